This is an optimization exercise on Yosys and OpenROAD, whose aim is small area, not a production implementation. The RTL was checked by simulation tests, not by an equivalence proof against the original design. The runs stand in the order in which they began. Some may have run side by side, so a run need not build on the results above it, and the first need not be the original design. Some runs may be left out. An edit can pass the tests and still lose a function that they never use.

## flow/config.mk

```make
export PLATFORM = sky130hd
export DESIGN_NAME = fchain
export DESIGN_NICKNAME = fchain
export VERILOG_FILES = /design/flow/design.v
export SDC_FILE = /design/flow/constraint.sdc
export NUM_CORES = 4
export LEC_CHECK = 0
export ABC_AREA = 1
export CAP_MARGIN = 20
export CORE_MARGIN = 2
export CORE_UTILIZATION = 40
export SLEW_MARGIN = 20
```

## flow/constraint.sdc

```tcl
create_clock -name core_clock -period 12.0 [get_ports {clk}]
set_input_delay 2.4000 -clock core_clock [delete_from_list [all_inputs] [get_ports {clk}]]
set_output_delay 2.4000 -clock core_clock [all_outputs]
set_load 0.01 [all_outputs]
```

## flow/design.v

```verilog
module fchain (
    input  wire        clk,
    input  wire        rst,         
    input  wire        clr,         
    input  wire [2:0]  cic_order,   
    input  wire [8:0]  cic_m,       
    input  wire [4:0]  cic_shift,   
    input  wire [4:0]  n2,          
    input  wire [4:0]  m2,          
    input  wire [4:0]  s2,          
    input  wire [3:0]  n3,          
    input  wire [3:0]  m3,          
    input  wire [4:0]  s3,          
    input  wire        coef_we,
    input  wire [4:0]  coef_addr,
    input  wire [23:0] coef_data,
    input  wire        in_valid,
    input  wire        in_bit,
    output reg         out_valid,
    output wire [23:0] out_data,
    output wire        out_sat
);
    integer i;
    wire chain_rst = rst | clr;
    reg [3:0] tcnt;
    always @(posedge clk)
        if (rst) tcnt <= 4'd0;
        else     tcnt <= tcnt + 4'd1;
    function [31:0] rndc;
        input [4:0] s;
        begin
            rndc = (s == 5'd0) ? 32'd0 : (32'd1 << (s - 5'd1));
        end
    endfunction
    reg [23:0] coef [0:23];
    always @(posedge clk) begin
        if (coef_we && coef_addr < 5'd24)
            coef[coef_addr] <= coef_data;
    end
    reg [33:0] cring [0:7];
    reg [33:0] T;                
    reg [8:0]  ph1;
    reg        xb;               
    reg        dec;              
    reg        cfirst;           
    reg [1:0]  cst;
    localparam C_IDLE = 2'd0, C_WAIT = 2'd1, C_UPD = 2'd2, C_PRE = 2'd3;
    wire [1:0]  ck   = tcnt[1:0];
    wire        cisd = tcnt[2];
    wire        kact = ({1'b0, ck} < cic_order);
    wire [33:0] chead = cfirst ? 34'd0 : cring[0];
    wire [33:0] xval  = in_bit ? 34'd1 : {34{1'b1}};
    wire [33:0] xbval = xb ? 34'd1 : {34{1'b1}};
    wire        csub  = (cst != C_IDLE) && cisd;
    wire [33:0] cop   = (cst == C_IDLE) ? xval : chead;
    wire [33:0] csum  = csub ? (T - cop) : (T + cop);
    wire        dec_now = (ph1 == cic_m - 9'd1);
    reg [33:0] cwb;
    always @(*) begin
        cwb = chead;
        if (cst == C_UPD && kact) begin
            if (!cisd) cwb = csum;
            else if (dec) cwb = T;
        end
    end
    always @(posedge clk) begin
        for (i = 0; i < 7; i = i + 1)
            cring[i] <= cring[i+1];
        cring[7] <= cwb;
        if (chain_rst) begin
            cst    <= C_IDLE;
            ph1    <= 9'd0;
            cfirst <= 1'b1;
            T      <= {2'b00, rndc(cic_shift)};
        end else begin
            case (cst)
            C_IDLE: if (in_valid) begin
                xb  <= in_bit;
                dec <= dec_now;
                ph1 <= dec_now ? 9'd0 : ph1 + 9'd1;
                if (dec_now) T <= csum;      
                cst <= C_WAIT;
            end
            C_WAIT: if (tcnt[2:0] == 3'd7) begin
                T   <= xbval;
                cst <= C_UPD;
            end
            C_UPD: begin
                if (kact && (!cisd || dec))
                    T <= csum;
                if (tcnt[2:0] == 3'd7) begin
                    T      <= {2'b00, rndc(cic_shift)};
                    cfirst <= 1'b0;
                    cst    <= C_PRE;
                end
            end
            C_PRE: begin
                if (kact)
                    T <= csum;
                if (tcnt[2:0] == 3'd7)
                    cst <= C_IDLE;
            end
            endcase
        end
    end
    reg [23:0] r2 [0:15];
    reg [23:0] r3 [0:7];
    reg [3:0]  q2;               
    reg [2:0]  q3;
    reg [3:0]  l2;               
    reg [2:0]  l3;
    reg        fill2, fill3;     
    reg [4:0]  ph2;
    reg [3:0]  ph3;
    reg        op2, op3;         
    reg [3:0]  rc;               
    reg [23:0] y;                
    reg        S;                
    reg signed [51:0] acc;
    reg        afirst;
    localparam ST_IDLE = 3'd0, ST_RND1 = 3'd1, ST_REV2 = 3'd2, ST_RND2 = 3'd3,
               ST_REV3 = 3'd4, ST_RND3 = 3'd5;
    reg [2:0] state;
    wire in2 = (state == ST_REV2);
    wire in3 = (state == ST_REV3);
    wire use_y2 = fill2 || (l2 == 4'd0);
    wire use_y3 = fill3 || (l3 == 3'd0);
    always @(posedge clk) begin
        for (i = 0; i < 15; i = i + 1)
            r2[i] <= r2[i+1];
        r2[15] <= (in2 && use_y2) ? y : r2[0];
        for (i = 0; i < 7; i = i + 1)
            r3[i] <= r3[i+1];
        r3[7] <= (in3 && use_y3) ? y : r3[0];
    end
    wire [4:0] caddr = in3 ? {2'b10, l3} : {1'b0, l2};
    wire       cval  = in3 ? (op3 && ({1'b0, l3} < n3)) : (op2 && ({1'b0, l2} < n2));
    wire signed [23:0] c_op = cval ? coef[caddr] : 24'sd0;
    wire signed [23:0] h_op = in3 ? (use_y3 ? y : r3[0]) : (use_y2 ? y : r2[0]);
    wire signed [47:0] prod = c_op * h_op;
    wire [4:0]  sacc = in3 ? s3 : s2;
    wire [51:0] abase = afirst ? {20'd0, rndc(sacc)} : acc;
    wire [4:0]  sh  = (state == ST_RND1) ? cic_shift : (state == ST_RND3) ? s3 : s2;
    wire signed [51:0] av = (state == ST_RND1) ? {{18{T[33]}}, T} : acc;
    wire signed [51:0] aq = av >>> sh;
    wire        clampv = !((aq[51:23] == 29'd0) || (aq[51:23] == {29{1'b1}}));
    wire [23:0] yv = clampv ? {av[51], {23{~av[51]}}} : aq[23:0];
    assign out_data = y;
    assign out_sat  = S;
    task start3;
        begin
            if (n3 == 4'd0) begin
                out_valid <= 1'b1;
                state     <= ST_IDLE;
            end else begin
                op3   <= (ph3 == m3 - 4'd1);
                ph3   <= (ph3 == m3 - 4'd1) ? 4'd0 : ph3 + 4'd1;
                l3    <= q3 - tcnt[2:0];
                q3    <= q3 + 3'd1;
                rc    <= 4'd7;
                afirst <= 1'b1;
                state <= ST_REV3;
            end
        end
    endtask
    always @(posedge clk) begin
        out_valid <= 1'b0;
        if (chain_rst) begin
            state <= ST_IDLE;
            fill2 <= 1'b1;
            fill3 <= 1'b1;
            ph2   <= 5'd0;
            ph3   <= 4'd0;
            q2    <= 4'd0;
            q3    <= 3'd0;
            S     <= 1'b0;
        end else begin
            if (out_valid) S <= 1'b0;
            case (state)
            ST_IDLE:
                if (cst == C_IDLE && in_valid && dec_now)
                    state <= ST_RND1;
            ST_RND1: begin
                y <= yv;
                if (clampv) S <= 1'b1;
                if (n2 == 5'd0) begin
                    start3;
                end else begin
                    op2   <= (ph2 == m2 - 5'd1);
                    ph2   <= (ph2 == m2 - 5'd1) ? 5'd0 : ph2 + 5'd1;
                    l2    <= q2 - tcnt;
                    q2    <= q2 + 4'd1;
                    rc    <= 4'd15;
                    afirst <= 1'b1;
                    state <= ST_REV2;
                end
            end
            ST_REV2: begin
                acc    <= abase + {{4{prod[47]}}, prod};
                afirst <= 1'b0;
                l2     <= l2 - 4'd1;
                rc     <= rc - 4'd1;
                if (rc == 4'd0) begin
                    fill2 <= 1'b0;
                    state <= op2 ? ST_RND2 : ST_IDLE;
                end
            end
            ST_RND2: begin
                y <= yv;
                if (clampv) S <= 1'b1;
                start3;
            end
            ST_REV3: begin
                acc    <= abase + {{4{prod[47]}}, prod};
                afirst <= 1'b0;
                l3     <= l3 - 3'd1;
                rc     <= rc - 4'd1;
                if (rc == 4'd0) begin
                    fill3 <= 1'b0;
                    state <= op3 ? ST_RND3 : ST_IDLE;
                end
            end
            ST_RND3: begin
                y <= yv;
                if (clampv) S <= 1'b1;
                out_valid <= 1'b1;
                state <= ST_IDLE;
            end
            default: state <= ST_IDLE;
            endcase
        end
    end
endmodule
```

## flow/run.sh

```bash
#!/bin/bash
# synth_recipe.tcl (not shown) runs the flow's synth.tcl, then flattens the netlist and writes it again
# the make line also repeats each setting of config.mk as NAME=value (left out here)
make -C /OpenROAD-flow-scripts/flow DESIGN_CONFIG=/design/flow/config.mk WORK_HOME=/design/flow/orfs CLKGATE_MAP_FILE= SYNTH_SCRIPT=/design/flow/synth_recipe.tcl finish
```

==> run summary, run 1 <==
CTS:
- The clock reaches the later pin of the worst-skew pair after 0.82 ns.
- The clock tree synthesis step divided the H-tree into 4 levels.
- The clock tree from TritonCTS is done.
- The buffer cell driving the clock tree root is clkbuf_16.
- The clock buffer count from CTS is 152.
- The maximum number of buffers from clock root to sink is 3.
- The clock slew seen by the registers of the worst setup and hold paths is 0.07 ns.
- The clock sink count is 1,589.

Cells and area:
- Counting the fill cells in the layout gives 18,916.
- The multi-input combinational cells in the finished layout cover a total of 37,190 sq um.
- The share of final-layout standard cells stronger than drive strength 1 is 11.37%.
- Relative to the synthesized area, the layout overhead comes to 16.53%.
- The number of standard cells in the layout, taps in and fillers out is 11,691.
- The total area of sequential cells is 38,820 sq um.
- The number of nets in the finished design is 9,834.

Synthesis:
- In the synthesized netlist the dominant register cell turns out to be dfxtp_1.
- The post-synthesis cell area is 81,260 sq um.
- The cell count after synthesis is 8,396.
- After synthesis the netlist holds a flip-flop and latch count of 1,589.
- The number of warning messages in the yosys log is 4.
- Summed over its instances, the top area cell type makes up 25.87% of the synthesized netlist area.
- After synthesis, the netlist uses 71 different library cells.
- The cell taking the most area after synthesis is edfxtp_1.
- By area the synthesized netlist is led by edfxtp_1 (26%), dfxtp_1 (22%), fa_1 (15%), nand2_1 (9.4%), inv_1 (5.1%).
- The number of enable flip-flop cells after synthesis is 700.
- In the post-synthesis netlist, the cell with the most instances is nand2_1.
- The average footprint of a synthesized cell is 9.679 sq um.
- The post-synthesis async set-or-reset flop share is 0%.
- The net count of the mapped netlist is 9,335.
- The commonest cells after synthesis are nand2_1 (2,032), inv_1 (1,114), dfxtp_1 (889), edfxtp_1 (700), fa_1 (612).
- The sequential-to-total area share from yosys stat is 47.77%.

Drt:
- Summing over every cut layer, the via total after detailed routing is 59,460.
- The number of detailed-routing iterations run before antenna repair is 6.
- After detailed routing, the number of remaining DRC violations is 0.
- The post-detailed-route wirelength per cell is 20.19 um.
- In this run, the number of DRC markers left after iteration 0 of detailed routing was 4,832.
- The number of nets with antenna violations after detailed routing is 0.
- The final wirelength is 236,000 um.
- The via density per instance is 5.086.

Floorplan:
- Measured along the x axis, the die boundary spans 454.7 um.
- The initial cell density of the core is 40.21%.
- The area of the core is 202,100 sq um.
- The number of top-level design ports is 106.
- The number of placement rows is 165.
- The die is 454.7 um tall.
- The die covers 206,800 sq um.

Placement:
- During placement, the flow inserted port buffers numbering 105.
- Detailed placement ended at an HPWL of 175,300 um.
- The number of placed instances with taps included is 11,403.
- The last weighted congestion value of the routability-driven placer is 0.9577.

STA:
- The clock arrives with 0.07432 ns of skew.
- Setup repair after global routing left no endpoint under its margin.
- Timing would allow up to 0.08722 GHz.
- The hold violation total from the final report was 0.
- Subtracting the final worst setup slack from the clock period gives 11.47 ns.
- The relative slew slack is 24.64%.
- The final cycle utilization of the critical path is 95.55%.
- The max-slew violation count is 0.
- At the pin with the least slew margin, the transition time is 1.128 ns.
- Setup violations remaining at the end of the flow were counted as 0.

Critical path:
- The largest fanout of any net on the critical path is 11.
- On the critical path the largest part of the delay comes from adder cells.
- The most repeated library cell on the critical path is inv_1.
- The number of buffers and inverters on the critical path is 16.
- The worst stage delay on the critical path is 0.54 ns.
- The path type of the worst setup path is primary input to register.
- At the worst endpoint, the arrival time is 12.04 ns.
- The standard cell with the maximum stage delay on the critical path is fa_1.
- At the worst endpoint, the required time is 12.57 ns.
- The type of element launching the critical path is a primary input.
- The kind of end point of the critical path is a register.

Global routing:
- Entering global routing, the biggest net connects 101 pins.
- Summed over all layers, the global routing overflow is 0.
- Global routing used 22.68% of the available tracks across all layers.
- The first-pass GRT wire length is 357,400 um.
- The number of global-route vias before repair is 59,194.
- The number of antenna violations at the first check in global routing came to 0.

Hold path:
- The kind of path behind the tightest hold check is register to register.

Job:
- Max-cap violations in this run came to 0.

Run status:
- The flow ran to the end and the layout has no timing, DRC or antenna violations.
==> repair_timing <==
action / CTS / global route
setup buffers: 0 / 4
setup endpoints to repair: 0 / 21
resized for setup: 0 / 115
hold buffers: 0 / 0
==> per-stage QoR <==
step	setup WS, ns	hold WS [ns]	TNS [ns]	util [%]	cell area [sq um]
5_1_grt	0.01447	0.2975	0	46.85	94690
4_1_cts	0.003624	0.2995	0	46.55	94080
2_1_floorplan	0.06981	0.3096	0	-	81260
6_report	0.5346	0.2967	0	46.85	94690
3_5_place_dp	-0.8690	0.3121	-9.314	44.05	89040
3_3_place_gp	-0.8125	0.3095	-8.968	44.03	88980
==> final cells by class <==
cell class | count | share of cell area [%]
diodes | 2 | 0.005285
flip-flops and latches | 1589 | 40.99
multi-input cells | 5322 | 39.28
inverters | 1157 | 4.626
clock buffers | 209 | 4.541
well taps | 2672 | 3.531
repair buffers | 673 | 6.238
clock inverters | 67 | 0.7875
==> registers in the layout (all words and copies together) (netlist names), 3 cells and up <==
name and cells:
T 34, r3 192, state 3, q2 4, tcnt 4, rc 4
q3 3, ph2 5, ph1 9, cring 272, acc 52, y 24
coef 576, l3 3, ph3 4, l2 4, r2 384
==> cell usage in the layout (no fill, tap or decap), drive strengths merged, types with 247 or more instances in the layout <==
master / n
nand2: 2047
inv: 1164
dfxtp: 889
edfxtp: 700
fa: 612
nor2: 596
buf: 565
nand3: 499
o21ai: 341
a21oi: 261
ha: 247
==> worst paths after layout <==
path	from	to	slack (ns)	depth (start not counted)
setup / recovery	n3[1]	acc[49]	0.53	49
hold / removal	cring[2][26]	cring[1][26]	0.30	0
setup reg to reg	state[2]	acc[49]	0.71	49
hold reg to reg	cring[2][26]	cring[1][26]	0.30	0
==> layer usage <==
| layer | wire [um] | GRT usage, % |
|---|---|---|
| met5 | 0 | 0 |
| met4 | 7451 | 7.181 |
| met3 | 14440 | 3.116 |
| met2 | 110300 | 36.90 |
| met1 | 103800 | 31.31 |
==> kinds of logic after synthesis <==
kind of cell	Yosys count	synth area share, %
fa+ha+maj	859	18.88
xor+xnor	193	2.080
simple gates	3256	16.29
flops	1589	47.77
buf+inv	1485	7.335
mux	19	0.2356
compound gates	995	7.406
==> worst register-to-register path, delay by kind of cell, from the launching register on <==
| family | cells | cell delay, ns |
|---|---|---|
| flops | 1 | 0.43 |
| simple gates | 9 | 1.24 |
| buf+inv | 15 | 2.24 |
| fa+ha+maj | 9 | 4.18 |
| xor+xnor | 2 | 0.37 |
| compound gates | 14 | 2.67 |
Power of run 1 is not shown: the default activity estimate is doubtful for this run.
==> run 2: changes to the inputs <==
--- a/flow/design.v
+++ b/flow/design.v
@@ -51,7 +51,8 @@
     wire [33:0] chead = cfirst ? 34'd0 : cring[0];
-    wire [33:0] xval  = in_bit ? 34'd1 : {34{1'b1}};
     wire [33:0] xbval = xb ? 34'd1 : {34{1'b1}};
     wire        csub  = (cst != C_IDLE) && cisd;
-    wire [33:0] cop   = (cst == C_IDLE) ? xval : chead;
-    wire [33:0] csum  = csub ? (T - cop) : (T + cop);
+    wire        cidle = (cst == C_IDLE);
+    wire [33:0] rnd1  = {2'b00, rndc(cic_shift)};
+    wire [33:0] cop   = cidle ? (in_bit ? rnd1 : rnd1 - 34'd1) : (chead ^ {34{csub}});
+    wire [33:0] csum  = T + cop + {33'd0, cidle ? in_bit : csub};
     wire        dec_now = (ph1 == cic_m - 9'd1);
@@ -73,3 +74,3 @@
             cfirst <= 1'b1;
-            T      <= {2'b00, rndc(cic_shift)};
+            T      <= 34'd0;
         end else begin
@@ -91,3 +92,3 @@
                 if (tcnt[2:0] == 3'd7) begin
-                    T      <= {2'b00, rndc(cic_shift)};
+                    T      <= 34'd0;
                     cfirst <= 1'b0;
@@ -118,3 +119,3 @@
     reg        S;                
-    reg signed [51:0] acc;
+    reg [51:0] acc;
     reg        afirst;
@@ -135,13 +136,26 @@
     end
-    wire [4:0] caddr = in3 ? {2'b10, l3} : {1'b0, l2};
-    wire       cval  = in3 ? (op3 && ({1'b0, l3} < n3)) : (op2 && ({1'b0, l2} < n2));
-    wire signed [23:0] c_op = cval ? coef[caddr] : 24'sd0;
-    wire signed [23:0] h_op = in3 ? (use_y3 ? y : r3[0]) : (use_y2 ? y : r2[0]);
-    wire signed [47:0] prod = c_op * h_op;
+    reg        cv;               
+    reg [23:0] c_op;
+    always @(*) begin
+        c_op = 24'd0;
+        for (i = 0; i < 16; i = i + 1)
+            c_op = c_op | ({24{!in3 && cv && (l2 == i)}} & coef[i]);
+        for (i = 0; i < 8; i = i + 1)
+            c_op = c_op | ({24{in3 && cv && (l3 == i)}} & coef[16 + i]);
+    end
+    wire [23:0] h_op = (in3 ? use_y3 : use_y2) ? y : (in3 ? r3[0] : r2[0]);
     wire [4:0]  sacc = in3 ? s3 : s2;
     wire [51:0] abase = afirst ? {20'd0, rndc(sacc)} : acc;
+    wire [51:0] macc;
+    booth_mac u_mac (.c(c_op), .h(h_op), .ain(abase), .aout(macc));
     wire [4:0]  sh  = (state == ST_RND1) ? cic_shift : (state == ST_RND3) ? s3 : s2;
-    wire signed [51:0] av = (state == ST_RND1) ? {{18{T[33]}}, T} : acc;
-    wire signed [51:0] aq = av >>> sh;
-    wire        clampv = !((aq[51:23] == 29'd0) || (aq[51:23] == {29{1'b1}}));
+    wire [51:0] av = (state == ST_RND1) ? {{18{T[33]}}, T} : acc;
+    reg         clampv;
+    always @(*) begin
+        clampv = 1'b0;
+        for (i = 0; i < 28; i = i + 1)
+            if (i >= sh && (av[23 + i] != av[51])) clampv = 1'b1;
+    end
+    wire [54:0] avx = {{3{av[51]}}, av};
+    wire [54:0] aq  = avx >> sh;
     wire [23:0] yv = clampv ? {av[51], {23{~av[51]}}} : aq[23:0];
@@ -156,2 +170,3 @@
                 op3   <= (ph3 == m3 - 4'd1);
+                cv    <= (ph3 == m3 - 4'd1) && ({1'b0, q3 - tcnt[2:0]} < n3);
                 ph3   <= (ph3 == m3 - 4'd1) ? 4'd0 : ph3 + 4'd1;
@@ -165,2 +180,4 @@
     endtask
+    always @(posedge clk)
+        acc <= macc;
     always @(posedge clk) begin
@@ -189,2 +206,3 @@
                     op2   <= (ph2 == m2 - 5'd1);
+                    cv    <= (ph2 == m2 - 5'd1) && ({1'b0, q2 - tcnt} < n2);
                     ph2   <= (ph2 == m2 - 5'd1) ? 5'd0 : ph2 + 5'd1;
@@ -198,5 +216,5 @@
             ST_REV2: begin
-                acc    <= abase + {{4{prod[47]}}, prod};
                 afirst <= 1'b0;
                 l2     <= l2 - 4'd1;
+                cv     <= op2 && ({1'b0, l2 - 4'd1} < n2);
                 rc     <= rc - 4'd1;
@@ -213,5 +231,5 @@
             ST_REV3: begin
-                acc    <= abase + {{4{prod[47]}}, prod};
                 afirst <= 1'b0;
                 l3     <= l3 - 3'd1;
+                cv     <= op3 && ({1'b0, l3 - 3'd1} < n3);
                 rc     <= rc - 4'd1;
@@ -233 +251,986 @@
 endmodule
+module booth_mac(input [23:0] c, input [23:0] h, input [51:0] ain, output [51:0] aout);
+  wire one0 = h[0] ^ 1'b0;
+  wire two0 = (h[1] & ~h[0] & ~1'b0) | (~h[1] & h[0] & 1'b0);
+  wire neg0 = h[1];
+  wire [24:0] pp0;
+  assign pp0[0] = ((one0 & c[0]) | (two0 & 1'b0)) ^ neg0;
+  assign pp0[1] = ((one0 & c[1]) | (two0 & c[0])) ^ neg0;
+  assign pp0[2] = ((one0 & c[2]) | (two0 & c[1])) ^ neg0;
+  assign pp0[3] = ((one0 & c[3]) | (two0 & c[2])) ^ neg0;
+  assign pp0[4] = ((one0 & c[4]) | (two0 & c[3])) ^ neg0;
+  assign pp0[5] = ((one0 & c[5]) | (two0 & c[4])) ^ neg0;
+  assign pp0[6] = ((one0 & c[6]) | (two0 & c[5])) ^ neg0;
+  assign pp0[7] = ((one0 & c[7]) | (two0 & c[6])) ^ neg0;
+  assign pp0[8] = ((one0 & c[8]) | (two0 & c[7])) ^ neg0;
+  assign pp0[9] = ((one0 & c[9]) | (two0 & c[8])) ^ neg0;
+  assign pp0[10] = ((one0 & c[10]) | (two0 & c[9])) ^ neg0;
+  assign pp0[11] = ((one0 & c[11]) | (two0 & c[10])) ^ neg0;
+  assign pp0[12] = ((one0 & c[12]) | (two0 & c[11])) ^ neg0;
+  assign pp0[13] = ((one0 & c[13]) | (two0 & c[12])) ^ neg0;
+  assign pp0[14] = ((one0 & c[14]) | (two0 & c[13])) ^ neg0;
+  assign pp0[15] = ((one0 & c[15]) | (two0 & c[14])) ^ neg0;
+  assign pp0[16] = ((one0 & c[16]) | (two0 & c[15])) ^ neg0;
+  assign pp0[17] = ((one0 & c[17]) | (two0 & c[16])) ^ neg0;
+  assign pp0[18] = ((one0 & c[18]) | (two0 & c[17])) ^ neg0;
+  assign pp0[19] = ((one0 & c[19]) | (two0 & c[18])) ^ neg0;
+  assign pp0[20] = ((one0 & c[20]) | (two0 & c[19])) ^ neg0;
+  assign pp0[21] = ((one0 & c[21]) | (two0 & c[20])) ^ neg0;
+  assign pp0[22] = ((one0 & c[22]) | (two0 & c[21])) ^ neg0;
+  assign pp0[23] = ((one0 & c[23]) | (two0 & c[22])) ^ neg0;
+  assign pp0[24] = ((one0 & c[23]) | (two0 & c[23])) ^ neg0;
+  wire one1 = h[2] ^ h[1];
+  wire two1 = (h[3] & ~h[2] & ~h[1]) | (~h[3] & h[2] & h[1]);
+  wire neg1 = h[3];
+  wire [24:0] pp1;
+  assign pp1[0] = ((one1 & c[0]) | (two1 & 1'b0)) ^ neg1;
+  assign pp1[1] = ((one1 & c[1]) | (two1 & c[0])) ^ neg1;
+  assign pp1[2] = ((one1 & c[2]) | (two1 & c[1])) ^ neg1;
+  assign pp1[3] = ((one1 & c[3]) | (two1 & c[2])) ^ neg1;
+  assign pp1[4] = ((one1 & c[4]) | (two1 & c[3])) ^ neg1;
+  assign pp1[5] = ((one1 & c[5]) | (two1 & c[4])) ^ neg1;
+  assign pp1[6] = ((one1 & c[6]) | (two1 & c[5])) ^ neg1;
+  assign pp1[7] = ((one1 & c[7]) | (two1 & c[6])) ^ neg1;
+  assign pp1[8] = ((one1 & c[8]) | (two1 & c[7])) ^ neg1;
+  assign pp1[9] = ((one1 & c[9]) | (two1 & c[8])) ^ neg1;
+  assign pp1[10] = ((one1 & c[10]) | (two1 & c[9])) ^ neg1;
+  assign pp1[11] = ((one1 & c[11]) | (two1 & c[10])) ^ neg1;
+  assign pp1[12] = ((one1 & c[12]) | (two1 & c[11])) ^ neg1;
+  assign pp1[13] = ((one1 & c[13]) | (two1 & c[12])) ^ neg1;
+  assign pp1[14] = ((one1 & c[14]) | (two1 & c[13])) ^ neg1;
+  assign pp1[15] = ((one1 & c[15]) | (two1 & c[14])) ^ neg1;
+  assign pp1[16] = ((one1 & c[16]) | (two1 & c[15])) ^ neg1;
+  assign pp1[17] = ((one1 & c[17]) | (two1 & c[16])) ^ neg1;
+  assign pp1[18] = ((one1 & c[18]) | (two1 & c[17])) ^ neg1;
+  assign pp1[19] = ((one1 & c[19]) | (two1 & c[18])) ^ neg1;
+  assign pp1[20] = ((one1 & c[20]) | (two1 & c[19])) ^ neg1;
+  assign pp1[21] = ((one1 & c[21]) | (two1 & c[20])) ^ neg1;
+  assign pp1[22] = ((one1 & c[22]) | (two1 & c[21])) ^ neg1;
+  assign pp1[23] = ((one1 & c[23]) | (two1 & c[22])) ^ neg1;
+  assign pp1[24] = ((one1 & c[23]) | (two1 & c[23])) ^ neg1;
+  wire one2 = h[4] ^ h[3];
+  wire two2 = (h[5] & ~h[4] & ~h[3]) | (~h[5] & h[4] & h[3]);
+  wire neg2 = h[5];
+  wire [24:0] pp2;
+  assign pp2[0] = ((one2 & c[0]) | (two2 & 1'b0)) ^ neg2;
+  assign pp2[1] = ((one2 & c[1]) | (two2 & c[0])) ^ neg2;
+  assign pp2[2] = ((one2 & c[2]) | (two2 & c[1])) ^ neg2;
+  assign pp2[3] = ((one2 & c[3]) | (two2 & c[2])) ^ neg2;
+  assign pp2[4] = ((one2 & c[4]) | (two2 & c[3])) ^ neg2;
+  assign pp2[5] = ((one2 & c[5]) | (two2 & c[4])) ^ neg2;
+  assign pp2[6] = ((one2 & c[6]) | (two2 & c[5])) ^ neg2;
+  assign pp2[7] = ((one2 & c[7]) | (two2 & c[6])) ^ neg2;
+  assign pp2[8] = ((one2 & c[8]) | (two2 & c[7])) ^ neg2;
+  assign pp2[9] = ((one2 & c[9]) | (two2 & c[8])) ^ neg2;
+  assign pp2[10] = ((one2 & c[10]) | (two2 & c[9])) ^ neg2;
+  assign pp2[11] = ((one2 & c[11]) | (two2 & c[10])) ^ neg2;
+  assign pp2[12] = ((one2 & c[12]) | (two2 & c[11])) ^ neg2;
+  assign pp2[13] = ((one2 & c[13]) | (two2 & c[12])) ^ neg2;
+  assign pp2[14] = ((one2 & c[14]) | (two2 & c[13])) ^ neg2;
+  assign pp2[15] = ((one2 & c[15]) | (two2 & c[14])) ^ neg2;
+  assign pp2[16] = ((one2 & c[16]) | (two2 & c[15])) ^ neg2;
+  assign pp2[17] = ((one2 & c[17]) | (two2 & c[16])) ^ neg2;
+  assign pp2[18] = ((one2 & c[18]) | (two2 & c[17])) ^ neg2;
+  assign pp2[19] = ((one2 & c[19]) | (two2 & c[18])) ^ neg2;
+  assign pp2[20] = ((one2 & c[20]) | (two2 & c[19])) ^ neg2;
+  assign pp2[21] = ((one2 & c[21]) | (two2 & c[20])) ^ neg2;
+  assign pp2[22] = ((one2 & c[22]) | (two2 & c[21])) ^ neg2;
+  assign pp2[23] = ((one2 & c[23]) | (two2 & c[22])) ^ neg2;
+  assign pp2[24] = ((one2 & c[23]) | (two2 & c[23])) ^ neg2;
+  wire one3 = h[6] ^ h[5];
+  wire two3 = (h[7] & ~h[6] & ~h[5]) | (~h[7] & h[6] & h[5]);
+  wire neg3 = h[7];
+  wire [24:0] pp3;
+  assign pp3[0] = ((one3 & c[0]) | (two3 & 1'b0)) ^ neg3;
+  assign pp3[1] = ((one3 & c[1]) | (two3 & c[0])) ^ neg3;
+  assign pp3[2] = ((one3 & c[2]) | (two3 & c[1])) ^ neg3;
+  assign pp3[3] = ((one3 & c[3]) | (two3 & c[2])) ^ neg3;
+  assign pp3[4] = ((one3 & c[4]) | (two3 & c[3])) ^ neg3;
+  assign pp3[5] = ((one3 & c[5]) | (two3 & c[4])) ^ neg3;
+  assign pp3[6] = ((one3 & c[6]) | (two3 & c[5])) ^ neg3;
+  assign pp3[7] = ((one3 & c[7]) | (two3 & c[6])) ^ neg3;
+  assign pp3[8] = ((one3 & c[8]) | (two3 & c[7])) ^ neg3;
+  assign pp3[9] = ((one3 & c[9]) | (two3 & c[8])) ^ neg3;
+  assign pp3[10] = ((one3 & c[10]) | (two3 & c[9])) ^ neg3;
+  assign pp3[11] = ((one3 & c[11]) | (two3 & c[10])) ^ neg3;
+  assign pp3[12] = ((one3 & c[12]) | (two3 & c[11])) ^ neg3;
+  assign pp3[13] = ((one3 & c[13]) | (two3 & c[12])) ^ neg3;
+  assign pp3[14] = ((one3 & c[14]) | (two3 & c[13])) ^ neg3;
+  assign pp3[15] = ((one3 & c[15]) | (two3 & c[14])) ^ neg3;
+  assign pp3[16] = ((one3 & c[16]) | (two3 & c[15])) ^ neg3;
+  assign pp3[17] = ((one3 & c[17]) | (two3 & c[16])) ^ neg3;
+  assign pp3[18] = ((one3 & c[18]) | (two3 & c[17])) ^ neg3;
+  assign pp3[19] = ((one3 & c[19]) | (two3 & c[18])) ^ neg3;
+  assign pp3[20] = ((one3 & c[20]) | (two3 & c[19])) ^ neg3;
+  assign pp3[21] = ((one3 & c[21]) | (two3 & c[20])) ^ neg3;
+  assign pp3[22] = ((one3 & c[22]) | (two3 & c[21])) ^ neg3;
+  assign pp3[23] = ((one3 & c[23]) | (two3 & c[22])) ^ neg3;
+  assign pp3[24] = ((one3 & c[23]) | (two3 & c[23])) ^ neg3;
+  wire one4 = h[8] ^ h[7];
+  wire two4 = (h[9] & ~h[8] & ~h[7]) | (~h[9] & h[8] & h[7]);
+  wire neg4 = h[9];
+  wire [24:0] pp4;
+  assign pp4[0] = ((one4 & c[0]) | (two4 & 1'b0)) ^ neg4;
+  assign pp4[1] = ((one4 & c[1]) | (two4 & c[0])) ^ neg4;
+  assign pp4[2] = ((one4 & c[2]) | (two4 & c[1])) ^ neg4;
+  assign pp4[3] = ((one4 & c[3]) | (two4 & c[2])) ^ neg4;
+  assign pp4[4] = ((one4 & c[4]) | (two4 & c[3])) ^ neg4;
+  assign pp4[5] = ((one4 & c[5]) | (two4 & c[4])) ^ neg4;
+  assign pp4[6] = ((one4 & c[6]) | (two4 & c[5])) ^ neg4;
+  assign pp4[7] = ((one4 & c[7]) | (two4 & c[6])) ^ neg4;
+  assign pp4[8] = ((one4 & c[8]) | (two4 & c[7])) ^ neg4;
+  assign pp4[9] = ((one4 & c[9]) | (two4 & c[8])) ^ neg4;
+  assign pp4[10] = ((one4 & c[10]) | (two4 & c[9])) ^ neg4;
+  assign pp4[11] = ((one4 & c[11]) | (two4 & c[10])) ^ neg4;
+  assign pp4[12] = ((one4 & c[12]) | (two4 & c[11])) ^ neg4;
+  assign pp4[13] = ((one4 & c[13]) | (two4 & c[12])) ^ neg4;
+  assign pp4[14] = ((one4 & c[14]) | (two4 & c[13])) ^ neg4;
+  assign pp4[15] = ((one4 & c[15]) | (two4 & c[14])) ^ neg4;
+  assign pp4[16] = ((one4 & c[16]) | (two4 & c[15])) ^ neg4;
+  assign pp4[17] = ((one4 & c[17]) | (two4 & c[16])) ^ neg4;
+  assign pp4[18] = ((one4 & c[18]) | (two4 & c[17])) ^ neg4;
+  assign pp4[19] = ((one4 & c[19]) | (two4 & c[18])) ^ neg4;
+  assign pp4[20] = ((one4 & c[20]) | (two4 & c[19])) ^ neg4;
+  assign pp4[21] = ((one4 & c[21]) | (two4 & c[20])) ^ neg4;
+  assign pp4[22] = ((one4 & c[22]) | (two4 & c[21])) ^ neg4;
+  assign pp4[23] = ((one4 & c[23]) | (two4 & c[22])) ^ neg4;
+  assign pp4[24] = ((one4 & c[23]) | (two4 & c[23])) ^ neg4;
+  wire one5 = h[10] ^ h[9];
+  wire two5 = (h[11] & ~h[10] & ~h[9]) | (~h[11] & h[10] & h[9]);
+  wire neg5 = h[11];
+  wire [24:0] pp5;
+  assign pp5[0] = ((one5 & c[0]) | (two5 & 1'b0)) ^ neg5;
+  assign pp5[1] = ((one5 & c[1]) | (two5 & c[0])) ^ neg5;
+  assign pp5[2] = ((one5 & c[2]) | (two5 & c[1])) ^ neg5;
+  assign pp5[3] = ((one5 & c[3]) | (two5 & c[2])) ^ neg5;
+  assign pp5[4] = ((one5 & c[4]) | (two5 & c[3])) ^ neg5;
+  assign pp5[5] = ((one5 & c[5]) | (two5 & c[4])) ^ neg5;
+  assign pp5[6] = ((one5 & c[6]) | (two5 & c[5])) ^ neg5;
+  assign pp5[7] = ((one5 & c[7]) | (two5 & c[6])) ^ neg5;
+  assign pp5[8] = ((one5 & c[8]) | (two5 & c[7])) ^ neg5;
+  assign pp5[9] = ((one5 & c[9]) | (two5 & c[8])) ^ neg5;
+  assign pp5[10] = ((one5 & c[10]) | (two5 & c[9])) ^ neg5;
+  assign pp5[11] = ((one5 & c[11]) | (two5 & c[10])) ^ neg5;
+  assign pp5[12] = ((one5 & c[12]) | (two5 & c[11])) ^ neg5;
+  assign pp5[13] = ((one5 & c[13]) | (two5 & c[12])) ^ neg5;
+  assign pp5[14] = ((one5 & c[14]) | (two5 & c[13])) ^ neg5;
+  assign pp5[15] = ((one5 & c[15]) | (two5 & c[14])) ^ neg5;
+  assign pp5[16] = ((one5 & c[16]) | (two5 & c[15])) ^ neg5;
+  assign pp5[17] = ((one5 & c[17]) | (two5 & c[16])) ^ neg5;
+  assign pp5[18] = ((one5 & c[18]) | (two5 & c[17])) ^ neg5;
+  assign pp5[19] = ((one5 & c[19]) | (two5 & c[18])) ^ neg5;
+  assign pp5[20] = ((one5 & c[20]) | (two5 & c[19])) ^ neg5;
+  assign pp5[21] = ((one5 & c[21]) | (two5 & c[20])) ^ neg5;
+  assign pp5[22] = ((one5 & c[22]) | (two5 & c[21])) ^ neg5;
+  assign pp5[23] = ((one5 & c[23]) | (two5 & c[22])) ^ neg5;
+  assign pp5[24] = ((one5 & c[23]) | (two5 & c[23])) ^ neg5;
+  wire one6 = h[12] ^ h[11];
+  wire two6 = (h[13] & ~h[12] & ~h[11]) | (~h[13] & h[12] & h[11]);
+  wire neg6 = h[13];
+  wire [24:0] pp6;
+  assign pp6[0] = ((one6 & c[0]) | (two6 & 1'b0)) ^ neg6;
+  assign pp6[1] = ((one6 & c[1]) | (two6 & c[0])) ^ neg6;
+  assign pp6[2] = ((one6 & c[2]) | (two6 & c[1])) ^ neg6;
+  assign pp6[3] = ((one6 & c[3]) | (two6 & c[2])) ^ neg6;
+  assign pp6[4] = ((one6 & c[4]) | (two6 & c[3])) ^ neg6;
+  assign pp6[5] = ((one6 & c[5]) | (two6 & c[4])) ^ neg6;
+  assign pp6[6] = ((one6 & c[6]) | (two6 & c[5])) ^ neg6;
+  assign pp6[7] = ((one6 & c[7]) | (two6 & c[6])) ^ neg6;
+  assign pp6[8] = ((one6 & c[8]) | (two6 & c[7])) ^ neg6;
+  assign pp6[9] = ((one6 & c[9]) | (two6 & c[8])) ^ neg6;
+  assign pp6[10] = ((one6 & c[10]) | (two6 & c[9])) ^ neg6;
+  assign pp6[11] = ((one6 & c[11]) | (two6 & c[10])) ^ neg6;
+  assign pp6[12] = ((one6 & c[12]) | (two6 & c[11])) ^ neg6;
+  assign pp6[13] = ((one6 & c[13]) | (two6 & c[12])) ^ neg6;
+  assign pp6[14] = ((one6 & c[14]) | (two6 & c[13])) ^ neg6;
+  assign pp6[15] = ((one6 & c[15]) | (two6 & c[14])) ^ neg6;
+  assign pp6[16] = ((one6 & c[16]) | (two6 & c[15])) ^ neg6;
+  assign pp6[17] = ((one6 & c[17]) | (two6 & c[16])) ^ neg6;
+  assign pp6[18] = ((one6 & c[18]) | (two6 & c[17])) ^ neg6;
+  assign pp6[19] = ((one6 & c[19]) | (two6 & c[18])) ^ neg6;
+  assign pp6[20] = ((one6 & c[20]) | (two6 & c[19])) ^ neg6;
+  assign pp6[21] = ((one6 & c[21]) | (two6 & c[20])) ^ neg6;
+  assign pp6[22] = ((one6 & c[22]) | (two6 & c[21])) ^ neg6;
+  assign pp6[23] = ((one6 & c[23]) | (two6 & c[22])) ^ neg6;
+  assign pp6[24] = ((one6 & c[23]) | (two6 & c[23])) ^ neg6;
+  wire one7 = h[14] ^ h[13];
+  wire two7 = (h[15] & ~h[14] & ~h[13]) | (~h[15] & h[14] & h[13]);
+  wire neg7 = h[15];
+  wire [24:0] pp7;
+  assign pp7[0] = ((one7 & c[0]) | (two7 & 1'b0)) ^ neg7;
+  assign pp7[1] = ((one7 & c[1]) | (two7 & c[0])) ^ neg7;
+  assign pp7[2] = ((one7 & c[2]) | (two7 & c[1])) ^ neg7;
+  assign pp7[3] = ((one7 & c[3]) | (two7 & c[2])) ^ neg7;
+  assign pp7[4] = ((one7 & c[4]) | (two7 & c[3])) ^ neg7;
+  assign pp7[5] = ((one7 & c[5]) | (two7 & c[4])) ^ neg7;
+  assign pp7[6] = ((one7 & c[6]) | (two7 & c[5])) ^ neg7;
+  assign pp7[7] = ((one7 & c[7]) | (two7 & c[6])) ^ neg7;
+  assign pp7[8] = ((one7 & c[8]) | (two7 & c[7])) ^ neg7;
+  assign pp7[9] = ((one7 & c[9]) | (two7 & c[8])) ^ neg7;
+  assign pp7[10] = ((one7 & c[10]) | (two7 & c[9])) ^ neg7;
+  assign pp7[11] = ((one7 & c[11]) | (two7 & c[10])) ^ neg7;
+  assign pp7[12] = ((one7 & c[12]) | (two7 & c[11])) ^ neg7;
+  assign pp7[13] = ((one7 & c[13]) | (two7 & c[12])) ^ neg7;
+  assign pp7[14] = ((one7 & c[14]) | (two7 & c[13])) ^ neg7;
+  assign pp7[15] = ((one7 & c[15]) | (two7 & c[14])) ^ neg7;
+  assign pp7[16] = ((one7 & c[16]) | (two7 & c[15])) ^ neg7;
+  assign pp7[17] = ((one7 & c[17]) | (two7 & c[16])) ^ neg7;
+  assign pp7[18] = ((one7 & c[18]) | (two7 & c[17])) ^ neg7;
+  assign pp7[19] = ((one7 & c[19]) | (two7 & c[18])) ^ neg7;
+  assign pp7[20] = ((one7 & c[20]) | (two7 & c[19])) ^ neg7;
+  assign pp7[21] = ((one7 & c[21]) | (two7 & c[20])) ^ neg7;
+  assign pp7[22] = ((one7 & c[22]) | (two7 & c[21])) ^ neg7;
+  assign pp7[23] = ((one7 & c[23]) | (two7 & c[22])) ^ neg7;
+  assign pp7[24] = ((one7 & c[23]) | (two7 & c[23])) ^ neg7;
+  wire one8 = h[16] ^ h[15];
+  wire two8 = (h[17] & ~h[16] & ~h[15]) | (~h[17] & h[16] & h[15]);
+  wire neg8 = h[17];
+  wire [24:0] pp8;
+  assign pp8[0] = ((one8 & c[0]) | (two8 & 1'b0)) ^ neg8;
+  assign pp8[1] = ((one8 & c[1]) | (two8 & c[0])) ^ neg8;
+  assign pp8[2] = ((one8 & c[2]) | (two8 & c[1])) ^ neg8;
+  assign pp8[3] = ((one8 & c[3]) | (two8 & c[2])) ^ neg8;
+  assign pp8[4] = ((one8 & c[4]) | (two8 & c[3])) ^ neg8;
+  assign pp8[5] = ((one8 & c[5]) | (two8 & c[4])) ^ neg8;
+  assign pp8[6] = ((one8 & c[6]) | (two8 & c[5])) ^ neg8;
+  assign pp8[7] = ((one8 & c[7]) | (two8 & c[6])) ^ neg8;
+  assign pp8[8] = ((one8 & c[8]) | (two8 & c[7])) ^ neg8;
+  assign pp8[9] = ((one8 & c[9]) | (two8 & c[8])) ^ neg8;
+  assign pp8[10] = ((one8 & c[10]) | (two8 & c[9])) ^ neg8;
+  assign pp8[11] = ((one8 & c[11]) | (two8 & c[10])) ^ neg8;
+  assign pp8[12] = ((one8 & c[12]) | (two8 & c[11])) ^ neg8;
+  assign pp8[13] = ((one8 & c[13]) | (two8 & c[12])) ^ neg8;
+  assign pp8[14] = ((one8 & c[14]) | (two8 & c[13])) ^ neg8;
+  assign pp8[15] = ((one8 & c[15]) | (two8 & c[14])) ^ neg8;
+  assign pp8[16] = ((one8 & c[16]) | (two8 & c[15])) ^ neg8;
+  assign pp8[17] = ((one8 & c[17]) | (two8 & c[16])) ^ neg8;
+  assign pp8[18] = ((one8 & c[18]) | (two8 & c[17])) ^ neg8;
+  assign pp8[19] = ((one8 & c[19]) | (two8 & c[18])) ^ neg8;
+  assign pp8[20] = ((one8 & c[20]) | (two8 & c[19])) ^ neg8;
+  assign pp8[21] = ((one8 & c[21]) | (two8 & c[20])) ^ neg8;
+  assign pp8[22] = ((one8 & c[22]) | (two8 & c[21])) ^ neg8;
+  assign pp8[23] = ((one8 & c[23]) | (two8 & c[22])) ^ neg8;
+  assign pp8[24] = ((one8 & c[23]) | (two8 & c[23])) ^ neg8;
+  wire one9 = h[18] ^ h[17];
+  wire two9 = (h[19] & ~h[18] & ~h[17]) | (~h[19] & h[18] & h[17]);
+  wire neg9 = h[19];
+  wire [24:0] pp9;
+  assign pp9[0] = ((one9 & c[0]) | (two9 & 1'b0)) ^ neg9;
+  assign pp9[1] = ((one9 & c[1]) | (two9 & c[0])) ^ neg9;
+  assign pp9[2] = ((one9 & c[2]) | (two9 & c[1])) ^ neg9;
+  assign pp9[3] = ((one9 & c[3]) | (two9 & c[2])) ^ neg9;
+  assign pp9[4] = ((one9 & c[4]) | (two9 & c[3])) ^ neg9;
+  assign pp9[5] = ((one9 & c[5]) | (two9 & c[4])) ^ neg9;
+  assign pp9[6] = ((one9 & c[6]) | (two9 & c[5])) ^ neg9;
+  assign pp9[7] = ((one9 & c[7]) | (two9 & c[6])) ^ neg9;
+  assign pp9[8] = ((one9 & c[8]) | (two9 & c[7])) ^ neg9;
+  assign pp9[9] = ((one9 & c[9]) | (two9 & c[8])) ^ neg9;
+  assign pp9[10] = ((one9 & c[10]) | (two9 & c[9])) ^ neg9;
+  assign pp9[11] = ((one9 & c[11]) | (two9 & c[10])) ^ neg9;
+  assign pp9[12] = ((one9 & c[12]) | (two9 & c[11])) ^ neg9;
+  assign pp9[13] = ((one9 & c[13]) | (two9 & c[12])) ^ neg9;
+  assign pp9[14] = ((one9 & c[14]) | (two9 & c[13])) ^ neg9;
+  assign pp9[15] = ((one9 & c[15]) | (two9 & c[14])) ^ neg9;
+  assign pp9[16] = ((one9 & c[16]) | (two9 & c[15])) ^ neg9;
+  assign pp9[17] = ((one9 & c[17]) | (two9 & c[16])) ^ neg9;
+  assign pp9[18] = ((one9 & c[18]) | (two9 & c[17])) ^ neg9;
+  assign pp9[19] = ((one9 & c[19]) | (two9 & c[18])) ^ neg9;
+  assign pp9[20] = ((one9 & c[20]) | (two9 & c[19])) ^ neg9;
+  assign pp9[21] = ((one9 & c[21]) | (two9 & c[20])) ^ neg9;
+  assign pp9[22] = ((one9 & c[22]) | (two9 & c[21])) ^ neg9;
+  assign pp9[23] = ((one9 & c[23]) | (two9 & c[22])) ^ neg9;
+  assign pp9[24] = ((one9 & c[23]) | (two9 & c[23])) ^ neg9;
+  wire one10 = h[20] ^ h[19];
+  wire two10 = (h[21] & ~h[20] & ~h[19]) | (~h[21] & h[20] & h[19]);
+  wire neg10 = h[21];
+  wire [24:0] pp10;
+  assign pp10[0] = ((one10 & c[0]) | (two10 & 1'b0)) ^ neg10;
+  assign pp10[1] = ((one10 & c[1]) | (two10 & c[0])) ^ neg10;
+  assign pp10[2] = ((one10 & c[2]) | (two10 & c[1])) ^ neg10;
+  assign pp10[3] = ((one10 & c[3]) | (two10 & c[2])) ^ neg10;
+  assign pp10[4] = ((one10 & c[4]) | (two10 & c[3])) ^ neg10;
+  assign pp10[5] = ((one10 & c[5]) | (two10 & c[4])) ^ neg10;
+  assign pp10[6] = ((one10 & c[6]) | (two10 & c[5])) ^ neg10;
+  assign pp10[7] = ((one10 & c[7]) | (two10 & c[6])) ^ neg10;
+  assign pp10[8] = ((one10 & c[8]) | (two10 & c[7])) ^ neg10;
+  assign pp10[9] = ((one10 & c[9]) | (two10 & c[8])) ^ neg10;
+  assign pp10[10] = ((one10 & c[10]) | (two10 & c[9])) ^ neg10;
+  assign pp10[11] = ((one10 & c[11]) | (two10 & c[10])) ^ neg10;
+  assign pp10[12] = ((one10 & c[12]) | (two10 & c[11])) ^ neg10;
+  assign pp10[13] = ((one10 & c[13]) | (two10 & c[12])) ^ neg10;
+  assign pp10[14] = ((one10 & c[14]) | (two10 & c[13])) ^ neg10;
+  assign pp10[15] = ((one10 & c[15]) | (two10 & c[14])) ^ neg10;
+  assign pp10[16] = ((one10 & c[16]) | (two10 & c[15])) ^ neg10;
+  assign pp10[17] = ((one10 & c[17]) | (two10 & c[16])) ^ neg10;
+  assign pp10[18] = ((one10 & c[18]) | (two10 & c[17])) ^ neg10;
+  assign pp10[19] = ((one10 & c[19]) | (two10 & c[18])) ^ neg10;
+  assign pp10[20] = ((one10 & c[20]) | (two10 & c[19])) ^ neg10;
+  assign pp10[21] = ((one10 & c[21]) | (two10 & c[20])) ^ neg10;
+  assign pp10[22] = ((one10 & c[22]) | (two10 & c[21])) ^ neg10;
+  assign pp10[23] = ((one10 & c[23]) | (two10 & c[22])) ^ neg10;
+  assign pp10[24] = ((one10 & c[23]) | (two10 & c[23])) ^ neg10;
+  wire one11 = h[22] ^ h[21];
+  wire two11 = (h[23] & ~h[22] & ~h[21]) | (~h[23] & h[22] & h[21]);
+  wire neg11 = h[23];
+  wire [24:0] pp11;
+  assign pp11[0] = ((one11 & c[0]) | (two11 & 1'b0)) ^ neg11;
+  assign pp11[1] = ((one11 & c[1]) | (two11 & c[0])) ^ neg11;
+  assign pp11[2] = ((one11 & c[2]) | (two11 & c[1])) ^ neg11;
+  assign pp11[3] = ((one11 & c[3]) | (two11 & c[2])) ^ neg11;
+  assign pp11[4] = ((one11 & c[4]) | (two11 & c[3])) ^ neg11;
+  assign pp11[5] = ((one11 & c[5]) | (two11 & c[4])) ^ neg11;
+  assign pp11[6] = ((one11 & c[6]) | (two11 & c[5])) ^ neg11;
+  assign pp11[7] = ((one11 & c[7]) | (two11 & c[6])) ^ neg11;
+  assign pp11[8] = ((one11 & c[8]) | (two11 & c[7])) ^ neg11;
+  assign pp11[9] = ((one11 & c[9]) | (two11 & c[8])) ^ neg11;
+  assign pp11[10] = ((one11 & c[10]) | (two11 & c[9])) ^ neg11;
+  assign pp11[11] = ((one11 & c[11]) | (two11 & c[10])) ^ neg11;
+  assign pp11[12] = ((one11 & c[12]) | (two11 & c[11])) ^ neg11;
+  assign pp11[13] = ((one11 & c[13]) | (two11 & c[12])) ^ neg11;
+  assign pp11[14] = ((one11 & c[14]) | (two11 & c[13])) ^ neg11;
+  assign pp11[15] = ((one11 & c[15]) | (two11 & c[14])) ^ neg11;
+  assign pp11[16] = ((one11 & c[16]) | (two11 & c[15])) ^ neg11;
+  assign pp11[17] = ((one11 & c[17]) | (two11 & c[16])) ^ neg11;
+  assign pp11[18] = ((one11 & c[18]) | (two11 & c[17])) ^ neg11;
+  assign pp11[19] = ((one11 & c[19]) | (two11 & c[18])) ^ neg11;
+  assign pp11[20] = ((one11 & c[20]) | (two11 & c[19])) ^ neg11;
+  assign pp11[21] = ((one11 & c[21]) | (two11 & c[20])) ^ neg11;
+  assign pp11[22] = ((one11 & c[22]) | (two11 & c[21])) ^ neg11;
+  assign pp11[23] = ((one11 & c[23]) | (two11 & c[22])) ^ neg11;
+  assign pp11[24] = ((one11 & c[23]) | (two11 & c[23])) ^ neg11;
+  wire fs0 = pp0[22] ^ pp1[20];
+  wire fc0 = pp0[22] & pp1[20];
+  wire fs1 = pp0[23] ^ pp1[21];
+  wire fc1 = pp0[23] & pp1[21];
+  wire fs2 = ~pp0[24] ^ pp1[22] ^ pp2[20];
+  wire fc2 = (~pp0[24] & pp1[22]) | (~pp0[24] & pp2[20]) | (pp1[22] & pp2[20]);
+  wire fs3 = pp1[23] ^ pp2[21];
+  wire fc3 = pp1[23] & pp2[21];
+  wire fs4 = pp0[14] ^ pp1[12];
+  wire fc4 = pp0[14] & pp1[12];
+  wire fs5 = pp0[15] ^ pp1[13];
+  wire fc5 = pp0[15] & pp1[13];
+  wire fs6 = pp0[16] ^ pp1[14] ^ pp2[12];
+  wire fc6 = (pp0[16] & pp1[14]) | (pp0[16] & pp2[12]) | (pp1[14] & pp2[12]);
+  wire fs7 = pp3[10] ^ pp4[8];
+  wire fc7 = pp3[10] & pp4[8];
+  wire fs8 = pp0[17] ^ pp1[15] ^ pp2[13];
+  wire fc8 = (pp0[17] & pp1[15]) | (pp0[17] & pp2[13]) | (pp1[15] & pp2[13]);
+  wire fs9 = pp3[11] ^ pp4[9];
+  wire fc9 = pp3[11] & pp4[9];
+  wire fs10 = pp0[18] ^ pp1[16] ^ pp2[14];
+  wire fc10 = (pp0[18] & pp1[16]) | (pp0[18] & pp2[14]) | (pp1[16] & pp2[14]);
+  wire fs11 = pp3[12] ^ pp4[10] ^ pp5[8];
+  wire fc11 = (pp3[12] & pp4[10]) | (pp3[12] & pp5[8]) | (pp4[10] & pp5[8]);
+  wire fs12 = pp6[6] ^ pp7[4];
+  wire fc12 = pp6[6] & pp7[4];
+  wire fs13 = pp0[19] ^ pp1[17] ^ pp2[15];
+  wire fc13 = (pp0[19] & pp1[17]) | (pp0[19] & pp2[15]) | (pp1[17] & pp2[15]);
+  wire fs14 = pp3[13] ^ pp4[11] ^ pp5[9];
+  wire fc14 = (pp3[13] & pp4[11]) | (pp3[13] & pp5[9]) | (pp4[11] & pp5[9]);
+  wire fs15 = pp6[7] ^ pp7[5];
+  wire fc15 = pp6[7] & pp7[5];
+  wire fs16 = pp0[20] ^ pp1[18] ^ pp2[16];
+  wire fc16 = (pp0[20] & pp1[18]) | (pp0[20] & pp2[16]) | (pp1[18] & pp2[16]);
+  wire fs17 = pp3[14] ^ pp4[12] ^ pp5[10];
+  wire fc17 = (pp3[14] & pp4[12]) | (pp3[14] & pp5[10]) | (pp4[12] & pp5[10]);
+  wire fs18 = pp6[8] ^ pp7[6] ^ pp8[4];
+  wire fc18 = (pp6[8] & pp7[6]) | (pp6[8] & pp8[4]) | (pp7[6] & pp8[4]);
+  wire fs19 = pp9[2] ^ pp10[0];
+  wire fc19 = pp9[2] & pp10[0];
+  wire fs20 = pp0[21] ^ pp1[19] ^ pp2[17];
+  wire fc20 = (pp0[21] & pp1[19]) | (pp0[21] & pp2[17]) | (pp1[19] & pp2[17]);
+  wire fs21 = pp3[15] ^ pp4[13] ^ pp5[11];
+  wire fc21 = (pp3[15] & pp4[13]) | (pp3[15] & pp5[11]) | (pp4[13] & pp5[11]);
+  wire fs22 = pp6[9] ^ pp7[7] ^ pp8[5];
+  wire fc22 = (pp6[9] & pp7[7]) | (pp6[9] & pp8[5]) | (pp7[7] & pp8[5]);
+  wire fs23 = pp9[3] ^ pp10[1];
+  wire fc23 = pp9[3] & pp10[1];
+  wire fs24 = pp2[18] ^ pp3[16] ^ pp4[14];
+  wire fc24 = (pp2[18] & pp3[16]) | (pp2[18] & pp4[14]) | (pp3[16] & pp4[14]);
+  wire fs25 = pp5[12] ^ pp6[10] ^ pp7[8];
+  wire fc25 = (pp5[12] & pp6[10]) | (pp5[12] & pp7[8]) | (pp6[10] & pp7[8]);
+  wire fs26 = pp8[6] ^ pp9[4] ^ pp10[2];
+  wire fc26 = (pp8[6] & pp9[4]) | (pp8[6] & pp10[2]) | (pp9[4] & pp10[2]);
+  wire fs27 = pp11[0] ^ neg11 ^ ain[22];
+  wire fc27 = (pp11[0] & neg11) | (pp11[0] & ain[22]) | (neg11 & ain[22]);
+  wire fs28 = pp2[19] ^ pp3[17] ^ pp4[15];
+  wire fc28 = (pp2[19] & pp3[17]) | (pp2[19] & pp4[15]) | (pp3[17] & pp4[15]);
+  wire fs29 = pp5[13] ^ pp6[11] ^ pp7[9];
+  wire fc29 = (pp5[13] & pp6[11]) | (pp5[13] & pp7[9]) | (pp6[11] & pp7[9]);
+  wire fs30 = pp8[7] ^ pp9[5] ^ pp10[3];
+  wire fc30 = (pp8[7] & pp9[5]) | (pp8[7] & pp10[3]) | (pp9[5] & pp10[3]);
+  wire fs31 = pp11[1] ^ ain[23] ^ fs1;
+  wire fc31 = (pp11[1] & ain[23]) | (pp11[1] & fs1) | (ain[23] & fs1);
+  wire fs32 = pp3[18] ^ pp4[16] ^ pp5[14];
+  wire fc32 = (pp3[18] & pp4[16]) | (pp3[18] & pp5[14]) | (pp4[16] & pp5[14]);
+  wire fs33 = pp6[12] ^ pp7[10] ^ pp8[8];
+  wire fc33 = (pp6[12] & pp7[10]) | (pp6[12] & pp8[8]) | (pp7[10] & pp8[8]);
+  wire fs34 = pp9[6] ^ pp10[4] ^ pp11[2];
+  wire fc34 = (pp9[6] & pp10[4]) | (pp9[6] & pp11[2]) | (pp10[4] & pp11[2]);
+  wire fs35 = 1'b1 ^ ain[24] ^ fs2;
+  wire fc35 = (1'b1 & ain[24]) | (1'b1 & fs2) | (ain[24] & fs2);
+  wire fs36 = pp3[19] ^ pp4[17] ^ pp5[15];
+  wire fc36 = (pp3[19] & pp4[17]) | (pp3[19] & pp5[15]) | (pp4[17] & pp5[15]);
+  wire fs37 = pp6[13] ^ pp7[11] ^ pp8[9];
+  wire fc37 = (pp6[13] & pp7[11]) | (pp6[13] & pp8[9]) | (pp7[11] & pp8[9]);
+  wire fs38 = pp9[7] ^ pp10[5] ^ pp11[3];
+  wire fc38 = (pp9[7] & pp10[5]) | (pp9[7] & pp11[3]) | (pp10[5] & pp11[3]);
+  wire fs39 = 1'b1 ^ ain[25] ^ fs3;
+  wire fc39 = (1'b1 & ain[25]) | (1'b1 & fs3) | (ain[25] & fs3);
+  wire fs40 = ~pp1[24] ^ pp2[22] ^ pp3[20];
+  wire fc40 = (~pp1[24] & pp2[22]) | (~pp1[24] & pp3[20]) | (pp2[22] & pp3[20]);
+  wire fs41 = pp4[18] ^ pp5[16] ^ pp6[14];
+  wire fc41 = (pp4[18] & pp5[16]) | (pp4[18] & pp6[14]) | (pp5[16] & pp6[14]);
+  wire fs42 = pp7[12] ^ pp8[10] ^ pp9[8];
+  wire fc42 = (pp7[12] & pp8[10]) | (pp7[12] & pp9[8]) | (pp8[10] & pp9[8]);
+  wire fs43 = pp10[6] ^ pp11[4] ^ ain[26];
+  wire fc43 = (pp10[6] & pp11[4]) | (pp10[6] & ain[26]) | (pp11[4] & ain[26]);
+  wire fs44 = pp2[23] ^ pp3[21] ^ pp4[19];
+  wire fc44 = (pp2[23] & pp3[21]) | (pp2[23] & pp4[19]) | (pp3[21] & pp4[19]);
+  wire fs45 = pp5[17] ^ pp6[15] ^ pp7[13];
+  wire fc45 = (pp5[17] & pp6[15]) | (pp5[17] & pp7[13]) | (pp6[15] & pp7[13]);
+  wire fs46 = pp8[11] ^ pp9[9] ^ pp10[7];
+  wire fc46 = (pp8[11] & pp9[9]) | (pp8[11] & pp10[7]) | (pp9[9] & pp10[7]);
+  wire fs47 = pp11[5] ^ 1'b1;
+  wire fc47 = pp11[5] & 1'b1;
+  wire fs48 = ~pp2[24] ^ pp3[22] ^ pp4[20];
+  wire fc48 = (~pp2[24] & pp3[22]) | (~pp2[24] & pp4[20]) | (pp3[22] & pp4[20]);
+  wire fs49 = pp5[18] ^ pp6[16] ^ pp7[14];
+  wire fc49 = (pp5[18] & pp6[16]) | (pp5[18] & pp7[14]) | (pp6[16] & pp7[14]);
+  wire fs50 = pp8[12] ^ pp9[10] ^ pp10[8];
+  wire fc50 = (pp8[12] & pp9[10]) | (pp8[12] & pp10[8]) | (pp9[10] & pp10[8]);
+  wire fs51 = pp3[23] ^ pp4[21] ^ pp5[19];
+  wire fc51 = (pp3[23] & pp4[21]) | (pp3[23] & pp5[19]) | (pp4[21] & pp5[19]);
+  wire fs52 = pp6[17] ^ pp7[15] ^ pp8[13];
+  wire fc52 = (pp6[17] & pp7[15]) | (pp6[17] & pp8[13]) | (pp7[15] & pp8[13]);
+  wire fs53 = pp9[11] ^ pp10[9];
+  wire fc53 = pp9[11] & pp10[9];
+  wire fs54 = ~pp3[24] ^ pp4[22] ^ pp5[20];
+  wire fc54 = (~pp3[24] & pp4[22]) | (~pp3[24] & pp5[20]) | (pp4[22] & pp5[20]);
+  wire fs55 = pp6[18] ^ pp7[16] ^ pp8[14];
+  wire fc55 = (pp6[18] & pp7[16]) | (pp6[18] & pp8[14]) | (pp7[16] & pp8[14]);
+  wire fs56 = pp4[23] ^ pp5[21] ^ pp6[19];
+  wire fc56 = (pp4[23] & pp5[21]) | (pp4[23] & pp6[19]) | (pp5[21] & pp6[19]);
+  wire fs57 = pp7[17] ^ pp8[15];
+  wire fc57 = pp7[17] & pp8[15];
+  wire fs58 = ~pp4[24] ^ pp5[22] ^ pp6[20];
+  wire fc58 = (~pp4[24] & pp5[22]) | (~pp4[24] & pp6[20]) | (pp5[22] & pp6[20]);
+  wire fs59 = pp5[23] ^ pp6[21];
+  wire fc59 = pp5[23] & pp6[21];
+  wire fs60 = pp0[8] ^ pp1[6];
+  wire fc60 = pp0[8] & pp1[6];
+  wire fs61 = pp0[9] ^ pp1[7];
+  wire fc61 = pp0[9] & pp1[7];
+  wire fs62 = pp0[10] ^ pp1[8] ^ pp2[6];
+  wire fc62 = (pp0[10] & pp1[8]) | (pp0[10] & pp2[6]) | (pp1[8] & pp2[6]);
+  wire fs63 = pp3[4] ^ pp4[2];
+  wire fc63 = pp3[4] & pp4[2];
+  wire fs64 = pp0[11] ^ pp1[9] ^ pp2[7];
+  wire fc64 = (pp0[11] & pp1[9]) | (pp0[11] & pp2[7]) | (pp1[9] & pp2[7]);
+  wire fs65 = pp3[5] ^ pp4[3];
+  wire fc65 = pp3[5] & pp4[3];
+  wire fs66 = pp0[12] ^ pp1[10] ^ pp2[8];
+  wire fc66 = (pp0[12] & pp1[10]) | (pp0[12] & pp2[8]) | (pp1[10] & pp2[8]);
+  wire fs67 = pp3[6] ^ pp4[4] ^ pp5[2];
+  wire fc67 = (pp3[6] & pp4[4]) | (pp3[6] & pp5[2]) | (pp4[4] & pp5[2]);
+  wire fs68 = pp6[0] ^ neg6;
+  wire fc68 = pp6[0] & neg6;
+  wire fs69 = pp0[13] ^ pp1[11] ^ pp2[9];
+  wire fc69 = (pp0[13] & pp1[11]) | (pp0[13] & pp2[9]) | (pp1[11] & pp2[9]);
+  wire fs70 = pp3[7] ^ pp4[5] ^ pp5[3];
+  wire fc70 = (pp3[7] & pp4[5]) | (pp3[7] & pp5[3]) | (pp4[5] & pp5[3]);
+  wire fs71 = pp6[1] ^ ain[13];
+  wire fc71 = pp6[1] & ain[13];
+  wire fs72 = pp2[10] ^ pp3[8] ^ pp4[6];
+  wire fc72 = (pp2[10] & pp3[8]) | (pp2[10] & pp4[6]) | (pp3[8] & pp4[6]);
+  wire fs73 = pp5[4] ^ pp6[2] ^ pp7[0];
+  wire fc73 = (pp5[4] & pp6[2]) | (pp5[4] & pp7[0]) | (pp6[2] & pp7[0]);
+  wire fs74 = neg7 ^ ain[14] ^ fs4;
+  wire fc74 = (neg7 & ain[14]) | (neg7 & fs4) | (ain[14] & fs4);
+  wire fs75 = pp2[11] ^ pp3[9] ^ pp4[7];
+  wire fc75 = (pp2[11] & pp3[9]) | (pp2[11] & pp4[7]) | (pp3[9] & pp4[7]);
+  wire fs76 = pp5[5] ^ pp6[3] ^ pp7[1];
+  wire fc76 = (pp5[5] & pp6[3]) | (pp5[5] & pp7[1]) | (pp6[3] & pp7[1]);
+  wire fs77 = ain[15] ^ fs5 ^ fc4;
+  wire fc77 = (ain[15] & fs5) | (ain[15] & fc4) | (fs5 & fc4);
+  wire fs78 = pp5[6] ^ pp6[4] ^ pp7[2];
+  wire fc78 = (pp5[6] & pp6[4]) | (pp5[6] & pp7[2]) | (pp6[4] & pp7[2]);
+  wire fs79 = pp8[0] ^ neg8 ^ ain[16];
+  wire fc79 = (pp8[0] & neg8) | (pp8[0] & ain[16]) | (neg8 & ain[16]);
+  wire fs80 = fs6 ^ fs7 ^ fc5;
+  wire fc80 = (fs6 & fs7) | (fs6 & fc5) | (fs7 & fc5);
+  wire fs81 = pp5[7] ^ pp6[5] ^ pp7[3];
+  wire fc81 = (pp5[7] & pp6[5]) | (pp5[7] & pp7[3]) | (pp6[5] & pp7[3]);
+  wire fs82 = pp8[1] ^ ain[17] ^ fs8;
+  wire fc82 = (pp8[1] & ain[17]) | (pp8[1] & fs8) | (ain[17] & fs8);
+  wire fs83 = fs9 ^ fc6 ^ fc7;
+  wire fc83 = (fs9 & fc6) | (fs9 & fc7) | (fc6 & fc7);
+  wire fs84 = pp8[2] ^ pp9[0] ^ neg9;
+  wire fc84 = (pp8[2] & pp9[0]) | (pp8[2] & neg9) | (pp9[0] & neg9);
+  wire fs85 = ain[18] ^ fs10 ^ fs11;
+  wire fc85 = (ain[18] & fs10) | (ain[18] & fs11) | (fs10 & fs11);
+  wire fs86 = fs12 ^ fc8 ^ fc9;
+  wire fc86 = (fs12 & fc8) | (fs12 & fc9) | (fc8 & fc9);
+  wire fs87 = pp8[3] ^ pp9[1] ^ ain[19];
+  wire fc87 = (pp8[3] & pp9[1]) | (pp8[3] & ain[19]) | (pp9[1] & ain[19]);
+  wire fs88 = fs13 ^ fs14 ^ fs15;
+  wire fc88 = (fs13 & fs14) | (fs13 & fs15) | (fs14 & fs15);
+  wire fs89 = fc10 ^ fc11 ^ fc12;
+  wire fc89 = (fc10 & fc11) | (fc10 & fc12) | (fc11 & fc12);
+  wire fs90 = neg10 ^ ain[20] ^ fs16;
+  wire fc90 = (neg10 & ain[20]) | (neg10 & fs16) | (ain[20] & fs16);
+  wire fs91 = fs17 ^ fs18 ^ fs19;
+  wire fc91 = (fs17 & fs18) | (fs17 & fs19) | (fs18 & fs19);
+  wire fs92 = fc13 ^ fc14 ^ fc15;
+  wire fc92 = (fc13 & fc14) | (fc13 & fc15) | (fc14 & fc15);
+  wire fs93 = ain[21] ^ fs20 ^ fs21;
+  wire fc93 = (ain[21] & fs20) | (ain[21] & fs21) | (fs20 & fs21);
+  wire fs94 = fs22 ^ fs23 ^ fc16;
+  wire fc94 = (fs22 & fs23) | (fs22 & fc16) | (fs23 & fc16);
+  wire fs95 = fc17 ^ fc18 ^ fc19;
+  wire fc95 = (fc17 & fc18) | (fc17 & fc19) | (fc18 & fc19);
+  wire fs96 = fs0 ^ fs24 ^ fs25;
+  wire fc96 = (fs0 & fs24) | (fs0 & fs25) | (fs24 & fs25);
+  wire fs97 = fs26 ^ fs27 ^ fc20;
+  wire fc97 = (fs26 & fs27) | (fs26 & fc20) | (fs27 & fc20);
+  wire fs98 = fc21 ^ fc22 ^ fc23;
+  wire fc98 = (fc21 & fc22) | (fc21 & fc23) | (fc22 & fc23);
+  wire fs99 = fc0 ^ fs28 ^ fs29;
+  wire fc99 = (fc0 & fs28) | (fc0 & fs29) | (fs28 & fs29);
+  wire fs100 = fs30 ^ fs31 ^ fc24;
+  wire fc100 = (fs30 & fs31) | (fs30 & fc24) | (fs31 & fc24);
+  wire fs101 = fc25 ^ fc26 ^ fc27;
+  wire fc101 = (fc25 & fc26) | (fc25 & fc27) | (fc26 & fc27);
+  wire fs102 = fc1 ^ fs32 ^ fs33;
+  wire fc102 = (fc1 & fs32) | (fc1 & fs33) | (fs32 & fs33);
+  wire fs103 = fs34 ^ fs35 ^ fc28;
+  wire fc103 = (fs34 & fs35) | (fs34 & fc28) | (fs35 & fc28);
+  wire fs104 = fc29 ^ fc30 ^ fc31;
+  wire fc104 = (fc29 & fc30) | (fc29 & fc31) | (fc30 & fc31);
+  wire fs105 = fc2 ^ fs36 ^ fs37;
+  wire fc105 = (fc2 & fs36) | (fc2 & fs37) | (fs36 & fs37);
+  wire fs106 = fs38 ^ fs39 ^ fc32;
+  wire fc106 = (fs38 & fs39) | (fs38 & fc32) | (fs39 & fc32);
+  wire fs107 = fc33 ^ fc34 ^ fc35;
+  wire fc107 = (fc33 & fc34) | (fc33 & fc35) | (fc34 & fc35);
+  wire fs108 = fc3 ^ fs40 ^ fs41;
+  wire fc108 = (fc3 & fs40) | (fc3 & fs41) | (fs40 & fs41);
+  wire fs109 = fs42 ^ fs43 ^ fc36;
+  wire fc109 = (fs42 & fs43) | (fs42 & fc36) | (fs43 & fc36);
+  wire fs110 = fc37 ^ fc38 ^ fc39;
+  wire fc110 = (fc37 & fc38) | (fc37 & fc39) | (fc38 & fc39);
+  wire fs111 = ain[27] ^ fs44 ^ fs45;
+  wire fc111 = (ain[27] & fs44) | (ain[27] & fs45) | (fs44 & fs45);
+  wire fs112 = fs46 ^ fs47 ^ fc40;
+  wire fc112 = (fs46 & fs47) | (fs46 & fc40) | (fs47 & fc40);
+  wire fs113 = fc41 ^ fc42 ^ fc43;
+  wire fc113 = (fc41 & fc42) | (fc41 & fc43) | (fc42 & fc43);
+  wire fs114 = pp11[6] ^ ain[28] ^ fs48;
+  wire fc114 = (pp11[6] & ain[28]) | (pp11[6] & fs48) | (ain[28] & fs48);
+  wire fs115 = fs49 ^ fs50 ^ fc44;
+  wire fc115 = (fs49 & fs50) | (fs49 & fc44) | (fs50 & fc44);
+  wire fs116 = fc45 ^ fc46 ^ fc47;
+  wire fc116 = (fc45 & fc46) | (fc45 & fc47) | (fc46 & fc47);
+  wire fs117 = pp11[7] ^ 1'b1 ^ ain[29];
+  wire fc117 = (pp11[7] & 1'b1) | (pp11[7] & ain[29]) | (1'b1 & ain[29]);
+  wire fs118 = fs51 ^ fs52 ^ fs53;
+  wire fc118 = (fs51 & fs52) | (fs51 & fs53) | (fs52 & fs53);
+  wire fs119 = fc48 ^ fc49 ^ fc50;
+  wire fc119 = (fc48 & fc49) | (fc48 & fc50) | (fc49 & fc50);
+  wire fs120 = pp9[12] ^ pp10[10] ^ pp11[8];
+  wire fc120 = (pp9[12] & pp10[10]) | (pp9[12] & pp11[8]) | (pp10[10] & pp11[8]);
+  wire fs121 = ain[30] ^ fs54 ^ fs55;
+  wire fc121 = (ain[30] & fs54) | (ain[30] & fs55) | (fs54 & fs55);
+  wire fs122 = fc51 ^ fc52 ^ fc53;
+  wire fc122 = (fc51 & fc52) | (fc51 & fc53) | (fc52 & fc53);
+  wire fs123 = pp9[13] ^ pp10[11] ^ pp11[9];
+  wire fc123 = (pp9[13] & pp10[11]) | (pp9[13] & pp11[9]) | (pp10[11] & pp11[9]);
+  wire fs124 = 1'b1 ^ ain[31] ^ fs56;
+  wire fc124 = (1'b1 & ain[31]) | (1'b1 & fs56) | (ain[31] & fs56);
+  wire fs125 = fs57 ^ fc54 ^ fc55;
+  wire fc125 = (fs57 & fc54) | (fs57 & fc55) | (fc54 & fc55);
+  wire fs126 = pp7[18] ^ pp8[16] ^ pp9[14];
+  wire fc126 = (pp7[18] & pp8[16]) | (pp7[18] & pp9[14]) | (pp8[16] & pp9[14]);
+  wire fs127 = pp10[12] ^ pp11[10] ^ ain[32];
+  wire fc127 = (pp10[12] & pp11[10]) | (pp10[12] & ain[32]) | (pp11[10] & ain[32]);
+  wire fs128 = fs58 ^ fc56 ^ fc57;
+  wire fc128 = (fs58 & fc56) | (fs58 & fc57) | (fc56 & fc57);
+  wire fs129 = pp7[19] ^ pp8[17] ^ pp9[15];
+  wire fc129 = (pp7[19] & pp8[17]) | (pp7[19] & pp9[15]) | (pp8[17] & pp9[15]);
+  wire fs130 = pp10[13] ^ pp11[11] ^ 1'b1;
+  wire fc130 = (pp10[13] & pp11[11]) | (pp10[13] & 1'b1) | (pp11[11] & 1'b1);
+  wire fs131 = ain[33] ^ fs59 ^ fc58;
+  wire fc131 = (ain[33] & fs59) | (ain[33] & fc58) | (fs59 & fc58);
+  wire fs132 = ~pp5[24] ^ pp6[22] ^ pp7[20];
+  wire fc132 = (~pp5[24] & pp6[22]) | (~pp5[24] & pp7[20]) | (pp6[22] & pp7[20]);
+  wire fs133 = pp8[18] ^ pp9[16] ^ pp10[14];
+  wire fc133 = (pp8[18] & pp9[16]) | (pp8[18] & pp10[14]) | (pp9[16] & pp10[14]);
+  wire fs134 = pp11[12] ^ ain[34] ^ fc59;
+  wire fc134 = (pp11[12] & ain[34]) | (pp11[12] & fc59) | (ain[34] & fc59);
+  wire fs135 = pp6[23] ^ pp7[21] ^ pp8[19];
+  wire fc135 = (pp6[23] & pp7[21]) | (pp6[23] & pp8[19]) | (pp7[21] & pp8[19]);
+  wire fs136 = pp9[17] ^ pp10[15] ^ pp11[13];
+  wire fc136 = (pp9[17] & pp10[15]) | (pp9[17] & pp11[13]) | (pp10[15] & pp11[13]);
+  wire fs137 = 1'b1 ^ ain[35];
+  wire fc137 = 1'b1 & ain[35];
+  wire fs138 = ~pp6[24] ^ pp7[22] ^ pp8[20];
+  wire fc138 = (~pp6[24] & pp7[22]) | (~pp6[24] & pp8[20]) | (pp7[22] & pp8[20]);
+  wire fs139 = pp9[18] ^ pp10[16] ^ pp11[14];
+  wire fc139 = (pp9[18] & pp10[16]) | (pp9[18] & pp11[14]) | (pp10[16] & pp11[14]);
+  wire fs140 = pp7[23] ^ pp8[21] ^ pp9[19];
+  wire fc140 = (pp7[23] & pp8[21]) | (pp7[23] & pp9[19]) | (pp8[21] & pp9[19]);
+  wire fs141 = pp10[17] ^ pp11[15];
+  wire fc141 = pp10[17] & pp11[15];
+  wire fs142 = ~pp7[24] ^ pp8[22] ^ pp9[20];
+  wire fc142 = (~pp7[24] & pp8[22]) | (~pp7[24] & pp9[20]) | (pp8[22] & pp9[20]);
+  wire fs143 = pp8[23] ^ pp9[21];
+  wire fc143 = pp8[23] & pp9[21];
+  wire fs144 = pp0[4] ^ pp1[2];
+  wire fc144 = pp0[4] & pp1[2];
+  wire fs145 = pp0[5] ^ pp1[3];
+  wire fc145 = pp0[5] & pp1[3];
+  wire fs146 = pp0[6] ^ pp1[4] ^ pp2[2];
+  wire fc146 = (pp0[6] & pp1[4]) | (pp0[6] & pp2[2]) | (pp1[4] & pp2[2]);
+  wire fs147 = pp3[0] ^ neg3;
+  wire fc147 = pp3[0] & neg3;
+  wire fs148 = pp0[7] ^ pp1[5] ^ pp2[3];
+  wire fc148 = (pp0[7] & pp1[5]) | (pp0[7] & pp2[3]) | (pp1[5] & pp2[3]);
+  wire fs149 = pp3[1] ^ ain[7];
+  wire fc149 = pp3[1] & ain[7];
+  wire fs150 = pp2[4] ^ pp3[2] ^ pp4[0];
+  wire fc150 = (pp2[4] & pp3[2]) | (pp2[4] & pp4[0]) | (pp3[2] & pp4[0]);
+  wire fs151 = neg4 ^ ain[8] ^ fs60;
+  wire fc151 = (neg4 & ain[8]) | (neg4 & fs60) | (ain[8] & fs60);
+  wire fs152 = pp2[5] ^ pp3[3] ^ pp4[1];
+  wire fc152 = (pp2[5] & pp3[3]) | (pp2[5] & pp4[1]) | (pp3[3] & pp4[1]);
+  wire fs153 = ain[9] ^ fs61 ^ fc60;
+  wire fc153 = (ain[9] & fs61) | (ain[9] & fc60) | (fs61 & fc60);
+  wire fs154 = pp5[0] ^ neg5 ^ ain[10];
+  wire fc154 = (pp5[0] & neg5) | (pp5[0] & ain[10]) | (neg5 & ain[10]);
+  wire fs155 = fs62 ^ fs63 ^ fc61;
+  wire fc155 = (fs62 & fs63) | (fs62 & fc61) | (fs63 & fc61);
+  wire fs156 = pp5[1] ^ ain[11] ^ fs64;
+  wire fc156 = (pp5[1] & ain[11]) | (pp5[1] & fs64) | (ain[11] & fs64);
+  wire fs157 = fs65 ^ fc62 ^ fc63;
+  wire fc157 = (fs65 & fc62) | (fs65 & fc63) | (fc62 & fc63);
+  wire fs158 = ain[12] ^ fs66 ^ fs67;
+  wire fc158 = (ain[12] & fs66) | (ain[12] & fs67) | (fs66 & fs67);
+  wire fs159 = fs68 ^ fc64 ^ fc65;
+  wire fc159 = (fs68 & fc64) | (fs68 & fc65) | (fc64 & fc65);
+  wire fs160 = fs69 ^ fs70 ^ fs71;
+  wire fc160 = (fs69 & fs70) | (fs69 & fs71) | (fs70 & fs71);
+  wire fs161 = fc66 ^ fc67 ^ fc68;
+  wire fc161 = (fc66 & fc67) | (fc66 & fc68) | (fc67 & fc68);
+  wire fs162 = fs72 ^ fs73 ^ fs74;
+  wire fc162 = (fs72 & fs73) | (fs72 & fs74) | (fs73 & fs74);
+  wire fs163 = fc69 ^ fc70 ^ fc71;
+  wire fc163 = (fc69 & fc70) | (fc69 & fc71) | (fc70 & fc71);
+  wire fs164 = fs75 ^ fs76 ^ fs77;
+  wire fc164 = (fs75 & fs76) | (fs75 & fs77) | (fs76 & fs77);
+  wire fs165 = fc72 ^ fc73 ^ fc74;
+  wire fc165 = (fc72 & fc73) | (fc72 & fc74) | (fc73 & fc74);
+  wire fs166 = fs78 ^ fs79 ^ fs80;
+  wire fc166 = (fs78 & fs79) | (fs78 & fs80) | (fs79 & fs80);
+  wire fs167 = fc75 ^ fc76 ^ fc77;
+  wire fc167 = (fc75 & fc76) | (fc75 & fc77) | (fc76 & fc77);
+  wire fs168 = fs81 ^ fs82 ^ fs83;
+  wire fc168 = (fs81 & fs82) | (fs81 & fs83) | (fs82 & fs83);
+  wire fs169 = fc78 ^ fc79 ^ fc80;
+  wire fc169 = (fc78 & fc79) | (fc78 & fc80) | (fc79 & fc80);
+  wire fs170 = fs84 ^ fs85 ^ fs86;
+  wire fc170 = (fs84 & fs85) | (fs84 & fs86) | (fs85 & fs86);
+  wire fs171 = fc81 ^ fc82 ^ fc83;
+  wire fc171 = (fc81 & fc82) | (fc81 & fc83) | (fc82 & fc83);
+  wire fs172 = fs87 ^ fs88 ^ fs89;
+  wire fc172 = (fs87 & fs88) | (fs87 & fs89) | (fs88 & fs89);
+  wire fs173 = fc84 ^ fc85 ^ fc86;
+  wire fc173 = (fc84 & fc85) | (fc84 & fc86) | (fc85 & fc86);
+  wire fs174 = fs90 ^ fs91 ^ fs92;
+  wire fc174 = (fs90 & fs91) | (fs90 & fs92) | (fs91 & fs92);
+  wire fs175 = fc87 ^ fc88 ^ fc89;
+  wire fc175 = (fc87 & fc88) | (fc87 & fc89) | (fc88 & fc89);
+  wire fs176 = fs93 ^ fs94 ^ fs95;
+  wire fc176 = (fs93 & fs94) | (fs93 & fs95) | (fs94 & fs95);
+  wire fs177 = fc90 ^ fc91 ^ fc92;
+  wire fc177 = (fc90 & fc91) | (fc90 & fc92) | (fc91 & fc92);
+  wire fs178 = fs96 ^ fs97 ^ fs98;
+  wire fc178 = (fs96 & fs97) | (fs96 & fs98) | (fs97 & fs98);
+  wire fs179 = fc93 ^ fc94 ^ fc95;
+  wire fc179 = (fc93 & fc94) | (fc93 & fc95) | (fc94 & fc95);
+  wire fs180 = fs99 ^ fs100 ^ fs101;
+  wire fc180 = (fs99 & fs100) | (fs99 & fs101) | (fs100 & fs101);
+  wire fs181 = fc96 ^ fc97 ^ fc98;
+  wire fc181 = (fc96 & fc97) | (fc96 & fc98) | (fc97 & fc98);
+  wire fs182 = fs102 ^ fs103 ^ fs104;
+  wire fc182 = (fs102 & fs103) | (fs102 & fs104) | (fs103 & fs104);
+  wire fs183 = fc99 ^ fc100 ^ fc101;
+  wire fc183 = (fc99 & fc100) | (fc99 & fc101) | (fc100 & fc101);
+  wire fs184 = fs105 ^ fs106 ^ fs107;
+  wire fc184 = (fs105 & fs106) | (fs105 & fs107) | (fs106 & fs107);
+  wire fs185 = fc102 ^ fc103 ^ fc104;
+  wire fc185 = (fc102 & fc103) | (fc102 & fc104) | (fc103 & fc104);
+  wire fs186 = fs108 ^ fs109 ^ fs110;
+  wire fc186 = (fs108 & fs109) | (fs108 & fs110) | (fs109 & fs110);
+  wire fs187 = fc105 ^ fc106 ^ fc107;
+  wire fc187 = (fc105 & fc106) | (fc105 & fc107) | (fc106 & fc107);
+  wire fs188 = fs111 ^ fs112 ^ fs113;
+  wire fc188 = (fs111 & fs112) | (fs111 & fs113) | (fs112 & fs113);
+  wire fs189 = fc108 ^ fc109 ^ fc110;
+  wire fc189 = (fc108 & fc109) | (fc108 & fc110) | (fc109 & fc110);
+  wire fs190 = fs114 ^ fs115 ^ fs116;
+  wire fc190 = (fs114 & fs115) | (fs114 & fs116) | (fs115 & fs116);
+  wire fs191 = fc111 ^ fc112 ^ fc113;
+  wire fc191 = (fc111 & fc112) | (fc111 & fc113) | (fc112 & fc113);
+  wire fs192 = fs117 ^ fs118 ^ fs119;
+  wire fc192 = (fs117 & fs118) | (fs117 & fs119) | (fs118 & fs119);
+  wire fs193 = fc114 ^ fc115 ^ fc116;
+  wire fc193 = (fc114 & fc115) | (fc114 & fc116) | (fc115 & fc116);
+  wire fs194 = fs120 ^ fs121 ^ fs122;
+  wire fc194 = (fs120 & fs121) | (fs120 & fs122) | (fs121 & fs122);
+  wire fs195 = fc117 ^ fc118 ^ fc119;
+  wire fc195 = (fc117 & fc118) | (fc117 & fc119) | (fc118 & fc119);
+  wire fs196 = fs123 ^ fs124 ^ fs125;
+  wire fc196 = (fs123 & fs124) | (fs123 & fs125) | (fs124 & fs125);
+  wire fs197 = fc120 ^ fc121 ^ fc122;
+  wire fc197 = (fc120 & fc121) | (fc120 & fc122) | (fc121 & fc122);
+  wire fs198 = fs126 ^ fs127 ^ fs128;
+  wire fc198 = (fs126 & fs127) | (fs126 & fs128) | (fs127 & fs128);
+  wire fs199 = fc123 ^ fc124 ^ fc125;
+  wire fc199 = (fc123 & fc124) | (fc123 & fc125) | (fc124 & fc125);
+  wire fs200 = fs129 ^ fs130 ^ fs131;
+  wire fc200 = (fs129 & fs130) | (fs129 & fs131) | (fs130 & fs131);
+  wire fs201 = fc126 ^ fc127 ^ fc128;
+  wire fc201 = (fc126 & fc127) | (fc126 & fc128) | (fc127 & fc128);
+  wire fs202 = fs132 ^ fs133 ^ fs134;
+  wire fc202 = (fs132 & fs133) | (fs132 & fs134) | (fs133 & fs134);
+  wire fs203 = fc129 ^ fc130 ^ fc131;
+  wire fc203 = (fc129 & fc130) | (fc129 & fc131) | (fc130 & fc131);
+  wire fs204 = fs135 ^ fs136 ^ fs137;
+  wire fc204 = (fs135 & fs136) | (fs135 & fs137) | (fs136 & fs137);
+  wire fs205 = fc132 ^ fc133 ^ fc134;
+  wire fc205 = (fc132 & fc133) | (fc132 & fc134) | (fc133 & fc134);
+  wire fs206 = ain[36] ^ fs138 ^ fs139;
+  wire fc206 = (ain[36] & fs138) | (ain[36] & fs139) | (fs138 & fs139);
+  wire fs207 = fc135 ^ fc136 ^ fc137;
+  wire fc207 = (fc135 & fc136) | (fc135 & fc137) | (fc136 & fc137);
+  wire fs208 = 1'b1 ^ ain[37] ^ fs140;
+  wire fc208 = (1'b1 & ain[37]) | (1'b1 & fs140) | (ain[37] & fs140);
+  wire fs209 = fs141 ^ fc138 ^ fc139;
+  wire fc209 = (fs141 & fc138) | (fs141 & fc139) | (fc138 & fc139);
+  wire fs210 = pp10[18] ^ pp11[16] ^ ain[38];
+  wire fc210 = (pp10[18] & pp11[16]) | (pp10[18] & ain[38]) | (pp11[16] & ain[38]);
+  wire fs211 = fs142 ^ fc140 ^ fc141;
+  wire fc211 = (fs142 & fc140) | (fs142 & fc141) | (fc140 & fc141);
+  wire fs212 = pp10[19] ^ pp11[17] ^ 1'b1;
+  wire fc212 = (pp10[19] & pp11[17]) | (pp10[19] & 1'b1) | (pp11[17] & 1'b1);
+  wire fs213 = ain[39] ^ fs143 ^ fc142;
+  wire fc213 = (ain[39] & fs143) | (ain[39] & fc142) | (fs143 & fc142);
+  wire fs214 = ~pp8[24] ^ pp9[22] ^ pp10[20];
+  wire fc214 = (~pp8[24] & pp9[22]) | (~pp8[24] & pp10[20]) | (pp9[22] & pp10[20]);
+  wire fs215 = pp11[18] ^ ain[40] ^ fc143;
+  wire fc215 = (pp11[18] & ain[40]) | (pp11[18] & fc143) | (ain[40] & fc143);
+  wire fs216 = pp9[23] ^ pp10[21] ^ pp11[19];
+  wire fc216 = (pp9[23] & pp10[21]) | (pp9[23] & pp11[19]) | (pp10[21] & pp11[19]);
+  wire fs217 = 1'b1 ^ ain[41];
+  wire fc217 = 1'b1 & ain[41];
+  wire fs218 = ~pp9[24] ^ pp10[22] ^ pp11[20];
+  wire fc218 = (~pp9[24] & pp10[22]) | (~pp9[24] & pp11[20]) | (pp10[22] & pp11[20]);
+  wire fs219 = pp10[23] ^ pp11[21];
+  wire fc219 = pp10[23] & pp11[21];
+  wire fs220 = pp0[2] ^ pp1[0];
+  wire fc220 = pp0[2] & pp1[0];
+  wire fs221 = pp0[3] ^ pp1[1];
+  wire fc221 = pp0[3] & pp1[1];
+  wire fs222 = pp2[0] ^ neg2 ^ ain[4];
+  wire fc222 = (pp2[0] & neg2) | (pp2[0] & ain[4]) | (neg2 & ain[4]);
+  wire fs223 = pp2[1] ^ ain[5] ^ fs145;
+  wire fc223 = (pp2[1] & ain[5]) | (pp2[1] & fs145) | (ain[5] & fs145);
+  wire fs224 = ain[6] ^ fs146 ^ fs147;
+  wire fc224 = (ain[6] & fs146) | (ain[6] & fs147) | (fs146 & fs147);
+  wire fs225 = fs148 ^ fs149 ^ fc146;
+  wire fc225 = (fs148 & fs149) | (fs148 & fc146) | (fs149 & fc146);
+  wire fs226 = fs150 ^ fs151 ^ fc148;
+  wire fc226 = (fs150 & fs151) | (fs150 & fc148) | (fs151 & fc148);
+  wire fs227 = fs152 ^ fs153 ^ fc150;
+  wire fc227 = (fs152 & fs153) | (fs152 & fc150) | (fs153 & fc150);
+  wire fs228 = fs154 ^ fs155 ^ fc152;
+  wire fc228 = (fs154 & fs155) | (fs154 & fc152) | (fs155 & fc152);
+  wire fs229 = fs156 ^ fs157 ^ fc154;
+  wire fc229 = (fs156 & fs157) | (fs156 & fc154) | (fs157 & fc154);
+  wire fs230 = fs158 ^ fs159 ^ fc156;
+  wire fc230 = (fs158 & fs159) | (fs158 & fc156) | (fs159 & fc156);
+  wire fs231 = fs160 ^ fs161 ^ fc158;
+  wire fc231 = (fs160 & fs161) | (fs160 & fc158) | (fs161 & fc158);
+  wire fs232 = fs162 ^ fs163 ^ fc160;
+  wire fc232 = (fs162 & fs163) | (fs162 & fc160) | (fs163 & fc160);
+  wire fs233 = fs164 ^ fs165 ^ fc162;
+  wire fc233 = (fs164 & fs165) | (fs164 & fc162) | (fs165 & fc162);
+  wire fs234 = fs166 ^ fs167 ^ fc164;
+  wire fc234 = (fs166 & fs167) | (fs166 & fc164) | (fs167 & fc164);
+  wire fs235 = fs168 ^ fs169 ^ fc166;
+  wire fc235 = (fs168 & fs169) | (fs168 & fc166) | (fs169 & fc166);
+  wire fs236 = fs170 ^ fs171 ^ fc168;
+  wire fc236 = (fs170 & fs171) | (fs170 & fc168) | (fs171 & fc168);
+  wire fs237 = fs172 ^ fs173 ^ fc170;
+  wire fc237 = (fs172 & fs173) | (fs172 & fc170) | (fs173 & fc170);
+  wire fs238 = fs174 ^ fs175 ^ fc172;
+  wire fc238 = (fs174 & fs175) | (fs174 & fc172) | (fs175 & fc172);
+  wire fs239 = fs176 ^ fs177 ^ fc174;
+  wire fc239 = (fs176 & fs177) | (fs176 & fc174) | (fs177 & fc174);
+  wire fs240 = fs178 ^ fs179 ^ fc176;
+  wire fc240 = (fs178 & fs179) | (fs178 & fc176) | (fs179 & fc176);
+  wire fs241 = fs180 ^ fs181 ^ fc178;
+  wire fc241 = (fs180 & fs181) | (fs180 & fc178) | (fs181 & fc178);
+  wire fs242 = fs182 ^ fs183 ^ fc180;
+  wire fc242 = (fs182 & fs183) | (fs182 & fc180) | (fs183 & fc180);
+  wire fs243 = fs184 ^ fs185 ^ fc182;
+  wire fc243 = (fs184 & fs185) | (fs184 & fc182) | (fs185 & fc182);
+  wire fs244 = fs186 ^ fs187 ^ fc184;
+  wire fc244 = (fs186 & fs187) | (fs186 & fc184) | (fs187 & fc184);
+  wire fs245 = fs188 ^ fs189 ^ fc186;
+  wire fc245 = (fs188 & fs189) | (fs188 & fc186) | (fs189 & fc186);
+  wire fs246 = fs190 ^ fs191 ^ fc188;
+  wire fc246 = (fs190 & fs191) | (fs190 & fc188) | (fs191 & fc188);
+  wire fs247 = fs192 ^ fs193 ^ fc190;
+  wire fc247 = (fs192 & fs193) | (fs192 & fc190) | (fs193 & fc190);
+  wire fs248 = fs194 ^ fs195 ^ fc192;
+  wire fc248 = (fs194 & fs195) | (fs194 & fc192) | (fs195 & fc192);
+  wire fs249 = fs196 ^ fs197 ^ fc194;
+  wire fc249 = (fs196 & fs197) | (fs196 & fc194) | (fs197 & fc194);
+  wire fs250 = fs198 ^ fs199 ^ fc196;
+  wire fc250 = (fs198 & fs199) | (fs198 & fc196) | (fs199 & fc196);
+  wire fs251 = fs200 ^ fs201 ^ fc198;
+  wire fc251 = (fs200 & fs201) | (fs200 & fc198) | (fs201 & fc198);
+  wire fs252 = fs202 ^ fs203 ^ fc200;
+  wire fc252 = (fs202 & fs203) | (fs202 & fc200) | (fs203 & fc200);
+  wire fs253 = fs204 ^ fs205 ^ fc202;
+  wire fc253 = (fs204 & fs205) | (fs204 & fc202) | (fs205 & fc202);
+  wire fs254 = fs206 ^ fs207 ^ fc204;
+  wire fc254 = (fs206 & fs207) | (fs206 & fc204) | (fs207 & fc204);
+  wire fs255 = fs208 ^ fs209 ^ fc206;
+  wire fc255 = (fs208 & fs209) | (fs208 & fc206) | (fs209 & fc206);
+  wire fs256 = fs210 ^ fs211 ^ fc208;
+  wire fc256 = (fs210 & fs211) | (fs210 & fc208) | (fs211 & fc208);
+  wire fs257 = fs212 ^ fs213 ^ fc210;
+  wire fc257 = (fs212 & fs213) | (fs212 & fc210) | (fs213 & fc210);
+  wire fs258 = fs214 ^ fs215 ^ fc212;
+  wire fc258 = (fs214 & fs215) | (fs214 & fc212) | (fs215 & fc212);
+  wire fs259 = fs216 ^ fs217 ^ fc214;
+  wire fc259 = (fs216 & fs217) | (fs216 & fc214) | (fs217 & fc214);
+  wire fs260 = ain[42] ^ fs218 ^ fc216;
+  wire fc260 = (ain[42] & fs218) | (ain[42] & fc216) | (fs218 & fc216);
+  wire fs261 = 1'b1 ^ ain[43] ^ fs219;
+  wire fc261 = (1'b1 & ain[43]) | (1'b1 & fs219) | (ain[43] & fs219);
+  wire fs262 = ~pp10[24] ^ pp11[22] ^ ain[44];
+  wire fc262 = (~pp10[24] & pp11[22]) | (~pp10[24] & ain[44]) | (pp11[22] & ain[44]);
+  wire fs263 = pp11[23] ^ 1'b1;
+  wire fc263 = pp11[23] & 1'b1;
+  wire fs264 = pp0[0] ^ neg0;
+  wire fc264 = pp0[0] & neg0;
+  wire fs265 = pp0[1] ^ ain[1];
+  wire fc265 = pp0[1] & ain[1];
+  wire fs266 = neg1 ^ ain[2] ^ fs220;
+  wire fc266 = (neg1 & ain[2]) | (neg1 & fs220) | (ain[2] & fs220);
+  wire fs267 = ain[3] ^ fs221 ^ fc220;
+  wire fc267 = (ain[3] & fs221) | (ain[3] & fc220) | (fs221 & fc220);
+  wire fs268 = fs144 ^ fs222 ^ fc221;
+  wire fc268 = (fs144 & fs222) | (fs144 & fc221) | (fs222 & fc221);
+  wire fs269 = fc144 ^ fs223 ^ fc222;
+  wire fc269 = (fc144 & fs223) | (fc144 & fc222) | (fs223 & fc222);
+  wire fs270 = fc145 ^ fs224 ^ fc223;
+  wire fc270 = (fc145 & fs224) | (fc145 & fc223) | (fs224 & fc223);
+  wire fs271 = fc147 ^ fs225 ^ fc224;
+  wire fc271 = (fc147 & fs225) | (fc147 & fc224) | (fs225 & fc224);
+  wire fs272 = fc149 ^ fs226 ^ fc225;
+  wire fc272 = (fc149 & fs226) | (fc149 & fc225) | (fs226 & fc225);
+  wire fs273 = fc151 ^ fs227 ^ fc226;
+  wire fc273 = (fc151 & fs227) | (fc151 & fc226) | (fs227 & fc226);
+  wire fs274 = fc153 ^ fs228 ^ fc227;
+  wire fc274 = (fc153 & fs228) | (fc153 & fc227) | (fs228 & fc227);
+  wire fs275 = fc155 ^ fs229 ^ fc228;
+  wire fc275 = (fc155 & fs229) | (fc155 & fc228) | (fs229 & fc228);
+  wire fs276 = fc157 ^ fs230 ^ fc229;
+  wire fc276 = (fc157 & fs230) | (fc157 & fc229) | (fs230 & fc229);
+  wire fs277 = fc159 ^ fs231 ^ fc230;
+  wire fc277 = (fc159 & fs231) | (fc159 & fc230) | (fs231 & fc230);
+  wire fs278 = fc161 ^ fs232 ^ fc231;
+  wire fc278 = (fc161 & fs232) | (fc161 & fc231) | (fs232 & fc231);
+  wire fs279 = fc163 ^ fs233 ^ fc232;
+  wire fc279 = (fc163 & fs233) | (fc163 & fc232) | (fs233 & fc232);
+  wire fs280 = fc165 ^ fs234 ^ fc233;
+  wire fc280 = (fc165 & fs234) | (fc165 & fc233) | (fs234 & fc233);
+  wire fs281 = fc167 ^ fs235 ^ fc234;
+  wire fc281 = (fc167 & fs235) | (fc167 & fc234) | (fs235 & fc234);
+  wire fs282 = fc169 ^ fs236 ^ fc235;
+  wire fc282 = (fc169 & fs236) | (fc169 & fc235) | (fs236 & fc235);
+  wire fs283 = fc171 ^ fs237 ^ fc236;
+  wire fc283 = (fc171 & fs237) | (fc171 & fc236) | (fs237 & fc236);
+  wire fs284 = fc173 ^ fs238 ^ fc237;
+  wire fc284 = (fc173 & fs238) | (fc173 & fc237) | (fs238 & fc237);
+  wire fs285 = fc175 ^ fs239 ^ fc238;
+  wire fc285 = (fc175 & fs239) | (fc175 & fc238) | (fs239 & fc238);
+  wire fs286 = fc177 ^ fs240 ^ fc239;
+  wire fc286 = (fc177 & fs240) | (fc177 & fc239) | (fs240 & fc239);
+  wire fs287 = fc179 ^ fs241 ^ fc240;
+  wire fc287 = (fc179 & fs241) | (fc179 & fc240) | (fs241 & fc240);
+  wire fs288 = fc181 ^ fs242 ^ fc241;
+  wire fc288 = (fc181 & fs242) | (fc181 & fc241) | (fs242 & fc241);
+  wire fs289 = fc183 ^ fs243 ^ fc242;
+  wire fc289 = (fc183 & fs243) | (fc183 & fc242) | (fs243 & fc242);
+  wire fs290 = fc185 ^ fs244 ^ fc243;
+  wire fc290 = (fc185 & fs244) | (fc185 & fc243) | (fs244 & fc243);
+  wire fs291 = fc187 ^ fs245 ^ fc244;
+  wire fc291 = (fc187 & fs245) | (fc187 & fc244) | (fs245 & fc244);
+  wire fs292 = fc189 ^ fs246 ^ fc245;
+  wire fc292 = (fc189 & fs246) | (fc189 & fc245) | (fs246 & fc245);
+  wire fs293 = fc191 ^ fs247 ^ fc246;
+  wire fc293 = (fc191 & fs247) | (fc191 & fc246) | (fs247 & fc246);
+  wire fs294 = fc193 ^ fs248 ^ fc247;
+  wire fc294 = (fc193 & fs248) | (fc193 & fc247) | (fs248 & fc247);
+  wire fs295 = fc195 ^ fs249 ^ fc248;
+  wire fc295 = (fc195 & fs249) | (fc195 & fc248) | (fs249 & fc248);
+  wire fs296 = fc197 ^ fs250 ^ fc249;
+  wire fc296 = (fc197 & fs250) | (fc197 & fc249) | (fs250 & fc249);
+  wire fs297 = fc199 ^ fs251 ^ fc250;
+  wire fc297 = (fc199 & fs251) | (fc199 & fc250) | (fs251 & fc250);
+  wire fs298 = fc201 ^ fs252 ^ fc251;
+  wire fc298 = (fc201 & fs252) | (fc201 & fc251) | (fs252 & fc251);
+  wire fs299 = fc203 ^ fs253 ^ fc252;
+  wire fc299 = (fc203 & fs253) | (fc203 & fc252) | (fs253 & fc252);
+  wire fs300 = fc205 ^ fs254 ^ fc253;
+  wire fc300 = (fc205 & fs254) | (fc205 & fc253) | (fs254 & fc253);
+  wire fs301 = fc207 ^ fs255 ^ fc254;
+  wire fc301 = (fc207 & fs255) | (fc207 & fc254) | (fs255 & fc254);
+  wire fs302 = fc209 ^ fs256 ^ fc255;
+  wire fc302 = (fc209 & fs256) | (fc209 & fc255) | (fs256 & fc255);
+  wire fs303 = fc211 ^ fs257 ^ fc256;
+  wire fc303 = (fc211 & fs257) | (fc211 & fc256) | (fs257 & fc256);
+  wire fs304 = fc213 ^ fs258 ^ fc257;
+  wire fc304 = (fc213 & fs258) | (fc213 & fc257) | (fs258 & fc257);
+  wire fs305 = fc215 ^ fs259 ^ fc258;
+  wire fc305 = (fc215 & fs259) | (fc215 & fc258) | (fs259 & fc258);
+  wire fs306 = fc217 ^ fs260 ^ fc259;
+  wire fc306 = (fc217 & fs260) | (fc217 & fc259) | (fs260 & fc259);
+  wire fs307 = fc218 ^ fs261 ^ fc260;
+  wire fc307 = (fc218 & fs261) | (fc218 & fc260) | (fs261 & fc260);
+  wire fs308 = fc219 ^ fs262 ^ fc261;
+  wire fc308 = (fc219 & fs262) | (fc219 & fc261) | (fs262 & fc261);
+  wire fs309 = ain[45] ^ fs263 ^ fc262;
+  wire fc309 = (ain[45] & fs263) | (ain[45] & fc262) | (fs263 & fc262);
+  wire fs310 = ~pp11[24] ^ ain[46] ^ fc263;
+  wire fc310 = (~pp11[24] & ain[46]) | (~pp11[24] & fc263) | (ain[46] & fc263);
+  wire fs311 = 1'b1 ^ ain[47];
+  wire fc311 = 1'b1 & ain[47];
+  wire fs312 = 1'b1 ^ ain[48];
+  wire fc312 = 1'b1 & ain[48];
+  wire fs313 = 1'b1 ^ ain[49];
+  wire fc313 = 1'b1 & ain[49];
+  wire fs314 = 1'b1 ^ ain[50];
+  wire fc314 = 1'b1 & ain[50];
+  wire fs315 = 1'b1 ^ ain[51];
+  wire fc315 = 1'b1 & ain[51];
+  wire [51:0] r0 = {fs315, fs314, fs313, fs312, fs311, fs310, fs309, fs308, fs307, fs306, fs305, fs304, fs303, fs302, fs301, fs300, fs299, fs298, fs297, fs296, fs295, fs294, fs293, fs292, fs291, fs290, fs289, fs288, fs287, fs286, fs285, fs284, fs283, fs282, fs281, fs280, fs279, fs278, fs277, fs276, fs275, fs274, fs273, fs272, fs271, fs270, fs269, fs268, fs267, fs266, fs265, ain[0]};
+  wire [51:0] r1 = {fc314, fc313, fc312, fc311, fc310, fc309, fc308, fc307, fc306, fc305, fc304, fc303, fc302, fc301, fc300, fc299, fc298, fc297, fc296, fc295, fc294, fc293, fc292, fc291, fc290, fc289, fc288, fc287, fc286, fc285, fc284, fc283, fc282, fc281, fc280, fc279, fc278, fc277, fc276, fc275, fc274, fc273, fc272, fc271, fc270, fc269, fc268, fc267, fc266, fc265, fc264, fs264};
+  assign aout = r0 + r1;
+endmodule
--- a/flow/config.mk
+++ b/flow/config.mk
@@ -10,3 +10,3 @@
 export CORE_MARGIN = 2
-export CORE_UTILIZATION = 40
+export CORE_UTILIZATION = 60
 export SLEW_MARGIN = 20
==> run 2 against run 1 <==
Effect of this change:
- still clean
- register-to-register slack improved by 1.5 ns
- wire length fell by 2.9%
- first-iteration DRC count rose by 53%
- global-route usage rose by 14 points
- hold slack improved by 0.0050 ns
- maximum frequency rose by 17%
- area after synthesis fell by 10%
- die area fell by 40%
- via count fell by 3.9%
- clock skew fell by 0.030 ns
- count of clock-buffer cells in the layout did not move
- final cell count fell by 16%
- critical endpoint is now acc[50]
==> run summary, run 2 <==
CTS:
- The number of buffers inserted by hold repair at cts was 0 (unchanged).
- The clock buffer count from CTS is 153 (+0.66%).
- The maximum number of buffers from clock root to sink is 3 (unchanged).
- The number of resized instances in the post-cts repair step came to 0 (unchanged).
- The clock slew seen by the registers of the worst setup and hold paths is 0.07 ns (about the same).
- The source-to-sink clock delay at the later pin of the worst-skew pair was 0.81 ns (about the same).
- The H-tree depth reported by CTS is 4 (unchanged).
- TritonCTS built the clock tree.
- The count of buffers added by post-CTS timing repair for setup came to 0 (unchanged).
- The tree is rooted in a clkbuf_16.
- The clock sink count was 1,590 (+0.063%).

Critical path:
- The arrival time of data at the critical path endpoint is 10.52 ns (-1.52 ns).
- The most repeated library cell on the critical path is inv_1.
- The worst stage delay on the critical path was 0.82 ns (+0.28 ns).
- The cell count of the worst reg-to-reg path is 36 (-27%).
- The largest fanout of any net on the critical path is 49 (+38).
- The kind of end point of the critical path is a register.
- The slowest stage of the critical path belongs to the cell inv_1.
- The required arrival time at the worst endpoint is 12.73 ns (+0.16 ns).
- The register-to-register setup slack came to 2.21 ns (+1.50 ns).
- The path type of the worst setup path is register to register.
- The type of element launching the critical path is a register.

Global routing:
- The number of antenna violations at the first check in global routing is 7 (+7).
- The global routing usage summed across all routing layers is 36.49% (+14 points).
- The layer flagged by global routing as most heavily used is met2.
- The met2 capacity usage during global routing is 56.53% (+20 points).
- The routing usage on met1 is 49.85% (+19 points).
- The pin count of the biggest net entering global routing came to 74 (-27%).
- The overflow left after global routing is 0 (unchanged).
- The number of global-route vias before repair is 55,308 (-6.6%).
- The first-pass GRT wire length was 341,000 um (-4.6%).
- The met3 demand-to-capacity share in global routing is 8.599% (+5.5 points).

STA:
- The highest clock rate came to 0.1021 GHz (+17%).
- Setup repair after global routing left no endpoint under its margin.
- The max-slew violation count came to 0 (unchanged).
- The worst-case clock skew is 0.04441 ns (-0.02992 ns).
- The relative slew slack is 25.19% (+0.55 points).
- The clock period minus worst slack is 9.791 ns (-1.674 ns).
- The slew of the pin with the lowest slew margin is 1.118 ns (-0.009575 ns).
- The final setup TNS came to 0 ns (unchanged).
- The final cycle utilization of the critical path is 81.59% (-14 points).
- The hold violation total from the final report is 0 (unchanged).
- The number of endpoints failing setup at the final stage was 0 (unchanged).

Drt:
- The routed via count was 57,165 (-3.9%).
- The initial DRC count came to 7,373 (+53%).
- The post-detailed-route wirelength per cell is 23.34 um (+16%).
- The number of detailed-routing iterations run before antenna repair was 8 (+2).
- The via density per instance is 5.821 (+14%).
- The count of unresolved DRC violations after routing is 0 (unchanged).
- The number of nets with antenna violations after detailed routing came to 0 (unchanged).
- The final wirelength came to 229,200 um (-2.9%).

Synthesis:
- nand2_1 is the most common cell in the netlist.
- In the synthesized netlist, the cells that appear most often are nand2_1 (2,546), dfxtp_1 (973), inv_1 (760), edfxtp_1 (617), nand3_1 (430).
- The number of enable flip-flop cells after synthesis came to 617 (-12%).
- The xor/xnor cell area share of the yosys netlist is 3.097% (+1.0 points).
- The cell count after synthesis is 8,017 (-4.5%).
- The average footprint of a synthesized cell is 9.102 sq um (-6.0%).
- The share of synthesized cell area in full adder, half adder and majority cells came to 10.18% (-8.7 points).
- The post-synthesis mux area share was 0.02743% (-0.21 points).
- The sequential-to-total area share from yosys stat came to 52.08% (+4.3 points).
- The number of different library cells in the post-synthesis netlist is 64 (-9.9%).
- The post-synthesis async set-or-reset flop share is 0% (unchanged).
- The share of the synthesized area in compound gates (AO/OA/AOI/OAI) is 8.129% (+0.72 points).
- Yosys attributes the largest share of cell area to dfxtp_1 (27%), edfxtp_1 (25%), nand2_1 (13%), fa_1 (7.4%), inv_1 (3.9%).
- The area fraction in and, or, nand and nor cells after synthesis is 20.29% (+4.0 points).
- The post-synthesis cell area was 72,970 sq um (-10%).
- The proportion of netlist area held by the largest area contributor is 26.69% (+0.83 points).
- The commonest register cell after synthesis is dfxtp_1.
- The cell taking the most area after synthesis is dfxtp_1.
- The net count of the mapped netlist is 8,530 (-8.6%).
- The synthesis-stage register bit count is 1,590 (+0.063%).
- The number of warning messages in the yosys log is 4 (unchanged).
- The largest family of logic cells by synthesized area is simple AND/OR/NAND/NOR gates.

Hold path:
- The path class of the tightest hold or removal check is register to register.
- The worst hold path stage count was 0 (unchanged).

Placement:
- The last weighted congestion value of the routability-driven placer is 0.9780 (+2.1%).
- The post-detailed-placement half-perimeter wirelength is 155,000 um (-12%).
- The total of buffers placed on input and output ports was 105 (unchanged).
- The number of placed instances with taps included is 9,538 (-16%).

Floorplan:
- The number of top-level design ports was 106 (unchanged).
- The floorplan die height is 352.7 um (-22%).
- The initial cell density of the core was 60.66% (+20 points).
- The number of placement rows was 127 (-23%).
- The area of the core is 120,300 sq um (-40%).
- The width of the die came to 352.7 um (-22%).
- The die area is 124,400 sq um (-40%).

Cells and area:
- The largest registers in the layout are coef: 576 flops, r2: 384 flops, cring: 272 flops.
- The share of final-layout standard cells stronger than drive strength 1 is 6.130% (-5.2 points).
- The filler cell count is 9,572 (-49%).
- The number of standard cells in the layout, taps in and fillers out was 9,820 (-16%).
- The library cells used most frequently in the layout, excluding fill and tap cells, are nand2_1 (2,544), dfxtp_1 (973), inv_1 (755).
- The register with the most flip-flops in the final layout is coef.
- The most common cell after layout, fill and taps aside is nand2_1.
- The number of nets in the finished design came to 8,594 (-13%).
- The total area of sequential cells was 38,010 sq um (-2.1%).
- The number of flip-flops in the largest register came to 576 (unchanged).
- The area added between synthesis and finish is 10.64%.
- The area of combinational cells with multiple inputs is 30,630 sq um (-18%).

Job:
- The number of max-capacitance violations reported is 0 (unchanged).

Run status:
- The run finished with no timing, DRC or antenna violations.
==> run 2: cell count changes in the layout (fill, tap and decap cells not counted), moves of 83 or more <==
cell      delta
edfxtp_1    -83
buf_4      -397
nand2_1    +519
o21ai_0    +101
nor2_1     -175
xor2_1      +99
inv_1      -354
fa_1       -339
dfxtp_1     +84
==> run 2: layer usage <==
layer	share of wire [%]	wire length (um)
met2	44	101600
met4	4.1	9445
met1	40	91470
met3	12	26690
met5	0.025	58
==> run 2: cell families after synthesis <==
kind of cell | count (synthesis)
xor+xnor | 258
flops | 1590
buf+inv | 1115
simple gates | 3625
mux | 2
fa+ha+maj | 433
compound gates | 994
==> run 2: worst paths after layout <==
kind,start,endpoint
setup / recovery,l3[0],acc[50]
hold reg to reg,r3[5][16],r3[4][16]
setup reg to reg,l3[0],acc[50]
hold / removal,r3[5][16],r3[4][16]
==> run 2: cell type report <==
cell class | count | share of cell area (%)
clock inverter | 70 | 1.037
timing repair buffer | 228 | 2.445
antenna | 3 | 0.009298
sequential | 1590 | 47.07
tap | 1612 | 2.498
inverter | 796 | 3.701
clock buffer | 209 | 5.297
multi-input combinational | 5312 | 37.94
==> run 2: stage by stage <==
stage               instance area [sq um]  hold slack (ns)  worst slack (ns)  utilization, %
global route                        80730           0.3151             1.557           67.12
floorplan                           72970           0.3096             4.249               -
global placement                    75600           0.3098             2.584           62.84
CTS                                 80710           0.3053             2.374           67.10
finish                              80740           0.3017             2.209           67.12
detailed placement                  75600           0.3121             2.398           62.85
==> run 2: critical path, delay by kind of cell (launching register included) <==
kind / cells / cell delay (ns)
fa+ha+maj: 7 / 3.21
simple gates: 13 / 2.95
buf+inv: 11 / 2.46
flops: 1 / 0.42
compound gates: 3 / 0.35
xor+xnor: 2 / 0.23
Power of run 2 is not shown: the default activity estimate is doubtful for this run.
==> run 3: changes to the inputs <==
--- a/flow/design.v
+++ b/flow/design.v
@@ -56,3 +56,4 @@
     wire [33:0] cop   = cidle ? (in_bit ? rnd1 : rnd1 - 34'd1) : (chead ^ {34{csub}});
-    wire [33:0] csum  = T + cop + {33'd0, cidle ? in_bit : csub};
+    wire [33:0] csum;
+    bk34 u_cadd (.a(T), .b(cop), .cin(cidle ? in_bit : csub), .s(csum));
     wire        dec_now = (ph1 == cic_m - 9'd1);
@@ -1234,3 +1235,325 @@
   wire [51:0] r1 = {fc314, fc313, fc312, fc311, fc310, fc309, fc308, fc307, fc306, fc305, fc304, fc303, fc302, fc301, fc300, fc299, fc298, fc297, fc296, fc295, fc294, fc293, fc292, fc291, fc290, fc289, fc288, fc287, fc286, fc285, fc284, fc283, fc282, fc281, fc280, fc279, fc278, fc277, fc276, fc275, fc274, fc273, fc272, fc271, fc270, fc269, fc268, fc267, fc266, fc265, fc264, fs264};
-  assign aout = r0 + r1;
+  bk52 u_cpa (.a(r0), .b(r1), .cin(1'b0), .s(aout));
+endmodule
+module bk52(input [51:0] a, input [51:0] b, input cin, output [51:0] s);
+  wire [51:0] p0 = a ^ b;
+  wire [51:0] g0 = a & b;
+  wire gc0 = g0[0] | (p0[0] & cin);
+  wire G0 = g0[1] | (p0[1] & gc0);
+  wire G1 = g0[3] | (p0[3] & g0[2]);
+  wire P1 = p0[3] & p0[2];
+  wire G2 = g0[5] | (p0[5] & g0[4]);
+  wire P2 = p0[5] & p0[4];
+  wire G3 = g0[7] | (p0[7] & g0[6]);
+  wire P3 = p0[7] & p0[6];
+  wire G4 = g0[9] | (p0[9] & g0[8]);
+  wire P4 = p0[9] & p0[8];
+  wire G5 = g0[11] | (p0[11] & g0[10]);
+  wire P5 = p0[11] & p0[10];
+  wire G6 = g0[13] | (p0[13] & g0[12]);
+  wire P6 = p0[13] & p0[12];
+  wire G7 = g0[15] | (p0[15] & g0[14]);
+  wire P7 = p0[15] & p0[14];
+  wire G8 = g0[17] | (p0[17] & g0[16]);
+  wire P8 = p0[17] & p0[16];
+  wire G9 = g0[19] | (p0[19] & g0[18]);
+  wire P9 = p0[19] & p0[18];
+  wire G10 = g0[21] | (p0[21] & g0[20]);
+  wire P10 = p0[21] & p0[20];
+  wire G11 = g0[23] | (p0[23] & g0[22]);
+  wire P11 = p0[23] & p0[22];
+  wire G12 = g0[25] | (p0[25] & g0[24]);
+  wire P12 = p0[25] & p0[24];
+  wire G13 = g0[27] | (p0[27] & g0[26]);
+  wire P13 = p0[27] & p0[26];
+  wire G14 = g0[29] | (p0[29] & g0[28]);
+  wire P14 = p0[29] & p0[28];
+  wire G15 = g0[31] | (p0[31] & g0[30]);
+  wire P15 = p0[31] & p0[30];
+  wire G16 = g0[33] | (p0[33] & g0[32]);
+  wire P16 = p0[33] & p0[32];
+  wire G17 = g0[35] | (p0[35] & g0[34]);
+  wire P17 = p0[35] & p0[34];
+  wire G18 = g0[37] | (p0[37] & g0[36]);
+  wire P18 = p0[37] & p0[36];
+  wire G19 = g0[39] | (p0[39] & g0[38]);
+  wire P19 = p0[39] & p0[38];
+  wire G20 = g0[41] | (p0[41] & g0[40]);
+  wire P20 = p0[41] & p0[40];
+  wire G21 = g0[43] | (p0[43] & g0[42]);
+  wire P21 = p0[43] & p0[42];
+  wire G22 = g0[45] | (p0[45] & g0[44]);
+  wire P22 = p0[45] & p0[44];
+  wire G23 = g0[47] | (p0[47] & g0[46]);
+  wire P23 = p0[47] & p0[46];
+  wire G24 = g0[49] | (p0[49] & g0[48]);
+  wire P24 = p0[49] & p0[48];
+  wire G25 = g0[51] | (p0[51] & g0[50]);
+  wire P25 = p0[51] & p0[50];
+  wire G26 = G1 | (P1 & G0);
+  wire G27 = G3 | (P3 & G2);
+  wire P27 = P3 & P2;
+  wire G28 = G5 | (P5 & G4);
+  wire P28 = P5 & P4;
+  wire G29 = G7 | (P7 & G6);
+  wire P29 = P7 & P6;
+  wire G30 = G9 | (P9 & G8);
+  wire P30 = P9 & P8;
+  wire G31 = G11 | (P11 & G10);
+  wire P31 = P11 & P10;
+  wire G32 = G13 | (P13 & G12);
+  wire P32 = P13 & P12;
+  wire G33 = G15 | (P15 & G14);
+  wire P33 = P15 & P14;
+  wire G34 = G17 | (P17 & G16);
+  wire P34 = P17 & P16;
+  wire G35 = G19 | (P19 & G18);
+  wire P35 = P19 & P18;
+  wire G36 = G21 | (P21 & G20);
+  wire P36 = P21 & P20;
+  wire G37 = G23 | (P23 & G22);
+  wire P37 = P23 & P22;
+  wire G38 = G25 | (P25 & G24);
+  wire P38 = P25 & P24;
+  wire G39 = G27 | (P27 & G26);
+  wire G40 = G29 | (P29 & G28);
+  wire P40 = P29 & P28;
+  wire G41 = G31 | (P31 & G30);
+  wire P41 = P31 & P30;
+  wire G42 = G33 | (P33 & G32);
+  wire P42 = P33 & P32;
+  wire G43 = G35 | (P35 & G34);
+  wire P43 = P35 & P34;
+  wire G44 = G37 | (P37 & G36);
+  wire P44 = P37 & P36;
+  wire G45 = G40 | (P40 & G39);
+  wire G46 = G42 | (P42 & G41);
+  wire P46 = P42 & P41;
+  wire G47 = G44 | (P44 & G43);
+  wire P47 = P44 & P43;
+  wire G48 = G46 | (P46 & G45);
+  wire G49 = G47 | (P47 & G48);
+  wire G50 = G41 | (P41 & G45);
+  wire G51 = G43 | (P43 & G48);
+  wire G52 = G28 | (P28 & G39);
+  wire G53 = G30 | (P30 & G45);
+  wire G54 = G32 | (P32 & G50);
+  wire G55 = G34 | (P34 & G48);
+  wire G56 = G36 | (P36 & G51);
+  wire G57 = G38 | (P38 & G49);
+  wire G58 = G2 | (P2 & G26);
+  wire G59 = G4 | (P4 & G39);
+  wire G60 = G6 | (P6 & G52);
+  wire G61 = G8 | (P8 & G45);
+  wire G62 = G10 | (P10 & G53);
+  wire G63 = G12 | (P12 & G50);
+  wire G64 = G14 | (P14 & G54);
+  wire G65 = G16 | (P16 & G48);
+  wire G66 = G18 | (P18 & G55);
+  wire G67 = G20 | (P20 & G51);
+  wire G68 = G22 | (P22 & G56);
+  wire G69 = G24 | (P24 & G49);
+  wire G70 = g0[2] | (p0[2] & G0);
+  wire G71 = g0[4] | (p0[4] & G26);
+  wire G72 = g0[6] | (p0[6] & G58);
+  wire G73 = g0[8] | (p0[8] & G39);
+  wire G74 = g0[10] | (p0[10] & G59);
+  wire G75 = g0[12] | (p0[12] & G52);
+  wire G76 = g0[14] | (p0[14] & G60);
+  wire G77 = g0[16] | (p0[16] & G45);
+  wire G78 = g0[18] | (p0[18] & G61);
+  wire G79 = g0[20] | (p0[20] & G53);
+  wire G80 = g0[22] | (p0[22] & G62);
+  wire G81 = g0[24] | (p0[24] & G50);
+  wire G82 = g0[26] | (p0[26] & G63);
+  wire G83 = g0[28] | (p0[28] & G54);
+  wire G84 = g0[30] | (p0[30] & G64);
+  wire G85 = g0[32] | (p0[32] & G48);
+  wire G86 = g0[34] | (p0[34] & G65);
+  wire G87 = g0[36] | (p0[36] & G55);
+  wire G88 = g0[38] | (p0[38] & G66);
+  wire G89 = g0[40] | (p0[40] & G51);
+  wire G90 = g0[42] | (p0[42] & G67);
+  wire G91 = g0[44] | (p0[44] & G56);
+  wire G92 = g0[46] | (p0[46] & G68);
+  wire G93 = g0[48] | (p0[48] & G49);
+  wire G94 = g0[50] | (p0[50] & G69);
+  assign s[0] = p0[0] ^ cin;
+  assign s[1] = p0[1] ^ gc0;
+  assign s[2] = p0[2] ^ G0;
+  assign s[3] = p0[3] ^ G70;
+  assign s[4] = p0[4] ^ G26;
+  assign s[5] = p0[5] ^ G71;
+  assign s[6] = p0[6] ^ G58;
+  assign s[7] = p0[7] ^ G72;
+  assign s[8] = p0[8] ^ G39;
+  assign s[9] = p0[9] ^ G73;
+  assign s[10] = p0[10] ^ G59;
+  assign s[11] = p0[11] ^ G74;
+  assign s[12] = p0[12] ^ G52;
+  assign s[13] = p0[13] ^ G75;
+  assign s[14] = p0[14] ^ G60;
+  assign s[15] = p0[15] ^ G76;
+  assign s[16] = p0[16] ^ G45;
+  assign s[17] = p0[17] ^ G77;
+  assign s[18] = p0[18] ^ G61;
+  assign s[19] = p0[19] ^ G78;
+  assign s[20] = p0[20] ^ G53;
+  assign s[21] = p0[21] ^ G79;
+  assign s[22] = p0[22] ^ G62;
+  assign s[23] = p0[23] ^ G80;
+  assign s[24] = p0[24] ^ G50;
+  assign s[25] = p0[25] ^ G81;
+  assign s[26] = p0[26] ^ G63;
+  assign s[27] = p0[27] ^ G82;
+  assign s[28] = p0[28] ^ G54;
+  assign s[29] = p0[29] ^ G83;
+  assign s[30] = p0[30] ^ G64;
+  assign s[31] = p0[31] ^ G84;
+  assign s[32] = p0[32] ^ G48;
+  assign s[33] = p0[33] ^ G85;
+  assign s[34] = p0[34] ^ G65;
+  assign s[35] = p0[35] ^ G86;
+  assign s[36] = p0[36] ^ G55;
+  assign s[37] = p0[37] ^ G87;
+  assign s[38] = p0[38] ^ G66;
+  assign s[39] = p0[39] ^ G88;
+  assign s[40] = p0[40] ^ G51;
+  assign s[41] = p0[41] ^ G89;
+  assign s[42] = p0[42] ^ G67;
+  assign s[43] = p0[43] ^ G90;
+  assign s[44] = p0[44] ^ G56;
+  assign s[45] = p0[45] ^ G91;
+  assign s[46] = p0[46] ^ G68;
+  assign s[47] = p0[47] ^ G92;
+  assign s[48] = p0[48] ^ G49;
+  assign s[49] = p0[49] ^ G93;
+  assign s[50] = p0[50] ^ G69;
+  assign s[51] = p0[51] ^ G94;
+endmodule
+module bk34(input [33:0] a, input [33:0] b, input cin, output [33:0] s);
+  wire [33:0] p0 = a ^ b;
+  wire [33:0] g0 = a & b;
+  wire gc0 = g0[0] | (p0[0] & cin);
+  wire G0 = g0[1] | (p0[1] & gc0);
+  wire G1 = g0[3] | (p0[3] & g0[2]);
+  wire P1 = p0[3] & p0[2];
+  wire G2 = g0[5] | (p0[5] & g0[4]);
+  wire P2 = p0[5] & p0[4];
+  wire G3 = g0[7] | (p0[7] & g0[6]);
+  wire P3 = p0[7] & p0[6];
+  wire G4 = g0[9] | (p0[9] & g0[8]);
+  wire P4 = p0[9] & p0[8];
+  wire G5 = g0[11] | (p0[11] & g0[10]);
+  wire P5 = p0[11] & p0[10];
+  wire G6 = g0[13] | (p0[13] & g0[12]);
+  wire P6 = p0[13] & p0[12];
+  wire G7 = g0[15] | (p0[15] & g0[14]);
+  wire P7 = p0[15] & p0[14];
+  wire G8 = g0[17] | (p0[17] & g0[16]);
+  wire P8 = p0[17] & p0[16];
+  wire G9 = g0[19] | (p0[19] & g0[18]);
+  wire P9 = p0[19] & p0[18];
+  wire G10 = g0[21] | (p0[21] & g0[20]);
+  wire P10 = p0[21] & p0[20];
+  wire G11 = g0[23] | (p0[23] & g0[22]);
+  wire P11 = p0[23] & p0[22];
+  wire G12 = g0[25] | (p0[25] & g0[24]);
+  wire P12 = p0[25] & p0[24];
+  wire G13 = g0[27] | (p0[27] & g0[26]);
+  wire P13 = p0[27] & p0[26];
+  wire G14 = g0[29] | (p0[29] & g0[28]);
+  wire P14 = p0[29] & p0[28];
+  wire G15 = g0[31] | (p0[31] & g0[30]);
+  wire P15 = p0[31] & p0[30];
+  wire G16 = g0[33] | (p0[33] & g0[32]);
+  wire P16 = p0[33] & p0[32];
+  wire G17 = G1 | (P1 & G0);
+  wire G18 = G3 | (P3 & G2);
+  wire P18 = P3 & P2;
+  wire G19 = G5 | (P5 & G4);
+  wire P19 = P5 & P4;
+  wire G20 = G7 | (P7 & G6);
+  wire P20 = P7 & P6;
+  wire G21 = G9 | (P9 & G8);
+  wire P21 = P9 & P8;
+  wire G22 = G11 | (P11 & G10);
+  wire P22 = P11 & P10;
+  wire G23 = G13 | (P13 & G12);
+  wire P23 = P13 & P12;
+  wire G24 = G15 | (P15 & G14);
+  wire P24 = P15 & P14;
+  wire G25 = G18 | (P18 & G17);
+  wire G26 = G20 | (P20 & G19);
+  wire P26 = P20 & P19;
+  wire G27 = G22 | (P22 & G21);
+  wire P27 = P22 & P21;
+  wire G28 = G24 | (P24 & G23);
+  wire P28 = P24 & P23;
+  wire G29 = G26 | (P26 & G25);
+  wire G30 = G28 | (P28 & G27);
+  wire P30 = P28 & P27;
+  wire G31 = G30 | (P30 & G29);
+  wire G32 = G27 | (P27 & G29);
+  wire G33 = G19 | (P19 & G25);
+  wire G34 = G21 | (P21 & G29);
+  wire G35 = G23 | (P23 & G32);
+  wire G36 = G2 | (P2 & G17);
+  wire G37 = G4 | (P4 & G25);
+  wire G38 = G6 | (P6 & G33);
+  wire G39 = G8 | (P8 & G29);
+  wire G40 = G10 | (P10 & G34);
+  wire G41 = G12 | (P12 & G32);
+  wire G42 = G14 | (P14 & G35);
+  wire G43 = G16 | (P16 & G31);
+  wire G44 = g0[2] | (p0[2] & G0);
+  wire G45 = g0[4] | (p0[4] & G17);
+  wire G46 = g0[6] | (p0[6] & G36);
+  wire G47 = g0[8] | (p0[8] & G25);
+  wire G48 = g0[10] | (p0[10] & G37);
+  wire G49 = g0[12] | (p0[12] & G33);
+  wire G50 = g0[14] | (p0[14] & G38);
+  wire G51 = g0[16] | (p0[16] & G29);
+  wire G52 = g0[18] | (p0[18] & G39);
+  wire G53 = g0[20] | (p0[20] & G34);
+  wire G54 = g0[22] | (p0[22] & G40);
+  wire G55 = g0[24] | (p0[24] & G32);
+  wire G56 = g0[26] | (p0[26] & G41);
+  wire G57 = g0[28] | (p0[28] & G35);
+  wire G58 = g0[30] | (p0[30] & G42);
+  wire G59 = g0[32] | (p0[32] & G31);
+  assign s[0] = p0[0] ^ cin;
+  assign s[1] = p0[1] ^ gc0;
+  assign s[2] = p0[2] ^ G0;
+  assign s[3] = p0[3] ^ G44;
+  assign s[4] = p0[4] ^ G17;
+  assign s[5] = p0[5] ^ G45;
+  assign s[6] = p0[6] ^ G36;
+  assign s[7] = p0[7] ^ G46;
+  assign s[8] = p0[8] ^ G25;
+  assign s[9] = p0[9] ^ G47;
+  assign s[10] = p0[10] ^ G37;
+  assign s[11] = p0[11] ^ G48;
+  assign s[12] = p0[12] ^ G33;
+  assign s[13] = p0[13] ^ G49;
+  assign s[14] = p0[14] ^ G38;
+  assign s[15] = p0[15] ^ G50;
+  assign s[16] = p0[16] ^ G29;
+  assign s[17] = p0[17] ^ G51;
+  assign s[18] = p0[18] ^ G39;
+  assign s[19] = p0[19] ^ G52;
+  assign s[20] = p0[20] ^ G34;
+  assign s[21] = p0[21] ^ G53;
+  assign s[22] = p0[22] ^ G40;
+  assign s[23] = p0[23] ^ G54;
+  assign s[24] = p0[24] ^ G32;
+  assign s[25] = p0[25] ^ G55;
+  assign s[26] = p0[26] ^ G41;
+  assign s[27] = p0[27] ^ G56;
+  assign s[28] = p0[28] ^ G35;
+  assign s[29] = p0[29] ^ G57;
+  assign s[30] = p0[30] ^ G42;
+  assign s[31] = p0[31] ^ G58;
+  assign s[32] = p0[32] ^ G31;
+  assign s[33] = p0[33] ^ G59;
 endmodule
--- a/flow/config.mk
+++ b/flow/config.mk
@@ -11,2 +11,4 @@
 export CORE_UTILIZATION = 60
+export CTS_CLUSTER_DIAMETER = 80
+export CTS_CLUSTER_SIZE = 25
 export SLEW_MARGIN = 20
==> run 3 against run 2 <==
Effect of this change:
- area after synthesis decreased by 0.28%
- non-clock buffer count fell by 5
- via count shrank 3.4%
- critical path type unchanged
- largest cell class unchanged
- highest routed layer unchanged
==> run summary, run 3 <==
Global routing:
- The overflow left after global routing is 0 (unchanged).
- The pin count of the biggest net entering global routing is 71 (-4.1%).
- The first-pass GRT wire length is 317,100 um (-7.0%).
- The global routing usage summed across all routing layers is 33.62% (-2.9 points).
- The number of antenna violations at the first check in global routing is 3 (-4).
- The number of global-route vias before repair was 52,398 (-5.3%).

Critical path:
- The arrival time of data at the critical path endpoint is 10.45 ns (-0.07 ns).
- The startpoint identified for the worst register-to-register timing path is l3[0].
- The standard cell with the maximum stage delay on the critical path is a21oi_2.
- The register-to-register setup slack is 2.17 ns (-0.03 ns).
- The worst setup path is captured at a register.
- The most repeated library cell on the critical path is nand2_1.
- The cell count of the worst reg-to-reg path was 37 (+2.8%).
- The critical register-to-register path endpoint is acc[47].
- The critical path in this run is classified as register to register.
- The type of element launching the critical path is a register.
- The launching instance or port of the critical path is l3[0].
- The worst stage delay on the critical path is 0.96 ns (+0.14 ns).
- The largest fanout of any net on the critical path came to 49 (unchanged).
- The required arrival time at the worst endpoint is 12.63 ns (-0.10 ns).

CTS:
- The maximum number of buffers from clock root to sink came to 3 (unchanged).
- The H-tree depth reported by CTS is 3 (-1).
- The clock tree from TritonCTS is done.
- The clock slew seen by the registers of the worst setup and hold paths was 0.10 ns (+0.03 ns).
- The number of resized instances in the post-cts repair step is 0 (unchanged).
- The clock buffer count from CTS is 81 (-47%).
- The count of buffers added by post-CTS timing repair for setup was 0 (unchanged).
- The tree is rooted in a clkbuf_16.
- The source-to-sink clock delay at the later pin of the worst-skew pair was 0.73 ns (-0.08 ns).
- The number of buffers inserted by hold repair at cts is 0 (unchanged).
- The clock sink count was 1,590 (unchanged).

STA:
- The slew of the pin with the lowest slew margin is 1.159 ns (+0.04045 ns).
- The hold violation total from the final report is 0 (unchanged).
- The highest clock rate came to 0.1018 GHz (-0.35%).
- The relative slew slack is 22.05% (-3.1 points).
- The final setup TNS was 0 ns (unchanged).
- The max-slew violation count is 0 (unchanged).
- The number of endpoints failing setup at the final stage came to 0 (unchanged).
- The clock period minus worst slack is 9.826 ns (+0.03454 ns).
- The final cycle utilization of the critical path came to 81.88% (+0.29 points).
- Setup repair after global routing left no endpoint under its margin.
- The worst-case clock skew is 0.03222 ns (-0.01218 ns).

Drt:
- Signal routing reaches up to met5.
- The post-detailed-route wirelength per cell is 21.75 um (-6.8%).
- The number of nets with antenna violations after detailed routing was 0 (unchanged).
- The via density per instance is 5.711 (-1.9%).
- The wire length on met2 is 94,820 um (-6.6%).
- The initial DRC count came to 6,219 (-16%).
- The detailed route wirelength on metal3 is 21,080 um (-21%).
- The final wirelength is 210,200 um (-8.3%).
- The routed length on met1 is 86,200 um (-5.8%).
- The count of unresolved DRC violations after routing was 0 (unchanged).
- The number of detailed-routing iterations run before antenna repair is 8 (unchanged).
- The routed via count is 55,212 (-3.4%).

Synthesis:
- The post-synthesis async set-or-reset flop share is 0% (unchanged).
- The number of enable flip-flop cells after synthesis came to 617 (unchanged).
- The number of warning messages in the yosys log was 4 (unchanged).
- The post-synthesis cell area is 72,770 sq um (-0.28%).
- The synthesis-stage register bit count came to 1,590 (unchanged).
- The sequential-to-total area share from yosys stat is 52.23% (+0.15 points).
- The average footprint of a synthesized cell is 9.030 sq um (-0.79%).
- Yosys attributes the largest share of cell area to dfxtp_1 (27%), edfxtp_1 (25%), nand2_1 (15%), fa_1 (8.5%), nand3_1 (4.6%).
- The cell taking the most area after synthesis is dfxtp_1.
- In the post-synthesis netlist, the cell with the most instances is nand2_1.
- The cell count after synthesis was 8,058 (+0.51%).
- The net count of the mapped netlist is 8,608 (+0.91%).
- By count the netlist is led by nand2_1 (2,985), dfxtp_1 (973), inv_1 (680), nand3_1 (676), edfxtp_1 (617).
- The proportion of netlist area held by the largest area contributor was 26.77% (+0.075 points).
- The commonest register cell after synthesis is dfxtp_1.
- The number of different library cells in the post-synthesis netlist is 64 (unchanged).

Cells and area:
- The total area of sequential cells came to 38,010 sq um (about the same).
- Ranked by flip-flop count, first place goes to coef.
- The number of flip-flops in the largest register is 576 (unchanged).
- The most common cell after layout, fill and taps aside is nand2_1.
- Compared with the post-synthesis result, the final layout area differs by 6.802%.
- The largest registers in the layout are coef: 576 flops, r2: 384 flops, cring: 272 flops.
- The number of nets in the finished design is 8,567 (-0.31%).
- The area of combinational cells with multiple inputs is 30,500 sq um (-0.43%).
- The share of final-layout standard cells stronger than drive strength 1 was 5.017% (-1.1 points).
- The filler cell count is 10,011 (+4.6%).
- Leaving out fill and tap cells, the most frequent cells in the layout are nand2_1 (2,984), dfxtp_1 (972), inv_1 (679).

Placement:
- The total of buffers placed on input and output ports came to 105 (unchanged).
- The post-detailed-placement half-perimeter wirelength is 144,600 um (-6.7%).
- The last weighted congestion value of the routability-driven placer is 0.9893 (+1.2%).

Floorplan:
- The width of the die is 352.3 um (-0.14%).
- The die area is 124,100 sq um (-0.28%).
- The floorplan die height is 352.3 um (-0.14%).
- The number of top-level design ports was 106 (unchanged).
- The initial cell density of the core is 60.57% (-0.090 points).
- The number of placement rows came to 127 (unchanged).
- The area of the core is 120,100 sq um (-0.13%).

Hold path:
- The worst hold path belongs to the class register to register.
- The worst hold path stage count is 0 (unchanged).
- The startpoint identified for the worst hold timing path is r2[3][22].
- The worst hold path terminates at r2[2][22].

Run status:
- The run finished with no timing, DRC or antenna violations.

Job:
- The number of max-capacitance violations reported is 0 (unchanged).
==> run 3: cell types whose count changed after synthesis, moves of 29 or more <==
cell,change
a21oi_1,-73
a22o_1,-30
a31oi_1,-29
fa_1,+41
inv_1,-80
nand2_1,+439
nand3_1,+246
nor2_1,-125
o21ai_0,-155
xor2_1,-115
==> run 3: logic make-up after synthesis <==
logic type	synth area share (%)
simple gates	23.84
flops	52.23
buf+inv	6.135
compound gates	4.985
fa+ha+maj	11.27
xor+xnor	1.541
==> run 3: worst max-delay path: cells and delay by family (launching register included) <==
| kind | cells | cell delay, ns |
|---|---|---|
| buf+inv | 7 | 1.69 |
| xor+xnor | 1 | 0.15 |
| fa+ha+maj | 8 | 3.56 |
| simple gates | 15 | 1.94 |
| flops | 1 | 0.41 |
| compound gates | 6 | 1.90 |
==> run 3: cell type report <==
type | instances | share of cell area [%]
timing repair buffer | 223 | 2.518
sequential | 1590 | 48.91
tap | 1612 | 2.595
clock buffer | 93 | 2.734
clock inverter | 26 | 0.5055
multi-input combinational | 5399 | 39.24
inverter | 722 | 3.494
antenna | 2 | 0.006440
==> run 3: worst max-delay path by stage <==
stage	to	slack (ns)
2_1_floorplan	acc[47]	4.20
3_3_place_gp	acc[47]	2.50
3_5_place_dp	acc[47]	2.25
4_1_cts	acc[47]	2.26
5_1_grt	acc[47]	1.66
6_report	acc[47]	2.17
==> run 3: routing by layer <==
metal  up-vias  global-route usage [%]
li1      25759                       -
met1     26303                   46.71
met2      2671                   53.06
met3       475                   6.261
met4         4                   11.97
met5         -                       0
==> run 3: per-stage QoR <==
stage / hold slack, ns / setup WS (ns) / utilization, % / cells / instance area, sq um
after floorplan: 0.3096 / 4.202 / - / 8058 / 72770
after global placement: 0.3097 / 2.496 / 62.55 / 9545 / 75140
after detailed placement: 0.3121 / 2.254 / 62.55 / 9545 / 75140
after CTS: 0.3036 / 2.258 / 64.65 / 9664 / 77660
after global routing: 0.3121 / 1.656 / 64.69 / 9666 / 77710
final: 0.3062 / 2.174 / 64.69 / 9667 / 77720
Power of run 3 is not shown: the default activity estimate is doubtful for this run.
==> run 4: changes to the inputs <==
--- a/flow/config.mk
+++ b/flow/config.mk
@@ -11,4 +11,4 @@
 export CORE_UTILIZATION = 60
-export CTS_CLUSTER_DIAMETER = 80
-export CTS_CLUSTER_SIZE = 25
+export CTS_CLUSTER_DIAMETER = 90
+export CTS_CLUSTER_SIZE = 32
 export SLEW_MARGIN = 20
==> run 4 against run 3 <==
Effect of this change:
- via count fell by 0.40%
- critical path depth did not move
- core utilization fell by 0.56 points
- final cell count fell by 0.36%
- critical path type unchanged
- die area did not move
- global-route usage fell by 0.27 points
- design area fell by 0.86%
- sequential cell count did not move
- sequential share of layout area rose by 0.43 points
- still clean on timing, DRC and antenna
- largest cell class unchanged
==> run summary, run 4 <==
Synthesis:
- The net count of the mapped netlist is 8,608 (unchanged).
- The post-synthesis cell area was 72,770 sq um (unchanged).
- The share of the synthesized area in compound gates (AO/OA/AOI/OAI) is 4.985% (unchanged).
- The area fraction in and, or, nand and nor cells after synthesis was 23.84% (unchanged).
- The post-synthesis mux area share is 0% (unchanged).
- The number of warning messages in the yosys log is 4 (unchanged).
- Of all cell types, the one taking the most synthesized area is dfxtp_1.
- The share of synthesized cell area in full adder, half adder and majority cells is 11.27% (unchanged).
- The cell count after synthesis is 8,058 (unchanged).
- The commonest register cell after synthesis is dfxtp_1.
- The number of different library cells in the post-synthesis netlist is 64 (unchanged).
- Counting instances in the post-synthesis netlist gives the leading cell types as nand2_1 (2,985), dfxtp_1 (973), inv_1 (680), nand3_1 (676), edfxtp_1 (617).
- The average footprint of a synthesized cell is 9.030 sq um (unchanged).
- Ranked by total cell area, the synthesized netlist is headed by dfxtp_1 (27%), edfxtp_1 (25%), nand2_1 (15%), fa_1 (8.5%), nand3_1 (4.6%).
- The sequential-to-total area share from yosys stat came to 52.23% (unchanged).
- After synthesis, the largest family of logic cells by area is simple AND/OR/NAND/NOR gates.
- The number of enable flip-flop cells after synthesis is 617 (unchanged).
- The proportion of netlist area held by the largest area contributor was 26.77% (unchanged).
- The synthesis-stage register bit count is 1,590 (unchanged).
- The most common cell in the synthesized netlist is nand2_1.
- The post-synthesis async set-or-reset flop share is 0% (unchanged).
- The xor/xnor cell area share of the yosys netlist is 1.541% (unchanged).

Placement:
- The post-detailed-placement half-perimeter wirelength is 144,600 um (unchanged).
- The total of buffers placed on input and output ports is 105 (unchanged).
- The last weighted congestion value of the routability-driven placer is 0.9893 (unchanged).
- The worst-case setup slack after placement is 2.254 ns (unchanged).

Cells and area:
- The share of final-layout standard cells stronger than drive strength 1 is 4.638% (-0.38 points).
- The antenna cell count is 0 (-2).
- The number of nets in the finished design is 8,547 (-0.23%).
- The share of the core filled with cells is 64.13% (-0.56 points).
- The library cell used most frequently in the layout, excluding fill and tap cells, is nand2_1.
- Relative to the synthesized area, the layout overhead comes to 5.879%.
- The filler cell count came to 10,088 (+0.77%).
- The library cells used most frequently in the layout, excluding fill and tap cells, are nand2_1 (2,984), dfxtp_1 (972), inv_1 (679).
- The number of flip-flops in the largest register is 576 (unchanged).
- The largest registers in the layout are coef: 576 flops, r2: 384 flops, cring: 272 flops.
- The register with the most flip-flops is coef.

STA:
- Setup repair after global routing left no endpoint under its margin.
- The max-slew violation count is 0 (unchanged).
- The highest clock rate is 0.1016 GHz (-0.18%).
- The final cycle utilization of the critical path is 82.03% (+0.15 points).
- The number of endpoints failing setup at the final stage is 0 (unchanged).
- The worst-case clock skew was 0.05888 ns (+0.02666 ns).
- The relative slew slack is 23.13% (+1.1 points).
- The slew of the pin with the lowest slew margin was 1.153 ns (-0.005589 ns).
- The hold violation total from the final report is 0 (unchanged).
- The clock period minus worst slack is 9.844 ns (+0.01812 ns).
- The final worst slack is 2.156 ns (-0.01812 ns).
- The final setup TNS is 0 ns (unchanged).

Critical path:
- The standard cell with the maximum stage delay on the critical path is a21oi_2.
- The path type of the worst setup path is register to register.
- The required arrival time at the worst endpoint was 12.63 ns (about the same).
- STA classifies the critical path endpoint as a register.
- The largest fanout of any net on the critical path came to 49 (unchanged).
- The arrival time of data at the critical path endpoint is 10.47 ns (+0.02 ns).
- The worst setup path is launched from a register.
- The cell class contributing the biggest share of worst-path delay is adder cells.
- The worst stage delay on the critical path was 0.98 ns (+0.02 ns).
- Counting stages on the worst path, the most repeated cell is nand2_1.
- The count of buffering cells on the critical path with inverters included is 7 (unchanged).

Global routing:
- The pin count of the biggest net entering global routing was 71 (unchanged).
- The number of antenna violations at the first check in global routing is 2 (-1).
- The number of global-route vias before repair was 52,158 (-0.46%).
- The global routing usage summed across all routing layers is 33.34% (-0.27 points).
- The overflow left after global routing was 0 (unchanged).
- The first-pass GRT wire length is 315,200 um (-0.58%).

Floorplan:
- The area of the core is 120,100 sq um (unchanged).
- The floorplan die height is 352.3 um (unchanged).
- The initial cell density of the core was 60.57% (unchanged).
- The number of placement rows is 127 (unchanged).
- The number of top-level design ports is 106 (unchanged).
- The die area is 124,100 sq um (unchanged).
- The width of the die came to 352.3 um (unchanged).

CTS:
- The number of buffers inserted by hold repair at cts is 0 (unchanged).
- The clock buffer count from CTS was 61 (-25%).
- The maximum number of buffers from clock root to sink is 3 (unchanged).
- The clock slew seen by the registers of the worst setup and hold paths is 0.11 ns (about the same).
- In this run the clock root is driven by a clkbuf_16.
- The H-tree depth reported by CTS is 2 (-1).
- The number of resized instances in the post-cts repair step is 0 (unchanged).
- The count of buffers added by post-CTS timing repair for setup came to 0 (unchanged).
- The source-to-sink clock delay at the later pin of the worst-skew pair is 0.76 ns (+0.03 ns).
- The clock sink count is 1,590 (unchanged).
- The clock tree from TritonCTS is done.

Drt:
- The routed via count is 54,992 (-0.40%).
- The via density per instance is 5.709 (about the same).
- The final wirelength was 209,100 um (-0.53%).
- The number of nets with antenna violations after detailed routing is 0 (unchanged).
- The post-detailed-route wirelength per cell is 21.71 um (-0.17%).
- The count of unresolved DRC violations after routing is 0 (unchanged).
- The initial DRC count came to 6,501 (+4.5%).
- The number of detailed-routing iterations run before antenna repair was 9 (+1).

Job:
- The number of max-capacitance violations reported was 0 (unchanged).

Run status:
- The flow ran to the end and the layout has no timing, DRC or antenna violations.

Hold path:
- The path class of the tightest hold or removal check is register to register.
run 4: cell counts after synthesis:
No cell type changed its count.
run 4: final timing paths:
check	start	to	slack, ns	depth (start not counted)
setup / recovery	l3[0]	acc[47]	2.16	37
hold reg to reg	r3[5][11]	r3[4][11]	0.32	0
hold / removal	r3[5][11]	r3[4][11]	0.32	0
setup reg to reg	l3[0]	acc[47]	2.16	37
run 4: cell families after synthesis:
logic type / count (synthesis)
AOI/OAI and AO/OA: 617
xor gates and xnor gates: 128
adders and majority gates: 470
buffers and inverters: 1069
DFF: 1590
and+or+nand+nor: 4184
run 4: layout make-up:
type,count,area [sq um],share of cell area (%)
Clock inverter,17,294.0,0.3816
Sequential cell,1590,38010,49.33
Multi-Input combinational cell,5399,30500,39.58
Timing Repair Buffer,223,1957,2.540
Clock buffer,69,1556,2.020
Inverter,722,2715,3.524
Tap cell,1612,2017,2.618
run 4: layer usage:
layer,vias up,share of wire (%),GRT usage [%]
li1,25679,-,-
met1,26151,41,46.29
met2,2731,45,53.15
met3,427,10,6.251
met4,4,3.6,10.75
met5,-,0.014,0
run 4: per-stage QoR:
step | hold slack, ns | std cells | area [sq um]
floorplan | 0.3096 | 8058 | 72770
CTS | 0.3172 | 9631 | 77000
detailed placement | 0.3121 | 9545 | 75140
global route | 0.3354 | 9632 | 77050
global placement | 0.3097 | 9545 | 75140
finish | 0.3242 | 9632 | 77050
Power of run 4 is not shown: the default activity estimate is doubtful for this run.
==> run 5: changes to the inputs <==
--- a/flow/config.mk
+++ b/flow/config.mk
@@ -7,3 +7,2 @@
 export LEC_CHECK = 0
-export ABC_AREA = 1
 export CAP_MARGIN = 20
@@ -11,4 +10,4 @@
 export CORE_UTILIZATION = 60
-export CTS_CLUSTER_DIAMETER = 90
-export CTS_CLUSTER_SIZE = 32
+export CTS_CLUSTER_DIAMETER = 85
+export CTS_CLUSTER_SIZE = 28
 export SLEW_MARGIN = 20
==> run 5 against run 4 <==
Effect of this change:
- via count fell by 14%
- hold slack worse by 0.015 ns
- wire length fell by 2.1%
- synthesized cell count down 27%
- clock skew rose by 0.0052 ns
- register-to-register slack lost 0.74 ns
- critical path depth shrank 7
- critical endpoint is now acc[51]
- largest cell class unchanged
==> run summary, run 5 <==
STA:
- The relative slew slack is 23.35% (+0.22 points).
- Setup repair after global routing left no endpoint under its margin.
- The final cycle utilization of the critical path is 88.23% (+6.2 points).
- The worst-case clock skew came to 0.06412 ns (+0.005238 ns).
- The number of endpoints failing setup at the final stage is 0 (unchanged).
- The slew of the pin with the lowest slew margin was 1.150 ns (-0.003364 ns).
- The highest clock rate was 0.09445 GHz (-7.0%).
- The final setup TNS was 0 ns (unchanged).
- The clock period minus worst slack is 10.59 ns (+0.7441 ns).
- The max-slew violation count is 0 (unchanged).
- The final worst slack was 1.412 ns (-0.7441 ns).
- The hold violation total from the final report is 0 (unchanged).

CTS:
- The count of buffers added by post-CTS timing repair for setup is 0 (unchanged).
- The clock sink count is 1,590 (unchanged).
- The root buffer cell chosen for the clock tree is clkbuf_16.
- The source-to-sink clock delay at the later pin of the worst-skew pair came to 0.72 ns (-0.04 ns).
- The number of resized instances in the post-cts repair step was 0 (unchanged).
- The clock slew seen by the registers of the worst setup and hold paths was 0.10 ns (about the same).
- TritonCTS built the clock tree.
- The maximum number of buffers from clock root to sink is 3 (unchanged).
- The clock buffer count from CTS is 71 (+16%).
- The H-tree depth reported by CTS is 3 (+1).
- The number of buffers inserted by hold repair at cts is 0 (unchanged).

Global routing:
- The met2 capacity usage during global routing is 52.64% (-0.51 points).
- The routing usage on met1 is 45.96% (-0.33 points).
- The global routing usage summed across all routing layers was 33.87% (+0.52 points).
- The met3 demand-to-capacity share in global routing is 6.670% (+0.42 points).
- The pin count of the biggest net entering global routing is 77 (+8.5%).
- The number of antenna violations at the first check in global routing came to 6 (+4).
- In this run the most used layer during global routing was met2.
- The first-pass GRT wire length was 300,600 um (-4.6%).
- The overflow left after global routing is 0 (unchanged).
- The number of global-route vias before repair is 45,500 (-13%).

Critical path:
- The largest fanout of any net on the critical path is 24 (-51%).
- The worst stage delay on the critical path is 0.80 ns (-0.18 ns).
- The largest individual stage delay along the critical path comes from the cell xnor2_1.
- Broken down by cell family, the worst path's largest delay share belongs to adder cells.
- The arrival time of data at the critical path endpoint is 11.18 ns (+0.71 ns).
- The kind of end point of the critical path is a register.
- The count of buffering cells on the critical path with inverters included is 6 (-1).
- The critical path in this run is classified as register to register.
- The required arrival time at the worst endpoint is 12.60 ns (-0.03 ns).
- The worst setup path is launched from a register.

Synthesis:
- The share of the synthesized area in compound gates (AO/OA/AOI/OAI) came to 13.44% (+8.5 points).
- The post-synthesis cell area is 69,940 sq um (-3.9%).
- The cell taking the most area after synthesis is dfxtp_1.
- The share of synthesized cell area in full adder, half adder and majority cells is 11.88% (+0.61 points).
- The number of different library cells in the post-synthesis netlist was 108 (+69%).
- The average footprint of a synthesized cell is 11.90 sq um (+32%).
- The net count of the mapped netlist is 6,425 (-25%).
- Among all flip-flop cells after synthesis, the most frequent one is dfxtp_1.
- In the post-synthesis netlist, the cell with the most instances is dfxtp_1.
- The synthesis-stage register bit count is 1,590 (unchanged).
- The largest family of logic cells by synthesized area is compound AO/OA/AOI/OAI gates.
- Ranked by total cell area, the synthesized netlist is headed by dfxtp_1 (28%), edfxtp_1 (26%), fa_1 (8.8%), xnor2_1 (4.2%), ha_1 (2.9%).
- The xor/xnor cell area share of the yosys netlist is 4.943% (+3.4 points).
- The number of warning messages in the yosys log is 4 (unchanged).
- The post-synthesis mux area share is 3.591% (+3.6 points).
- The sequential-to-total area share from yosys stat is 54.34% (+2.1 points).
- The cell count after synthesis is 5,875 (-27%).
- The post-synthesis async set-or-reset flop share is 0% (unchanged).
- Counting instances in the post-synthesis netlist gives the leading cell types as dfxtp_1 (973), edfxtp_1 (617), nand2_1 (354), inv_1 (351), xnor2_1 (332).
- The number of enable flip-flop cells after synthesis is 617 (unchanged).
- The proportion of netlist area held by the largest area contributor is 27.85% (+1.1 points).
- The area fraction in and, or, nand and nor cells after synthesis is 7.566% (-16 points).

Floorplan:
- The number of top-level design ports is 106 (unchanged).
- The width of the die is 345.4 um (-1.9%).
- The initial cell density of the core is 60.35% (-0.23 points).
- The die area is 119,300 sq um (-3.8%).
- The number of placement rows is 125 (-1.6%).
- The area of the core is 115,900 sq um (-3.5%).
- The floorplan die height is 345.4 um (-1.9%).

Drt:
- The initial DRC count is 5,903 (-9.2%).
- The final wirelength is 204,600 um (-2.1%).
- The count of unresolved DRC violations after routing is 0 (unchanged).
- The number of detailed-routing iterations run before antenna repair is 9 (unchanged).
- The via density per instance is 6.395 (+12%).
- The post-detailed-route wirelength per cell is 27.62 um (+27%).
- The routed via count is 47,371 (-14%).
- The number of nets with antenna violations after detailed routing is 0 (unchanged).

Cells and area:
- The number of flip-flops in the largest register is 576 (unchanged).
- The number of nets in the finished design is 6,388 (-25%).
- The area of all placed cells without fillers is 74,900 sq um (-2.8%).
- The share of final-layout standard cells stronger than drive strength 1 is 7.959% (+3.3 points).
- In the layout the commonest cells are dfxtp_1 (971), edfxtp_1 (617), nand2_1 (354).
- The filler cell count is 8,978 (-11%).
- In the final layout, the registers with the most flip-flops are coef: 576 flops, r2: 384 flops, cring: 272 flops.
- Leaving out fill and tap cells, the most frequent cell in the layout is dfxtp_1.
- The register with the most flip-flops is coef.
- Relative to the synthesized area, the layout overhead comes to 7.103%.

Job:
- The number of max-capacitance violations reported was 0 (unchanged).

Placement:
- The total cell area at the placement stage came to 72,680 sq um (-3.3%).
- The last weighted congestion value of the routability-driven placer came to 1.008 (+1.9%).
- The post-detailed-placement half-perimeter wirelength is 141,100 um (-2.4%).
- The total of buffers placed on input and output ports came to 105 (unchanged).
- The worst-case setup slack after placement was 1.798 ns (-0.4554 ns).

Hold path:
- The min-delay analysis places its worst path in the category register to register.

Run status:
- The flow ran to the end and the layout has no timing, DRC or antenna violations.
run 5: cell count changes after synthesis, sizes merged, moves of 143 or more:
cell	change
nand2	-2648
nand3	-602
inv	-355
xnor2	+305
o22ai	+242
a22oi	+174
mux2i	+143
run 5: stage by stage:
step,hold slack (ns),util (%),cells
after floorplan,0.3096,-,5875
after global placement,0.3096,62.71,7288
after detailed placement,0.3121,62.72,7288
after CTS,0.2975,64.60,7403
after global routing,0.3283,64.63,7407
final,0.3089,64.63,7408
run 5: kinds of logic (layout without fill, tap and decap cells):
kind of cell	after synthesis	after routing
XOR/XNOR	393	393
multiplexers	234	234
flip-flops	1590	1590
buffers and inverters	717	722
other	0	4
AO/OA/AOI/OAI	1377	1377
adder cells (fa/ha/maj)	481	481
AND/OR/NAND/NOR	1083	1083
run 5: layer usage:
layer,wire (um),part of all wire (%),vias up
li1,-,-,20945
met1,82370,40,23327
met2,91430,45,2552
met3,19120,9.3,545
met4,11700,5.7,2
met5,13,0.0064,-
run 5: final cells by class:
cell class              instances  area [sq um]  share of cell area [%]
flip-flops and latches       1590         38010                   50.74
multi-input cells            3568         29300                   39.12
repair buffers                250          2143                   2.861
well taps                    1524          1907                   2.546
clock buffers                  98          1899                   2.536
inverters                     357          1343                   1.792
clock inverters                17         289.0                  0.3859
diodes                          4         10.01                 0.01336
run 5: final timing paths:
| kind | from | endpoint | slack (ns) | cells after the start |
|---|---|---|---|---|
| worst max-delay path | l2[0] | acc[51] | 1.41 | 30 |
| worst min-delay path | r3[6][6] | r3[5][6] | 0.31 | 0 |
| worst max register to register | l2[0] | acc[51] | 1.41 | 30 |
| worst min register to register | r3[6][6] | r3[5][6] | 0.31 | 0 |
run 5: worst reg2reg max path, delay by kind of cell (launching register included):
family                     cells  cell delay [ns]
muxes                          1             0.21
DFF                            1             0.49
buffers and inverters          6             1.45
and+or+nand+nor                5             1.67
adders and majority gates      7             2.84
AOI/OAI and AO/OA              9             2.84
xor gates and xnor gates       2             0.97
Power of run 5 is not shown: the default activity estimate is doubtful for this run.
==> run 6: changes to the inputs <==
--- a/flow/config.mk
+++ b/flow/config.mk
@@ -9,3 +9,3 @@
 export CORE_MARGIN = 2
-export CORE_UTILIZATION = 60
+export CORE_UTILIZATION = 70
 export CTS_CLUSTER_DIAMETER = 85
==> run 6 against run 5 <==
Effect of this change:
- area after synthesis unchanged
- via count up 2.5%
- maximum frequency fell by 4.1%
- sequential share of layout area rose by 0.23 points
- design area shrank 0.45%
- core utilization increased by 11 points
- global-route usage is 5.5 points higher
- sequential cell count did not move
- count of clock-buffer cells in the layout down 1
- critical endpoint unchanged
- largest cell class unchanged
- highest routed layer unchanged
==> run summary, run 6 <==
Drt:
- The number of nets with antenna violations after detailed routing is 0 (unchanged).
- The routed via count came to 48,547 (+2.5%).
- The via density per instance is 6.775 (+5.9%).
- The number of detailed-routing iterations run before antenna repair was 7 (-2).
- The final wirelength is 203,600 um (-0.49%).
- The post-detailed-route wirelength per cell is 28.42 um (+2.9%).
- The count of unresolved DRC violations after routing was 0 (unchanged).
- The initial DRC count was 6,918 (+17%).

Synthesis:
- The cell with the most instances after synthesis is dfxtp_1.
- The post-synthesis async set-or-reset flop share is 0% (unchanged).
- The post-synthesis cell area is 69,940 sq um (unchanged).
- dfxtp_1 takes more of the synthesized area than any other cell.
- The number of different library cells in the post-synthesis netlist is 108 (unchanged).
- The area fraction in and, or, nand and nor cells after synthesis is 7.566% (unchanged).
- The largest family of logic cells by synthesized area is compound AO/OA/AOI/OAI gates.
- The share of synthesized cell area in full adder, half adder and majority cells is 11.88% (unchanged).
- The post-synthesis mux area share is 3.591% (unchanged).
- The net count of the mapped netlist is 6,425 (unchanged).
- The number of enable flip-flop cells after synthesis was 617 (unchanged).
- The number of warning messages in the yosys log is 4 (unchanged).
- The cell count after synthesis is 5,875 (unchanged).
- The sequential-to-total area share from yosys stat is 54.34% (unchanged).
- The commonest register cell after synthesis is dfxtp_1.
- After synthesis, the cell types taking the most area are dfxtp_1 (28%), edfxtp_1 (26%), fa_1 (8.8%), xnor2_1 (4.2%), ha_1 (2.9%).
- The proportion of netlist area held by the largest area contributor came to 27.85% (unchanged).
- The average footprint of a synthesized cell is 11.90 sq um (unchanged).
- The share of the synthesized area in compound gates (AO/OA/AOI/OAI) is 13.44% (unchanged).
- The synthesis-stage register bit count is 1,590 (unchanged).
- Ranked by instance count, the synthesized netlist is headed by dfxtp_1 (973), edfxtp_1 (617), nand2_1 (354), inv_1 (351), xnor2_1 (332).
- The xor/xnor cell area share of the yosys netlist is 4.943% (unchanged).

Critical path:
- The register-to-register setup slack is 0.96 ns (-0.46 ns).
- The path type of the worst setup path is register to register.
- The worst stage delay on the critical path was 0.93 ns (+0.13 ns).
- The kind of end point of the critical path is a register.
- The most repeated library cell on the critical path is fa_1.
- STA classifies the critical path startpoint as a register.
- The largest fanout of any net on the critical path came to 36 (+50%).
- The cell count of the worst reg-to-reg path is 28 (-6.7%).
- The required arrival time at the worst endpoint is 12.60 ns (about the same).
- The arrival time of data at the critical path endpoint is 11.64 ns (+0.46 ns).
- On the critical path, the stage with the largest delay is an instance of a22oi_1.

Run status:
- The run finished with no timing, DRC or antenna violations.

Job:
- The number of max-capacitance violations reported is 0 (unchanged).

Cells and area:
- The total area of sequential cells is 38,010 sq um (unchanged).
- The number of flip-flops in the largest register is 576 (unchanged).
- The filler cell count is 6,386 (-29%).
- The most common cell after layout, fill and taps aside is dfxtp_1.
- The share of final-layout standard cells stronger than drive strength 1 is 7.878% (-0.081 points).
- The area of combinational cells with multiple inputs is 29,290 sq um (about the same).
- In the final layout, the registers with the most flip-flops are coef: 576 flops, r2: 384 flops, cring: 272 flops.
- The register with the most flip-flops is coef.
- The area growth from synthesis to layout is 6.621%.
- The share of the core filled with cells came to 75.54% (+11 points).
- The number of nets in the finished design is 6,383 (-0.078%).
- The library cells used most frequently in the layout, excluding fill and tap cells, are dfxtp_1 (971), edfxtp_1 (617), nand2_1 (353).

STA:
- The final setup TNS was 0 ns (unchanged).
- The relative slew slack came to 19.04% (-4.3 points).
- The number of endpoints failing setup at the final stage is 0 (unchanged).
- The slew of the pin with the lowest slew margin is 1.214 ns (+0.06478 ns).
- The clock period minus worst slack is 11.04 ns (+0.4558 ns).
- The highest clock rate is 0.09055 GHz (-4.1%).
- The max-slew violation count is 0 (unchanged).
- The hold violation total from the final report is 0 (unchanged).
- Setup repair after global routing left no endpoint under its margin.
- The final cycle utilization of the critical path is 92.03% (+3.8 points).
- The worst-case clock skew was 0.04082 ns (-0.02330 ns).

CTS:
- The H-tree depth reported by CTS came to 3 (unchanged).
- The clock sink count is 1,590 (unchanged).
- The clock buffer count from CTS is 70 (-1.4%).
- The source-to-sink clock delay at the later pin of the worst-skew pair came to 0.73 ns (about the same).
- The buffer cell driving the clock tree root is clkbuf_16.
- The clock slew seen by the registers of the worst setup and hold paths is 0.10 ns (about the same).
- The maximum number of buffers from clock root to sink was 3 (unchanged).
- The number of resized instances in the post-cts repair step is 0 (unchanged).
- The count of buffers added by post-CTS timing repair for setup was 0 (unchanged).
- The number of buffers inserted by hold repair at cts is 0 (unchanged).
- The clock tree from TritonCTS is done.

Floorplan:
- The floorplan die height was 320.1 um (-7.3%).
- The area of the core is 98,710 sq um (-15%).
- The number of top-level design ports came to 106 (unchanged).
- The initial cell density of the core is 70.85% (+11 points).
- The width of the die was 320.1 um (-7.3%).
- The die area is 102,500 sq um (-14%).
- The number of placement rows came to 115 (-8.0%).

Global routing:
- The overflow left after global routing is 0 (unchanged).
- The pin count of the biggest net entering global routing is 70 (-9.1%).
- The global routing usage summed across all routing layers is 39.40% (+5.5 points).
- The number of antenna violations at the first check in global routing is 4 (-2).
- The number of global-route vias before repair came to 46,817 (+2.9%).
- The first-pass GRT wire length is 298,800 um (-0.60%).

Placement:
- The last weighted congestion value of the routability-driven placer is 1.043 (+3.5%).
- The total of buffers placed on input and output ports came to 105 (unchanged).
- The post-detailed-placement half-perimeter wirelength is 138,800 um (-1.7%).

Hold path:
- The kind of path behind the tightest hold check is register to register.
- The worst hold path stage count was 0 (unchanged).
## run 6: worst paths after layout
| kind | end | start |
|---|---|---|
| worst min-delay path | r3[4][5] | r3[5][5] |
| worst max register to register | acc[51] | state[2] |
| worst min register to register | r3[4][5] | r3[5][5] |
| worst max-delay path | acc[51] | state[2] |
## run 6: cell type report
cell class / count / area share, %
sequential: 1590 / 50.97
clock inverter: 19 / 0.4379
timing repair buffer: 246 / 2.856
inverter: 357 / 1.800
clock buffer: 97 / 2.485
tap: 1287 / 2.160
multi-input combinational: 3568 / 39.28
antenna: 2 / 0.006712
## run 6: cell families (layout without fill, tap and decap cells)
family / Yosys count / count (layout)
AO/OA/AOI/OAI: 1377 / 1377
XOR/XNOR: 393 / 393
adder cells (fa/ha/maj): 481 / 481
buffers and inverters: 717 / 719
flip-flops: 1590 / 1590
multiplexers: 234 / 234
other: 0 / 2
AND/OR/NAND/NOR: 1083 / 1083
## run 6: critical path: cells and delay by family, from the launching register on
family / cells / cell delay, ns
simple gates: 5 / 1.97
flops: 1 / 0.89
fa+ha+maj: 7 / 3.30
mux: 1 / 0.12
buf+inv: 6 / 1.51
xor+xnor: 2 / 0.35
compound gates: 7 / 2.75
## run 6: metrics by stage
step	hold WS, ns	std cells	setup WS [ns]	cell area (sq um)
2_1_floorplan	0.3096	5875	3.232	69940
3_3_place_gp	0.3095	7047	1.482	72320
3_5_place_dp	0.3121	7047	1.224	72320
4_1_cts	0.3298	7163	1.167	74500
5_1_grt	0.3313	7166	0.5647	74570
6_report	0.3236	7166	0.9564	74570
## run 6: layer usage
metal  global-route usage (%)  routed length, um
met5                        0                 13
met4                    21.80              13410
met3                    9.328              24140
met2                    60.05              90150
met1                    52.42              75920
Power of run 6 is not shown: the default activity estimate is doubtful for this run.
==> run 7: changes to the inputs <==
--- a/flow/design.v
+++ b/flow/design.v
@@ -107,4 +107,6 @@
     end
-    reg [23:0] r2 [0:15];
-    reg [23:0] r3 [0:7];
+    reg [23:0] r2 [0:14];
+    reg [23:0] r3 [0:6];
+    reg [3:0]  p15;              
+    reg [2:0]  p7;               
     reg [3:0]  q2;               
@@ -127,12 +129,31 @@
     wire in3 = (state == ST_REV3);
-    wire use_y2 = fill2 || (l2 == 4'd0);
-    wire use_y3 = fill3 || (l3 == 3'd0);
+    wire use_y2 = fill2 || afirst;
+    wire use_y3 = fill3 || afirst;
+    wire wr2 = in2 && !afirst && (fill2 || (l2 == 4'd15));
+    wire wr3 = in3 && !afirst && (fill3 || (l3 == 3'd7));
     always @(posedge clk) begin
-        for (i = 0; i < 15; i = i + 1)
+        if (rst) begin
+            p15 <= 4'd0;
+            p7  <= 3'd0;
+        end else begin
+            p15 <= (p15 == 4'd14) ? 4'd0 : p15 + 4'd1;
+            p7  <= (p7 == 3'd6) ? 3'd0 : p7 + 3'd1;
+        end
+    end
+    always @(posedge clk) begin
+        for (i = 0; i < 14; i = i + 1)
             r2[i] <= r2[i+1];
-        r2[15] <= (in2 && use_y2) ? y : r2[0];
-        for (i = 0; i < 7; i = i + 1)
+        r2[14] <= wr2 ? y : r2[0];
+        for (i = 0; i < 6; i = i + 1)
             r3[i] <= r3[i+1];
-        r3[7] <= (in3 && use_y3) ? y : r3[0];
+        r3[6] <= wr3 ? y : r3[0];
     end
+    wire [5:0] t2 = {2'b00, q2} + 6'd28 - {2'b00, p15};
+    wire [5:0] m2r = (t2 >= 6'd30) ? t2 - 6'd30 : (t2 >= 6'd15) ? t2 - 6'd15 : t2;
+    wire [3:0] lf2 = m2r[3:0] + 4'd1;
+    wire [4:0] t3 = {2'b00, q3} + 5'd12 - {2'b00, p7};
+    wire [4:0] m3r = (t3 >= 5'd14) ? t3 - 5'd14 : (t3 >= 5'd7) ? t3 - 5'd7 : t3;
+    wire [2:0] lf3 = m3r[2:0] + 3'd1;
+    wire [3:0] ln2 = afirst ? lf2 : (l2 == 4'd1) ? 4'd15 : l2 - 4'd1;
+    wire [2:0] ln3 = afirst ? lf3 : (l3 == 3'd1) ? 3'd7 : l3 - 3'd1;
     reg        cv;               
@@ -171,6 +192,6 @@
                 op3   <= (ph3 == m3 - 4'd1);
-                cv    <= (ph3 == m3 - 4'd1) && ({1'b0, q3 - tcnt[2:0]} < n3);
+                cv    <= (ph3 == m3 - 4'd1);
                 ph3   <= (ph3 == m3 - 4'd1) ? 4'd0 : ph3 + 4'd1;
-                l3    <= q3 - tcnt[2:0];
-                q3    <= q3 + 3'd1;
+                l3    <= 3'd0;
+                q3    <= (q3 == 3'd6) ? 3'd0 : q3 + 3'd1;
                 rc    <= 4'd7;
@@ -207,6 +228,6 @@
                     op2   <= (ph2 == m2 - 5'd1);
-                    cv    <= (ph2 == m2 - 5'd1) && ({1'b0, q2 - tcnt} < n2);
+                    cv    <= (ph2 == m2 - 5'd1);
                     ph2   <= (ph2 == m2 - 5'd1) ? 5'd0 : ph2 + 5'd1;
-                    l2    <= q2 - tcnt;
-                    q2    <= q2 + 4'd1;
+                    l2    <= 4'd0;
+                    q2    <= (q2 == 4'd14) ? 4'd0 : q2 + 4'd1;
                     rc    <= 4'd15;
@@ -218,4 +239,4 @@
                 afirst <= 1'b0;
-                l2     <= l2 - 4'd1;
-                cv     <= op2 && ({1'b0, l2 - 4'd1} < n2);
+                l2     <= ln2;
+                cv     <= op2 && ({1'b0, ln2} < n2);
                 rc     <= rc - 4'd1;
@@ -233,4 +254,4 @@
                 afirst <= 1'b0;
-                l3     <= l3 - 3'd1;
-                cv     <= op3 && ({1'b0, l3 - 3'd1} < n3);
+                l3     <= ln3;
+                cv     <= op3 && ({1'b0, ln3} < n3);
                 rc     <= rc - 4'd1;
--- a/flow/config.mk
+++ b/flow/config.mk
@@ -7,2 +7,3 @@
 export LEC_CHECK = 0
+export ABC_AREA = 1
 export CAP_MARGIN = 20
==> run 7 against run 6 <==
Effect of this change:
- die area up 2.9%
- final cell count up 32%
- setup slack better by 1.0 ns
- synthesized cell count up 38%
- via count up 18%
- critical path depth up 7
- design area up 2.6%
- critical path type unchanged
- count of clock-buffer cells in the layout down 15
- first-iteration DRC count up 15%
- area after synthesis up 2.9%
- hold slack worse by 0.0055 ns
- sequential cell count down 42
==> run summary, run 7 <==
Synthesis:
- The xor/xnor cell area share of the yosys netlist is 1.460% (-3.5 points).
- The post-synthesis cell area is 71,990 sq um (+2.9%).
- The cell count after synthesis is 8,086 (+38%).
- The synthesis-stage register bit count was 1,548 (-2.6%).
- The largest family of logic cells by synthesized area is simple AND/OR/NAND/NOR gates.
- The average footprint of a synthesized cell came to 8.903 sq um (-25%).
- Yosys instantiated no cell more often than nand2_1.
- The commonest register cell after synthesis is dfxtp_1.
- The share of the synthesized area in compound gates (AO/OA/AOI/OAI) is 5.494% (-7.9 points).
- After synthesis, the most frequently instantiated cells are nand2_1 (2,948), dfxtp_1 (931), inv_1 (745), nand3_1 (681), edfxtp_1 (617).
- The proportion of netlist area held by the largest area contributor is 25.89% (-2.0 points).
- The net count of the mapped netlist is 8,649 (+35%).
- The sequential-to-total area share from yosys stat is 51.63% (-2.7 points).
- The number of enable flip-flop cells after synthesis is 617 (unchanged).
- The number of different library cells in the post-synthesis netlist is 62 (-43%).
- The number of warning messages in the yosys log was 4 (unchanged).
- The area fraction in and, or, nand and nor cells after synthesis was 23.56% (+16 points).
- The cell taking the most area after synthesis is dfxtp_1.
- The share of synthesized cell area in full adder, half adder and majority cells came to 11.62% (-0.27 points).
- In the post-synthesis netlist, the biggest area contributors are dfxtp_1 (26%), edfxtp_1 (26%), nand2_1 (15%), fa_1 (8.6%), nand3_1 (4.7%).
- The post-synthesis async set-or-reset flop share is 0% (unchanged).
- The post-synthesis mux area share was 0.02781% (-3.6 points).

Drt:
- The final wirelength is 215,400 um (+5.8%).
- The post-detailed-route wirelength per cell was 22.79 um (-20%).
- The number of nets with antenna violations after detailed routing is 0 (unchanged).
- The number of detailed-routing iterations run before antenna repair is 9 (+2).
- The routed via count is 57,400 (+18%).
- The count of unresolved DRC violations after routing is 0 (unchanged).
- The via density per instance is 6.073 (-10%).
- The initial DRC count is 7,954 (+15%).

Cells and area:
- The number of nets in the finished design was 8,613 (+35%).
- The most common cell after layout, fill and taps aside is nand2_1.
- The filler cell count was 7,112 (+11%).
- The register with the most flip-flops is coef.
- The number of standard cells in the layout, taps in and fillers out is 9,451 (+32%).
- The share of final-layout standard cells stronger than drive strength 1 came to 4.419% (-3.5 points).
- The number of flip-flops in the largest register is 576 (unchanged).
- The top cell types in the final layout, fill and taps aside, are nand2_1 (2,948), dfxtp_1 (930), inv_1 (745).
- The area of all placed cells without fillers is 76,530 sq um (+2.6%).
- The area added between synthesis and finish is 6.307%.
- The largest registers in the layout are coef: 576 flops, r2: 360 flops, cring: 272 flops.

Global routing:
- The overflow left after global routing came to 0 (unchanged).
- The first-pass GRT wire length is 322,900 um (+8.1%).
- The global routing usage summed across all routing layers is 40.29% (+0.89 points).
- The number of antenna violations at the first check in global routing is 5 (+1).
- The number of global-route vias before repair is 55,594 (+19%).
- The pin count of the biggest net entering global routing is 97 (+39%).

Floorplan:
- The number of placement rows is 117 (+1.7%).
- The die area was 105,400 sq um (+2.9%).
- The area of the core is 101,900 sq um (+3.2%).
- The number of top-level design ports came to 106 (unchanged).
- The width of the die was 324.7 um (+1.4%).
- The initial cell density of the core is 70.65% (-0.20 points).
- The floorplan die height is 324.7 um (+1.4%).

Critical path:
- The slowest stage of the critical path is the a21oi_4 cell.
- The arrival time of data at the critical path endpoint is 10.62 ns (-1.02 ns).
- The most repeated library cell on the critical path is nand2_1.
- The type of element launching the critical path is a register.
- The path type of the worst setup path is register to register.
- The largest fanout of any net on the critical path came to 43 (+19%).
- The worst stage delay on the critical path came to 0.64 ns (-0.29 ns).
- The kind of end point of the critical path is a register.
- The required arrival time at the worst endpoint is 12.59 ns (about the same).

STA:
- The final setup TNS is 0 ns (unchanged).
- The relative slew slack was 21.80% (+2.8 points).
- The hold violation total from the final report was 0 (unchanged).
- The clock period minus worst slack is 10.03 ns (-1.017 ns).
- The highest clock rate is 0.09974 GHz (+10%).
- The final cycle utilization of the critical path is 83.55% (-8.5 points).
- The number of endpoints failing setup at the final stage is 0 (unchanged).
- Setup repair after global routing left no endpoint under its margin.
- The max-slew violation count was 0 (unchanged).
- The slew of the pin with the lowest slew margin is 1.172 ns (-0.04268 ns).
- The worst-case clock skew came to 0.03801 ns (-0.002808 ns).

Run status:
- The flow ran to the end and the layout has no timing, DRC or antenna violations.

CTS:
- The clock slew seen by the registers of the worst setup and hold paths is 0.11 ns (about the same).
- The clock sink count is 1,548 (-2.6%).
- The buffer cell driving the clock tree root is clkbuf_16.
- The maximum number of buffers from clock root to sink is 3 (unchanged).
- The clock buffer count from CTS is 71 (+1.4%).
- The number of resized instances in the post-cts repair step is 0 (unchanged).
- The source-to-sink clock delay at the later pin of the worst-skew pair is 0.72 ns (about the same).
- TritonCTS built the clock tree.
- The H-tree depth reported by CTS is 3 (unchanged).
- The number of buffers inserted by hold repair at cts came to 0 (unchanged).
- The count of buffers added by post-CTS timing repair for setup is 0 (unchanged).

Placement:
- The last weighted congestion value of the routability-driven placer is 0.9965 (-4.5%).
- The number of placed instances with taps included is 9,343 (+33%).
- The total of buffers placed on input and output ports is 105 (unchanged).
- The post-detailed-placement half-perimeter wirelength is 143,000 um (+3.0%).
- The total cell area at the placement stage is 74,300 sq um (+2.7%).

Job:
- The number of max-capacitance violations reported is 0 (unchanged).

Hold path:
- The kind of path behind the tightest hold check is register to register.
## run 7: changes by cell type after synthesis, sizes merged, moves of 58 or more
| cell | previous run | this run |
|---|---|---|
| xnor2 | 334 | 26 |
| o22ai | 251 | 17 |
| nand2 | 357 | 2955 |
| clkbuf | 181 | 123 |
| mux2i | 143 | 2 |
| a22oi | 234 | 54 |
| inv | 357 | 769 |
| mux2 | 90 | 0 |
| o21ai | 228 | 325 |
| a21oi | 220 | 161 |
| nand3 | 79 | 684 |
| nor2b | 69 | 0 |
## run 7: final timing paths
path,startpoint,to,slack (ns),cells past startpoint
max,state[0],acc[47],1.97,35
min,r2[3][12],r2[2][12],0.32,0
max reg2reg,state[0],acc[47],1.97,35
min reg2reg,r2[3][12],r2[2][12],0.32,0
## run 7: metal layers
metal	global-route usage, %	share of wire [%]
met1	52.83	36
met2	62.53	44
met3	10.37	14
met4	20.28	5.8
met5	0	0.069
## run 7: metrics by stage
step                hold WS, ns  util (%)  setup WS [ns]
floorplan                0.3096         -          4.205
finish                   0.3181     75.11          1.974
global placement         0.3095     72.92          2.551
CTS                      0.3171     75.07          2.285
global route             0.3228     75.11          1.596
detailed placement       0.3121     72.92          2.307
## run 7: final cells by class
| class | count | area (sq um) | share of cell area [%] |
|---|---|---|---|
| Sequential cell | 1548 | 37170 | 48.57 |
| Multi-Input combinational cell | 5417 | 30500 | 39.86 |
| Inverter | 780 | 2928 | 3.826 |
| Timing Repair Buffer | 232 | 2016 | 2.634 |
| Clock buffer | 82 | 1881 | 2.457 |
| Tap cell | 1368 | 1712 | 2.237 |
| Clock inverter | 19 | 310.3 | 0.4055 |
| Antenna cell | 5 | 12.51 | 0.01635 |
## run 7: logic make-up (layout without fill, tap and decap cells)
| logic type | Yosys count | count (layout) |
|---|---|---|
| other | 0 | 5 |
| muxes | 2 | 2 |
| adders and majority gates | 483 | 483 |
| and+or+nand+nor | 4140 | 4140 |
| xor gates and xnor gates | 120 | 120 |
| DFF | 1548 | 1548 |
| buffers and inverters | 1121 | 1113 |
| AOI/OAI and AO/OA | 672 | 672 |
## run 7: worst max-delay path: cells and delay by family (launching register included)
| kind | cells | cell delay, ns |
|---|---|---|
| fa+ha+maj | 7 | 3.24 |
| simple gates | 16 | 3.18 |
| xor+xnor | 1 | 0.17 |
| flops | 1 | 0.35 |
| buf+inv | 5 | 1.33 |
| compound gates | 6 | 1.60 |
Power of run 7 is not shown: the default activity estimate is doubtful for this run.
==> run 8: changes to the inputs <==
==> flow/design.v: back to that of run 3 <==
--- a/flow/config.mk
+++ b/flow/config.mk
@@ -7,4 +7,3 @@
 export LEC_CHECK = 0
-export ABC_AREA = 1
-export CAP_MARGIN = 20
+export CAP_MARGIN = 10
 export CORE_MARGIN = 2
@@ -13,2 +12,2 @@
 export CTS_CLUSTER_SIZE = 28
-export SLEW_MARGIN = 20
+export SLEW_MARGIN = 10
==> run 8 against run 7 <==
Effect of this change:
- still clean
- core utilization up 0.38 points
- area after synthesis decreased by 2.9%
- wire length decreased by 5.5%
- design area shrank 2.6%
- clock skew up 0.0066 ns
- critical path depth down 7
- setup slack got worse by 1.0 ns
- register-to-register slack lost 1.0 ns
- sequential share of layout area grew 2.4 points
- count of clock-buffer cells in the layout is 15 higher
- sequential cell count is 42 higher
- via count is 16% lower
- largest cell class unchanged
- highest routed layer unchanged
==> run summary, run 8 <==
Cells and area:
- The largest registers in the layout are coef: 576 flops, r2: 384 flops, cring: 272 flops.
- The number of standard cells in the layout, taps in and fillers out is 7,167 (-24%).
- The area added between synthesis and finish is 6.546%.
- The share of final-layout standard cells stronger than drive strength 1 was 7.794% (+3.4 points).
- The area of all placed cells without fillers came to 74,510 sq um (-2.6%).
- The share of the core filled with cells came to 75.49% (+0.38 points).
- The most common cell after layout, fill and taps aside is dfxtp_1.
- The register with the most flip-flops is coef.
- The library cells used most frequently in the layout, excluding fill and tap cells, are dfxtp_1 (971), edfxtp_1 (617), nand2_1 (354).
- The number of flip-flops in the largest register was 576 (unchanged).
- The number of nets in the finished design is 6,382 (-26%).
- The filler cell count is 6,389 (-10%).

STA:
- The clock period minus worst slack is 11.03 ns (+1.004 ns).
- Setup repair after global routing left no endpoint under its margin.
- The highest clock rate is 0.09066 GHz (-9.1%).
- The worst-case clock skew came to 0.04464 ns (+0.006627 ns).
- The number of endpoints failing setup at the final stage came to 0 (unchanged).
- The relative slew slack was 15.75% (-6.0 points).
- The final setup TNS is 0 ns (unchanged).
- The hold violation total from the final report is 0 (unchanged).
- The max-slew violation count is 0 (unchanged).
- The final cycle utilization of the critical path was 91.92% (+8.4 points).
- The slew of the pin with the lowest slew margin came to 1.244 ns (+0.07232 ns).

Floorplan:
- The area of the core was 98,710 sq um (-3.1%).
- The initial cell density of the core is 70.85% (+0.20 points).
- The floorplan die height came to 320.1 um (-1.4%).
- The width of the die is 320.1 um (-1.4%).
- The number of placement rows is 115 (-1.7%).
- The number of top-level design ports is 106 (unchanged).
- The die area is 102,500 sq um (-2.8%).

CTS:
- The number of resized instances in the post-cts repair step came to 0 (unchanged).
- The maximum number of buffers from clock root to sink is 3 (unchanged).
- The clock buffer count from CTS came to 70 (-1.4%).
- The clock tree from TritonCTS is done.
- The count of buffers added by post-CTS timing repair for setup is 0 (unchanged).
- The clock sink count is 1,590 (+2.7%).
- The clock slew seen by the registers of the worst setup and hold paths is 0.10 ns (about the same).
- The number of buffers inserted by hold repair at cts was 0 (unchanged).
- The H-tree depth reported by CTS is 3 (unchanged).
- The source-to-sink clock delay at the later pin of the worst-skew pair is 0.74 ns (+0.02 ns).
- The tree is rooted in a clkbuf_16.

Global routing:
- The busiest layer in global routing is met2.
- The overflow left after global routing was 0 (unchanged).
- The first-pass GRT wire length is 298,800 um (-7.5%).
- The pin count of the biggest net entering global routing came to 70 (-28%).
- The routing usage on met1 is 52.42% (-0.40 points).
- The global routing usage summed across all routing layers came to 39.40% (-0.89 points).
- The met3 demand-to-capacity share in global routing is 9.328% (-1.0 points).
- The met2 capacity usage during global routing is 60.05% (-2.5 points).
- The number of global-route vias before repair is 46,817 (-16%).
- The number of antenna violations at the first check in global routing is 4 (-1).

Synthesis:
- The cell with the most instances after synthesis is dfxtp_1.
- dfxtp_1 takes more of the synthesized area than any other cell.
- The post-synthesis async set-or-reset flop share is 0% (unchanged).
- The commonest register cell after synthesis is dfxtp_1.
- The net count of the mapped netlist is 6,425 (-26%).
- By area the synthesized netlist is led by dfxtp_1 (28%), edfxtp_1 (26%), fa_1 (8.8%), xnor2_1 (4.2%), ha_1 (2.9%).
- The commonest cells after synthesis are dfxtp_1 (973), edfxtp_1 (617), nand2_1 (354), inv_1 (351), xnor2_1 (332).
- The number of warning messages in the yosys log is 4 (unchanged).
- The average footprint of a synthesized cell is 11.90 sq um (+34%).
- The cell count after synthesis is 5,875 (-27%).
- The post-synthesis cell area came to 69,940 sq um (-2.9%).
- The proportion of netlist area held by the largest area contributor came to 27.85% (+2.0 points).
- The number of different library cells in the post-synthesis netlist came to 108 (+74%).
- The number of enable flip-flop cells after synthesis is 617 (unchanged).
- The sequential-to-total area share from yosys stat came to 54.34% (+2.7 points).
- The synthesis-stage register bit count is 1,590 (+2.7%).

Drt:
- The count of unresolved DRC violations after routing is 0 (unchanged).
- The via density per instance is 6.758 (+11%).
- The initial DRC count is 7,058 (-11%).
- The post-detailed-route wirelength per cell came to 28.40 um (+25%).
- The routed via count is 48,432 (-16%).
- The number of nets with antenna violations after detailed routing is 0 (unchanged).
- The final wirelength is 203,500 um (-5.5%).
- The number of detailed-routing iterations run before antenna repair is 8 (-1).

Critical path:
- The arrival time of data at the critical path endpoint is 11.63 ns (+1.01 ns).
- The required arrival time at the worst endpoint is 12.60 ns (about the same).
- The register-to-register setup slack was 0.97 ns (-1.00 ns).
- The most repeated library cell on the critical path is fa_1.
- The worst register-to-register path begins at state[2].
- The path type of the worst setup path is register to register.
- The count of buffering cells on the critical path with inverters included is 6 (+1).
- The cell count of the worst reg-to-reg path is 28 (-20%).
- Grouping stages by cell kind, the critical path spends the most delay in adder cells.
- The worst stage delay on the critical path came to 0.92 ns (+0.28 ns).
- The largest fanout of any net on the critical path came to 36 (-16%).
- The worst setup path is launched from a register.
- The critical register-to-register path endpoint is acc[51].
- The kind of end point of the critical path is a register.
- The standard cell with the maximum stage delay on the critical path is a22oi_1.

Hold path:
- The startpoint identified for the worst hold timing path is r3[5][5].
- The kind of path behind the tightest hold check is register to register.
- The worst hold path stage count is 0 (unchanged).
- The terminating pin of the worst hold path is r3[4][5].

Placement:
- The last weighted congestion value of the routability-driven placer is 1.043 (+4.7%).
- The total of buffers placed on input and output ports is 105 (unchanged).
- The total cell area at the placement stage was 72,320 sq um (-2.7%).
- The post-detailed-placement half-perimeter wirelength is 138,800 um (-2.9%).
- The number of placed instances with taps included was 7,047 (-25%).

Run status:
- The run finished with no timing, DRC or antenna violations.

Job:
- The number of max-capacitance violations reported is 0 (unchanged).
==> run 8: changes by cell type after synthesis, moves of 69 or more <==
cell,before,now
o22ai_1,15,251
xnor2_1,26,332
mux2_2,0,89
a22oi_1,54,233
inv_1,745,351
o21ai_0,294,206
mux2i_1,2,137
nand2_1,2948,354
nor2b_1,0,69
nand3_1,681,77
==> run 8: cells by family after synthesis <==
group / synth area share, %
buf+inv: 4.236
mux: 3.591
compound gates: 13.44
simple gates: 7.566
fa+ha+maj: 11.88
flops: 54.34
xor+xnor: 4.943
==> run 8: worst max-delay path by stage <==
stage	startpoint	endpoint	slack (ns)	cells past startpoint
3_5_place_dp	state[2]	acc[51]	1.22	28
3_3_place_gp	state[2]	acc[51]	1.48	28
6_report	state[2]	acc[51]	0.97	28
2_1_floorplan	s2[0]	acc[51]	3.23	22
5_1_grt	state[2]	acc[50]	0.57	31
4_1_cts	state[2]	acc[51]	1.17	28
==> run 8: layout make-up <==
type	count	area, sq um	area share (%)
clock inverters	19	326.6	0.4383
multi-input cells	3568	29260	39.27
inverters	357	1343	1.802
flip-flops and latches	1590	38010	51.01
diodes	4	10.01	0.01343
well taps	1287	1610	2.161
repair buffers	245	2102	2.821
clock buffers	97	1853	2.487
==> run 8: metrics by stage <==
| step | worst slack (ns) | hold slack [ns] |
|---|---|---|
| global placement | 1.482 | 0.3095 |
| global route | 0.5681 | 0.3313 |
| floorplan | 3.232 | 0.3096 |
| CTS | 1.167 | 0.3298 |
| finish | 0.9701 | 0.3264 |
| detailed placement | 1.224 | 0.3121 |
==> run 8: per-layer routing <==
| layer | vias up | part of all wire (%) |
|---|---|---|
| met2 | 3261 | 44 |
| met4 | 2 | 6.5 |
| met1 | 23464 | 37 |
| met3 | 760 | 12 |
| met5 | - | 0.0064 |
| li1 | 20945 | - |
Power of run 8 is not shown: the default activity estimate is doubtful for this run.
==> run 9: changes to the inputs <==
--- a/flow/config.mk
+++ b/flow/config.mk
@@ -7,3 +7,3 @@
 export LEC_CHECK = 0
-export CAP_MARGIN = 10
+export CAP_MARGIN = 0
 export CORE_MARGIN = 2
@@ -12,2 +12,2 @@
 export CTS_CLUSTER_SIZE = 28
-export SLEW_MARGIN = 10
+export SLEW_MARGIN = 0
==> run 9 against run 8 <==
Effect of this change:
- maximum frequency about the same
- die area stayed put
- critical path depth unchanged
- global-route usage unchanged
- final cell count about the same
- core utilization barely moved
- largest cell class unchanged
- design area about the same
- clock skew is 0.0029 ns lower
- hold slack better by 0.0012 ns
==> run summary, run 9 <==
Synthesis:
- In the synthesized netlist the dominant register cell turns out to be dfxtp_1.
- The average footprint of a synthesized cell is 11.90 sq um (unchanged).
- The area fraction in and, or, nand and nor cells after synthesis is 7.566% (unchanged).
- The proportion of netlist area held by the largest area contributor is 27.85% (unchanged).
- The synthesis-stage register bit count is 1,590 (unchanged).
- The number of warning messages in the yosys log is 4 (unchanged).
- After synthesis, the largest family of logic cells by area is compound AO/OA/AOI/OAI gates.
- The commonest cells after synthesis are dfxtp_1 (973), edfxtp_1 (617), nand2_1 (354), inv_1 (351), xnor2_1 (332).
- The number of enable flip-flop cells after synthesis is 617 (unchanged).
- The number of different library cells in the post-synthesis netlist came to 108 (unchanged).
- The post-synthesis cell area is 69,940 sq um (unchanged).
- The cell count after synthesis is 5,875 (unchanged).
- Of all cell types, the one taking the most synthesized area is dfxtp_1.
- The post-synthesis async set-or-reset flop share is 0% (unchanged).
- The xor/xnor cell area share of the yosys netlist is 4.943% (unchanged).
- Yosys instantiated no cell more often than dfxtp_1.
- The share of synthesized cell area in full adder, half adder and majority cells came to 11.88% (unchanged).
- The sequential-to-total area share from yosys stat is 54.34% (unchanged).
- The post-synthesis mux area share is 3.591% (unchanged).
- The net count of the mapped netlist is 6,425 (unchanged).
- By area the synthesized netlist is led by dfxtp_1 (28%), edfxtp_1 (26%), fa_1 (8.8%), xnor2_1 (4.2%), ha_1 (2.9%).
- The share of the synthesized area in compound gates (AO/OA/AOI/OAI) is 13.44% (unchanged).

Placement:
- The total of buffers placed on input and output ports is 105 (unchanged).
- The post-detailed-placement half-perimeter wirelength is 138,800 um (unchanged).
- The last weighted congestion value of the routability-driven placer is 1.043 (unchanged).

Drt:
- The initial DRC count is 7,464 (+5.8%).
- The final wirelength is 203,700 um (about the same).
- The number of nets with antenna violations after detailed routing is 0 (unchanged).
- The number of detailed-routing iterations run before antenna repair is 9 (+1).
- The via density per instance is 6.770 (+0.19%).
- The count of unresolved DRC violations after routing was 0 (unchanged).
- The routed via count was 48,516 (+0.17%).
- The post-detailed-route wirelength per cell is 28.42 um (about the same).

Hold path:
- The worst hold path begins at r3[5][5].
- The terminating pin of the worst hold path is r3[4][5].
- The worst hold path stage count was 0 (unchanged).
- In this run the worst hold path is classified as register to register.

CTS:
- The count of buffers added by post-CTS timing repair for setup is 0 (unchanged).
- The number of buffers inserted by hold repair at cts is 0 (unchanged).
- The source-to-sink clock delay at the later pin of the worst-skew pair is 0.74 ns (about the same).
- TritonCTS built the clock tree.
- The H-tree depth reported by CTS was 3 (unchanged).
- The buffer cell driving the clock tree root is clkbuf_16.
- The clock buffer count from CTS is 70 (unchanged).
- The maximum number of buffers from clock root to sink came to 3 (unchanged).
- The number of resized instances in the post-cts repair step is 0 (unchanged).
- The clock sink count came to 1,590 (unchanged).
- The clock slew seen by the registers of the worst setup and hold paths is 0.10 ns (about the same).

Global routing:
- The number of antenna violations at the first check in global routing is 4 (unchanged).
- The first-pass GRT wire length is 298,800 um (unchanged).
- The overflow left after global routing is 0 (unchanged).
- The global routing usage summed across all routing layers is 39.40% (unchanged).
- The pin count of the biggest net entering global routing came to 70 (unchanged).
- The number of global-route vias before repair is 46,817 (unchanged).

STA:
- The clock period minus worst slack is 11.03 ns (-0.003847 ns).
- The max-slew violation count is 0 (unchanged).
- The final setup TNS came to 0 ns (unchanged).
- The final cycle utilization of the critical path is 91.88% (about the same).
- The hold violation total from the final report is 0 (unchanged).
- The number of endpoints failing setup at the final stage is 0 (unchanged).
- The worst-case clock skew was 0.04178 ns (-0.002855 ns).
- Setup repair after global routing left no endpoint under its margin.
- The slew of the pin with the lowest slew margin was 1.389 ns (+0.1445 ns).
- The highest clock rate is 0.09069 GHz (about the same).
- The relative slew slack is 6.760% (-9.0 points).

Cells and area:
- The area added between synthesis and finish is 6.532% (about the same).
- The number of nets in the finished design is 6,382 (unchanged).
- The most common cell after layout, fill and taps aside is dfxtp_1.
- The largest registers in the layout are coef: 576 flops, r2: 384 flops, cring: 272 flops.
- The register with the most flip-flops is coef.
- In the layout the commonest cells are dfxtp_1 (971), edfxtp_1 (617), nand2_1 (354).
- The number of flip-flops in the largest register is 576 (unchanged).
- The share of final-layout standard cells stronger than drive strength 1 came to 7.777% (-0.017 points).

Floorplan:
- The width of the die is 320.1 um (unchanged).
- The initial cell density of the core was 70.85% (unchanged).
- The number of placement rows is 115 (unchanged).
- The number of top-level design ports is 106 (unchanged).
- The area of the core came to 98,710 sq um (unchanged).
- The die area is 102,500 sq um (unchanged).
- The floorplan die height is 320.1 um (unchanged).

Run status:
- The run finished with no timing, DRC or antenna violations.

Critical path:
- The kind of end point of the critical path is a register.
- The required arrival time at the worst endpoint is 12.60 ns (about the same).
- The most repeated library cell on the critical path is fa_1.
- The cell count of the worst reg-to-reg path is 28 (unchanged).
- The type of element launching the critical path is a register.
- The arrival time of data at the critical path endpoint is 11.63 ns (about the same).
- The worst setup path is of the register to register kind.
- The register-to-register setup slack came to 0.97 ns (about the same).
- The startpoint of the lowest-slack register-to-register path is state[2].
- The largest fanout of any net on the critical path is 36 (unchanged).
- The critical register-to-register path endpoint is acc[51].
- Among all stages on the critical path, the largest delay is contributed by a22oi_1.
- The worst stage delay on the critical path is 0.93 ns (about the same).

Job:
- The number of max-capacitance violations reported is 0 (unchanged).
[run 9: cell counts after synthesis]
No cell type changed its count.
[run 9: how the worst max path moves through the flow]
stage / startpoint / end / slack, ns / cells after the start
floorplan: s2[0] / acc[51] / 3.23 / 22
global placement: state[2] / acc[51] / 1.48 / 28
detailed placement: state[2] / acc[51] / 1.22 / 28
CTS: state[2] / acc[51] / 1.17 / 28
global route: state[2] / acc[50] / 0.57 / 31
finish: state[2] / acc[51] / 0.97 / 28
[run 9: metal layers]
layer	GRT usage, %	part of all wire, %
met3	9.328	12
met2	60.05	44
met1	52.42	37
met4	21.80	6.5
met5	0	0.0064
[run 9: area by class of cell]
| type | instances | area [sq um] |
|---|---|---|
| clock inverters | 19 | 326.6 |
| fillers | 6389 | 24200 |
| inverters | 357 | 1343 |
| multi-input cells | 3568 | 29250 |
| diodes | 3 | 7.507 |
| well taps | 1287 | 1610 |
| clock buffers | 97 | 1853 |
| repair buffers | 245 | 2102 |
| flip-flops and latches | 1590 | 38010 |
[run 9: kinds of logic after synthesis]
kind of cell             Yosys count
adder cells (fa/ha/maj)          481
flip-flops                      1590
multiplexers                     234
AO/OA/AOI/OAI                   1377
buffers and inverters            717
XOR/XNOR                         393
AND/OR/NAND/NOR                 1083
[run 9: worst max-delay path, delay by kind of cell (launching register included)]
| family | cells | cell delay [ns] |
|---|---|---|
| AO/OA/AOI/OAI | 7 | 2.77 |
| XOR/XNOR | 2 | 0.35 |
| adder cells (fa/ha/maj) | 7 | 3.30 |
| buffers and inverters | 6 | 1.50 |
| flip-flops | 1 | 0.91 |
| multiplexers | 1 | 0.12 |
| AND/OR/NAND/NOR | 5 | 1.95 |
[run 9: through the flow]
step | setup WS [ns] | utilization (%) | hold WS (ns) | cell area, sq um | instances
floorplan | 3.232 | - | 0.3096 | 69940 | 5875
global placement | 1.482 | 73.26 | 0.3095 | 72320 | 7047
detailed placement | 1.224 | 73.26 | 0.3121 | 72320 | 7047
CTS | 1.167 | 75.47 | 0.3298 | 74500 | 7163
global route | 0.5681 | 75.48 | 0.3313 | 74500 | 7165
finish | 0.9740 | 75.48 | 0.3276 | 74500 | 7166
Power of run 9 is not shown: the default activity estimate is doubtful for this run.

## what the ideal ports hide
The flow's constraints put no driver on any port. The routed layouts listed below were extracted and timed again, unchanged, in two steps.
Step 1 sets driving cells, clkbuf_16 on the clock port and buf_2 on the other inputs (assumed; they add their load-dependent delay and slew).
Step 2 times the ports against the registers' clock, not the clock port: input delays grow and output delays shrink by t, the midpoint of the rising clock arrivals with the driver on.
Slacks: ideal / step 1 / step 2; pairs: ideal / step 1.
run | t (ns) | setup WS [ns] | worst hold slack (ns) | clock arrival spread, ns | worst register clock-pin slew, ns
run 1 | 0.866 | 0.535 / 0.591 / -0.275 | 0.297 / 0.297 / 0.297 | 0.074 / 0.074 | 0.07 / 0.07
run 2 | 0.855 | 2.209 / 2.209 / 2.209 | 0.302 / 0.302 / 0.302 | 0.063 / 0.063 | 0.07 / 0.07
run 3 | 0.800 | 2.174 / 2.174 / 2.174 | 0.306 / 0.306 / 0.306 | 0.044 / 0.043 | 0.10 / 0.10
run 4 | 0.814 | 2.156 / 2.156 / 2.156 | 0.324 / 0.324 / 0.324 | 0.059 / 0.059 | 0.12 / 0.12
run 5 | 0.774 | 1.412 / 1.412 / 1.412 | 0.309 / 0.309 / 0.309 | 0.067 / 0.066 | 0.11 / 0.11
run 6 | 0.789 | 0.956 / 0.956 / 0.956 | 0.324 / 0.324 / 0.324 | 0.042 / 0.042 | 0.11 / 0.11
run 7 | 0.780 | 1.974 / 1.974 / 1.974 | 0.318 / 0.318 / 0.318 | 0.038 / 0.038 | 0.11 / 0.11
run 8 | 0.792 | 0.970 / 0.970 / 0.970 | 0.326 / 0.326 / 0.326 | 0.046 / 0.046 | 0.11 / 0.11
run 9 | 0.791 | 0.974 / 0.974 / 0.974 | 0.328 / 0.328 / 0.328 | 0.046 / 0.045 | 0.11 / 0.11
With both steps, setup timing fails in run 1, where it was met with ideal ports. The setup slack of run 1, which loses most, moves by +0.056 ns with the drivers and by -0.810 ns with both steps.
